This design comes from an exercise in tuning for small area, a short achievable clock period and few clock cycles on the open sky130 flow, not from production work. RTL that was checked went through simulation tests only; none was proved equivalent to the original. The runs stand in the order in which they began. Some may have run side by side, so a run need not build on the results above it, and the first need not be the original design. The series may have gaps, and a smaller design here may also do less where the tests do not look. For runs 19, 20, 23, 26, 27, 30 and 31, only the layout was checked, not whether the RTL still works.

### design/flow/design.v
module hive_div (
    input  wire        clk,
    input  wire        rst,
    input  wire        in_valid,
    output wire        in_ready,
    input  wire [1:0]  in_op,
    input  wire [31:0] in_a,
    input  wire [31:0] in_b,
    output reg         out_valid,
    output reg  [31:0] out_result
);
    localparam [1:0] S_IDLE = 2'd0, S_RUN = 2'd1, S_DONE = 2'd2;
    reg [1:0]  state;
    reg [4:0]  count;
    reg        want_mod;
    reg        neg_a, neg_b;
    reg [31:0] divisor;      
    reg [31:0] b_raw;        
    reg [31:0] quo;          
    reg [32:0] rem;
    assign in_ready = (state == S_IDLE);
    wire        is_signed = !in_op[0];
    wire        a_neg     = is_signed && in_a[31];
    wire        b_neg     = is_signed && in_b[31];
    wire [31:0] a_mag     = a_neg ? (~in_a + 32'd1) : in_a;
    wire [31:0] b_mag     = b_neg ? (~in_b + 32'd1) : in_b;
    wire        b_zero    = (in_b == 32'd0);
    wire        overflow  = is_signed && (in_a == 32'h8000_0000) && (in_b == 32'hFFFF_FFFF);
    reg [31:0] special;
    always @(*) begin
        if (in_op[1])
            special = 32'd0;                                    
        else if (overflow)
            special = 32'h7FFF_FFFF;
        else if (!is_signed)
            special = 32'hFFFF_FFFF;                            
        else
            special = in_a[31] ? 32'h8000_0000 : 32'h7FFF_FFFF;  
    end
    wire [32:0] rem_sh = {rem[31:0], quo[31]};
    wire [32:0] trial  = rem_sh - {1'b0, divisor};
    wire        fits   = !trial[32];
    wire        q_neg   = neg_a ^ neg_b;
    wire [31:0] q_trunc = q_neg ? (~quo + 32'd1) : quo;
    wire [31:0] r_trunc = neg_a ? (~rem[31:0] + 32'd1) : rem[31:0];
    wire        adjust  = q_neg && (rem[31:0] != 32'd0);
    wire [31:0] q_floor = adjust ? q_trunc - 32'd1 : q_trunc;
    wire [31:0] r_floor = adjust ? r_trunc + b_raw : r_trunc;
    always @(posedge clk) begin
        if (rst) begin
            state     <= S_IDLE;
            out_valid <= 1'b0;
        end else begin
            out_valid <= 1'b0;
            case (state)
                S_IDLE: begin
                    if (in_valid) begin
                        if (b_zero || overflow) begin
                            out_result <= special;
                            out_valid  <= 1'b1;
                        end else begin
                            state <= S_RUN;
                        end
                    end
                end
                S_RUN: begin
                    rem   <= fits ? trial : rem_sh;
                    quo   <= {quo[30:0], fits};
                    count <= count + 5'd1;
                    if (count == 5'd31)
                        state <= S_DONE;
                end
                default: begin
                    out_result <= want_mod ? r_floor : q_floor;
                    out_valid  <= 1'b1;
                    state      <= S_IDLE;
                end
            endcase
        end
        if (state == S_IDLE && in_valid) begin
            want_mod <= in_op[1];
            neg_a    <= a_neg;
            neg_b    <= b_neg;
            divisor  <= b_mag;
            b_raw    <= in_b;
            quo      <= a_mag;
            rem      <= 33'd0;
            count    <= 5'd0;
        end
    end
endmodule
### design/flow/run.sh
#!/bin/bash
# synth_recipe.tcl (not shown) runs the flow's synth.tcl, then flattens the netlist and writes it again
# the make line also repeats each setting of config.mk as NAME=value (left out here)
make -C /OpenROAD-flow-scripts/flow DESIGN_CONFIG=/design/flow/config.mk WORK_HOME=/design/flow/orfs CLKGATE_MAP_FILE= SYNTH_SCRIPT=/design/flow/synth_recipe.tcl finish
### design/flow/config.mk
export PLATFORM = sky130hd
export DESIGN_NAME = hive_div
export DESIGN_NICKNAME = hive_div
export VERILOG_FILES = /design/flow/design.v
export SDC_FILE = /design/flow/constraint.sdc
export NUM_CORES = 4
export LEC_CHECK = 0
export CAP_MARGIN = 20
export CORE_MARGIN = 2
export CORE_UTILIZATION = 40
export PLACE_DENSITY = 0.6
export SLEW_MARGIN = 20
### design/flow/constraint.sdc
create_clock -name core_clock -period 10.0 [get_ports {clk}]
set_input_delay 2.0000 -clock core_clock [delete_from_list [all_inputs] [get_ports {clk}]]
set_output_delay 2.0000 -clock core_clock [all_outputs]
set_load 0.01 [all_outputs]
==> flow_summary_export.csv, run 1 <==
group,metric,value,unit
logic_synthesis,ys_seq_area_share,33.70,%
critical_path,cpPeakStageDelay,0.76,ns
sta,hold_viol,0,
routing,ant_nets,0,
floorplan,fp.dieArea,36410,um2
clocking,cts_max_level,4,
routing,dr_total_vias,12398,
clocking,clk_path_buf_depth,2,
floorplan,chipWidth,190.8,um
run_status,status,"finished clean",
global_route,grt_first_pass_wirelength,65.05,mm
logic_synthesis,yosys.area_share.adder,7.188,%
critical_path,critPathMaxFanout,32,
cells_and_area,final_nets,1818,
global_route,antenna_found_initial,1,
logic_synthesis,yosysUniqueCellTypes,90,
routing,wire_per_inst,19.18,um
clocking,clock_latency,0.46,ns
sta,period_share,60.20,%
critical_path,cpMaxStageDelayCell,"nor4_1",
cells_and_area,areaGrowthSynthToFinish,14.98,%
logic_synthesis,syn-num-nets,1755,
global_route,gr-usage-all-layers,22.87,%
logic_synthesis,synth-seq-cells,170,
routing,viasPerCell,5.799,
critical_path,path_cells,"clkdlybuf4s50_1 > or4_1 > nor4_1 > nand2_1 > nor2_1 > nand3_1 > o22ai_1 > a31oi_1 > nor2_4",
clocking,cts_sinks,170,
sta,slew_headroom,26.80,%
sta,setup_violations,0,
global_route,grt-ovfl-total,0,
clocking,cts_root_buf,"clkbuf_16",
sta,clock_skew,0.01002,ns
sta,slew_viol_final,0,
clocking,ctsHoldBuffers,0,
cells_and_area,diodes,0,
routing,drcViolationCount,0,
critical_path,critPathBufInv,1,
floorplan,rows,68,
clocking,cts_made_buffers,17,
critical_path,worstPathArrival,6.10,ns
sta,tightest_slew,1.098,ns
critical_path,critical-path-top-delay-family,"simple AND/OR/NAND/NOR gates",
floorplan,chipHeight,190.8,um
logic_synthesis,async_flop_share,0,%
logic_synthesis,synth_compound_area_share,21.09,%
cells_and_area,final_layout_size_suffix_gt1_share,5.526,%
clocking,post-cts-setup-buffer-count,0,
placement,portBuffers,102,
cells_and_area,n_fill_cell,3338,
logic_synthesis,synth_xor_area_share,12.29,%
placement,hpwl,30.86,mm
floorplan,start_util,40.52,%
sta,tns,0,ns
flow_run,drv_cap,0,
critical_path,start_kind,"input port",
sta,fmax,166.1,MHz
logic_synthesis,synth_mux_area_share,2.590,%
logic_synthesis,synth-simple-area-share,18.74,%
logic_synthesis,synth_comb_area_leader,"compound AO/OA/AOI/OAI gates",
logic_synthesis,synth_ff_type,"edfxtp_1",
routing,routed_wl,41.00,mm
critical_path,endpoint_kind,"flip-flop",
clocking,cts_resized,0,
sta,min_period,6.020,ns
logic_synthesis,ys_warn_count,1,
global_route,grt_max_degree,76,
clocking,cts_tree,"built",
logic_synthesis,post_synth.cell_area_avg,8.688,um2
clocking,clkSlewWorstSetupHoldPaths,0.07,ns
floorplan,core,34460,um2
critical_path,worstSetupPathType,"in -> reg",
global_route,grt_pass1_vias,11871,
placement,gp_congestion,0.9256,
min_path,hp-class,"reg -> reg",
logic_synthesis,synth_edf_count,130,
critical_path,cp_data_required_time,10.08,ns
floorplan,ios,103,
logic_synthesis,syn_inst,1607,
routing,drt-initial-drc-count,1120,
logic_synthesis,synth_area,13960,um2
routing,firstDrtPassIters,8,
sta,rsz0062_at_grt,"no",
-- cell type report --
type / count / area [um2] / area share [%]
multi-input cells: 1286 / 8706 / 54.23
flip-flops and latches: 170 / 4705 / 29.31
repair buffers: 118 / 1141 / 7.108
well taps: 455 / 569.3 / 3.546
clock buffers: 20 / 500.5 / 3.118
inverters: 77 / 289.0 / 1.800
clock inverters: 12 / 142.6 / 0.8885
-- synthesized netlist by cell type, types with 35 or more instances --
cell	instances	area, um2
edfxtp_1	130	3904
ha_1	77	963.4
inv_1	74	277.8
nand2_1	166	623.1
o21ai_0	160	800.8
xnor2_1	122	1069
mux2i_1	35	350.3
nor2_1	112	420.4
xor2_1	72	630.6
clkbuf_1	55	206.5
nor3_1	45	225.2
dfxtp_1	40	800.8
a21oi_1	95	475.5
-- kinds of logic (layout without fill, tap and decap cells) --
kind of cell,count (synthesis),in the layout
multiplexers,36,36
AND/OR/NAND/NOR,510,510
flip-flops,170,170
adder cells (fa/ha/maj),79,79
buffers and inverters,151,227
AO/OA/AOI/OAI,466,466
XOR/XNOR,195,195
-- routing by layer --
| layer | up-vias | global-route usage (%) | routed length [um] |
|---|---|---|---|
| met5 | - | 0 | 13 |
| met4 | 2 | 7.454 | 1023 |
| met3 | 62 | 3.625 | 2084 |
| met2 | 344 | 36.27 | 18620 |
| met1 | 5926 | 31.73 | 19260 |
| li1 | 6064 | - | - |
-- layout by cell type, fill, tap and decap left out, drive strengths merged, types with 9 or more instances in the layout --
| cell type | count |
|---|---|
| nand4 | 21 |
| nor2 | 112 |
| a211oi | 15 |
| a21o | 23 |
| xnor2 | 122 |
| dfxtp | 40 |
| nor2b | 9 |
| o41ai | 14 |
| o21ai | 170 |
| or3 | 14 |
| nor3 | 49 |
| o21a | 9 |
| clkdlybuf4s50 | 102 |
| o31ai | 27 |
| a21oi | 96 |
| clkbuf | 20 |
| nand2b | 15 |
| o22ai | 9 |
| nand3 | 29 |
| or4 | 23 |
| edfxtp | 130 |
| xor2 | 73 |
| nand2 | 167 |
| mux2i | 35 |
| buf | 16 |
| or2 | 10 |
| nor4 | 24 |
| inv | 81 |
| o211ai | 16 |
| a31oi | 14 |
| ha | 77 |
-- path summary, 6_finish.rpt --
path	start	endpoint	slack, ns	cells after the start
worst max-delay path	in_b[6]	out_result[1]	3.98	9
worst min-delay path	count[4]	count[4]	0.47	2
worst max register to register	rem[11]	out_result[31]	5.09	14
worst min register to register	count[4]	count[4]	0.47	2
-- through the flow --
stage	setup slack (ns)	util [%]	cells	area [um2]	hold WS [ns]
2_1_floorplan	4.389	-	1607	13960	0.4406
3_3_place_gp	3.627	44.69	2106	15400	0.4471
3_5_place_dp	3.540	44.72	2106	15410	0.4554
4_1_cts	3.998	46.58	2138	16050	0.4655
5_1_grt	3.681	46.59	2138	16050	0.4984
6_report	3.980	46.59	2138	16050	0.4650
-- state kept, by name (all words and copies together) (netlist names) --
signal / cells
rem: 32
divisor: 32
state: 2
out_valid: 1
neg_b: 1
count: 5
b_raw: 31
neg_a: 1
want_mod: 1
quo: 32
out_result: 32
-- worst reg2reg max path, delay by kind of cell, from the launching register on --
family,cells,cell delay (ns)
and+or+nand+nor,6,1.88
muxes,1,0.23
adders and majority gates,1,0.47
xor gates and xnor gates,1,0.18
AOI/OAI and AO/OA,5,1.49
DFF,1,0.40
Testbench counts, summed over its fixed seeds: cycles 272,004.
Power of run 1 is not shown: the default activity estimate is doubtful for this run.
==> run 2: changes to the inputs <==
==> design/flow/design.v (replaced) <==
module hive_div (
    input  wire        clk,
    input  wire        rst,
    input  wire        in_valid,
    output wire        in_ready,
    input  wire [1:0]  in_op,
    input  wire [31:0] in_a,
    input  wire [31:0] in_b,
    output reg         out_valid,
    output wire [31:0] out_result
);
    reg        rdy;                  
    reg        p1, p2, it, fx;
    reg [1:0]  opr;
    reg [31:0] R;                    
    reg [31:0] Q;                    
    reg [33:0] D;                    
    reg [5:0]  cnt;
    reg        sa_f, sb_f, inv_f, frc_f, mod_f;
    assign in_ready   = rdy;
    assign out_result = R;
    function [5:0] bitlen;
        input [31:0] x;
        integer i;
        begin
            bitlen = 6'd0;
            for (i = 0; i < 32; i = i + 1)
                if (x[i]) bitlen = i + 1;
        end
    endfunction
    wire        sgn    = !opr[0];
    wire [31:0] a      = Q;
    wire [31:0] b      = D[31:0];
    wire        sa     = sgn && a[31];
    wire        sb     = sgn && b[31];
    wire        a_zero = (a == 32'd0);
    wire        b_zero = (b == 32'd0);
    wire        ovf    = sgn && (a == 32'h8000_0000) && (b == 32'hFFFF_FFFF);
    wire        spec   = b_zero || ovf;
    wire        zr     = spec || a_zero;
    wire [6:0]  la     = {1'b0, bitlen(a ^ {32{sa}})} + {6'd0, sa && sb};
    wire [6:0]  lb     = {1'b0, bitlen(b ^ {32{sb}})};
    wire [6:0]  nd     = la - lb;
    wire        skip   = nd[6] || zr;
    wire        sa_e   = sa && !zr;
    wire        sb_e   = sb && !zr;
    wire        frc    = opr[1] && (sa_e == sb_e);
    wire [31:0] M      = (a - {31'd0, sb}) ^ {32{sa}};
    wire [31:0] spec_q = ovf ? 32'h7FFF_FFFF :
                         !sgn ? 32'hFFFF_FFFF :
                         a[31] ? 32'h8000_0000 : 32'h7FFF_FFFF;
    wire [33:0] Dconv  = {2'b11, b ^ {32{!sb}}};
    wire        cin    = fx ? !(sa_f && sb_f) : !sb_f;
    wire [34:0] sum    = {3'b000, R} + {1'b0, D} + {34'd0, cin};
    wire        fits   = sum[34];
    wire        last   = (cnt == 6'd0);
    wire [33:0] Dsh    = (D << cnt) | ({34{!sb_f}} & ~({34{1'b1}} << cnt));
    always @(posedge clk) begin
        if (rst) begin
            rdy       <= 1'b1;
            p1        <= 1'b0;
            p2        <= 1'b0;
            it        <= 1'b0;
            fx        <= 1'b0;
            out_valid <= 1'b0;
        end else begin
            out_valid <= fx;
            if (rdy) begin
                fx  <= 1'b0;
                if (in_valid) begin
                    rdy <= 1'b0;
                    p1  <= 1'b1;
                end
            end
            if (p1) begin
                p1 <= 1'b0;
                if (skip) begin
                    fx  <= 1'b1;
                    rdy <= 1'b1;
                end else begin
                    p2  <= 1'b1;
                end
            end
            if (p2) begin
                p2 <= 1'b0;
                it <= 1'b1;
            end
            if (it && last) begin
                it  <= 1'b0;
                fx  <= 1'b1;
                rdy <= 1'b1;
            end
        end
        if (rdy) begin
            Q       <= in_a;
            D[31:0] <= in_b;
            opr     <= in_op;
        end
        if (p1) begin
            R     <= zr ? 32'd0 : M;
            Q     <= spec ? spec_q : a_zero ? 32'd0 : {32{sa_e ^ sb_e}};
            D     <= (skip && frc) ? {34{1'b1}} : Dconv;
            cnt   <= nd[5:0];
            sa_f  <= sa_e;
            sb_f  <= sb_e;
            inv_f <= sa_e ^ sb_e;
            frc_f <= frc;
            mod_f <= opr[1];
        end
        if (p2)
            D <= Dsh;
        if (it) begin
            if (fits)
                R <= sum[31:0];
            Q <= {Q[30:0], fits ^ inv_f};
            if (last) begin
                if (frc_f)
                    D <= {34{1'b1}};
            end else begin
                D   <= {D[33], D[33:1]};
                cnt <= cnt - 6'd1;
            end
        end
        if (fx)
            R <= mod_f ? (sum[31:0] ^ {32{sa_f}}) : Q;
    end
endmodule
==> run 2 against run 1 <==
  * Still clean
  * Design area decreased by 5.3%
  * Clock-buffer cell count unchanged
  * Non-clock buffer count grew 12
  * Highest routed layer unchanged
  * Fmax shrank 8.0%
  * Worst hold slack improved by 0.11 ns
  * Register-to-register slack worse by 1.6 ns
  * Utilization is 1.1 points lower
  * Critical endpoint is now D[1]
  * Largest cell class unchanged
  * Critical path depth is 14 higher
  * Clock skew hardly changed
  * First-iteration DRC count grew 52%
==> flow_summary_export.csv, run 2 <==
group,metric,value,unit
run_status,status,"finished clean",
placement,portBuffers,102,
routing,dr_total_vias,14466,
logic_synthesis,synth-simple-area-share,22.40,%
sta,rsz0062_at_grt,"no",
critical_path,endpoint_kind,"flip-flop",
floorplan,core,33450,um2
clocking,cts_made_buffers,17,
sta,hold_viol,0,
logic_synthesis,yosysTopAreaCellShare,11.40,%
critical_path,start_kind,"flip-flop",
cells_and_area,multi_input_area,9793,um2
logic_synthesis,synth_comb_area_leader,"compound AO/OA/AOI/OAI gates",
logic_synthesis,synth_mux_area_share,6.522,%
cells_and_area,diodes,0,
floorplan,chipWidth,187.9,um
critical_path,worstPathArrival,6.93,ns
cells_and_area,final_cell_mix,"nand2_1 (202), nor2_1 (182), o21ai_0 (136)",
routing,ant_nets,0,
sta,tns,0,ns
clocking,clock_latency,0.45,ns
cells_and_area,areaGrowthSynthToFinish,12.39,%
routing,viasPerCell,6.356,
cells_and_area,n_fill_cell,3372,
critical_path,cp_data_required_time,10.39,ns
logic_synthesis,yosysMostFrequentCell,"nand2_1",
sta,setup_violations,0,
cells_and_area,final_common_cell,"nand2_1",
critical_path,critical-path-top-delay-family,"compound AO/OA/AOI/OAI gates",
logic_synthesis,yosysUniqueCellTypes,88,
cells_and_area,regArea,2749,um2
routing,wire_per_inst,23.28,um
min_path,hp-class,"reg -> reg",
clocking,cts_root_buf,"clkbuf_16",
logic_synthesis,syn-num-nets,1972,
logic_synthesis,synth_xor_area_share,9.084,%
sta,min_period,6.542,ns
routing,drcViolationCount,0,
routing,routed_wl,52.99,mm
cells_and_area,largest_register_ffs,34,
critical_path,cpMaxStageDelayCell,"dfxtp_1",
logic_synthesis,ys_warn_count,1,
clocking,post-cts-setup-buffer-count,0,
logic_synthesis,synth_ff_type,"dfxtp_1",
sta,clock_skew,0.009948,ns
global_route,grt_pass1_vias,13169,
logic_synthesis,async_flop_share,0,%
placement,gp_congestion,0.9304,
routing,drt-initial-drc-count,1702,
critical_path,critPathBufInv,1,
logic_synthesis,synth_area,13530,um2
global_route,antenna_found_initial,1,
cells_and_area,top_register,"D",
critical_path,critPathMaxFanout,23,
cells_and_area,final_nets,1936,
placement,hpwl,38.01,mm
cells_and_area,final_layout_size_suffix_gt1_share,7.877,%
sta,slew_viol_final,0,
sta,fmax,152.9,MHz
cells_and_area,reg_top3,"D (34), Q (32), R (32)",
floorplan,fp.dieArea,35300,um2
global_route,gr-usage-all-layers,29.35,%
clocking,ctsHoldBuffers,0,
floorplan,rows,67,
critical_path,path_cells,"nand2b_1 > inv_2 > nor3_1 > o31a_1 > o311ai_1 > a311oi_1 > a221oi_1 > o21a_1 > a311oi_1 > a211o_1 > nand2_1 > ha_1 > fa_1 > a21o_1 > a21oi_1 > o21bai_1 > a21oi_1 > xnor2_1 > nor2_1 > o21a_2 > nor2_1 > a2111oi_2 > o32a_1",
global_route,grt_first_pass_wirelength,80.32,mm
logic_synthesis,synth-seq-cells,117,
logic_synthesis,synth_edf_count,40,
floorplan,start_util,40.44,%
clocking,clk_path_buf_depth,2,
clocking,cts_tree,"built",
logic_synthesis,ys_seq_area_share,20.28,%
sta,period_share,65.42,%
floorplan,ios,103,
clocking,cts_sinks,117,
global_route,grt_max_degree,77,
clocking,cts_max_level,4,
logic_synthesis,syn_inst,1851,
critical_path,cpPeakStageDelay,0.67,ns
global_route,grt-ovfl-total,0,
logic_synthesis,post_synth.cell_area_avg,7.307,um2
sta,whs,0.5734,ns
logic_synthesis,synthTopCellsByCount,"nand2_1 (202), nor2_1 (183), o21ai_0 (137)",
sta,tightest_slew,1.113,ns
logic_synthesis,synth_compound_area_share,29.21,%
clocking,cts_resized,0,
sta,slew_headroom,25.33,%
clocking,clkSlewWorstSetupHoldPaths,0.06,ns
critical_path,worstSetupPathType,"reg -> reg",
routing,firstDrtPassIters,6,
floorplan,chipHeight,187.9,um
flow_run,drv_cap,0,
logic_synthesis,synth_area_leaders,"dfxtp_1 (11%), edfxtp_1 (8.9%), xnor2_1 (7.7%), nand2_1 (5.6%), nor2_1 (5.1%)",
logic_synthesis,yosys.area_share.adder,4.977,%
logic_synthesis,synth_largest_area_cell,"dfxtp_1",
[run 2: cell count changes in the layout (fill, tap and decap cells not counted), moves of 16 or more]
cell      before  now
o211ai_1      15   31
xor2_1        70   11
ha_1          77   49
or4_1         18    2
nor2_1       109  182
o21ai_0      159  136
mux4_2         0   21
nand3_1       29   56
nand2_1      165  202
dfxtp_1       40   74
a21oi_1       95  121
o221ai_1       7   29
edfxtp_1     130   40
o22ai_1        9   28
[run 2: worst paths after layout]
path / slack [ns] / depth (start not counted) / start / to
worst min-delay path: 0.57 / 2 / D[32] / D[31]
worst max-delay path: 3.46 / 23 / D[31] / D[1]
worst min register to register: 0.57 / 2 / D[32] / D[31]
worst max register to register: 3.46 / 23 / D[31] / D[1]
[run 2: cells by family after synthesis]
group	Yosys count
AOI/OAI and AO/OA	589
buffers and inverters	252
xor gates and xnor gates	134
adders and majority gates	52
and+or+nand+nor	646
muxes	61
DFF	117
[run 2: through the flow]
step                      instance area [um2]  util, %  cells  setup slack [ns]
final                                   15200    45.45   2276             3.458
after floorplan                         13530        -   1851             5.138
after global placement                  14590    43.61   2244             3.762
after global routing                    15200    45.45   2276             2.973
after detailed placement                14590    43.61   2244             3.595
after CTS                               15200    45.45   2276             3.575
[run 2: routing by layer]
metal	up-vias	GRT usage, %	routed length [um]
li1	6697	-	-
met1	6923	41.93	23940
met2	744	42.56	22380
met3	100	7.655	5114
met4	2	9.903	1545
met5	-	0	13
[run 2: final cells by class]
type	instances	area share [%]
inverter	67	1.654
timing repair buffer	130	8.099
clock buffer	20	2.873
clock inverter	12	1.177
sequential	117	18.08
multi-input combinational	1482	64.43
tap	448	3.688
[run 2: worst register-to-register path: stages (launching register included)]
cell and delay [ns]:
dfxtp_1 0.67, nand2b_1 0.53, inv_2 0.60, nor3_1 0.10
o31a_1 0.15, o311ai_1 0.27, a311oi_1 0.13, a221oi_1 0.40
o21a_1 0.19, a311oi_1 0.04, a211o_1 0.32, nand2_1 0.09
ha_1 0.27, fa_1 0.47, a21o_1 0.17, a21oi_1 0.21
o21bai_1 0.09, a21oi_1 0.17, xnor2_1 0.10, nor2_1 0.21
o21a_2 0.65, nor2_1 0.11, a2111oi_2 0.36, o32a_1 0.20
Testbench counts for the RTL of run 2, summed over its fixed seeds: cycles 72,416.
Power of run 2 is not shown: the default activity estimate is doubtful for this run.
==> run 3: changes to the inputs <==
==> design/flow/design.v (replaced) <==
module hive_div (
    input  wire        clk,
    input  wire        rst,
    input  wire        in_valid,
    output wire        in_ready,
    input  wire [1:0]  in_op,
    input  wire [31:0] in_a,
    input  wire [31:0] in_b,
    output reg         out_valid,
    output wire [31:0] out_result
);
    reg        rdy;                  
    reg        p1, p2, it, fx;
    reg        sgn, is_mod, sa, sb;  
    reg [31:0] R;                    
    reg [31:0] Q;                    
    reg [32:0] D;                    
    reg [4:0]  cnt;
    reg        sa_f, inv_f, frc_f, cin_f;
    reg        cin, frc_x;           
    assign in_ready   = rdy;
    assign out_result = Q;
    function [5:0] msb;
        input [31:0] x;
        reg [15:0] v1; reg [15:0] p1_;
        reg [7:0]  v2; reg [15:0] p2_;
        reg [3:0]  v3; reg [11:0] p3_;
        reg [1:0]  v4; reg [7:0]  p4_;
        integer i;
        begin
            for (i = 0; i < 16; i = i + 1) begin
                v1[i]  = x[2*i+1] | x[2*i];
                p1_[i] = x[2*i+1];
            end
            for (i = 0; i < 8; i = i + 1) begin
                v2[i]        = v1[2*i+1] | v1[2*i];
                p2_[2*i+:2]  = v1[2*i+1] ? {1'b1, p1_[2*i+1]} : {1'b0, p1_[2*i]};
            end
            for (i = 0; i < 4; i = i + 1) begin
                v3[i]        = v2[2*i+1] | v2[2*i];
                p3_[3*i+:3]  = v2[2*i+1] ? {1'b1, p2_[4*i+2+:2]} : {1'b0, p2_[4*i+:2]};
            end
            for (i = 0; i < 2; i = i + 1) begin
                v4[i]        = v3[2*i+1] | v3[2*i];
                p4_[4*i+:4]  = v3[2*i+1] ? {1'b1, p3_[6*i+3+:3]} : {1'b0, p3_[6*i+:3]};
            end
            msb = {v4[1] | v4[0], v4[1] ? {1'b1, p4_[7:4]} : {1'b0, p4_[3:0]}};
        end
    endfunction
    wire [31:0] a      = R;
    wire [31:0] b      = D[31:0];
    wire        e      = sa && sb;
    wire        sdiff  = sa ^ sb;
    wire [5:0]  ma     = msb(a ^ {32{sa}});
    wire [5:0]  mb     = msb(b ^ {32{sb}});
    wire [6:0]  la     = (ma[5] ? {2'b00, ma[4:0]} + 7'd1 : 7'd0) + {6'd0, e};
    wire [6:0]  lb     = {2'b00, mb[4:0]} + 7'd1;
    wire [6:0]  nd     = la - lb;
    wire        a_zero = (a == 32'd0);
    wire        b_zero = (b == 32'd0);
    wire        ovf    = sgn && (a == 32'h8000_0000) && (b == 32'hFFFF_FFFF);
    wire        spec   = b_zero || ovf;
    wire        zr     = spec || a_zero;
    wire        skip   = nd[6] || zr;
    wire        addb   = sdiff && !zr;   
    wire [31:0] spec_q = ovf ? 32'h7FFF_FFFF :
                         !sgn ? 32'hFFFF_FFFF :
                         a[31] ? 32'h8000_0000 : 32'h7FFF_FFFF;
    wire [31:0] lo     = {a[30:0], 1'b0};
    wire [31:0] z1     = lo | (lo << 1);
    wire [31:0] z2     = z1 | (z1 << 2);
    wire [31:0] z4     = z2 | (z2 << 4);
    wire [31:0] z8     = z4 | (z4 << 8);
    wire [31:0] zl     = z8 | (z8 << 16);       
    wire [31:0] M      = a ^ ({32{sb}} & ~zl) ^ {32{sa}};
    wire [32:0] Dc     = {1'b1, b ^ {32{!sb}}};
    wire [32:0] Dsh    = (Dc << cnt) | ({33{!sb}} & ~({33{1'b1}} << cnt));
    wire [32:0] Y      = D | {33{frc_x}};
    wire [34:0] sum_c  = {2'b00, R, 1'b1} + {1'b0, Y, cin};    
    wire [33:0] sum    = sum_c[34:1];
    wire        fits   = sum[33];
    wire        last   = (cnt == 5'd0);
    always @(posedge clk) begin
        if (rst) begin
            rdy       <= 1'b1;
            p1        <= 1'b0;
            p2        <= 1'b0;
            it        <= 1'b0;
            fx        <= 1'b0;
            out_valid <= 1'b0;
        end else begin
            out_valid <= fx;
            if (rdy) begin
                fx  <= 1'b0;
                if (in_valid) begin
                    rdy <= 1'b0;
                    p1  <= 1'b1;
                end
            end
            if (p1) begin
                p1 <= 1'b0;
                if (skip) begin
                    fx  <= 1'b1;
                    rdy <= 1'b1;
                end else begin
                    p2  <= 1'b1;
                end
            end
            if (p2) begin
                p2 <= 1'b0;
                it <= 1'b1;
            end
            if (it && last) begin
                it  <= 1'b0;
                fx  <= 1'b1;
                rdy <= 1'b1;
            end
        end
        if (rdy) begin
            R       <= in_a;
            D[31:0] <= in_b;
            sgn     <= !in_op[0];
            is_mod  <= in_op[1];
            sa      <= !in_op[0] && in_a[31];
            sb      <= !in_op[0] && in_b[31];
        end
        if (p1) begin
            if (spec)
                R <= 32'd0;
            Q     <= spec ? spec_q : {32{addb}};
            cnt   <= nd[4:0];
            sa_f  <= sa && !skip;
            inv_f <= sdiff;
            frc_f <= (sa == sb);
            cin_f <= !e;
            cin   <= skip ? !addb : !sb;
            frc_x <= skip && !addb;
        end
        if (fx)
            frc_x <= 1'b0;
        if (p2) begin
            R <= M;
            D <= Dsh;
        end
        if (it) begin
            if (fits)
                R <= sum[31:0];
            Q <= {Q[30:0], fits ^ inv_f};
            if (!last) begin
                D   <= {D[32], D[32:1]};
                cnt <= cnt - 5'd1;
            end else begin
                cin   <= cin_f;
                frc_x <= frc_f;
            end
        end
        if (fx && is_mod)
            Q <= sum[31:0] ^ {32{sa_f}};
    end
endmodule
==> run 3 against run 2 <==
  * Still clean
  * Clock skew is 0.0037 ns higher
  * Worst setup slack better by 1.4 ns
  * Register-to-register slack improved by 1.4 ns
  * Critical path type unchanged
  * Highest routed layer is now met4
==> flow_summary_export.csv, run 3 <==
group,metric,value,unit
clocking,cts_sinks,118,
clocking,cts_max_level,4,
placement,gp_congestion,0.9165,
floorplan,rows,65,
routing,ant_nets,0,
sta,tns,0,ns
logic_synthesis,synth_largest_area_cell,"dfxtp_1",
clocking,cts_root_buf,"clkbuf_16",
clocking,post-cts-setup-buffer-count,0,
placement,portBuffers,102,
clocking,cts_resized,0,
cells_and_area,final_cell_mix,"nand2_1 (160), o21ai_0 (154), a21oi_1 (128)",
routing,drcViolationCount,0,
logic_synthesis,yosysTopAreaCellShare,12.16,%
cells_and_area,final_nets,1738,
sta,slew_headroom,33.80,%
cells_and_area,reg_top3,"D (33), Q (32), R (32)",
critical_path,start_kind,"flip-flop",
cells_and_area,n_fill_cell,3154,
clocking,cts_made_buffers,17,
critical_path,cp_data_required_time,10.33,ns
critical_path,endpoint_kind,"flip-flop",
logic_synthesis,synth_area_leaders,"dfxtp_1 (12%), edfxtp_1 (9.7%), xnor2_1 (7.7%), o21ai_0 (6.1%), a21oi_1 (5.1%)",
logic_synthesis,synth_ff_type,"dfxtp_1",
sta,period_share,50.99,%
routing,wire_per_inst,20.75,um
logic_synthesis,ys_seq_area_share,21.86,%
logic_synthesis,syn_inst,1643,
logic_synthesis,synth-seq-cells,118,
sta,clock_skew,0.01365,ns
clocking,clk_path_buf_depth,2,
placement,hpwl,30.47,mm
global_route,gr-usage-all-layers,25.40,%
floorplan,start_util,40.39,%
floorplan,core,31390,um2
global_route,grt_first_pass_wirelength,66.22,mm
min_path,hp-class,"reg -> reg",
sta,fmax,196.1,MHz
global_route,grt_max_degree,65,
routing,firstDrtPassIters,5,
routing,drt-initial-drc-count,1151,
routing,dr_total_vias,12316,
clocking,cts_tree,"built",
logic_synthesis,ys_warn_count,1,
cells_and_area,top_register,"D",
critical_path,cpMaxStageDelayCell,"buf_4",
cells_and_area,largest_register_ffs,33,
sta,slew_viol_final,0,
routing,viasPerCell,6.043,
floorplan,chipHeight,182.1,um
critical_path,worstSetupPathType,"reg -> reg",
critical_path,cpPeakStageDelay,0.65,ns
clocking,clock_latency,0.44,ns
logic_synthesis,yosysMostFrequentCell,"nand2_1",
logic_synthesis,post_synth.cell_area_avg,7.718,um2
logic_synthesis,async_flop_share,0,%
logic_synthesis,yosysUniqueCellTypes,78,
logic_synthesis,synthTopCellsByCount,"nand2_1 (160), o21ai_0 (154), clkbuf_1 (134)",
critical_path,path_common_cell,"o21ai_0",
logic_synthesis,synth_area,12680,um2
logic_synthesis,syn-num-nets,1758,
run_status,status,"finished clean",
clocking,ctsHoldBuffers,0,
cells_and_area,diodes,0,
cells_and_area,final_layout_size_suffix_gt1_share,11.00,%
routing,routed_wl,42.29,mm
floorplan,fp.dieArea,33140,um2
global_route,grt-ovfl-total,0,
global_route,grt_pass1_vias,11700,
critical_path,critPathMaxFanout,57,
sta,min_period,5.099,ns
floorplan,ios,103,
floorplan,chipWidth,182.1,um
critical_path,worstPathArrival,5.43,ns
flow_run,drv_cap,0,
critical_path,path_cells,"buf_4 > buf_4 > o21ai_0 > o21ai_0 > nor2_1 > nand2_1 > o21ai_0 > a22oi_1 > o221ai_1 > fa_1 > fa_1 > nor2b_1 > o21ai_0 > nand2b_1 > a211oi_1 > or3_1 > mux2i_1 > mux2i_1 > mux2_2",
sta,hold_viol,0,
cells_and_area,areaGrowthSynthToFinish,13.40,%
sta,rsz0062_at_grt,"no",
cells_and_area,final_common_cell,"nand2_1",
sta,setup_violations,0,
logic_synthesis,synth_edf_count,41,
global_route,antenna_found_initial,0,
sta,tightest_slew,0.9920,ns
clocking,clkSlewWorstSetupHoldPaths,0.07,ns
[run 3: worst max-delay path: cells and delay by family, from the launching register on]
family	cells	cell delay [ns]
AO/OA/AOI/OAI	7	1.21
adder cells (fa/ha/maj)	2	0.94
buffers and inverters	2	0.98
flip-flops	1	0.33
multiplexers	3	0.53
AND/OR/NAND/NOR	5	0.97
[run 3: kinds of logic (layout without fill, tap and decap cells)]
group / count (synthesis) / in the layout / synth area share (%)
adders and majority gates: 46 / 46 / 4.716
buffers and inverters: 206 / 199 / 6.315
muxes: 123 / 123 / 12.32
DFF: 118 / 118 / 21.86
AOI/OAI and AO/OA: 491 / 491 / 24.09
and+or+nand+nor: 498 / 498 / 19.36
xor gates and xnor gates: 161 / 161 / 11.34
[run 3: metrics by stage]
| step | utilization, % | worst slack (ns) | cells | hold WS [ns] | area [um2] |
|---|---|---|---|---|---|
| 2_1_floorplan | - | 5.208 | 1643 | 0.4176 | 12680 |
| 3_3_place_gp | 43.79 | 5.087 | 2006 | 0.4299 | 13750 |
| 3_5_place_dp | 43.81 | 5.004 | 2006 | 0.4354 | 13750 |
| 4_1_cts | 45.81 | 4.992 | 2038 | 0.4575 | 14380 |
| 5_1_grt | 45.81 | 4.476 | 2038 | 0.4857 | 14380 |
| 6_report | 45.81 | 4.901 | 2038 | 0.4517 | 14380 |
[run 3: layer usage]
| metal | global-route usage (%) | wire length [um] |
|---|---|---|
| met5 | 0 | 0 |
| met4 | 9.129 | 1333 |
| met3 | 3.792 | 2432 |
| met2 | 41.71 | 19540 |
| met1 | 33.98 | 18990 |
[run 3: final cells by class]
type / count / area, um2 / share of cell area [%]
clock buffer: 18 / 429.2 / 2.984
clock inverter: 14 / 198.9 / 1.383
inverter: 45 / 168.9 / 1.175
multi-input combinational: 1319 / 9129 / 63.48
sequential: 118 / 2780 / 19.33
tap: 402 / 503.0 / 3.498
timing repair buffer: 122 / 1171 / 8.144
[run 3: worst paths after layout]
check / start / slack (ns) / cells past startpoint / end
worst max-delay path: sb / 4.90 / 19 / cin
worst min-delay path: frc_f / 0.45 / 2 / frc_x
worst max register to register: sb / 4.90 / 19 / cin
worst min register to register: frc_f / 0.45 / 2 / frc_x
Testbench counts for the RTL of run 3, summed over its fixed seeds: cycles 72,373.
Power of run 3 is not shown: the default activity estimate is doubtful for this run.
==> run 4: changes to the inputs <==
--- a/design/flow/config.mk
+++ b/design/flow/config.mk
@@ -10,3 +10,4 @@
 export CORE_UTILIZATION = 40
 export PLACE_DENSITY = 0.6
+export SETUP_SLACK_MARGIN = 5
 export SLEW_MARGIN = 20
==> run 4 against run 3 <==
  * Still clean on timing, DRC and antenna
  * Highest routed layer unchanged
  * Critical endpoint unchanged
  * Area after synthesis unchanged
  * Synthesized cell count unchanged
  * Design area increased by 0.17%
==> flow_summary_export.csv, run 4 <==
group,metric,value,unit
floorplan,core,31390,um2
floorplan,chipHeight,182.1,um
sta,rsz0062_at_grt,"yes",
routing,firstDrtPassIters,8,
logic_synthesis,yosysTopAreaCellShare,12.16,%
logic_synthesis,ys_warn_count,1,
critical_path,path_common_cell,"o21ai_0",
logic_synthesis,synth_area_leaders,"dfxtp_1 (12%), edfxtp_1 (9.7%), xnor2_1 (7.7%), o21ai_0 (6.1%), a21oi_1 (5.1%)",
global_route,grt_pass1_vias,11700,
logic_synthesis,synth_compound_area_share,24.08,%
logic_synthesis,synth_edf_count,41,
logic_synthesis,synth_ff_type,"dfxtp_1",
logic_synthesis,synth_comb_area_leader,"compound AO/OA/AOI/OAI gates",
logic_synthesis,async_flop_share,0,%
flow_run,drv_cap,0,
cells_and_area,final_nets,1738,
global_route,antenna_found_initial,0,
logic_synthesis,yosysMostFrequentCell,"nand2_1",
clocking,post-cts-setup-buffer-count,0,
routing,ant_nets,0,
critical_path,cpMaxStageDelayCell,"fa_1",
floorplan,fp.dieArea,33140,um2
cells_and_area,areaGrowthSynthToFinish,13.59,%
routing,drcViolationCount,0,
critical_path,endpoint_kind,"flip-flop",
clocking,cts_root_buf,"clkbuf_16",
cells_and_area,largest_register_ffs,33,
routing,viasPerCell,6.047,
sta,slew_headroom,34.47,%
logic_synthesis,synth-simple-area-share,19.36,%
logic_synthesis,synthTopCellsByCount,"nand2_1 (160), o21ai_0 (154), clkbuf_1 (134)",
routing,drt-initial-drc-count,1150,
routing,wire_per_inst,20.78,um
critical_path,worstPathArrival,5.10,ns
logic_synthesis,post_synth.cell_area_avg,7.718,um2
floorplan,start_util,40.39,%
clocking,cts_made_buffers,17,
logic_synthesis,ys_seq_area_share,21.86,%
logic_synthesis,yosys.area_share.adder,4.716,%
clocking,cts_tree,"built",
critical_path,path_cells,"buf_4 > buf_12 > and2_1 > a221oi_1 > o21ai_0 > a221oi_1 > o21ai_0 > a22oi_1 > a21oi_1 > o221ai_1 > fa_1 > fa_1 > nor2b_1 > o21ai_0 > nand2b_1 > a211oi_1 > or3_1 > mux2i_1 > mux2i_1 > mux2_2",
critical_path,critPathMaxFanout,57,
placement,hpwl,30.47,mm
critical_path,cpPeakStageDelay,0.47,ns
cells_and_area,top_register,"D",
logic_synthesis,synth_mux_area_share,12.32,%
clocking,clkSlewWorstSetupHoldPaths,0.06,ns
clocking,cts_max_level,4,
sta,setup_violations,0,
logic_synthesis,yosysUniqueCellTypes,78,
floorplan,ios,103,
clocking,cts_sinks,118,
sta,tightest_slew,0.9819,ns
clocking,ctsHoldBuffers,0,
global_route,grt-ovfl-total,0,
logic_synthesis,syn-num-nets,1758,
sta,min_period,4.770,ns
floorplan,chipWidth,182.1,um
run_status,status,"finished clean",
cells_and_area,reg_top3,"D (33), Q (32), R (32)",
critical_path,critPathBufInv,2,
logic_synthesis,synth_largest_area_cell,"dfxtp_1",
sta,fmax,209.7,MHz
routing,dr_total_vias,12324,
global_route,grt_max_degree,65,
cells_and_area,utilization,45.88,%
sta,hold_viol,0,
cells_and_area,diodes,0,
critical_path,worstSetupPathType,"reg -> reg",
sta,clock_skew,0.01475,ns
sta,slew_viol_final,0,
min_path,hp-class,"reg -> reg",
critical_path,start_kind,"flip-flop",
cells_and_area,final_cell_mix,"nand2_1 (160), o21ai_0 (154), a21oi_1 (128)",
sta,tns,0,ns
critical_path,cp_data_required_time,10.33,ns
logic_synthesis,synth_area,12680,um2
placement,gp_congestion,0.9165,
clocking,clk_path_buf_depth,2,
logic_synthesis,synth-seq-cells,118,
clocking,clock_latency,0.45,ns
cells_and_area,final_common_cell,"nand2_1",
logic_synthesis,syn_inst,1643,
critical_path,critical-path-top-delay-family,"compound AO/OA/AOI/OAI gates",
placement,portBuffers,102,
floorplan,rows,65,
global_route,grt_first_pass_wirelength,66.22,mm
cells_and_area,final_layout_size_suffix_gt1_share,11.19,%
logic_synthesis,synth_xor_area_share,11.34,%
sta,period_share,47.70,%
global_route,gr-usage-all-layers,25.40,%
routing,routed_wl,42.34,mm
-- run 4: changes by cell type in the layout (fill, tap and decap cells not counted) --
cell	before	now
nor2_2	1	2
buf_12	0	1
inv_2	1	0
dfxtp_2	3	5
inv_4	0	1
dfxtp_1	73	71
buf_4	20	18
buf_6	0	1
nor2_1	115	114
-- run 4: logic make-up after synthesis --
group	Yosys count
DFF	118
AOI/OAI and AO/OA	491
buffers and inverters	206
muxes	123
and+or+nand+nor	498
adders and majority gates	46
xor gates and xnor gates	161
-- run 4: what timing repair did --
action / in CTS / in global routing
endpoints found under the hold margin: 0 / 0
gates resized for setup: 1 / 9
endpoints found under the setup margin: 1 / 14
-- run 4: worst paths after layout --
| check | start | slack (ns) | cells after the start | endpoint |
|---|---|---|---|---|
| max | sb | 5.23 | 20 | cin |
| min | frc_f | 0.45 | 2 | frc_x |
| max reg2reg | sb | 5.23 | 20 | cin |
| min reg2reg | frc_f | 0.45 | 2 | frc_x |
-- run 4: per-stage QoR --
step / worst slack (ns) / hold slack [ns] / instance area, um2 / instances
global route: 4.848 / 0.4856 / 14400 / 2038
detailed placement: 5.004 / 0.4354 / 13750 / 2006
global placement: 5.087 / 0.4299 / 13750 / 2006
finish: 5.230 / 0.4503 / 14400 / 2038
floorplan: 5.208 / 0.4176 / 12680 / 1643
CTS: 5.095 / 0.4575 / 14380 / 2038
-- run 4: final cells by class --
type	count	area, um2
fillers	3149	16990
multi-input cells	1319	9131
flip-flops and latches	118	2783
repair buffers	122	1187
well taps	402	503.0
clock buffers	18	429.2
clock inverters	14	198.9
inverters	45	171.4
-- run 4: worst register-to-register path: cells and delay by family, from the launching register on --
kind                       cells  cell delay [ns]
buffers and inverters          2             0.72
and+or+nand+nor                4             0.89
AOI/OAI and AO/OA              9             1.27
DFF                            1             0.33
adders and majority gates      2             0.94
muxes                          3             0.52
-- run 4: per-layer routing --
| layer | track usage (%) | up-vias | wire, um |
|---|---|---|---|
| li1 | - | 5901 | - |
| met1 | 33.98 | 5871 | 18870 |
| met2 | 41.71 | 477 | 19570 |
| met3 | 3.792 | 75 | 2569 |
| met4 | 9.129 | 0 | 1337 |
| met5 | 0 | - | 0 |
Power of run 4 is not shown: the default activity estimate is doubtful for this run.
==> run 5: changes to the inputs <==
--- a/design/flow/design.v
+++ b/design/flow/design.v
@@ -13,10 +13,11 @@
     reg        p1, p2, it, fx;
     reg        sgn, is_mod, sa, sb;  
+    reg        sax, sbx, nsb, ee;    
     reg [31:0] R;                    
     reg [31:0] Q;                    
     reg [32:0] D;                    
     reg [4:0]  cnt;
-    reg        sa_f, inv_f, frc_f, cin_f;
-    reg        cin, frc_x;           
+    reg        inv_f, frc_f, cfx_f, xfx_f, fxw;
+    reg        cin, frc_x, xinv;     
     assign in_ready   = rdy;
     assign out_result = Q;
@@ -50,11 +51,10 @@
     wire [31:0] a      = R;
     wire [31:0] b      = D[31:0];
-    wire        e      = sa && sb;
+    wire [31:0] bx     = b ^ {32{sbx}};
     wire        sdiff  = sa ^ sb;
-    wire [5:0]  ma     = msb(a ^ {32{sa}});
-    wire [5:0]  mb     = msb(b ^ {32{sb}});
-    wire [6:0]  la     = (ma[5] ? {2'b00, ma[4:0]} + 7'd1 : 7'd0) + {6'd0, e};
-    wire [6:0]  lb     = {2'b00, mb[4:0]} + 7'd1;
-    wire [6:0]  nd     = la - lb;
+    wire [31:0] ax     = ee ? {~a[30:0], 1'b1} : (a ^ {32{sax}});
+    wire [5:0]  ma     = msb(ax);
+    wire [5:0]  mb     = msb(bx);
+    wire [5:0]  nd     = {1'b0, ma[4:0]} - {1'b0, mb[4:0]};    
     wire        a_zero = (a == 32'd0);
     wire        b_zero = (b == 32'd0);
@@ -62,22 +62,21 @@
     wire        spec   = b_zero || ovf;
     wire        zr     = spec || a_zero;
-    wire        skip   = nd[6] || zr;
+    wire        skip   = nd[5] || !ma[5] || zr;
     wire        addb   = sdiff && !zr;   
-    wire [31:0] spec_q = ovf ? 32'h7FFF_FFFF :
+    wire [31:0] spec_q = is_mod ? 32'd0 :
+                         ovf ? 32'h7FFF_FFFF :
                          !sgn ? 32'hFFFF_FFFF :
                          a[31] ? 32'h8000_0000 : 32'h7FFF_FFFF;
-    wire [31:0] lo     = {a[30:0], 1'b0};
-    wire [31:0] z1     = lo | (lo << 1);
-    wire [31:0] z2     = z1 | (z1 << 2);
-    wire [31:0] z4     = z2 | (z2 << 4);
-    wire [31:0] z8     = z4 | (z4 << 8);
-    wire [31:0] zl     = z8 | (z8 << 16);       
-    wire [31:0] M      = a ^ ({32{sb}} & ~zl) ^ {32{sa}};
-    wire [32:0] Dc     = {1'b1, b ^ {32{!sb}}};
-    wire [32:0] Dsh    = (Dc << cnt) | ({33{!sb}} & ~({33{1'b1}} << cnt));
+    wire        fill   = nsb;
+    wire [32:0] s0     = {1'b1, ~bx};
+    wire [32:0] s1     = cnt[0] ? {s0[31:0], fill}        : s0;
+    wire [32:0] s2     = cnt[1] ? {s1[30:0], {2{fill}}}   : s1;
+    wire [32:0] s3     = cnt[2] ? {s2[28:0], {4{fill}}}   : s2;
+    wire [32:0] s4     = cnt[3] ? {s3[24:0], {8{fill}}}   : s3;
+    wire [32:0] Dsh    = cnt[4] ? {s4[16:0], {16{fill}}}  : s4;
     wire [32:0] Y      = D | {33{frc_x}};
     wire [34:0] sum_c  = {2'b00, R, 1'b1} + {1'b0, Y, cin};    
-    wire [33:0] sum    = sum_c[34:1];
-    wire        fits   = sum[33];
+    wire        fits   = sum_c[34];
+    wire [31:0] X      = sum_c[32:1] ^ {32{xinv}};
     wire        last   = (cnt == 5'd0);
     always @(posedge clk) begin
@@ -124,37 +123,45 @@
             sa      <= !in_op[0] && in_a[31];
             sb      <= !in_op[0] && in_b[31];
+            sax     <= !in_op[0] && in_a[31];
+            sbx     <= !in_op[0] && in_b[31];
+            nsb     <= !(!in_op[0] && in_b[31]);
+            ee      <= !in_op[0] && in_a[31] && in_b[31];
         end
+        if (p2 || (it && fits))
+            R <= X;
+        if (p2)
+            D <= Dsh;
+        if (it && !last)
+            D <= {D[32], D[32:1]};
+        if (p1)
+            Q <= spec ? spec_q : {32{addb}};
+        if (it)
+            Q <= {Q[30:0], fits ^ inv_f};
+        if (fx && fxw)
+            Q <= X;
         if (p1) begin
-            if (spec)
-                R <= 32'd0;
-            Q     <= spec ? spec_q : {32{addb}};
             cnt   <= nd[4:0];
-            sa_f  <= sa && !skip;
             inv_f <= sdiff;
-            frc_f <= (sa == sb);
-            cin_f <= !e;
+            frc_f <= is_mod && (sa == sb);
+            cfx_f <= !(sa && sb);
+            xfx_f <= sa;
+            fxw   <= is_mod && !spec;
+            frc_x <= !skip || !addb;
             cin   <= skip ? !addb : !sb;
-            frc_x <= skip && !addb;
+            xinv  <= !skip && sa;
         end
-        if (fx)
+        if (p2) begin
             frc_x <= 1'b0;
-        if (p2) begin
-            R <= M;
-            D <= Dsh;
+            xinv  <= 1'b0;
         end
         if (it) begin
-            if (fits)
-                R <= sum[31:0];
-            Q <= {Q[30:0], fits ^ inv_f};
-            if (!last) begin
-                D   <= {D[32], D[32:1]};
+            if (!last)
                 cnt <= cnt - 5'd1;
-            end else begin
-                cin   <= cin_f;
+            else begin
                 frc_x <= frc_f;
+                cin   <= cfx_f;
+                xinv  <= xfx_f;
             end
         end
-        if (fx && is_mod)
-            Q <= sum[31:0] ^ {32{sa_f}};
     end
 endmodule
==> run 5 against run 4 <==
  * Wire length shrank 5.7%
  * First-iteration DRC count grew 1.3%
  * Utilization grew 0.63 points
  * Worst setup slack better by 0.18 ns
  * Worst hold slack better by 0.0045 ns
  * Die area is 4.7% lower
==> flow_summary_export.csv, run 5 <==
group,metric,value,unit
cells_and_area,final_layout_size_suffix_gt1_share,13.41,%
sta,hold_viol,0,
run_status,status,"finished clean",
logic_synthesis,yosysTopAreaCellShare,26.87,%
critical_path,endpoint_kind,"flip-flop",
logic_synthesis,syn-num-nets,1508,
clocking,clk_path_buf_depth,2,
clocking,cts_root_buf,"clkbuf_16",
global_route,grt_max_degree,78,
logic_synthesis,ys_seq_area_share,29.19,%
placement,portBuffers,102,
floorplan,fp.dieArea,31580,um2
critical_path,critPathMaxFanout,36,
logic_synthesis,synth_ff_type,"edfxtp_1",
cells_and_area,areaGrowthSynthToFinish,14.51,%
routing,drcViolationCount,0,
logic_synthesis,synth-seq-cells,122,
cells_and_area,top_register,"D",
logic_synthesis,ys_warn_count,1,
logic_synthesis,syn_inst,1398,
critical_path,cp_data_required_time,10.32,ns
logic_synthesis,post_synth.cell_area_avg,8.635,um2
global_route,antenna_found_initial,3,
critical_path,start_kind,"flip-flop",
sta,slew_viol_final,0,
cells_and_area,final_nets,1536,
routing,wire_per_inst,21.82,um
floorplan,chipWidth,177.7,um
logic_synthesis,async_flop_share,0,%
sta,min_period,4.585,ns
sta,clock_skew,0.01733,ns
clocking,clkSlewWorstSetupHoldPaths,0.06,ns
cells_and_area,layoutNonFillerInstCount,1830,
routing,routed_wl,39.92,mm
cells_and_area,reg_top3,"D (33), Q (32), R (32)",
sta,tns,0,ns
global_route,gr-usage-all-layers,25.48,%
critical_path,worstPathArrival,4.91,ns
clocking,cts_tree,"built",
clocking,clock_latency,0.44,ns
cells_and_area,final_common_cell,"nand2_1",
clocking,cts_made_buffers,17,
routing,viasPerCell,5.964,
critical_path,ff2ff_setup_slack,5.41,ns
floorplan,chipHeight,177.7,um
routing,dr_total_vias,10914,
logic_synthesis,synth_largest_area_cell,"edfxtp_1",
cells_and_area,largest_register_ffs,33,
sta,rsz0062_at_grt,"no",
logic_synthesis,synthTopCellsByCount,"nand2_1 (139), edfxtp_1 (108), o21ai_0 (104)",
placement,dp_cells,1797,
clocking,cts_max_level,4,
routing,ant_nets,0,
floorplan,start_util,40.62,%
floorplan,core,29720,um2
sta,fmax,218.1,MHz
clocking,cts_sinks,122,
logic_synthesis,synth_area_leaders,"edfxtp_1 (27%), mux2i_1 (6.8%), xnor2_1 (5.9%), nand2_1 (4.3%), o21ai_0 (4.3%)",
logic_synthesis,synth_edf_count,108,
global_route,grt_first_pass_wirelength,61.00,mm
sta,setup_violations,0,
logic_synthesis,synth_area,12070,um2
cells_and_area,final_cell_mix,"nand2_1 (139), edfxtp_1 (108), o21ai_0 (104)",
global_route,grt-ovfl-total,0,
routing,firstDrtPassIters,6,
sta,period_share,45.85,%
sta,slew_headroom,28.40,%
routing,drt-initial-drc-count,1165,
logic_synthesis,yosysUniqueCellTypes,80,
global_route,grt_pass1_vias,10317,
placement,hpwl,29.29,mm
flow_run,drv_cap,0,
min_path,hp-class,"reg -> reg",
sta,tightest_slew,1.064,ns
sta,timing.final.ws_setup,5.415,ns
placement,pre_cts_slack,5.440,ns
critical_path,worstSetupPathType,"reg -> reg",
placement,gp_congestion,0.9223,
logic_synthesis,yosysMostFrequentCell,"nand2_1",
clocking,post-cts-setup-buffer-count,0,
floorplan,rows,63,
floorplan,ios,103,
==> run 5: cell types whose count changed in the layout (fill, tap and decap cells not counted), moves of 26 or more <==
cell | before | now
edfxtp_1 | 41 | 108
dfxtp_1 | 71 | 10
a21oi_2 | 1 | 56
o21ai_0 | 154 | 104
a21oi_1 | 128 | 80
mux2_2 | 45 | 13
nor2_1 | 114 | 83
xnor2_1 | 112 | 82
a221oi_1 | 33 | 4
mux2i_1 | 56 | 82
==> run 5: area by class of cell <==
class	instances	area, um2
sequential	122	3528
inverter	66	251.5
fill	2886	15890
clock inverter	10	142.6
antenna	1	2.502
clock buffer	22	444.2
timing repair buffer	119	1149
multi-input combinational	1100	7818
tap	390	488.0
==> run 5: routing by layer <==
metal	GRT usage, %	part of all wire, %	vias up
li1	-	-	5148
met1	34.30	44	5286
met2	40.34	46	430
met3	5.591	7.5	50
met4	8.675	2.4	0
met5	0	0	-
==> run 5: kinds of logic (layout without fill, tap and decap cells) <==
kind of cell	Yosys count	in the layout	synth area share [%]
fa+ha+maj	41	41	4.374
xor+xnor	106	106	7.691
simple gates	428	428	17.53
other cells	0	1	0
mux	117	117	11.93
compound gates	408	408	23.06
buf+inv	176	217	6.229
flops	122	122	29.19
==> run 5: final timing paths <==
path,cells past startpoint,endpoint,start
min,2,frc_x,frc_f
min reg2reg,2,frc_x,frc_f
max reg2reg,19,xinv,sax
max,19,xinv,sax
==> run 5: stage by stage <==
stage	hold slack [ns]	instance area (um2)	utilization, %
2_1_floorplan	0.4176	12070	-
3_3_place_gp	0.4515	13220	44.48
3_5_place_dp	0.4549	13220	44.48
4_1_cts	0.4690	13800	46.45
5_1_grt	0.4814	13820	46.51
6_report	0.4548	13820	46.52
==> run 5: repair_timing <==
item	4_1_cts	5_1_grt
endpoints found under the setup margin	0	5
hold buffers	0	0
resized for setup	0	4
==> run 5: worst max-delay path, stage by stage, from the launching register on <==
cell and delay [ns]:
edfxtp_1 0.32, buf_4 0.36, nor2b_2 0.53, a22o_1 0.21, a22o_1 0.17, nand2_1 0.14
o221ai_1 0.28, o21ai_0 0.14, a211oi_1 0.26, nor3_1 0.11, o32ai_1 0.33, ha_1 0.24
nor2b_1 0.05, o21ai_0 0.19, a21boi_0 0.15, o21ai_0 0.17, a21oi_1 0.12, o31ai_2 0.17
a21oi_1 0.23, a22o_1 0.26
Testbench counts for the RTL of run 5, summed over its fixed seeds: cycles 72,373.
Power of run 5 is not shown: the default activity estimate is doubtful for this run.
==> run 6: changes to the inputs <==
--- a/design/flow/design.v
+++ b/design/flow/design.v
@@ -13,5 +13,4 @@
     reg        p1, p2, it, fx;
     reg        sgn, is_mod, sa, sb;  
-    reg        sax, sbx, nsb, ee;    
     reg [31:0] R;                    
     reg [31:0] Q;                    
@@ -51,10 +50,12 @@
     wire [31:0] a      = R;
     wire [31:0] b      = D[31:0];
-    wire [31:0] bx     = b ^ {32{sbx}};
+    wire [31:0] bx     = b ^ {32{sb}};
+    wire        e      = sa && sb;
     wire        sdiff  = sa ^ sb;
-    wire [31:0] ax     = ee ? {~a[30:0], 1'b1} : (a ^ {32{sax}});
-    wire [5:0]  ma     = msb(ax);
+    wire [5:0]  ma     = msb(a ^ {32{sa}});
     wire [5:0]  mb     = msb(bx);
-    wire [5:0]  nd     = {1'b0, ma[4:0]} - {1'b0, mb[4:0]};    
+    wire [6:0]  la     = (ma[5] ? {2'b00, ma[4:0]} + 7'd1 : 7'd0) + {6'd0, e};
+    wire [6:0]  lb     = {2'b00, mb[4:0]} + 7'd1;
+    wire [6:0]  nd     = la - lb;
     wire        a_zero = (a == 32'd0);
     wire        b_zero = (b == 32'd0);
@@ -62,5 +63,5 @@
     wire        spec   = b_zero || ovf;
     wire        zr     = spec || a_zero;
-    wire        skip   = nd[5] || !ma[5] || zr;
+    wire        skip   = nd[6] || zr;
     wire        addb   = sdiff && !zr;   
     wire [31:0] spec_q = is_mod ? 32'd0 :
@@ -68,5 +69,5 @@
                          !sgn ? 32'hFFFF_FFFF :
                          a[31] ? 32'h8000_0000 : 32'h7FFF_FFFF;
-    wire        fill   = nsb;
+    wire        fill   = !sb;
     wire [32:0] s0     = {1'b1, ~bx};
     wire [32:0] s1     = cnt[0] ? {s0[31:0], fill}        : s0;
@@ -123,8 +124,4 @@
             sa      <= !in_op[0] && in_a[31];
             sb      <= !in_op[0] && in_b[31];
-            sax     <= !in_op[0] && in_a[31];
-            sbx     <= !in_op[0] && in_b[31];
-            nsb     <= !(!in_op[0] && in_b[31]);
-            ee      <= !in_op[0] && in_a[31] && in_b[31];
         end
         if (p2 || (it && fits))
@@ -144,5 +141,5 @@
             inv_f <= sdiff;
             frc_f <= is_mod && (sa == sb);
-            cfx_f <= !(sa && sb);
+            cfx_f <= !e;
             xfx_f <= sa;
             fxw   <= is_mod && !spec;
==> run 6 against run 5 <==
  * Critical endpoint is now cin
  * Global-route usage fell by 2.9 points
  * Clock skew grew 0.00082 ns
  * Final cell count is 3.8% lower
  * Utilization up 0.16 points
  * Still clean on timing, DRC and antenna
  * Fmax is 1.6% lower
  * Synthesized cell count is 4.9% lower
  * Area after synthesis shrank 3.9%
  * Critical path depth rose by 1
==> flow_summary_export.csv, run 6 <==
group,metric,value,unit
global_route,antenna_found_initial,0,
critical_path,critPathMaxFanout,75,
global_route,gr-usage-all-layers,22.61,%
routing,dr_wl_met2,15.97,mm
routing,top_layer,"met4",
logic_synthesis,synthTopCellsByCount,"nand2_1 (151), edfxtp_1 (106), a21oi_1 (92)",
critical_path,critical-path-top-delay-family,"compound AO/OA/AOI/OAI gates",
logic_synthesis,yosysTopAreaCellShare,27.44,%
cells_and_area,final_nets,1474,
clocking,clk_path_buf_depth,2,
global_route,grt-ovfl-total,0,
run_status,status,"finished clean",
floorplan,core,28630,um2
clocking,cts_tree,"built",
routing,firstDrtPassIters,5,
logic_synthesis,synth_area,11600,um2
sta,setup_violations,0,
floorplan,chipWidth,174.3,um
logic_synthesis,ys_warn_count,1,
routing,viasPerCell,5.768,
critical_path,critPathBufInv,2,
logic_synthesis,syn-num-nets,1441,
routing,wire_per_inst,19.31,um
routing,dr_total_vias,10152,
sta,slew_viol_final,0,
cells_and_area,largest_register_ffs,33,
logic_synthesis,synth_ff_type,"edfxtp_1",
cells_and_area,n_fill_cell,2753,
floorplan,fp.dieArea,30380,um2
placement,portBuffers,102,
clocking,post-cts-setup-buffer-count,0,
logic_synthesis,synth_area_leaders,"edfxtp_1 (27%), xnor2_1 (6.9%), mux2i_1 (6.3%), mux4_2 (5.8%), nand2_1 (4.9%)",
sta,fmax,214.6,MHz
sta,period_share,46.61,%
sta,tightest_slew,1.107,ns
logic_synthesis,yosys.area_share.adder,4.724,%
placement,hpwl,24.13,mm
logic_synthesis,async_flop_share,0,%
floorplan,rows,62,
logic_synthesis,yosysUniqueCellTypes,77,
sta,hold_viol,0,
sta,clock_skew,0.01815,ns
routing,drcViolationCount,0,
routing,ant_nets,0,
cells_and_area,layoutNonFillerInstCount,1760,
sta,min_period,4.661,ns
floorplan,chipHeight,174.3,um
logic_synthesis,syn_inst,1330,
routing,drt-initial-drc-count,847,
critical_path,worstSetupPathType,"reg -> reg",
global_route,grt_max_degree,76,
cells_and_area,final_cell_mix,"nand2_1 (151), edfxtp_1 (106), clkdlybuf4s50_1 (102)",
cells_and_area,diodes,0,
logic_synthesis,synth_comb_area_leader,"compound AO/OA/AOI/OAI gates",
clocking,cts_made_buffers,17,
global_route,grt_pass1_vias,10007,
logic_synthesis,synth_xor_area_share,8.229,%
clocking,clkSlewWorstSetupHoldPaths,0.07,ns
floorplan,start_util,40.53,%
clocking,cts_max_level,4,
routing,route.met3.wl,1.715,mm
logic_synthesis,synth-simple-area-share,18.09,%
min_path,hp-class,"reg -> reg",
critical_path,cpMaxStageDelayCell,"fa_1",
routing,routed_wl,33.98,mm
clocking,ctsHoldBuffers,0,
critical_path,start_kind,"flip-flop",
critical_path,path_cells,"clkbuf_8 > inv_4 > mux2i_1 > o21ai_0 > a21boi_0 > o22ai_1 > o21ai_0 > a21boi_0 > o221ai_1 > a21oi_1 > fa_1 > fa_1 > nor2b_1 > o21ai_0 > nand2b_1 > a221o_1 > nand2_1 > o221ai_1 > o21ai_0 > mux2_2",
cells_and_area,reg_top3,"D (33), Q (32), R (32)",
critical_path,cpPeakStageDelay,0.46,ns
placement,dp_cells,1728,
critical_path,endpoint_kind,"flip-flop",
clocking,clock_latency,0.44,ns
critical_path,cp_data_required_time,10.33,ns
logic_synthesis,yosysMostFrequentCell,"nand2_1",
logic_synthesis,synth-seq-cells,120,
cells_and_area,final_common_cell,"nand2_1",
critical_path,path_common_cell,"o21ai_0",
cells_and_area,top_register,"D",
floorplan,ios,103,
logic_synthesis,synth_largest_area_cell,"edfxtp_1",
logic_synthesis,synth_mux_area_share,12.90,%
logic_synthesis,synth_compound_area_share,19.66,%
placement,gp_congestion,0.9013,
critical_path,worstPathArrival,4.99,ns
routing,drt-met1-wl,15.30,mm
cells_and_area,areaGrowthSynthToFinish,15.18,%
logic_synthesis,post_synth.cell_area_avg,8.723,um2
logic_synthesis,synth_edf_count,106,
logic_synthesis,ys_seq_area_share,29.85,%
sta,rsz0062_at_grt,"no",
sta,slew_headroom,26.18,%
clocking,cts_sinks,120,
cells_and_area,final_layout_size_suffix_gt1_share,10.68,%
sta,tns,0,ns
clocking,cts_root_buf,"clkbuf_16",
global_route,grt_first_pass_wirelength,54.48,mm
flow_run,drv_cap,0,
==> run 6: cell count changes after synthesis, sizes merged, moves of 8 or more <==
cell   previous run  this run
a21oi           136        93
a22o             12         0
a22oi             3        29
and2             16         8
mux2i            82        73
mux4             20        30
nand2           139       152
nor2             87        72
o21ai           107        87
or3               4        12
xnor2            82        91
==> run 6: metrics by stage <==
step	instance area, um2	hold WS (ns)	worst slack, ns	utilization, %
after floorplan	11600	0.4176	6.017	-
after global placement	12720	0.4550	5.059	44.45
after detailed placement	12720	0.4516	4.973	44.45
after CTS	13360	0.4769	5.209	46.66
after global routing	13360	0.5043	5.048	46.68
final	13360	0.4811	5.339	46.68
==> run 6: cells by family (layout without fill, tap and decap cells) <==
| family | after synthesis | after routing |
|---|---|---|
| flip-flops | 120 | 120 |
| XOR/XNOR | 109 | 109 |
| AO/OA/AOI/OAI | 353 | 353 |
| multiplexers | 111 | 111 |
| AND/OR/NAND/NOR | 426 | 426 |
| buffers and inverters | 169 | 215 |
| adder cells (fa/ha/maj) | 42 | 42 |
==> run 6: worst paths after layout <==
| kind | depth (start not counted) | endpoint | slack, ns | from |
|---|---|---|---|---|
| setup / recovery | 20 | cin | 5.34 | sb |
| hold / removal | 1 | xinv | 0.48 | xfx_f |
| setup reg to reg | 20 | cin | 5.34 | sb |
| hold reg to reg | 1 | xinv | 0.48 | xfx_f |
==> run 6: timing repair <==
action | 4_1_cts | 5_1_grt
pin swaps | 0 | 0
setup endpoints to repair | 1 | 4
hold endpoints to repair | 0 | 0
resized for setup | 1 | 3
==> run 6: per-layer routing <==
metal / up-vias / GRT usage, %
met5: - / 0
met4: 0 / 8.508
met3: 52 / 3.434
met2: 325 / 37.25
met1: 4846 / 29.98
li1: 4929 / -
==> run 6: area by class of cell <==
type / count / area, um2 / share of cell area, %
clock buffer: 17 / 425.4 / 3.184
sequential: 120 / 3468 / 25.96
clock inverter: 15 / 202.7 / 1.517
inverter: 63 / 239.0 / 1.789
tap: 384 / 480.5 / 3.596
multi-input combinational: 1041 / 7383 / 55.26
timing repair buffer: 120 / 1162 / 8.699
==> run 6: worst reg2reg max path, delay by kind of cell, from the launching register on <==
| kind | cells | cell delay (ns) |
|---|---|---|
| adders and majority gates | 2 | 0.87 |
| DFF | 1 | 0.37 |
| and+or+nand+nor | 3 | 0.34 |
| AOI/OAI and AO/OA | 11 | 1.62 |
| buffers and inverters | 2 | 0.83 |
| muxes | 2 | 0.54 |
Testbench counts for the RTL of run 6, summed over its fixed seeds: cycles 72,373.
Power of run 6 is not shown: the default activity estimate is doubtful for this run.
==> run 7: changes to the inputs <==
--- a/design/flow/design.v
+++ b/design/flow/design.v
@@ -13,9 +13,10 @@
     reg        p1, p2, it, fx;
     reg        sgn, is_mod, sa, sb;  
+    reg        sax, sbx, nsb, ee;    
     reg [31:0] R;                    
     reg [31:0] Q;                    
     reg [32:0] D;                    
     reg [4:0]  cnt;
-    reg        inv_f, frc_f, cfx_f, xfx_f, fxw;
+    reg        inv_f, frc_f, cfx_f, xfx_f, fxw, dv_f;
     reg        cin, frc_x, xinv;     
     assign in_ready   = rdy;
@@ -50,12 +51,10 @@
     wire [31:0] a      = R;
     wire [31:0] b      = D[31:0];
-    wire [31:0] bx     = b ^ {32{sb}};
-    wire        e      = sa && sb;
+    wire [31:0] bx     = b ^ {32{sbx}};
     wire        sdiff  = sa ^ sb;
-    wire [5:0]  ma     = msb(a ^ {32{sa}});
+    wire [31:0] ax     = ee ? {~a[30:0], 1'b1} : (a ^ {32{sax}});
+    wire [5:0]  ma     = msb(ax);
     wire [5:0]  mb     = msb(bx);
-    wire [6:0]  la     = (ma[5] ? {2'b00, ma[4:0]} + 7'd1 : 7'd0) + {6'd0, e};
-    wire [6:0]  lb     = {2'b00, mb[4:0]} + 7'd1;
-    wire [6:0]  nd     = la - lb;
+    wire [5:0]  nd     = {1'b0, ma[4:0]} - {1'b0, mb[4:0]};    
     wire        a_zero = (a == 32'd0);
     wire        b_zero = (b == 32'd0);
@@ -63,5 +62,5 @@
     wire        spec   = b_zero || ovf;
     wire        zr     = spec || a_zero;
-    wire        skip   = nd[6] || zr;
+    wire        skip   = nd[5] || !ma[5] || zr;
     wire        addb   = sdiff && !zr;   
     wire [31:0] spec_q = is_mod ? 32'd0 :
@@ -69,5 +68,5 @@
                          !sgn ? 32'hFFFF_FFFF :
                          a[31] ? 32'h8000_0000 : 32'h7FFF_FFFF;
-    wire        fill   = !sb;
+    wire        fill   = nsb;
     wire [32:0] s0     = {1'b1, ~bx};
     wire [32:0] s1     = cnt[0] ? {s0[31:0], fill}        : s0;
@@ -111,10 +110,18 @@
                 it <= 1'b1;
             end
-            if (it && last) begin
-                it  <= 1'b0;
+            if ((p2 && last || it && cnt == 5'd1) && dv_f) begin
                 fx  <= 1'b1;
                 rdy <= 1'b1;
             end
+            if (it && last) begin
+                it  <= 1'b0;
+                if (!dv_f) begin
+                    fx  <= 1'b1;
+                    rdy <= 1'b1;
+                end
+            end
         end
+        if (p2 || (it && fits))
+            R <= X;
         if (rdy) begin
             R       <= in_a;
@@ -124,7 +131,9 @@
             sa      <= !in_op[0] && in_a[31];
             sb      <= !in_op[0] && in_b[31];
+            sax     <= !in_op[0] && in_a[31];
+            sbx     <= !in_op[0] && in_b[31];
+            nsb     <= !(!in_op[0] && in_b[31]);
+            ee      <= !in_op[0] && in_a[31] && in_b[31];
         end
-        if (p2 || (it && fits))
-            R <= X;
         if (p2)
             D <= Dsh;
@@ -141,7 +150,8 @@
             inv_f <= sdiff;
             frc_f <= is_mod && (sa == sb);
-            cfx_f <= !e;
+            cfx_f <= !(sa && sb);
             xfx_f <= sa;
             fxw   <= is_mod && !spec;
+            dv_f  <= !is_mod;
             frc_x <= !skip || !addb;
             cin   <= skip ? !addb : !sb;
==> run 7 against run 6 <==
  * Critical endpoint is now frc_x
  * Global-route usage grew 3.9 points
  * Clock skew fell by 0.0027 ns
  * Clock-buffer cell count grew 4
  * Die area increased by 5.1%
  * Sequential share of layout area decreased by 0.53 points
  * First-iteration DRC count rose by 62%
  * Design area increased by 4.7%
==> flow_summary_export.csv, run 7 <==
group,metric,value,unit
sta,period_share,42.03,%
floorplan,chipHeight,178.7,um
global_route,grt-ovfl-total,0,
cells_and_area,final_nets,1560,
sta,min_period,4.203,ns
logic_synthesis,synth_largest_area_cell,"edfxtp_1",
cells_and_area,final_cell_mix,"nand2_1 (119), a21oi_1 (114), edfxtp_1 (109)",
routing,dr_total_vias,11400,
critical_path,critical-path-top-delay-family,"compound AO/OA/AOI/OAI gates",
global_route,gr-usage-all-layers,26.54,%
floorplan,start_util,40.84,%
sta,rsz0062_at_grt,"no",
routing,viasPerCell,6.156,
clocking,cts_sinks,123,
logic_synthesis,yosysTopAreaCellShare,26.83,%
clocking,clock_latency,0.46,ns
floorplan,ios,103,
global_route,grt_max_degree,66,
cells_and_area,diodes,0,
critical_path,cpMaxStageDelayCell,"buf_4",
clocking,clkSlewWorstSetupHoldPaths,0.06,ns
global_route,grt_first_pass_wirelength,64.05,mm
min_path,hp-class,"reg -> reg",
cells_and_area,final_area,13990,um2
clocking,cts_root_buf,"clkbuf_16",
placement,gp_congestion,0.9330,
clocking,clk_path_buf_depth,2,
critical_path,worstSetupPathType,"reg -> reg",
placement,hpwl,30.29,mm
floorplan,rows,63,
critical_path,worstPathArrival,4.52,ns
clocking,ctsHoldBuffers,0,
sta,tns,0,ns
routing,firstDrtPassIters,7,
cells_and_area,final_common_cell,"nand2_1",
sta,setup_violations,0,
critical_path,cpPeakStageDelay,0.65,ns
critical_path,ff2ff_setup_slack,5.80,ns
cells_and_area,top_register,"D",
logic_synthesis,yosysMostFrequentCell,"nand2_1",
logic_synthesis,synth_area_leaders,"edfxtp_1 (27%), mux2i_1 (5.8%), xnor2_1 (5.8%), a21oi_1 (4.7%), o21ai_0 (4.5%)",
placement,placed_cell_area,13350,um2
sta,clock_skew,0.01549,ns
logic_synthesis,ys_warn_count,1,
critical_path,critPathMaxFanout,65,
sta,slew_headroom,27.40,%
cells_and_area,n_fill_cell,2826,
floorplan,core,29870,um2
placement,portBuffers,102,
logic_synthesis,ys_seq_area_share,29.12,%
critical_path,endpoint_kind,"flip-flop",
critical_path,critPathBufInv,2,
floorplan,fp.dieArea,31920,um2
clocking,cts_tree,"built",
sta,tightest_slew,1.089,ns
routing,routed_wl,41.64,mm
logic_synthesis,syn_inst,1430,
sta,hold_viol,0,
logic_synthesis,synthTopCellsByCount,"nand2_1 (120), a21oi_1 (115), edfxtp_1 (109), o21ai_0 (109), clkbuf_1 (85)",
critical_path,path_common_cell,"o21bai_1",
logic_synthesis,synth_ff_type,"edfxtp_1",
clocking,post-cts-setup-buffer-count,0,
critical_path,path_cells,"buf_4 > inv_2 > mux2i_1 > o21ai_0 > o21bai_1 > a31oi_1 > o21bai_1 > o2111a_1 > ha_1 > a21o_1 > a21oi_1 > o21bai_1 > a21o_1 > and3_1 > nor3b_1 > o41ai_1",
critical_path,cp_data_required_time,10.31,ns
logic_synthesis,synth_edf_count,109,
routing,ant_nets,0,
logic_synthesis,synth-seq-cells,123,
cells_and_area,largest_register_ffs,33,
clocking,cts_resized,0,
global_route,grt_pass1_vias,10573,
cells_and_area,areaGrowthSynthToFinish,14.69,%
clocking,cts_made_buffers,17,
routing,drt-initial-drc-count,1368,
clocking,cts_max_level,4,
logic_synthesis,async_flop_share,0,%
logic_synthesis,synth_area,12200,um2
logic_synthesis,post_synth.cell_area_avg,8.533,um2
logic_synthesis,syn-num-nets,1541,
floorplan,chipWidth,178.7,um
critical_path,start_kind,"flip-flop",
flow_run,drv_cap,0,
cells_and_area,reg_top3,"D (33), Q (32), R (32)",
global_route,antenna_found_initial,1,
run_status,status,"finished clean",
sta,slew_viol_final,0,
sta,fmax,237.9,MHz
logic_synthesis,yosysUniqueCellTypes,81,
cells_and_area,final_layout_size_suffix_gt1_share,11.15,%
routing,wire_per_inst,22.49,um
routing,drcViolationCount,0,
[run 7: stage by stage]
stage,worst slack (ns),std cells,hold slack (ns),utilization [%]
after global placement,6.029,1820,0.4311,44.70
after detailed placement,5.944,1820,0.4319,44.70
after CTS,5.922,1852,0.4454,46.84
after floorplan,5.840,1430,0.4124,-
after global routing,5.551,1852,0.4773,46.84
final,5.797,1852,0.4518,46.84
[run 7: cells by family (layout without fill, tap and decap cells)]
group	count (synthesis)	after routing	share of synthesized area (%)
buf+inv	176	208	5.845
flops	123	123	29.12
xor+xnor	108	108	7.752
compound gates	431	431	22.60
fa+ha+maj	42	42	4.430
mux	112	112	11.73
simple gates	438	438	18.52
[run 7: routing by layer]
metal	track usage (%)	routed length (um)	vias to the layer above
met4	8.604	1028	2
met3	4.813	3271	77
met2	38.84	18350	479
met1	39.28	18980	5525
met5	0	10	-
li1	-	-	5317
[run 7: path summary, 6_finish.rpt]
path	end	cells past startpoint	start
min reg2reg	xinv	2	xfx_f
min	xinv	2	xfx_f
max	frc_x	16	sbx
max reg2reg	frc_x	16	sbx
[run 7: worst min-delay path, cell delays in order, from the launching register on]
cell,delay [ns]
edfxtp_1,0.32
nand2_1,0.05
o31ai_1,0.05
[run 7: cell type report]
cell class / count / area, um2 / area share, %
Tap cell: 390 / 488.0 / 3.487
Clock buffer: 21 / 525.5 / 3.755
Timing Repair Buffer: 117 / 1134 / 8.100
Sequential cell: 123 / 3558 / 25.43
Clock inverter: 11 / 115.1 / 0.8225
Inverter: 59 / 221.5 / 1.582
Multi-Input combinational cell: 1131 / 7953 / 56.83
Testbench counts for the RTL of run 7, summed over its fixed seeds: cycles 70,102.
Power of run 7 is not shown: the default activity estimate is doubtful for this run.
==> run 8: changes to the inputs <==
==> design/flow/flow/run.sh (new file) <==
#!/bin/bash
# The standard layout, with timing repair aimed at a shorter period than the
# clock's: repair_timing treats any path with less than 7 ns of slack at the
# 10 ns clock as failing. Constraints and clock are the design's own.
set -euo pipefail
bash standard.sh finish SETUP_SLACK_MARGIN=7 > flow_make.log 2>&1
==> design/flow/standard.sh (new file) <==
#!/bin/bash
# synth_recipe.tcl (not shown) runs the flow's synth.tcl, then flattens the netlist and writes it again
# the make line also repeats each setting of config.mk as NAME=value (left out here)
make -C /OpenROAD-flow-scripts/flow DESIGN_CONFIG=/design/flow/config.mk WORK_HOME=/design/flow/orfs CLKGATE_MAP_FILE= SYNTH_SCRIPT=/design/flow/synth_recipe.tcl "${@:-finish}"
--- a/design/flow/config.mk
+++ b/design/flow/config.mk
@@ -10,4 +10,3 @@
 export CORE_UTILIZATION = 40
 export PLACE_DENSITY = 0.6
-export SETUP_SLACK_MARGIN = 5
 export SLEW_MARGIN = 20
removed: design/flow/run.sh
==> run 8 against run 7 <==
  * Via count rose by 8.0%
  * Sequential share of layout area shrank 3.5 points
  * Sequential cell count unchanged
  * Worst setup slack improved by 0.57 ns
  * Synthesized cell count did not move
  * Utilization up 7.5 points
  * Critical path depth decreased by 2
  * Clock-buffer cell count is the same
  * Non-clock buffer count is 147 higher
  * Critical path type unchanged
  * Largest cell class unchanged
  * Highest routed layer is now met4
==> flow_summary_export.csv, run 8 <==
group,metric,value,unit
clocking,cts_max_level,4,
run_status,status,"finished clean",
floorplan,fp.dieArea,31920,um2
routing,viasPerCell,6.146,
global_route,grt_max_degree,66,
sta,rsz0062_at_grt,"yes",
sta,setup_violations,0,
critical_path,r2r_cells,14,
sta,hold_viol,0,
logic_synthesis,synth-seq-cells,123,
floorplan,chipWidth,178.7,um
cells_and_area,final_layout_size_suffix_gt1_share,29.45,%
clocking,cts_sinks,123,
cells_and_area,top_register,"D",
floorplan,rows,63,
critical_path,critPathMaxFanout,4,
routing,routed_wl,45.67,mm
logic_synthesis,synth_largest_area_cell,"edfxtp_1",
logic_synthesis,synthTopCellsByCount,"nand2_1 (120), a21oi_1 (115), edfxtp_1 (109), o21ai_0 (109), clkbuf_1 (85)",
clocking,clk_path_buf_depth,2,
routing,ant_nets,0,
placement,gp_congestion,0.8991,
cells_and_area,n_fill_cell,2655,
logic_synthesis,synth_edf_count,109,
sta,tightest_slew,1.104,ns
sta,tns,0,ns
min_path,min_from,"xfx_f",
sta,period_share,36.37,%
clocking,cts_made_buffers,17,
critical_path,endpoint_kind,"flip-flop",
min_path,worstHoldPathCells,2,
logic_synthesis,syn_inst,1430,
routing,dr_total_vias,12310,
global_route,grt-ovfl-total,0,
logic_synthesis,synth_area_leaders,"edfxtp_1 (27%), mux2i_1 (5.8%), xnor2_1 (5.8%), a21oi_1 (4.7%), o21ai_0 (4.5%)",
global_route,grt_first_pass_wirelength,67.65,mm
logic_synthesis,ys_seq_area_share,29.12,%
cells_and_area,largest_register_ffs,33,
placement,hpwl,29.17,mm
cells_and_area,diodes,0,
sta,slew_headroom,26.40,%
clocking,ctsHoldBuffers,0,
cells_and_area,reg_top3,"D (33), Q (32), R (32)",
floorplan,start_util,40.84,%
clocking,clkSlewWorstSetupHoldPaths,0.07,ns
critical_path,worstSetupPathType,"reg -> reg",
logic_synthesis,yosysMostFrequentCell,"nand2_1",
cells_and_area,final_nets,1711,
global_route,grt_pass1_vias,11325,
logic_synthesis,async_flop_share,0,%
logic_synthesis,synth_area,12200,um2
floorplan,chipHeight,178.7,um
logic_synthesis,yosysTopAreaCellShare,26.83,%
routing,drcViolationCount,0,
routing,drt-initial-drc-count,1194,
critical_path,r2r-start,"D[20]",
cells_and_area,final_cell_mix,"buf_4 (128), nand2_1 (116), edfxtp_1 (109)",
logic_synthesis,post_synth.cell_area_avg,8.533,um2
min_path,hp-class,"reg -> reg",
critical_path,crit_start,"D[20]",
sta,slew_viol_final,0,
flow_run,drv_cap,0,
logic_synthesis,ys_warn_count,1,
cells_and_area,utilization,54.30,%
sta,whs,0.4375,ns
placement,portBuffers,102,
global_route,antenna_found_initial,0,
routing,firstDrtPassIters,6,
logic_synthesis,yosysUniqueCellTypes,81,
sta,min_period,3.637,ns
sta,fmax,275.0,MHz
critical_path,start_kind,"flip-flop",
routing,wire_per_inst,22.80,um
clocking,cts_tree,"built",
critical_path,ff2ff_setup_slack,6.36,ns
sta,clock_skew,0.01099,ns
clocking,cts_root_buf,"clkbuf_16",
clocking,clock_latency,0.44,ns
floorplan,core,29870,um2
cells_and_area,final_common_cell,"buf_4",
cells_and_area,areaGrowthSynthToFinish,32.96,%
logic_synthesis,synth_ff_type,"edfxtp_1",
global_route,gr-usage-all-layers,28.05,%
floorplan,ios,103,
critical_path,worstPathArrival,3.94,ns
logic_synthesis,syn-num-nets,1541,
critical_path,cp_data_required_time,10.30,ns
run 8: repair_timing:
| item | 4_1_cts | 5_1_grt |
|---|---|---|
| setup buffers | 94 | 50 |
| endpoints found under the setup margin | 185 | 182 |
| hold endpoints to repair | 0 | 0 |
| pin swaps | 33 | 43 |
| cloned | 6 | 2 |
| resized for setup | 251 | 103 |
run 8: area by class of cell:
class	instances	area, um2	area share [%]
Clock buffer	21	525.5	3.239
Clock inverter	11	90.09	0.5553
Inverter	59	229.0	1.411
Multi-Input combinational cell	1135	8944	55.13
Sequential cell	123	3565	21.97
Tap cell	390	488.0	3.008
Timing Repair Buffer	264	2382	14.68
run 8: cells by family after synthesis:
logic type | count (synthesis) | synth area share (%)
compound gates | 431 | 22.60
xor+xnor | 108 | 7.752
fa+ha+maj | 42 | 4.430
buf+inv | 176 | 5.845
flops | 123 | 29.12
mux | 112 | 11.73
simple gates | 438 | 18.52
run 8: through the flow:
stage	cell area [um2]	setup slack (ns)	cells
detailed placement	13460	5.797	1818
floorplan	12380	6.540	1430
finish	16220	6.363	2003
CTS	15370	6.371	1950
global placement	13460	5.930	1818
global route	16220	6.168	2003
run 8: routing by layer:
metal  vias up  wire length [um]  track usage (%)
met5         -                 0                0
met2       554             20550            41.94
met4         0              1221            10.33
li1       5637                 -                -
met3        86              3747            6.764
met1      6033             20150            39.24
run 8: final timing paths:
| path | endpoint |
|---|---|
| worst max register to register | frc_x |
| worst min register to register | xinv |
| worst min-delay path | xinv |
| worst max-delay path | frc_x |
run 8: worst max-delay path, stage by stage, from the launching register on:
cell and delay (ns):
edfxtp_1 0.51, or4_1 0.65, o21ai_0 0.34, nand2_1 0.16
a31oi_1 0.21, o21bai_1 0.14, o2111a_1 0.17, ha_1 0.26
a21o_1 0.19, a21oi_2 0.17, o21bai_1 0.08, a21o_1 0.20
and3_4 0.18, nor3b_2 0.16, o41ai_1 0.09
Power of run 8 is not shown: the default activity estimate is doubtful for this run.
==> run 9: changes to the inputs <==
--- a/design/flow/design.v
+++ b/design/flow/design.v
@@ -13,5 +13,5 @@
     reg        p1, p2, it, fx;
     reg        sgn, is_mod, sa, sb;  
-    reg        sax, sbx, nsb, ee;    
+    reg        nsb, ee;              
     reg [31:0] R;                    
     reg [31:0] Q;                    
@@ -49,15 +49,14 @@
         end
     endfunction
-    wire [31:0] a      = R;
-    wire [31:0] b      = D[31:0];
-    wire [31:0] bx     = b ^ {32{sbx}};
+    wire        e      = sa && sb;
     wire        sdiff  = sa ^ sb;
-    wire [31:0] ax     = ee ? {~a[30:0], 1'b1} : (a ^ {32{sax}});
+    wire [31:0] ax     = ee ? {~R[30:0], 1'b1} : R;
     wire [5:0]  ma     = msb(ax);
-    wire [5:0]  mb     = msb(bx);
+    wire [5:0]  mb     = msb(~D[31:0]);
     wire [5:0]  nd     = {1'b0, ma[4:0]} - {1'b0, mb[4:0]};    
-    wire        a_zero = (a == 32'd0);
-    wire        b_zero = (b == 32'd0);
-    wire        ovf    = sgn && (a == 32'h8000_0000) && (b == 32'hFFFF_FFFF);
+    wire        a_zero = (R == 32'd0) && !sa;
+    wire        d_ones = (D[31:0] == 32'hFFFF_FFFF);          
+    wire        b_zero = d_ones && !sb;
+    wire        ovf    = d_ones && sb && (R == 32'h8000_0000);
     wire        spec   = b_zero || ovf;
     wire        zr     = spec || a_zero;
@@ -67,7 +66,7 @@
                          ovf ? 32'h7FFF_FFFF :
                          !sgn ? 32'hFFFF_FFFF :
-                         a[31] ? 32'h8000_0000 : 32'h7FFF_FFFF;
+                         sa ? 32'h8000_0000 : 32'h7FFF_FFFF;
     wire        fill   = nsb;
-    wire [32:0] s0     = {1'b1, ~bx};
+    wire [32:0] s0     = D;
     wire [32:0] s1     = cnt[0] ? {s0[31:0], fill}        : s0;
     wire [32:0] s2     = cnt[1] ? {s1[30:0], {2{fill}}}   : s1;
@@ -125,12 +124,10 @@
             R <= X;
         if (rdy) begin
-            R       <= in_a;
-            D[31:0] <= in_b;
+            R       <= in_a ^ {32{!in_op[0] && in_a[31] && !in_b[31]}};
+            D       <= {1'b1, in_b ^ {32{!(!in_op[0] && in_b[31])}}};
             sgn     <= !in_op[0];
             is_mod  <= in_op[1];
             sa      <= !in_op[0] && in_a[31];
             sb      <= !in_op[0] && in_b[31];
-            sax     <= !in_op[0] && in_a[31];
-            sbx     <= !in_op[0] && in_b[31];
             nsb     <= !(!in_op[0] && in_b[31]);
             ee      <= !in_op[0] && in_a[31] && in_b[31];
@@ -155,6 +152,6 @@
             dv_f  <= !is_mod;
             frc_x <= !skip || !addb;
-            cin   <= skip ? !addb : !sb;
-            xinv  <= !skip && sa;
+            cin   <= skip ? (!addb || sa) : !sb;
+            xinv  <= skip ? (addb && sa) : e;
         end
         if (p2) begin
==> design/flow/run.sh (new file) <==
#!/bin/bash
# synth_recipe.tcl (not shown) runs the flow's synth.tcl, then flattens the netlist and writes it again
# the make line also repeats each setting of config.mk as NAME=value (left out here)
make -C /OpenROAD-flow-scripts/flow DESIGN_CONFIG=/design/flow/config.mk WORK_HOME=/design/flow/orfs CLKGATE_MAP_FILE= SYNTH_SCRIPT=/design/flow/synth_recipe.tcl finish
--- a/design/flow/config.mk
+++ b/design/flow/config.mk
@@ -10,3 +10,4 @@
 export CORE_UTILIZATION = 40
 export PLACE_DENSITY = 0.6
+export SETUP_SLACK_MARGIN = 5
 export SLEW_MARGIN = 20
removed: design/flow/flow/run.sh
removed: design/flow/standard.sh
==> run 9 against run 8 <==
  * Critical path type unchanged
  * Clock skew hardly changed
  * Largest cell class unchanged
  * Sequential share of layout area is 4.9 points higher
  * Highest routed layer unchanged
  * Via count down 17%
  * Synthesized cell count fell by 8.4%
  * Final cell count shrank 12%
  * Worst hold slack better by 0.019 ns
  * Global-route usage down 4.2 points
  * Area after synthesis decreased by 7.3%
  * Die area shrank 7.2%
  * Worst setup slack worse by 0.80 ns
  * Clock-buffer cell count down 3
  * Design area is 18% lower
==> flow_summary_export.csv, run 9 <==
group,metric,value,unit
run_status,status,"finished clean",
critical_path,r2r_cells,10,
clocking,cts_sinks,123,
critical_path,worstSetupEndpoint,"Q[28]",
logic_synthesis,synth_ff_type,"edfxtp_1",
routing,drcViolationCount,0,
clocking,cts_tree,"built",
critical_path,worstSetupPathType,"reg -> reg",
logic_synthesis,ys_warn_count,1,
global_route,antenna_found_initial,0,
critical_path,r2r_end,"Q[28]",
clocking,clkSlewWorstSetupHoldPaths,0.07,ns
clocking,cts_made_buffers,17,
floorplan,start_util,40.70,%
cells_and_area,largest_register_ffs,33,
cells_and_area,final_nets,1473,
routing,drt-initial-drc-count,1081,
logic_synthesis,ys_seq_area_share,31.43,%
sta,slew_viol_final,0,
logic_synthesis,yosysUniqueCellTypes,72,
clocking,post-cts-setup-buffer-count,0,
logic_synthesis,synth-seq-cells,123,
routing,firstDrtPassIters,5,
clocking,clock_latency,0.44,ns
cells_and_area,final_cell_mix,"nand2_1 (167), nor2_1 (112), edfxtp_1 (109), a21oi_1 (109), clkdlybuf4s50_1 (102)",
floorplan,ios,103,
floorplan,chipWidth,172.1,um
logic_synthesis,post_synth.cell_area_avg,8.630,um2
clocking,cts_resized,0,
logic_synthesis,yosysMostFrequentCell,"nand2_1",
placement,hpwl,25.03,mm
critical_path,start_kind,"flip-flop",
global_route,grt-ovfl-total,0,
routing,viasPerCell,5.816,
flow_run,drv_cap,0,
floorplan,fp.dieArea,29630,um2
logic_synthesis,syn_inst,1310,
sta,clock_skew,0.01148,ns
floorplan,rows,61,
sta,tightest_slew,1.080,ns
critical_path,worstPathArrival,4.60,ns
sta,timing.final.ws_setup,5.559,ns
critical_path,cp_data_required_time,10.16,ns
cells_and_area,final_layout_size_suffix_gt1_share,10.11,%
logic_synthesis,synth_area_leaders,"edfxtp_1 (29%), xnor2_1 (7.3%), nand2_1 (5.6%), mux4_2 (5.4%), a21oi_1 (4.8%)",
min_path,hp-class,"reg -> reg",
critical_path,endpoint_kind,"flip-flop",
clocking,cts_root_buf,"clkbuf_16",
logic_synthesis,synth_edf_count,109,
clocking,cts_max_level,4,
logic_synthesis,yosysTopAreaCellShare,28.95,%
routing,dr_total_vias,10196,
clocking,ctsHoldBuffers,0,
cells_and_area,reg_top3,"D (33), Q (32), R (32)",
critical_path,critPathMaxFanout,35,
sta,fmax,225.2,MHz
sta,min_period,4.441,ns
global_route,grt_first_pass_wirelength,54.70,mm
logic_synthesis,synth_area,11310,um2
floorplan,core,27780,um2
logic_synthesis,synth_largest_area_cell,"edfxtp_1",
sta,slew_headroom,27.45,%
critical_path,ff2ff_setup_slack,5.56,ns
cells_and_area,diodes,0,
logic_synthesis,syn-num-nets,1421,
global_route,grt_max_degree,73,
cells_and_area,top_register,"D",
global_route,grt_pass1_vias,9593,
critical_path,r2r-start,"frc_x",
global_route,gr-usage-all-layers,23.90,%
sta,tns,0,ns
sta,period_share,44.41,%
critical_path,crit_start,"frc_x",
placement,portBuffers,102,
placement,gp_congestion,0.9041,
routing,wire_per_inst,19.83,um
logic_synthesis,synthTopCellsByCount,"nand2_1 (168), nor2_1 (112), a21oi_1 (109), edfxtp_1 (109), xnor2_1 (94)",
sta,hold_viol,0,
routing,routed_wl,34.76,mm
sta,setup_violations,0,
clocking,clk_path_buf_depth,2,
sta,rsz0062_at_grt,"no",
cells_and_area,areaGrowthSynthToFinish,17.24,%
placement,pre_cts_slack,5.754,ns
cells_and_area,final_common_cell,"nand2_1",
logic_synthesis,async_flop_share,0,%
routing,ant_nets,0,
floorplan,chipHeight,172.1,um
==> run 9: changes by cell type in the layout (fill, tap and decap cells not counted), sizes merged, moves of 30 or more <==
cell / change
buf: -173
clkdlybuf4s50: +34
nor2: +30
nand2: +44
inv: -33
o21ai: -45
==> run 9: worst max-delay path, stage by stage, from the launching register on <==
cell and delay, ns:
dfxtp_1 0.59, or2_2 0.42, ha_1 0.36, o21ai_0 0.13, o211ai_1 0.19, nand2_1 0.17
a2111oi_0 0.78, o21ai_0 0.39, a2111oi_0 0.80, or4_1 0.24, a31oi_1 0.09
==> run 9: cells by family (layout without fill, tap and decap cells) <==
group / Yosys count / count (layout) / synth area share [%]
xor gates and xnor gates: 126 / 126 / 9.761
muxes: 88 / 88 / 10.91
AOI/OAI and AO/OA: 380 / 380 / 21.46
buffers and inverters: 119 / 184 / 4.028
adders and majority gates: 42 / 42 / 4.781
and+or+nand+nor: 432 / 432 / 17.63
DFF: 123 / 123 / 31.43
==> run 9: layer usage <==
layer / vias up / part of all wire (%) / global-route usage [%]
met2: 319 / 46 / 37.59
met1: 4895 / 47 / 34.40
met4: 0 / 1.2 / 5.152
met5: - / 0 / 0
met3: 31 / 5.9 / 4.189
li1: 4951 / - / -
==> run 9: worst min path at each step <==
| stage | start | to | slack (ns) | cells after the start |
|---|---|---|---|---|
| 2_1_floorplan | xfx_f | xinv | 0.41 | 2 |
| 3_3_place_gp | xfx_f | xinv | 0.44 | 2 |
| 3_5_place_dp | xfx_f | xinv | 0.45 | 2 |
| 4_1_cts | frc_f | frc_x | 0.46 | 2 |
| 5_1_grt | frc_f | frc_x | 0.48 | 2 |
| 6_report | frc_f | frc_x | 0.46 | 2 |
==> run 9: stage by stage <==
step / cells / instance area [um2] / hold WS [ns] / util, %
floorplan: 1310 / 11310 / 0.4124 / -
global placement: 1721 / 12630 / 0.4407 / 45.46
detailed placement: 1721 / 12630 / 0.4532 / 45.46
CTS: 1753 / 13260 / 0.4616 / 47.71
global route: 1753 / 13260 / 0.4763 / 47.71
finish: 1753 / 13260 / 0.4563 / 47.71
==> run 9: area by class of cell <==
type | count | area [um2]
clock buffers | 18 | 429.2
clock inverters | 14 | 195.2
fillers | 2750 | 14530
inverters | 31 | 116.4
multi-input cells | 1068 | 7318
flip-flops and latches | 123 | 3560
well taps | 378 | 473.0
repair buffers | 121 | 1164
Testbench counts for the RTL of run 9, summed over its fixed seeds: cycles 70,102.
Power of run 9 is not shown: the default activity estimate is doubtful for this run.
==> run 10: changes to the inputs <==
--- a/design/flow/config.mk
+++ b/design/flow/config.mk
@@ -8,6 +8,6 @@
 export CAP_MARGIN = 20
 export CORE_MARGIN = 2
-export CORE_UTILIZATION = 40
-export PLACE_DENSITY = 0.6
+export CORE_UTILIZATION = 65
+export PLACE_DENSITY = 0.8
 export SETUP_SLACK_MARGIN = 5
 export SLEW_MARGIN = 20
==> run 10 against run 9 <==
  * Non-clock buffer count is 2 lower
  * Critical path depth stayed put
  * Register-to-register slack worse by 0.06 ns
  * Die area is 38% lower
  * Final cell count down 8.8%
  * Area after synthesis did not move
  * Clock skew is 0.0039 ns higher
  * Utilization rose by 28 points
  * Sequential cell count did not move
  * Via count increased by 5.1%
==> flow_summary_export.csv, run 10 <==
group,metric,value,unit
clocking,ctsHoldBuffers,0,
min_path,hp-class,"reg -> reg",
clocking,cts_sinks,123,
sta,fmax,222.0,MHz
critical_path,worstSetupPathType,"reg -> reg",
logic_synthesis,synth-seq-cells,123,
global_route,gr-usage-all-layers,36.70,%
logic_synthesis,synth_area_leaders,"edfxtp_1 (29%), xnor2_1 (7.3%), nand2_1 (5.6%), mux4_2 (5.4%), a21oi_1 (4.8%)",
sta,period_share,45.05,%
cells_and_area,final_layout_size_suffix_gt1_share,10.12,%
routing,wire_per_inst,21.03,um
critical_path,critPathBufInv,0,
sta,tns,0,ns
routing,dr_total_vias,10721,
clocking,cts_max_level,4,
global_route,grt-ovfl-total,0,
logic_synthesis,ys_seq_area_share,31.43,%
clocking,post-cts-setup-buffer-count,0,
cells_and_area,final_nets,1471,
cells_and_area,top_register,"D",
cells_and_area,diodes,0,
sta,rsz0062_at_grt,"no",
placement,hpwl,23.34,mm
sta,min_period,4.505,ns
logic_synthesis,async_flop_share,0,%
floorplan,start_util,65.82,%
global_route,grt_max_degree,63,
routing,drt-initial-drc-count,1401,
placement,portBuffers,102,
critical_path,cpPeakStageDelay,0.88,ns
clocking,clkSlewWorstSetupHoldPaths,0.07,ns
cells_and_area,areaGrowthSynthToFinish,15.02,%
logic_synthesis,yosysTopAreaCellShare,28.95,%
critical_path,cp_data_required_time,10.16,ns
clocking,clk_path_buf_depth,2,
logic_synthesis,syn-num-nets,1421,
clocking,cts_made_buffers,17,
sta,whs,0.4547,ns
sta,clock_skew,0.01534,ns
floorplan,chipWidth,135.9,um
logic_synthesis,synth_edf_count,109,
floorplan,fp.dieArea,18460,um2
routing,drcViolationCount,0,
logic_synthesis,synth_area,11310,um2
logic_synthesis,yosysMostFrequentCell,"nand2_1",
logic_synthesis,syn_inst,1310,
logic_synthesis,ys_warn_count,1,
cells_and_area,largest_register_ffs,33,
routing,ant_nets,0,
critical_path,worstPathArrival,4.66,ns
floorplan,ios,103,
routing,routed_wl,33.60,mm
logic_synthesis,yosysUniqueCellTypes,72,
run_status,status,"finished clean",
sta,slew_headroom,29.79,%
cells_and_area,final_common_cell,"nand2_1",
sta,tightest_slew,1.053,ns
clocking,clock_latency,0.44,ns
critical_path,start_kind,"flip-flop",
clocking,cts_tree,"built",
global_route,grt_pass1_vias,9761,
routing,firstDrtPassIters,7,
clocking,cts_resized,0,
sta,hold_viol,0,
global_route,grt_first_pass_wirelength,52.52,mm
cells_and_area,final_cell_mix,"nand2_1 (167), nor2_1 (112), edfxtp_1 (109), a21oi_1 (109), clkdlybuf4s50_1 (102)",
floorplan,rows,48,
floorplan,chipHeight,135.9,um
critical_path,endpoint_kind,"flip-flop",
critical_path,critical-path-top-delay-family,"compound AO/OA/AOI/OAI gates",
placement,gp_congestion,0.9604,
critical_path,cpMaxStageDelayCell,"a2111oi_0",
sta,setup_violations,0,
global_route,antenna_found_initial,0,
logic_synthesis,synthTopCellsByCount,"nand2_1 (168), nor2_1 (112), a21oi_1 (109), edfxtp_1 (109), xnor2_1 (94)",
critical_path,ff2ff_setup_slack,5.50,ns
clocking,cts_root_buf,"clkbuf_16",
logic_synthesis,post_synth.cell_area_avg,8.630,um2
floorplan,core,17180,um2
critical_path,path_cells,"or2_2 > ha_1 > o21ai_0 > o211ai_1 > nand2_1 > a2111oi_0 > o21ai_0 > a2111oi_0 > or4_1 > a31oi_1",
cells_and_area,n_fill_cell,1302,
routing,viasPerCell,6.709,
flow_run,drv_cap,0,
logic_synthesis,synth_largest_area_cell,"edfxtp_1",
cells_and_area,reg_top3,"D (33), Q (32), R (32)",
logic_synthesis,synth_ff_type,"edfxtp_1",
sta,slew_viol_final,0,
critical_path,critPathMaxFanout,35,
==> run 10: tightest hold or removal path: stages (launching register included) <==
cell	delay, ns
edfxtp_1	0.33
nand2_1	0.05
o41ai_1	0.05
==> run 10: path summary, 6_finish.rpt <==
kind | startpoint | to | cells after the start
max | frc_x | Q[28] | 10
min | xfx_f | xinv | 2
max reg2reg | frc_x | Q[28] | 10
min reg2reg | xfx_f | xinv | 2
==> run 10: logic make-up (layout without fill, tap and decap cells) <==
kind of cell / after synthesis / count (layout) / synth area share, %
and+or+nand+nor: 432 / 432 / 17.63
AOI/OAI and AO/OA: 380 / 380 / 21.46
xor gates and xnor gates: 126 / 126 / 9.761
DFF: 123 / 123 / 31.43
buffers and inverters: 119 / 182 / 4.028
muxes: 88 / 88 / 10.91
adders and majority gates: 42 / 42 / 4.781
==> run 10: final cells by class <==
cell class	instances	area, um2	share of cell area (%)
inverters	31	116.4	0.8948
clock buffers	17	425.4	3.271
well taps	225	281.5	2.165
multi-input cells	1068	7318	56.28
repair buffers	119	1149	8.833
clock inverters	15	151.4	1.164
flip-flops and latches	123	3562	27.39
==> run 10: metrics by stage <==
step / instance area [um2] / std cells / util, % / setup WS [ns]
2_1_floorplan: 11310 / 1310 / - / 5.502
3_3_place_gp: 12420 / 1566 / 72.33 / 5.793
3_5_place_dp: 12420 / 1566 / 72.33 / 5.641
4_1_cts: 13000 / 1598 / 75.69 / 5.614
5_1_grt: 13000 / 1598 / 75.71 / 5.208
6_report: 13000 / 1598 / 75.71 / 5.495
==> run 10: layer usage <==
layer  GRT usage (%)  routed length, um  vias to the layer above
met5               0                  0                        -
met4           11.75                604                        0
met3           8.464               3900                       60
met2           55.67              15070                      665
met1           52.27              14030                     5059
li1                -                  -                     4937
Power of run 10 is not shown: the default activity estimate is doubtful for this run.
==> run 11: changes to the inputs <==
--- a/design/flow/config.mk
+++ b/design/flow/config.mk
@@ -6,8 +6,9 @@
 export NUM_CORES = 4
 export LEC_CHECK = 0
+export ABC_AREA = 1
 export CAP_MARGIN = 20
 export CORE_MARGIN = 2
-export CORE_UTILIZATION = 65
-export PLACE_DENSITY = 0.8
+export CORE_UTILIZATION = 40
+export PLACE_DENSITY = 0.6
 export SETUP_SLACK_MARGIN = 5
 export SLEW_MARGIN = 20
==> run 11 against run 10 <==
  * Worst hold slack lost 0.0020 ns
  * Synthesized cell count grew 34%
  * Clock-buffer cell count grew 1
  * Global-route usage shrank 10 points
  * Utilization shrank 28 points
  * Worst setup slack gained 0.46 ns
  * Wire length grew 21%
  * Via count grew 12%
  * Critical path depth shrank 4
  * Critical path type unchanged
==> flow_summary_export.csv, run 11 <==
group,metric,value,unit
clocking,cts_sinks,123,
logic_synthesis,synth_ff_type,"edfxtp_1",
logic_synthesis,synth_area,11840,um2
cells_and_area,layoutNonFillerInstCount,2216,
sta,setup_violations,0,
cells_and_area,final_layout_size_suffix_gt1_share,6.059,%
critical_path,worstPathArrival,4.17,ns
floorplan,start_util,40.93,%
global_route,grt-ovfl-total,0,
cells_and_area,regArea,3553,um2
global_route,grt_pass1_vias,11665,
run_status,status,"finished clean",
sta,tightest_slew,1.054,ns
cells_and_area,final_common_cell,"nand2_1",
sta,min_period,4.047,ns
sta,tns,0,ns
sta,slew_viol_final,0,
sta,slew_headroom,29.57,%
logic_synthesis,ys_seq_area_share,30.00,%
logic_synthesis,synth_area_leaders,"edfxtp_1 (28%), nand2_1 (18%), o21ai_0 (8.5%), xor2_1 (5.6%), inv_1 (4.8%)",
placement,portBuffers,102,
logic_synthesis,ys_warn_count,1,
sta,fmax,247.1,MHz
sta,period_share,40.47,%
clocking,clkSlewWorstSetupHoldPaths,0.06,ns
logic_synthesis,async_flop_share,0,%
logic_synthesis,syn-num-nets,1869,
routing,viasPerCell,5.441,
logic_synthesis,syn_inst,1758,
logic_synthesis,synth_largest_area_cell,"edfxtp_1",
min_path,min_from,"fx",
placement,hpwl,31.20,mm
critical_path,path_cells,"inv_1 > nand2_1 > nand2_1 > buf_4 > clkinv_1 > nor2_1",
cells_and_area,final_nets,1931,
critical_path,cpPeakStageDelay,0.83,ns
min_path,hp-class,"reg -> reg",
routing,routed_wl,40.80,mm
sta,hold_viol,0,
sta,timing.final.ws_setup,5.953,ns
logic_synthesis,synth_edf_count,109,
critical_path,r2r-start,"cnt[4]",
critical_path,critPathBufInv,3,
placement,pre_cts_slack,5.880,ns
global_route,gr-usage-all-layers,26.55,%
floorplan,chipHeight,176.1,um
routing,drt-initial-drc-count,1038,
logic_synthesis,synthTopCellsByCount,"nand2_1 (556), o21ai_0 (201), inv_1 (150)",
routing,wire_per_inst,18.41,um
clocking,clk_path_buf_depth,2,
critical_path,cpMaxStageDelayCell,"nand2_1",
sta,whs,0.4527,ns
clocking,cts_resized,0,
cells_and_area,top_register,"D",
clocking,cts_made_buffers,17,
clocking,ctsHoldBuffers,0,
placement,gp_congestion,0.9427,
routing,ant_nets,0,
logic_synthesis,yosysMostFrequentCell,"nand2_1",
floorplan,ios,103,
critical_path,critical-path-top-delay-family,"buffers and inverters",
logic_synthesis,synth-seq-cells,123,
clocking,clock_latency,0.44,ns
global_route,grt_max_degree,66,
critical_path,critPathMaxFanout,33,
floorplan,chipWidth,176.1,um
cells_and_area,multi_input_area,7376,um2
cells_and_area,largest_register_ffs,33,
sta,rsz0062_at_grt,"no",
routing,dr_total_vias,12057,
critical_path,cp_data_required_time,10.12,ns
cells_and_area,n_fill_cell,2983,
floorplan,fp.dieArea,31000,um2
cells_and_area,final_cell_mix,"nand2_1 (554), o21ai_0 (201), inv_1 (150)",
global_route,antenna_found_initial,0,
flow_run,drv_cap,0,
clocking,cts_max_level,4,
critical_path,start_kind,"flip-flop",
critical_path,endpoint_kind,"flip-flop",
cells_and_area,reg_top3,"D (33), Q (32), R (32)",
global_route,grt_first_pass_wirelength,64.07,mm
clocking,cts_root_buf,"clkbuf_16",
floorplan,rows,62,
placement,dp_cells,2185,
floorplan,core,28940,um2
routing,drcViolationCount,0,
sta,clock_skew,0.02169,ns
cells_and_area,areaGrowthSynthToFinish,16.08,%
critical_path,crit_start,"cnt[4]",
logic_synthesis,post_synth.cell_area_avg,6.737,um2
routing,firstDrtPassIters,5,
logic_synthesis,yosysTopAreaCellShare,27.64,%
clocking,cts_tree,"built",
clocking,post-cts-setup-buffer-count,0,
critical_path,worstSetupPathType,"reg -> reg",
critical_path,path_common_cell,"nand2_1",
cells_and_area,diodes,0,
logic_synthesis,yosysUniqueCellTypes,56,
run 11: cell type report:
class	count	area share [%]
multi-input combinational	1401	53.65
sequential	123	25.85
timing repair buffer	117	8.245
inverter	160	4.368
tap	384	3.495
clock buffer	18	3.122
clock inverter	13	1.274
run 11: worst reg2reg max path, stage by stage, from the launching register on:
cell	delay, ns
dfxtp_1	0.54
inv_1	0.71
nand2_1	0.27
nand2_1	0.83
buf_4	0.48
clkinv_1	0.61
nor2_1	0.31
run 11: kinds of logic after synthesis:
kind of cell	Yosys count	synth area share [%]
AOI/OAI and AO/OA	393	19.05
xor gates and xnor gates	110	8.134
adders and majority gates	42	4.564
buffers and inverters	234	7.828
DFF	123	30.00
muxes	8	0.6867
and+or+nand+nor	848	29.74
run 11: path summary, 6_finish.rpt:
check	to	slack, ns	cells past startpoint
max reg2reg	D[32]	5.95	6
max	D[32]	5.95	6
min	out_valid	0.45	2
min reg2reg	out_valid	0.45	2
run 11: layer usage:
metal	share of wire (%)	vias up	routed length, um	track usage [%]
met5	0	-	0	0
met4	3.3	0	1340	9.298
met3	5.1	72	2061	3.273
met2	45	421	18490	42.96
met1	46	5582	18910	36.59
li1	-	5982	-	-
run 11: per-stage QoR:
stage	cell area [um2]	util (%)
after floorplan	11840	-
after CTS	13750	47.51
after global routing	13750	47.51
final	13750	47.51
after global placement	13140	45.43
after detailed placement	13140	45.43
Power of run 11 is not shown: the default activity estimate is doubtful for this run.
==> run 12: changes to the inputs <==
==> design/flow/flow/run.sh (new file) <==
#!/bin/bash
# The standard layout, with timing repair aimed at a shorter period than the
# clock's: repair_timing treats any path with less than 6 ns of slack at the
# 10 ns clock as failing. Constraints and clock are the design's own.
set -euo pipefail
bash standard.sh finish SETUP_SLACK_MARGIN=6 > flow_make.log 2>&1
==> design/flow/standard.sh (new file) <==
#!/bin/bash
# synth_recipe.tcl (not shown) runs the flow's synth.tcl, then flattens the netlist and writes it again
# the make line also repeats each setting of config.mk as NAME=value (left out here)
make -C /OpenROAD-flow-scripts/flow DESIGN_CONFIG=/design/flow/config.mk WORK_HOME=/design/flow/orfs CLKGATE_MAP_FILE= SYNTH_SCRIPT=/design/flow/synth_recipe.tcl "${@:-finish}"
--- a/design/flow/config.mk
+++ b/design/flow/config.mk
@@ -6,9 +6,7 @@
 export NUM_CORES = 4
 export LEC_CHECK = 0
-export ABC_AREA = 1
 export CAP_MARGIN = 20
 export CORE_MARGIN = 2
 export CORE_UTILIZATION = 40
 export PLACE_DENSITY = 0.6
-export SETUP_SLACK_MARGIN = 5
 export SLEW_MARGIN = 20
removed: design/flow/run.sh
==> run 12 against run 11 <==
  * Still clean
  * Clock skew decreased by 0.0069 ns
  * Register-to-register slack better by 0.11 ns
  * Sequential cell count unchanged
  * Critical path type unchanged
  * Utilization increased by 0.70 points
  * Fmax rose by 2.7%
  * Highest routed layer unchanged
  * Design area shrank 2.6%
  * Non-clock buffer count increased by 15
  * Critical endpoint is now Q[28]
  * Worst setup slack better by 0.11 ns
  * Worst hold slack got worse by 0.0032 ns
==> flow_summary_export.csv, run 12 <==
group,metric,value,unit
critical_path,critPathMaxFanout,30,
floorplan,start_util,40.70,%
floorplan,chipHeight,172.1,um
routing,firstDrtPassIters,7,
routing,viasPerCell,5.908,
floorplan,fp.dieArea,29630,um2
placement,gp_congestion,0.9138,
floorplan,ios,103,
sta,min_period,3.940,ns
min_path,min_from,"xfx_f",
sta,tightest_slew,1.065,ns
cells_and_area,largest_register_ffs,33,
clocking,cts_root_buf,"clkbuf_16",
routing,dr_total_vias,10415,
logic_synthesis,syn-num-nets,1421,
logic_synthesis,ys_warn_count,1,
logic_synthesis,post_synth.cell_area_avg,8.630,um2
critical_path,start_kind,"flip-flop",
min_path,hp-class,"reg -> reg",
critical_path,endpoint_kind,"flip-flop",
clocking,ctsHoldBuffers,0,
critical_path,r2r_end,"Q[28]",
cells_and_area,layoutNonFillerInstCount,1763,
critical_path,cp_data_required_time,10.16,ns
sta,slew_headroom,28.59,%
routing,ant_nets,0,
clocking,cts_sinks,123,
sta,whs,0.4495,ns
clocking,cts_made_buffers,17,
cells_and_area,reg_top3,"D (33), Q (32), R (32)",
logic_synthesis,synth_ff_type,"edfxtp_1",
min_path,worstHoldPathCells,2,
sta,tns,0,ns
sta,fmax,253.8,MHz
floorplan,rows,61,
logic_synthesis,yosysUniqueCellTypes,72,
routing,routed_wl,34.82,mm
critical_path,ff2ff_setup_slack,6.06,ns
logic_synthesis,yosysMostFrequentCell,"nand2_1",
floorplan,core,27780,um2
floorplan,chipWidth,172.1,um
cells_and_area,final_layout_size_suffix_gt1_share,11.26,%
global_route,antenna_found_initial,0,
logic_synthesis,yosysTopAreaCellShare,28.95,%
sta,hold_viol,0,
logic_synthesis,synth_area,11310,um2
clocking,cts_tree,"built",
routing,drcViolationCount,0,
flow_run,drv_cap,0,
critical_path,r2r-start,"R[20]",
placement,hpwl,24.92,mm
logic_synthesis,synth-seq-cells,123,
global_route,grt-ovfl-total,0,
sta,rsz0062_at_grt,"yes",
clocking,clock_latency,0.43,ns
global_route,grt_first_pass_wirelength,54.59,mm
cells_and_area,final_cell_mix,"nand2_1 (167), nor2_1 (112), edfxtp_1 (109), a21oi_1 (109), clkdlybuf4s50_1 (102)",
critical_path,r2r_cells,9,
logic_synthesis,async_flop_share,0,%
placement,dp_cells,1720,
min_path,worstHoldEndpoint,"xinv",
logic_synthesis,synth_largest_area_cell,"edfxtp_1",
sta,slew_viol_final,0,
sta,clock_skew,0.01479,ns
cells_and_area,top_register,"D",
placement,portBuffers,102,
routing,wire_per_inst,19.75,um
critical_path,crit_start,"R[20]",
routing,drt-initial-drc-count,1061,
logic_synthesis,synth_edf_count,109,
run_status,status,"finished clean",
cells_and_area,utilization,48.22,%
logic_synthesis,ys_seq_area_share,31.43,%
cells_and_area,diodes,0,
global_route,gr-usage-all-layers,23.68,%
sta,period_share,39.40,%
critical_path,worstSetupPathType,"reg -> reg",
clocking,cts_max_level,4,
global_route,grt_max_degree,72,
clocking,clk_path_buf_depth,2,
logic_synthesis,synth_area_leaders,"edfxtp_1 (29%), xnor2_1 (7.3%), nand2_1 (5.6%), mux4_2 (5.4%), a21oi_1 (4.8%)",
clocking,clkSlewWorstSetupHoldPaths,0.06,ns
sta,setup_violations,0,
critical_path,worstPathArrival,4.10,ns
logic_synthesis,synthTopCellsByCount,"nand2_1 (168), nor2_1 (112), a21oi_1 (109), edfxtp_1 (109), xnor2_1 (94)",
cells_and_area,areaGrowthSynthToFinish,18.48,%
global_route,grt_pass1_vias,9616,
logic_synthesis,syn_inst,1310,
cells_and_area,final_nets,1484,
cells_and_area,final_common_cell,"nand2_1",
-- run 12: changes by cell type in the layout (fill, tap and decap cells not counted), sizes merged, moves of 44 or more --
cell | before | now
nand2 | 566 | 168
inv | 158 | 28
o21ai | 203 | 86
xnor2 | 34 | 94
nand3 | 81 | 25
xor2 | 76 | 32
-- run 12: kinds of logic (layout without fill, tap and decap cells) --
logic type      count (synthesis)  after routing  synth area share [%]
flops                         123            123                 31.43
buf+inv                       119            194                 4.028
fa+ha+maj                      42             42                 4.781
xor+xnor                      126            126                 9.761
simple gates                  432            432                 17.63
mux                            88             88                 10.91
compound gates                380            380                 21.46
-- run 12: area by class of cell --
cell class | instances | area [um2]
Timing Repair Buffer | 132 | 1285
Clock buffer | 17 | 425.4
Clock inverter | 14 | 155.1
Multi-Input combinational cell | 1068 | 7376
Fill cell | 2748 | 14390
Inverter | 31 | 120.1
Tap cell | 378 | 473.0
Sequential cell | 123 | 3561
-- run 12: routing by layer --
layer	share of wire [%]	track usage [%]	routed length [um]	vias up
met5	0	0	0	-
met4	1.2	5.554	421	0
met3	5.7	2.907	1968	37
met2	46	37.45	15880	380
met1	48	34.55	16550	5019
li1	-	-	-	4979
-- run 12: worst max-delay path by stage --
stage | to | slack, ns | cells past startpoint
6_report | Q[28] | 6.06 | 9
5_1_grt | Q[28] | 5.95 | 9
4_1_cts | Q[28] | 6.03 | 10
3_5_place_dp | R[31] | 5.78 | 11
3_3_place_gp | D[19] | 5.69 | 6
2_1_floorplan | R[0] | 6.09 | 12
-- run 12: timing repair --
item / 4_1_cts / 5_1_grt
pin swaps: 1 / 2
endpoints found under the setup margin: 32 / 40
resized for setup: 5 / 17
setup buffers: 0 / 12
-- run 12: metrics by stage --
step,cell area [um2],setup slack [ns]
floorplan,11310,6.087
global placement,12620,5.694
detailed placement,12640,5.777
CTS,13240,6.030
global route,13400,5.951
finish,13400,6.060
-- run 12: critical path: stages (launching register included) --
cell and delay [ns]:
edfxtp_1 0.49, or4_1 0.59, or4_1 0.60, or3_1 0.43, or3_1 0.39, and3_4 0.22
o31ai_4 0.24, buf_4 0.37, a21boi_1 0.25, a31oi_1 0.06
Power of run 12 is not shown: the default activity estimate is doubtful for this run.
==> run 13: changes to the inputs <==
--- a/design/flow/config.mk
+++ b/design/flow/config.mk
@@ -6,4 +6,5 @@
 export NUM_CORES = 4
 export LEC_CHECK = 0
+export ABC_AREA = 1
 export CAP_MARGIN = 20
 export CORE_MARGIN = 2
==> run 13 against run 12 <==
  * Design area is 2.7% higher
  * Synthesized cell count is 34% higher
  * Die area is 4.6% higher
  * Worst hold slack better by 0.0069 ns
  * Area after synthesis is 4.8% higher
  * Critical path depth is 8 lower
  * First-iteration DRC count is 13% higher
  * Register-to-register slack better by 0.28 ns
  * Sequential cell count stayed put
==> flow_summary_export.csv, run 13 <==
group,metric,value,unit
run_status,status,"finished clean",
sta,slew_viol_final,0,
logic_synthesis,yosysMostFrequentCell,"nand2_1",
floorplan,chipWidth,176.1,um
cells_and_area,multi_input_area,7378,um2
critical_path,endpoint_kind,"output port",
logic_synthesis,ys_seq_area_share,30.00,%
cells_and_area,n_fill_cell,2985,
routing,routed_wl,40.75,mm
placement,gp_congestion,0.9427,
cells_and_area,final_nets,1932,
logic_synthesis,synth_edf_count,109,
cells_and_area,final_layout_size_suffix_gt1_share,6.274,%
logic_synthesis,syn-num-nets,1869,
routing,drcViolationCount,0,
floorplan,fp.dieArea,31000,um2
routing,dr_wl_met2,18.57,mm
critical_path,critPathBufInv,1,
min_path,hp-class,"reg -> reg",
logic_synthesis,ys_warn_count,1,
logic_synthesis,syn_inst,1758,
sta,clock_skew,0.02158,ns
sta,min_period,3.671,ns
sta,tightest_slew,1.009,ns
routing,viasPerCell,5.422,
cells_and_area,largest_register_ffs,33,
routing,firstDrtPassIters,6,
cells_and_area,diodes,0,
clocking,cts_tree,"built",
critical_path,critical-path-top-delay-family,"buffers and inverters",
sta,rsz0062_at_grt,"no",
critical_path,r2r_cells,6,
logic_synthesis,yosysTopAreaCellShare,27.64,%
routing,wire_per_inst,18.38,um
sta,setup_violations,0,
logic_synthesis,synth-seq-cells,123,
routing,dr_total_vias,12020,
global_route,antenna_found_initial,0,
critical_path,path_cells,"clkdlybuf4s50_1",
floorplan,core,28940,um2
sta,fmax,272.4,MHz
logic_synthesis,synth_area,11840,um2
critical_path,worstSetupEndpoint,"in_ready",
global_route,grt_pass1_vias,11665,
global_route,grt-ovfl-total,0,
critical_path,crit_start,"rdy",
routing,route.met3.wl,2.163,mm
clocking,cts_root_buf,"clkbuf_16",
placement,portBuffers,102,
critical_path,cp_data_required_time,8.00,ns
sta,tns,0,ns
critical_path,cpPeakStageDelay,0.62,ns
logic_synthesis,async_flop_share,0,%
floorplan,chipHeight,176.1,um
critical_path,cpMaxStageDelayCell,"clkdlybuf4s50_1",
critical_path,worstSetupPathType,"reg -> out",
sta,period_share,36.71,%
logic_synthesis,synth_largest_area_cell,"edfxtp_1",
floorplan,ios,103,
floorplan,rows,62,
routing,drt-met1-wl,18.79,mm
cells_and_area,final_cell_mix,"nand2_1 (553), o21ai_0 (201), inv_1 (149)",
floorplan,start_util,40.93,%
routing,drt-initial-drc-count,1199,
flow_run,drv_cap,0,
clocking,cts_sinks,123,
critical_path,start_kind,"flip-flop",
sta,slew_headroom,32.53,%
logic_synthesis,synthTopCellsByCount,"nand2_1 (556), o21ai_0 (201), inv_1 (150)",
clocking,clock_latency,0.44,ns
global_route,gr-usage-all-layers,26.55,%
logic_synthesis,synth_ff_type,"edfxtp_1",
logic_synthesis,post_synth.cell_area_avg,6.737,um2
global_route,grt_first_pass_wirelength,64.07,mm
clocking,cts_max_level,4,
placement,hpwl,31.20,mm
routing,ant_nets,0,
clocking,clkSlewWorstSetupHoldPaths,0.06,ns
clocking,ctsHoldBuffers,0,
logic_synthesis,synth_area_leaders,"edfxtp_1 (28%), nand2_1 (18%), o21ai_0 (8.5%), xor2_1 (5.6%), inv_1 (4.8%)",
cells_and_area,areaGrowthSynthToFinish,16.18,%
cells_and_area,regArea,3555,um2
routing,top_layer,"met4",
cells_and_area,top_register,"D",
critical_path,critPathMaxFanout,18,
critical_path,worstPathArrival,1.67,ns
clocking,cts_made_buffers,17,
critical_path,ff2ff_setup_slack,6.34,ns
critical_path,r2r-start,"cnt[4]",
cells_and_area,final_common_cell,"nand2_1",
critical_path,crit_cells,1,
logic_synthesis,yosysUniqueCellTypes,56,
cells_and_area,reg_top3,"D (33), Q (32), R (32)",
critical_path,r2r_end,"D[32]",
sta,hold_viol,0,
global_route,grt_max_degree,66,
clocking,clk_path_buf_depth,2,
## run 13: stage by stage
stage	setup WS, ns	area (um2)	utilization, %	cells	hold slack [ns]
2_1_floorplan	6.773	11840	-	1758	0.4163
3_3_place_gp	5.912	13140	45.43	2185	0.4410
3_5_place_dp	5.880	13140	45.43	2185	0.4431
4_1_cts	6.024	13750	47.52	2216	0.4514
5_1_grt	6.016	13760	47.56	2217	0.4749
6_report	6.329	13760	47.56	2217	0.4564
## run 13: cell families (layout without fill, tap and decap cells)
group	count (synthesis)	after routing	share of synthesized area (%)
AO/OA/AOI/OAI	393	393	19.05
XOR/XNOR	110	110	8.134
adder cells (fa/ha/maj)	42	42	4.564
buffers and inverters	234	309	7.828
flip-flops	123	123	30.00
multiplexers	8	8	0.6867
AND/OR/NAND/NOR	848	848	29.74
## run 13: per-layer routing
| layer | GRT usage [%] | vias up |
|---|---|---|
| met4 | 9.298 | 0 |
| li1 | - | 5975 |
| met1 | 36.59 | 5558 |
| met5 | 0 | - |
| met3 | 3.273 | 68 |
| met2 | 42.96 | 419 |
## run 13: final cells by class
cell class                      instances  area share (%)
Clock buffer                           18           3.119
Clock inverter                         13           1.273
Inverter                              160           4.392
Multi-Input combinational cell       1401           53.62
Sequential cell                       123           25.83
Tap cell                              384           3.492
Timing Repair Buffer                  117           8.238
Timing Repair inverter                  1         0.03637
## run 13: worst min-delay path by stage
| stage | startpoint | to | slack, ns | cells past startpoint |
|---|---|---|---|---|
| final | fx | out_valid | 0.46 | 2 |
| after global routing | fx | out_valid | 0.47 | 2 |
| after CTS | fx | out_valid | 0.45 | 2 |
| after detailed placement | fx | out_valid | 0.44 | 2 |
| after global placement | fx | out_valid | 0.44 | 2 |
| after floorplan | fx | out_valid | 0.42 | 2 |
## run 13: tightest hold or removal path: cells and delay by family (launching register included)
family                 cells  cell delay [ns]
flip-flops                 1             0.33
buffers and inverters      1             0.06
AND/OR/NAND/NOR            1             0.04
## run 13: timing repair
action,4_1_cts,5_1_grt
cloned,0,1
setup buffers,0,0
endpoints found under the setup margin,1,51
gates resized for setup,1,2
Power of run 13 is not shown: the default activity estimate is doubtful for this run.
==> run 14: changes to the inputs <==
--- a/design/flow/design.v
+++ b/design/flow/design.v
@@ -18,4 +18,5 @@
     reg [32:0] D;                    
     reg [4:0]  cnt;
+    reg        last, one, dsh;       
     reg        inv_f, frc_f, cfx_f, xfx_f, fxw, dv_f;
     reg        cin, frc_x, xinv;     
@@ -78,5 +79,4 @@
     wire        fits   = sum_c[34];
     wire [31:0] X      = sum_c[32:1] ^ {32{xinv}};
-    wire        last   = (cnt == 5'd0);
     always @(posedge clk) begin
         if (rst) begin
@@ -109,5 +109,5 @@
                 it <= 1'b1;
             end
-            if ((p2 && last || it && cnt == 5'd1) && dv_f) begin
+            if ((p2 && last || it && one) && dv_f) begin
                 fx  <= 1'b1;
                 rdy <= 1'b1;
@@ -135,5 +135,5 @@
         if (p2)
             D <= Dsh;
-        if (it && !last)
+        if (dsh)
             D <= {D[32], D[32:1]};
         if (p1)
@@ -145,4 +145,6 @@
         if (p1) begin
             cnt   <= nd[4:0];
+            last  <= (nd[4:0] == 5'd0);
+            one   <= (nd[4:0] == 5'd1);
             inv_f <= sdiff;
             frc_f <= is_mod && (sa == sb);
@@ -155,4 +157,5 @@
             xinv  <= skip ? (addb && sa) : e;
         end
+        dsh <= !rst && (p2 ? !last : (it && !last && !one));
         if (p2) begin
             frc_x <= 1'b0;
@@ -160,6 +163,9 @@
         end
         if (it) begin
-            if (!last)
-                cnt <= cnt - 5'd1;
+            if (!last) begin
+                cnt  <= cnt - 5'd1;
+                last <= one;
+                one  <= (cnt == 5'd2);
+            end
             else begin
                 frc_x <= frc_f;
==> design/flow/flow/run.sh (replaced) <==
#!/bin/bash
# The standard layout, with timing repair aimed at a shorter period than the
# clock's: repair_timing treats any path with less than 6.5 ns of slack at the
# 10 ns clock as failing. Constraints and clock are the design's own.
set -euo pipefail
bash standard.sh finish SETUP_SLACK_MARGIN=6.5 > flow_make.log 2>&1
==> run 14 against run 13 <==
  * Final cell count down 0.59%
  * Wire length increased by 1.5%
  * Non-clock buffer count rose by 7
  * Via count shrank 0.32%
  * Utilization is 0.27 points lower
  * First-iteration DRC count rose by 14%
  * Worst hold slack worse by 0.00069 ns
  * Die area is 2.0% higher
  * Critical path depth grew 8
  * Clock-buffer cell count grew 2
  * Fmax up 8.5%
  * Global-route usage decreased by 0.086 points
  * Largest cell class unchanged
==> flow_summary_export.csv, run 14 <==
group,metric,value,unit
run_status,status,"finished clean",
critical_path,start_kind,"input port",
sta,tns,0,ns
global_route,grt_pass1_vias,11135,
logic_synthesis,synth_edf_count,109,
placement,hpwl,31.70,mm
floorplan,start_util,40.65,%
logic_synthesis,synthTopCellsByCount,"nand2_1 (542), o21ai_0 (178), inv_1 (137)",
sta,whs,0.4557,ns
sta,timing.final.ws_setup,6.617,ns
sta,hold_viol,0,
sta,setup_violations,0,
cells_and_area,top_register,"D",
logic_synthesis,syn-num-nets,1844,
clocking,clkSlewWorstSetupHoldPaths,0.06,ns
critical_path,worstPathArrival,3.57,ns
routing,firstDrtPassIters,6,
routing,drcViolationCount,0,
clocking,cts_made_buffers,17,
sta,clock_skew,0.02375,ns
clocking,cts_root_buf,"clkbuf_16",
critical_path,cpPeakStageDelay,0.57,ns
floorplan,chipWidth,177.8,um
logic_synthesis,async_flop_share,0,%
floorplan,fp.dieArea,31610,um2
cells_and_area,reg_top3,"D (33), Q (32), R (32)",
global_route,grt_max_degree,62,
logic_synthesis,synth_largest_area_cell,"edfxtp_1",
sta,tightest_slew,0.9965,ns
critical_path,endpoint_kind,"flip-flop",
sta,min_period,3.383,ns
logic_synthesis,yosysMostFrequentCell,"nand2_1",
clocking,clock_latency,0.45,ns
logic_synthesis,syn_inst,1733,
clocking,cts_tree,"built",
sta,slew_viol_final,0,
clocking,cts_sinks,126,
cells_and_area,areaGrowthSynthToFinish,16.31,%
sta,fmax,295.6,MHz
clocking,clk_path_buf_depth,2,
logic_synthesis,ys_seq_area_share,29.91,%
logic_synthesis,ys_warn_count,1,
floorplan,core,29720,um2
clocking,ctsHoldBuffers,0,
logic_synthesis,synth_area,12080,um2
critical_path,cp_data_required_time,10.19,ns
placement,portBuffers,102,
critical_path,path_common_cell,"nand2_1",
cells_and_area,final_nets,1912,
global_route,grt-ovfl-total,0,
routing,drt-initial-drc-count,1364,
logic_synthesis,synth_ff_type,"edfxtp_1",
logic_synthesis,post_synth.cell_area_avg,6.971,um2
logic_synthesis,synth_area_leaders,"edfxtp_1 (27%), nand2_1 (17%), o21ai_0 (7.4%), xor2_1 (5.7%), a21oi_1 (4.8%)",
cells_and_area,largest_register_ffs,33,
routing,wire_per_inst,18.77,um
routing,routed_wl,41.38,mm
floorplan,rows,63,
sta,period_share,33.83,%
critical_path,critPathMaxFanout,15,
critical_path,critPathBufInv,4,
global_route,antenna_found_initial,0,
logic_synthesis,synth-seq-cells,126,
routing,ant_nets,0,
logic_synthesis,yosysUniqueCellTypes,53,
critical_path,path_cells,"clkdlybuf4s50_1 > inv_2 > nor2_4 > buf_4 > clkbuf_16 > xor2_1 > nand2_1 > nand3_1 > nand2_1",
critical_path,critical-path-top-delay-family,"buffers and inverters",
cells_and_area,diodes,0,
cells_and_area,final_cell_mix,"nand2_1 (540), o21ai_0 (176), inv_1 (135)",
logic_synthesis,yosysTopAreaCellShare,27.09,%
placement,pre_cts_slack,5.773,ns
cells_and_area,n_fill_cell,3095,
critical_path,worstSetupPathType,"in -> reg",
floorplan,chipHeight,177.8,um
sta,rsz0062_at_grt,"yes",
min_path,hp-class,"reg -> reg",
critical_path,cpMaxStageDelayCell,"clkdlybuf4s50_1",
cells_and_area,final_common_cell,"nand2_1",
global_route,gr-usage-all-layers,26.47,%
flow_run,drv_cap,0,
sta,slew_headroom,33.49,%
floorplan,ios,103,
clocking,cts_max_level,4,
placement,gp_congestion,0.9438,
cells_and_area,final_layout_size_suffix_gt1_share,7.552,%
routing,dr_total_vias,11981,
routing,viasPerCell,5.436,
global_route,grt_first_pass_wirelength,63.72,mm
-- run 14: changes by cell type in the layout (fill, tap and decap cells not counted), moves of 13 or more --
cell	delta
o21ai_0	-25
inv_1	-14
o21ai_1	+14
a21oi_1	+18
a21oi_4	+26
nand2_1	-13
a21oi_2	-13
-- run 14: kinds of logic (layout without fill, tap and decap cells) --
group | after synthesis | after routing | synth area share, %
AO/OA/AOI/OAI | 403 | 403 | 20.84
XOR/XNOR | 111 | 111 | 8.048
adder cells (fa/ha/maj) | 42 | 42 | 4.474
buffers and inverters | 224 | 305 | 7.737
flip-flops | 126 | 126 | 29.91
multiplexers | 12 | 12 | 0.9943
AND/OR/NAND/NOR | 815 | 815 | 28.00
-- run 14: final timing paths --
kind | slack, ns | cells after the start | from | to
setup / recovery | 6.62 | 9 | in_b[31] | D[23]
hold / removal | 0.46 | 2 | xfx_f | xinv
hold reg to reg | 0.46 | 2 | xfx_f | xinv
setup reg to reg | 6.66 | 10 | frc_x | Q[18]
-- run 14: final cells by class --
class	instances	area [um2]	area share, %
clock buffers	20	489.2	3.482
clock inverters	12	96.34	0.6857
inverters	148	559.3	3.980
multi-input cells	1383	7570	53.87
flip-flops and latches	126	3615	25.73
well taps	390	488.0	3.473
repair buffers	124	1226	8.727
repair inverters	1	7.507	0.05343
-- run 14: through the flow --
| stage | utilization, % | area, um2 | cells |
|---|---|---|---|
| 2_1_floorplan | - | 12080 | 1733 |
| 3_3_place_gp | 44.93 | 13350 | 2166 |
| 3_5_place_dp | 44.93 | 13350 | 2166 |
| 4_1_cts | 47.03 | 13980 | 2200 |
| 5_1_grt | 47.28 | 14050 | 2204 |
| 6_report | 47.28 | 14050 | 2204 |
-- run 14: timing repair --
action | in CTS | in global routing
setup buffers | 1 | 3
pin swaps | 0 | 2
setup endpoints to repair | 79 | 72
gates cloned | 1 | 1
gates resized for setup | 8 | 9
-- run 14: worst reg2reg max path: stages, from the launching register on --
cell and delay [ns]:
dfxtp_1 0.56, clkinvlp_4 0.44, nand2_1 0.17, ha_1 0.29, a21oi_1 0.20, o21ai_0 0.20, a21oi_1 0.39, nand3_1 0.20
or2_2 0.32, a21oi_1 0.26, a21oi_4 0.04
-- run 14: per-layer routing --
metal / global-route usage, % / wire length, um / vias to the layer above
met5: 0 / 0 / -
met4: 6.831 / 853 / 0
met3: 3.813 / 3060 / 55
met2: 40.46 / 18090 / 468
met1: 38.89 / 19380 / 5518
li1: - / - / 5940
Testbench counts for the RTL of run 14, summed over its fixed seeds: cycles 70,102.
Power of run 14 is not shown: the default activity estimate is doubtful for this run.
==> run 15: changes to the inputs <==
==> design/flow/flow/run.sh (replaced) <==
#!/bin/bash
# The standard layout, with timing repair aimed at a shorter period than the
# clock's: repair_timing treats any path with less than 6 ns of slack at the
# 10 ns clock as failing. Constraints and clock are the design's own.
set -euo pipefail
bash standard.sh finish SETUP_SLACK_MARGIN=6 > flow_make.log 2>&1
==> run 15 against run 14 <==
  * Worst hold slack got worse by 0.00089 ns
  * Area after synthesis did not move
  * Final cell count fell by 0.23%
  * Worst setup slack got worse by 0.36 ns
  * Clock skew fell by 0.0030 ns
  * Critical endpoint is now R[22]
==> flow_summary_export.csv, run 15 <==
group,metric,value,unit
global_route,grt-ovfl-total,0,
cells_and_area,reg_top3,"D (33), Q (32), R (32)",
routing,wire_per_inst,18.70,um
global_route,gr-usage-met3,3.792,%
floorplan,chipHeight,177.8,um
logic_synthesis,synth_area,12080,um2
logic_synthesis,synth_edf_count,109,
placement,gp_congestion,0.9438,
sta,slew_headroom,30.52,%
critical_path,cp_data_required_time,10.15,ns
min_path,hp-class,"reg -> reg",
flow_run,drv_cap,0,
routing,routed_wl,41.12,mm
global_route,grt-busiest-layer,"met2",
sta,hold_viol,0,
clocking,cts_tree,"built",
routing,firstDrtPassIters,9,
sta,tns,0,ns
sta,fmax,267.3,MHz
floorplan,chipWidth,177.8,um
clocking,cts_sinks,126,
critical_path,worstSetupPathType,"in -> reg",
sta,tightest_slew,1.038,ns
routing,viasPerCell,5.460,
clocking,clkSlewWorstSetupHoldPaths,0.06,ns
floorplan,fp.dieArea,31610,um2
cells_and_area,top_register,"D",
floorplan,core,29720,um2
cells_and_area,areaGrowthSynthToFinish,15.51,%
global_route,gr-usage-all-layers,26.38,%
placement,portBuffers,102,
clocking,cts_made_buffers,17,
floorplan,rows,63,
cells_and_area,largest_register_ffs,33,
sta,rsz0062_at_grt,"no",
clocking,cts_max_level,4,
cells_and_area,n_fill_cell,3104,
run_status,status,"finished clean",
logic_synthesis,yosysUniqueCellTypes,53,
floorplan,start_util,40.65,%
logic_synthesis,synth_ff_type,"edfxtp_1",
clocking,clk_path_buf_depth,2,
logic_synthesis,post_synth.cell_area_avg,6.971,um2
cells_and_area,final_nets,1907,
placement,hpwl,31.70,mm
critical_path,worstPathArrival,3.89,ns
routing,drt-initial-drc-count,1275,
clocking,ctsHoldBuffers,0,
cells_and_area,final_common_cell,"nand2_1",
logic_synthesis,ys_seq_area_share,29.91,%
routing,drcViolationCount,0,
critical_path,r2r_cells,11,
logic_synthesis,ys_warn_count,1,
routing,ant_nets,0,
logic_synthesis,yosysTopAreaCellShare,27.09,%
logic_synthesis,synth_largest_area_cell,"edfxtp_1",
clocking,post-cts-setup-buffer-count,0,
sta,period_share,37.42,%
global_route,grt_pass1_vias,11107,
logic_synthesis,syn_inst,1733,
global_route,antenna_found_initial,0,
logic_synthesis,synth-seq-cells,126,
critical_path,critPathMaxFanout,32,
floorplan,ios,103,
cells_and_area,final_cell_mix,"nand2_1 (540), o21ai_0 (178), inv_1 (136)",
min_path,worstHoldPathCells,2,
clocking,cts_resized,0,
logic_synthesis,synthTopCellsByCount,"nand2_1 (542), o21ai_0 (178), inv_1 (137)",
cells_and_area,diodes,0,
logic_synthesis,syn-num-nets,1844,
global_route,grt_max_degree,62,
cells_and_area,final_layout_size_suffix_gt1_share,7.131,%
clocking,clock_latency,0.45,ns
sta,min_period,3.742,ns
sta,slew_viol_final,0,
global_route,use_met2,40.44,%
critical_path,start_kind,"input port",
logic_synthesis,async_flop_share,0,%
logic_synthesis,yosysMostFrequentCell,"nand2_1",
routing,dr_total_vias,12006,
global_route,grt_first_pass_wirelength,63.54,mm
sta,setup_violations,0,
global_route,grt_use_met1,38.75,%
clocking,cts_root_buf,"clkbuf_16",
sta,clock_skew,0.02078,ns
logic_synthesis,synth_area_leaders,"edfxtp_1 (27%), nand2_1 (17%), o21ai_0 (7.4%), xor2_1 (5.7%), a21oi_1 (4.8%)",
critical_path,endpoint_kind,"flip-flop",
## run 15: cell counts after synthesis
Identical to the previous run, type by type.
## run 15: path summary, 6_finish.rpt
kind	end	slack (ns)	startpoint
setup reg to reg	R[9]	6.54	frc_x
hold / removal	xinv	0.45	xfx_f
hold reg to reg	xinv	0.45	xfx_f
setup / recovery	R[22]	6.26	in_op[0]
## run 15: kinds of logic after synthesis
family | count (synthesis) | share of synthesized area, %
simple gates | 815 | 28.00
mux | 12 | 0.9943
flops | 126 | 29.91
fa+ha+maj | 42 | 4.474
xor+xnor | 111 | 8.048
buf+inv | 224 | 7.737
compound gates | 403 | 20.84
## run 15: metrics by stage
step | hold WS (ns) | cell area (um2) | utilization (%) | setup slack (ns) | std cells
2_1_floorplan | 0.4190 | 12080 | - | 6.844 | 1733
6_report | 0.4548 | 13950 | 46.95 | 6.258 | 2199
3_3_place_gp | 0.4449 | 13350 | 44.93 | 5.842 | 2166
4_1_cts | 0.4581 | 13940 | 46.90 | 6.036 | 2198
5_1_grt | 0.5149 | 13950 | 46.95 | 6.039 | 2199
3_5_place_dp | 0.4421 | 13350 | 44.93 | 5.773 | 2166
## run 15: layout make-up
class / count / area, um2 / area share, %
timing repair inverter: 1 / 7.507 / 0.05380
tap: 390 / 488.0 / 3.497
clock buffer: 20 / 489.2 / 3.506
timing repair buffer: 119 / 1149 / 8.232
inverter: 148 / 559.3 / 4.008
clock inverter: 12 / 96.34 / 0.6905
multi-input combinational: 1383 / 7550 / 54.11
sequential: 126 / 3615 / 25.91
## run 15: layer usage
metal	share of wire, %	routed length, um	vias up
met5	0	0	-
met4	1.9	775	0
met3	7.0	2889	45
met2	44	17970	494
met1	47	19480	5541
li1	-	-	5926
## run 15: critical path, cell delays in order
cell,delay (ns)
clkdlybuf4s50_1,0.66
nor2_1,0.12
nand2_2,0.77
xor2_1,0.21
o21ai_0,0.11
Power of run 15 is not shown: the default activity estimate is doubtful for this run.
==> run 16: changes to the inputs <==
==> design/flow/flow/run.sh (replaced) <==
#!/bin/bash
# The standard layout, with timing repair aimed at a shorter period than the
# clock's: repair_timing treats any path with less than 7.5 ns of slack at the
# 10 ns clock as failing. Constraints and clock are the design's own.
set -euo pipefail
bash standard.sh finish SETUP_SLACK_MARGIN=7.5 > flow_make.log 2>&1
==> run 16 against run 15 <==
  * Register-to-register slack better by 0.38 ns
  * Via count up 15%
  * Die area stayed put
  * Global-route usage up 3.5 points
  * First-iteration DRC count grew 28%
  * Sequential share of layout area decreased by 6.7 points
  * Clock skew shrank 0.0014 ns
  * Worst hold slack got worse by 0.0064 ns
  * Non-clock buffer count is 203 higher
  * Wire length up 24%
  * Fmax increased by 20%
  * Utilization up 16 points
  * Critical endpoint is now out_result[30]
  * Highest routed layer unchanged
==> flow_summary_export.csv, run 16 <==
group,metric,value,unit
critical_path,worstPathArrival,1.13,ns
cells_and_area,final_layout_size_suffix_gt1_share,39.62,%
cells_and_area,areaGrowthSynthToFinish,55.67,%
critical_path,crit_start,"Q[30]",
global_route,grt-busiest-layer,"met2",
floorplan,rows,63,
logic_synthesis,synthTopCellsByCount,"nand2_1 (542), o21ai_0 (178), inv_1 (137)",
sta,setup_violations,0,
min_path,hp-class,"reg -> reg",
cells_and_area,regArea,3621,um2
sta,tightest_slew,1.030,ns
sta,fmax,319.5,MHz
cells_and_area,diodes,0,
logic_synthesis,ys_warn_count,1,
clocking,ctsHoldBuffers,0,
global_route,grt_max_degree,64,
logic_synthesis,synth_area_leaders,"edfxtp_1 (27%), nand2_1 (17%), o21ai_0 (7.4%), xor2_1 (5.7%), a21oi_1 (4.8%)",
sta,slew_viol_final,0,
clocking,cts_sinks,126,
flow_run,drv_cap,0,
sta,rsz0062_at_grt,"yes",
critical_path,start_kind,"flip-flop",
routing,drcViolationCount,0,
logic_synthesis,syn-num-nets,1844,
cells_and_area,top_register,"D",
floorplan,chipHeight,177.8,um
critical_path,endpoint_kind,"output port",
critical_path,critPathMaxFanout,2,
routing,viasPerCell,5.735,
logic_synthesis,async_flop_share,0,%
clocking,clock_latency,0.46,ns
critical_path,critPathBufInv,1,
clocking,cts_root_buf,"clkbuf_16",
global_route,grt_first_pass_wirelength,71.36,mm
logic_synthesis,yosysUniqueCellTypes,53,
global_route,gr-usage-all-layers,29.93,%
critical_path,worstSetupPathType,"reg -> out",
clocking,cts_max_level,4,
routing,ant_nets,0,
routing,drt-initial-drc-count,1626,
cells_and_area,final_common_cell,"nand2_1",
cells_and_area,reg_top3,"D (33), Q (32), R (32)",
critical_path,r2r-start,"ee",
sta,slew_headroom,31.23,%
sta,hold_viol,0,
placement,gp_congestion,0.9574,
critical_path,critical-path-top-delay-family,"flip-flops",
logic_synthesis,post_synth.cell_area_avg,6.971,um2
clocking,clkSlewWorstSetupHoldPaths,0.06,ns
sta,period_share,31.29,%
logic_synthesis,yosysMostFrequentCell,"nand2_1",
cells_and_area,n_fill_cell,2446,
clocking,cts_tree,"built",
logic_synthesis,ys_seq_area_share,29.91,%
sta,min_period,3.129,ns
global_route,grt-ovfl-total,0,
global_route,use_met2,46.93,%
routing,wire_per_inst,21.20,um
routing,routed_wl,51.08,mm
min_path,min_from,"xfx_f",
clocking,clk_path_buf_depth,2,
critical_path,cp_data_required_time,8.00,ns
critical_path,cpPeakStageDelay,0.49,ns
logic_synthesis,synth_largest_area_cell,"edfxtp_1",
logic_synthesis,synth_ff_type,"edfxtp_1",
logic_synthesis,synth_edf_count,109,
placement,portBuffers,102,
global_route,grt_use_met1,42.26,%
clocking,cts_made_buffers,17,
cells_and_area,largest_register_ffs,33,
run_status,status,"finished clean",
global_route,grt_pass1_vias,12344,
logic_synthesis,synth_area,12080,um2
critical_path,cpMaxStageDelayCell,"edfxtp_1",
floorplan,fp.dieArea,31610,um2
sta,whs,0.4485,ns
placement,hpwl,31.12,mm
routing,dr_total_vias,13816,
sta,clock_skew,0.01937,ns
global_route,antenna_found_initial,0,
critical_path,path_cells,"buf_2",
routing,firstDrtPassIters,7,
global_route,gr-usage-met3,5.527,%
logic_synthesis,synth-seq-cells,126,
floorplan,start_util,40.65,%
cells_and_area,multi_input_area,10310,um2
floorplan,ios,103,
cells_and_area,final_cell_mix,"nand2_1 (397), buf_4 (149), edfxtp_1 (109)",
floorplan,chipWidth,177.8,um
cells_and_area,final_nets,2117,
sta,tns,0,ns
floorplan,core,29720,um2
logic_synthesis,syn_inst,1733,
logic_synthesis,yosysTopAreaCellShare,27.09,%
run 16: cell count changes in the layout (fill, tap and decap cells not counted), moves of 40 or more:
cell | before | now
buf_4 | 17 | 149
o21ai_1 | 14 | 55
nand2_4 | 3 | 44
nor2_1 | 130 | 67
a21oi_1 | 116 | 48
clkdlybuf4s50_1 | 102 | 58
o21ai_0 | 178 | 106
nor2_4 | 4 | 44
nand2_1 | 540 | 397
nand2_2 | 8 | 101
run 16: area by class of cell:
cell class,count,area share [%]
multi-input combinational,1390,54.81
timing repair inverter,1,0.03992
clock buffer,19,2.528
tap,390,2.595
inverter,148,3.267
sequential,126,19.25
timing repair buffer,322,16.85
clock inverter,13,0.6520
run 16: repair_timing:
action / CTS / global route
pin swaps: 96 / 182
gates resized for setup: 515 / 371
cloned: 17 / 1
setup endpoints to repair: 179 / 207
setup buffers: 99 / 95
run 16: kinds of logic (layout without fill, tap and decap cells):
| kind of cell | Yosys count | in the layout | synth area share [%] |
|---|---|---|---|
| simple gates | 815 | 822 | 28.00 |
| compound gates | 403 | 403 | 20.84 |
| buf+inv | 224 | 503 | 7.737 |
| flops | 126 | 126 | 29.91 |
| xor+xnor | 111 | 111 | 8.048 |
| fa+ha+maj | 42 | 42 | 4.474 |
| mux | 12 | 12 | 0.9943 |
run 16: metal layers:
| layer | vias up | share of wire, % |
|---|---|---|
| met5 | - | 0 |
| met4 | 0 | 3.7 |
| met3 | 140 | 8.6 |
| met2 | 710 | 46 |
| met1 | 6602 | 42 |
| li1 | 6364 | - |
run 16: worst paths after layout:
| check | endpoint | slack (ns) | depth (start not counted) |
|---|---|---|---|
| worst max-delay path | out_result[30] | 6.87 | 1 |
| worst min-delay path | xinv | 0.45 | 2 |
| worst max register to register | cin | 6.92 | 19 |
| worst min register to register | xinv | 0.45 | 2 |
run 16: stage by stage:
step / utilization [%] / area, um2 / setup slack, ns / cells
final: 63.28 / 18810 / 6.871 / 2409
after floorplan: - / 12220 / 7.037 / 1733
after CTS: 55.09 / 16370 / 6.872 / 2313
after detailed placement: 45.20 / 13430 / 5.723 / 2165
after global placement: 45.20 / 13430 / 5.749 / 2165
after global routing: 63.28 / 18810 / 6.816 / 2409
Power of run 16 is not shown: the default activity estimate is doubtful for this run.
==> run 17: changes to the inputs <==
==> design/flow/flow/run.sh (replaced) <==
#!/bin/bash
# The standard layout, with timing repair aimed at a shorter period than the
# clock's: repair_timing treats any path with less than 7 ns of slack at the
# 10 ns clock as failing. Constraints and clock are the design's own.
set -euo pipefail
bash standard.sh finish SETUP_SLACK_MARGIN=7 > flow_make.log 2>&1
==> run 17 against run 16 <==
  * Wire length fell by 15%
  * Clock-buffer cell count fell by 2
  * Critical path depth did not move
  * Die area did not move
  * Critical path type unchanged
==> flow_summary_export.csv, run 17 <==
group,metric,value,unit
run_status,status,"finished clean",
critical_path,start_kind,"flip-flop",
critical_path,cpPeakStageDelay,0.42,ns
logic_synthesis,synth_edf_count,109,
sta,setup_violations,0,
cells_and_area,utilization,50.04,%
cells_and_area,areaGrowthSynthToFinish,23.10,%
logic_synthesis,ys_warn_count,1,
clocking,clock_latency,0.45,ns
cells_and_area,regArea,3623,um2
critical_path,critPathBufInv,1,
sta,fmax,330.6,MHz
flow_run,drv_cap,0,
clocking,cts_root_buf,"clkbuf_16",
logic_synthesis,syn_inst,1733,
logic_synthesis,synth-seq-cells,126,
cells_and_area,diodes,0,
logic_synthesis,synth_area,12080,um2
logic_synthesis,synth_largest_area_cell,"edfxtp_1",
cells_and_area,final_cell_mix,"nand2_1 (523), o21ai_0 (155), inv_1 (125)",
logic_synthesis,synth_ff_type,"edfxtp_1",
placement,dp_cells,2165,
floorplan,rows,63,
placement,gp_congestion,0.9369,
logic_synthesis,async_flop_share,0,%
sta,slew_headroom,35.42,%
floorplan,ios,103,
floorplan,start_util,40.65,%
cells_and_area,top_register,"D",
clocking,cts_max_level,4,
routing,viasPerCell,5.507,
logic_synthesis,synth_area_leaders,"edfxtp_1 (27%), nand2_1 (17%), o21ai_0 (7.4%), xor2_1 (5.7%), a21oi_1 (4.8%)",
sta,min_period,3.025,ns
floorplan,chipHeight,177.8,um
global_route,grt_max_degree,62,
sta,hold_viol,0,
logic_synthesis,yosysTopAreaCellShare,27.09,%
logic_synthesis,synthTopCellsByCount,"nand2_1 (542), o21ai_0 (178), inv_1 (137)",
global_route,grt_first_pass_wirelength,65.04,mm
cells_and_area,final_common_cell,"nand2_1",
logic_synthesis,ys_seq_area_share,29.91,%
routing,drcViolationCount,0,
routing,ant_nets,0,
critical_path,worstSetupPathType,"reg -> out",
global_route,grt_pass1_vias,11286,
global_route,antenna_found_initial,0,
min_path,hp-class,"reg -> reg",
cells_and_area,final_nets,1969,
clocking,ctsHoldBuffers,0,
cells_and_area,largest_register_ffs,33,
clocking,cts_sinks,126,
cells_and_area,final_layout_size_suffix_gt1_share,16.25,%
critical_path,critPathMaxFanout,2,
sta,tns,0,ns
placement,pre_cts_slack,5.766,ns
logic_synthesis,yosysMostFrequentCell,"nand2_1",
critical_path,path_cells,"buf_2",
clocking,cts_made_buffers,17,
sta,rsz0062_at_grt,"yes",
sta,tightest_slew,0.9677,ns
critical_path,cp_data_required_time,8.00,ns
logic_synthesis,post_synth.cell_area_avg,6.971,um2
sta,slew_viol_final,0,
routing,firstDrtPassIters,6,
floorplan,fp.dieArea,31610,um2
global_route,grt-ovfl-total,0,
logic_synthesis,syn-num-nets,1844,
critical_path,endpoint_kind,"output port",
clocking,clk_path_buf_depth,2,
routing,drt-initial-drc-count,1307,
placement,portBuffers,102,
placement,hpwl,31.17,mm
sta,timing.final.ws_setup,6.975,ns
logic_synthesis,yosysUniqueCellTypes,53,
routing,dr_total_vias,12451,
cells_and_area,multi_input_area,7908,um2
global_route,gr-usage-all-layers,27.22,%
floorplan,core,29720,um2
cells_and_area,reg_top3,"D (33), Q (32), R (32)",
floorplan,chipWidth,177.8,um
sta,clock_skew,0.01961,ns
sta,period_share,30.25,%
critical_path,cpMaxStageDelayCell,"edfxtp_1",
cells_and_area,layoutNonFillerInstCount,2261,
critical_path,critical-path-top-delay-family,"flip-flops",
cells_and_area,n_fill_cell,2960,
clocking,cts_tree,"built",
clocking,clkSlewWorstSetupHoldPaths,0.06,ns
critical_path,worstPathArrival,1.02,ns
routing,wire_per_inst,19.16,um
routing,routed_wl,43.31,mm
run 17: cell types whose count changed in the layout (fill, tap and decap cells not counted), moves of 30 or more:
| cell | before | now |
|---|---|---|
| nand2_4 | 44 | 4 |
| a21oi_4 | 60 | 30 |
| ha_1 | 6 | 39 |
| o21ai_0 | 106 | 155 |
| buf_6 | 36 | 6 |
| a21oi_1 | 48 | 104 |
| nor2_4 | 44 | 12 |
| ha_4 | 34 | 0 |
| nor2_1 | 67 | 118 |
| buf_4 | 149 | 62 |
| nand2_1 | 397 | 523 |
| nand2_2 | 101 | 24 |
run 17: layer usage:
metal | wire length [um] | global-route usage [%] | vias to the layer above
met5 | 0 | 0 | -
met4 | 839 | 6.831 | 0
met3 | 3388 | 4.606 | 58
met2 | 19170 | 41.60 | 502
met1 | 19910 | 39.62 | 5815
li1 | - | - | 6076
run 17: logic make-up after synthesis:
family          share of synthesized area, %
buf+inv                                7.737
xor+xnor                               8.048
simple gates                           28.00
mux                                   0.9943
fa+ha+maj                              4.474
flops                                  29.91
compound gates                         20.84
run 17: through the flow:
step	hold WS [ns]	area [um2]
finish	0.4445	14870
global route	0.4678	14870
CTS	0.4460	14390
detailed placement	0.4321	13350
global placement	0.4280	13350
floorplan	0.4190	12100
run 17: layout make-up:
class                   instances  area share [%]
flip-flops and latches        126           24.37
multi-input cells            1386           53.18
inverters                     148           3.854
clock buffers                  17           2.861
repair buffers                178           10.61
well taps                     390           3.281
repair inverters                1         0.05048
clock inverters                15           1.801
run 17: path summary, 6_finish.rpt:
kind | start | cells past startpoint | slack (ns) | endpoint
worst max register to register | ee | 17 | 7.06 | cin
worst min-delay path | frc_f | 2 | 0.44 | frc_x
worst min register to register | frc_f | 2 | 0.44 | frc_x
worst max-delay path | Q[0] | 1 | 6.98 | out_result[0]
run 17: timing repair:
item,CTS,global route
gates resized for setup,191,96
gates cloned,7,1
setup endpoints to repair,166,130
setup buffers,25,31
pin swaps,12,30
Power of run 17 is not shown: the default activity estimate is doubtful for this run.
==> run 18: changes to the inputs <==
==> design/flow/flow/run.sh (replaced) <==
#!/bin/bash
# The standard layout, with timing repair aimed at a shorter period than the
# clock's: repair_timing treats any path with less than 6.8 ns of slack at the
# 10 ns clock as failing. Constraints and clock are the design's own.
set -euo pipefail
bash standard.sh finish SETUP_SLACK_MARGIN=6.8 > flow_make.log 2>&1
==> run 18 against run 17 <==
  * Critical path type is now in -> reg
  * Largest cell class unchanged
  * First-iteration DRC count grew 3.9%
  * Wire length shrank 0.35%
  * Non-clock buffer count shrank 33
  * Final cell count shrank 1.5%
  * Register-to-register slack lost 0.22 ns
  * Synthesized cell count is the same
  * Still clean
  * Design area shrank 2.8%
==> flow_summary_export.csv, run 18 <==
group,metric,value,unit
cells_and_area,largest_register_ffs,33,
cells_and_area,utilization,48.63,%
logic_synthesis,post_synth.cell_area_avg,6.971,um2
min_path,hp-class,"reg -> reg",
placement,gp_congestion,0.9438,
logic_synthesis,yosysMostFrequentCell,"nand2_1",
routing,drt-met1-wl,19.67,mm
logic_synthesis,synth_ff_type,"edfxtp_1",
cells_and_area,final_layout_size_suffix_gt1_share,9.848,%
cells_and_area,multi_input_area,7721,um2
floorplan,rows,63,
clocking,cts_root_buf,"clkbuf_16",
sta,clock_skew,0.02279,ns
logic_synthesis,ys_seq_area_share,29.91,%
routing,drcViolationCount,0,
cells_and_area,top_register,"D",
routing,routed_wl,43.16,mm
sta,min_period,3.170,ns
clocking,cts_sinks,126,
sta,hold_viol,0,
clocking,clock_latency,0.45,ns
floorplan,chipWidth,177.8,um
clocking,clkSlewWorstSetupHoldPaths,0.06,ns
routing,firstDrtPassIters,7,
floorplan,start_util,40.65,%
logic_synthesis,ys_warn_count,1,
logic_synthesis,synth_largest_area_cell,"edfxtp_1",
min_path,worstHoldPathCells,2,
logic_synthesis,yosysTopAreaCellShare,27.09,%
critical_path,worstSetupPathType,"in -> reg",
critical_path,path_cells,"clkdlybuf4s15_2 > inv_6 > nor2_4 > bufbuf_16 > xnor2_1 > o211ai_1 > o21ai_0",
sta,timing.final.ws_setup,6.830,ns
routing,ant_nets,0,
logic_synthesis,synth_area_leaders,"edfxtp_1 (27%), nand2_1 (17%), o21ai_0 (7.4%), xor2_1 (5.7%), a21oi_1 (4.8%)",
routing,dr_wl_met2,19.26,mm
routing,viasPerCell,5.510,
global_route,antenna_found_initial,0,
cells_and_area,reg_top3,"D (33), Q (32), R (32)",
global_route,gr-usage-all-layers,27.34,%
global_route,grt-ovfl-total,0,
min_path,min_from,"xfx_f",
global_route,grt_max_degree,62,
routing,dr_total_vias,12277,
cells_and_area,final_nets,1936,
sta,slew_headroom,32.90,%
critical_path,cp_data_required_time,10.15,ns
sta,fmax,315.5,MHz
floorplan,chipHeight,177.8,um
sta,tns,0,ns
sta,setup_violations,0,
logic_synthesis,yosysUniqueCellTypes,53,
clocking,cts_made_buffers,17,
floorplan,core,29720,um2
logic_synthesis,synthTopCellsByCount,"nand2_1 (542), o21ai_0 (178), inv_1 (137)",
min_path,worstHoldEndpoint,"xinv",
critical_path,r2r-start,"ee",
critical_path,endpoint_kind,"flip-flop",
critical_path,critPathMaxFanout,7,
logic_synthesis,syn_inst,1733,
logic_synthesis,async_flop_share,0,%
sta,rsz0062_at_grt,"yes",
routing,wire_per_inst,19.37,um
critical_path,start_kind,"input port",
flow_run,drv_cap,0,
cells_and_area,diodes,0,
critical_path,cpMaxStageDelayCell,"bufbuf_16",
logic_synthesis,syn-num-nets,1844,
critical_path,ff2ff_setup_slack,6.84,ns
floorplan,ios,103,
cells_and_area,final_cell_mix,"nand2_1 (538), o21ai_0 (169), inv_1 (135)",
critical_path,r2r_end,"last",
placement,pre_cts_slack,5.773,ns
cells_and_area,final_common_cell,"nand2_1",
sta,period_share,31.70,%
routing,top_layer,"met4",
floorplan,fp.dieArea,31610,um2
clocking,cts_tree,"built",
cells_and_area,areaGrowthSynthToFinish,19.64,%
clocking,clk_path_buf_depth,2,
run_status,status,"finished clean",
logic_synthesis,synth_area,12080,um2
routing,route.met3.wl,3.566,mm
sta,tightest_slew,1.005,ns
global_route,grt_pass1_vias,11279,
placement,portBuffers,102,
critical_path,worstPathArrival,3.31,ns
critical_path,r2r_cells,16,
logic_synthesis,synth-seq-cells,126,
cells_and_area,n_fill_cell,3069,
placement,hpwl,31.70,mm
global_route,grt_first_pass_wirelength,65.31,mm
sta,slew_viol_final,0,
logic_synthesis,synth_edf_count,109,
routing,drt-initial-drc-count,1358,
cells_and_area,regArea,3616,um2
critical_path,cpPeakStageDelay,0.32,ns
clocking,cts_max_level,4,
[run 18: cell types whose count changed in the layout (fill, tap and decap cells not counted), moves of 8 or more]
cell	previous run	this run
a21oi_1	104	112
a21oi_2	15	7
buf_2	33	0
buf_4	62	32
dlygate4sd2_1	1	34
inv_1	125	135
inv_2	16	7
nand2_1	523	538
nand2_2	24	9
nor2_1	118	127
o21ai_0	155	169
o21ai_1	31	20
[run 18: repair_timing]
action                                  CTS  global route
setup buffers                            13             8
gates cloned                              6             3
gates resized for setup                  59            37
pin swaps                                 4             9
hold buffers                              0             0
endpoints found under the setup margin  152            88
[run 18: critical path: cells and delay by family]
kind	cells	cell delay [ns]
compound gates	2	0.29
xor+xnor	1	0.09
buf+inv	3	0.69
simple gates	1	0.23
[run 18: how the worst max path moves through the flow]
stage | start | to | slack [ns] | cells after the start
floorplan | in_a[31] | R[13] | 6.84 | 6
global placement | in_op[0] | R[10] | 5.84 | 6
detailed placement | in_op[0] | R[22] | 5.77 | 5
CTS | in_a[31] | R[22] | 6.79 | 7
global route | D[29] | one | 6.68 | 13
finish | in_b[31] | D[6] | 6.83 | 7
[run 18: stage by stage]
| stage | cell area (um2) | hold slack, ns | instances |
|---|---|---|---|
| after global routing | 14450 | 0.5149 | 2228 |
| final | 14450 | 0.4581 | 2228 |
| after detailed placement | 13350 | 0.4421 | 2166 |
| after global placement | 13350 | 0.4449 | 2166 |
| after CTS | 14220 | 0.4581 | 2217 |
| after floorplan | 12080 | 0.4190 | 1733 |
[run 18: per-layer routing]
| layer | global-route usage [%] | vias up |
|---|---|---|
| li1 | - | 6005 |
| met1 | 39.13 | 5711 |
| met2 | 42.47 | 519 |
| met3 | 5.077 | 42 |
| met4 | 6.455 | 0 |
| met5 | 0 | - |
[run 18: final cells by class]
type                    count  share of cell area (%)
repair buffers            145                   10.15
flip-flops and latches    126                   25.02
well taps                 390                   3.376
clock inverters            12                  0.6666
multi-input cells        1386                   53.42
clock buffers              20                   3.385
repair inverters            1                 0.05194
inverters                 148                   3.922
[run 18: kinds of logic (layout without fill, tap and decap cells)]
| family | after synthesis | after routing | share of synthesized area [%] |
|---|---|---|---|
| fa+ha+maj | 42 | 42 | 4.474 |
| flops | 126 | 126 | 29.91 |
| mux | 12 | 12 | 0.9943 |
| simple gates | 815 | 818 | 28.00 |
| compound gates | 403 | 403 | 20.84 |
| xor+xnor | 111 | 111 | 8.048 |
| buf+inv | 224 | 326 | 7.737 |
Power of run 18 is not shown: the default activity estimate is doubtful for this run.
==> run 19: changes to the inputs <==
--- a/design/flow/design.v
+++ b/design/flow/design.v
@@ -76,7 +76,26 @@
     wire [32:0] Dsh    = cnt[4] ? {s4[16:0], {16{fill}}}  : s4;
     wire [32:0] Y      = D | {33{frc_x}};
-    wire [34:0] sum_c  = {2'b00, R, 1'b1} + {1'b0, Y, cin};    
-    wire        fits   = sum_c[34];
-    wire [31:0] X      = sum_c[32:1] ^ {32{xinv}};
+    wire [32:0] ga     = {1'b0, R} & Y;
+    wire [32:0] pa     = {1'b0, R} ^ Y;
+    reg  [32:0] G, P;
+    reg  [32:0] cy;                  
+    integer     i, k;
+    always @(*) begin
+        G = ga; P = pa;
+        G[0] = ga[0] | (pa[0] & cin);
+        for (k = 1; k < 33; k = k * 2)
+            for (i = 2 * k - 1; i < 33; i = i + 2 * k) begin
+                G[i] = G[i] | (P[i] & G[i - k]);
+                P[i] = P[i] & P[i - k];
+            end
+        for (k = 16; k >= 1; k = k / 2)
+            for (i = 3 * k - 1; i < 33; i = i + 2 * k) begin
+                G[i] = G[i] | (P[i] & G[i - k]);
+                P[i] = P[i] & P[i - k];
+            end
+        cy = G;
+    end
+    wire        fits   = cy[32];
+    wire [31:0] X      = (pa[31:0] ^ {cy[30:0], cin}) ^ {32{xinv}};
     always @(posedge clk) begin
         if (rst) begin
==> design/flow/flow/run.sh (replaced) <==
#!/bin/bash
# The standard layout, with timing repair aimed at a shorter period than the
# clock's: repair_timing treats any path with less than 7 ns of slack at the
# 10 ns clock as failing. Constraints and clock are the design's own.
set -euo pipefail
bash standard.sh finish SETUP_SLACK_MARGIN=7 > flow_make.log 2>&1
==> run 19 against run 18 <==
  * Design area up 2.7%
  * Area after synthesis decreased by 5.0%
  * Register-to-register slack got worse by 0.13 ns
  * Critical path depth up 11
  * Critical endpoint is now R[30]
==> flow_summary_export.csv, run 19 <==
group,metric,value,unit
logic_synthesis,async_flop_share,0,%
critical_path,cp_data_required_time,10.15,ns
cells_and_area,reg_top3,"D (33), Q (32), R (32)",
placement,hpwl,27.12,mm
logic_synthesis,synth_edf_count,109,
sta,tns,0,ns
global_route,grt_max_degree,65,
flow_run,drv_cap,0,
global_route,grt-ovfl-total,0,
routing,ant_nets,0,
routing,firstDrtPassIters,7,
cells_and_area,final_layout_size_suffix_gt1_share,21.48,%
cells_and_area,diodes,0,
cells_and_area,regArea,3621,um2
critical_path,critPathMaxFanout,6,
critical_path,worstPathArrival,3.44,ns
cells_and_area,areaGrowthSynthToFinish,29.37,%
floorplan,rows,62,
logic_synthesis,ys_seq_area_share,31.49,%
cells_and_area,n_fill_cell,2795,
cells_and_area,largest_register_ffs,33,
run_status,status,"finished clean",
logic_synthesis,synth_ff_type,"edfxtp_1",
critical_path,endpoint_kind,"flip-flop",
sta,tightest_slew,0.9946,ns
cells_and_area,final_cell_mix,"nand2_1 (515), o21ai_0 (154), inv_1 (122)",
placement,portBuffers,102,
clocking,ctsHoldBuffers,0,
sta,rsz0062_at_grt,"yes",
critical_path,r2r_end,"R[30]",
critical_path,r2r_cells,18,
floorplan,ios,103,
min_path,worstHoldEndpoint,"xinv",
floorplan,chipHeight,173.4,um
critical_path,start_kind,"flip-flop",
sta,setup_violations,0,
global_route,grt_first_pass_wirelength,58.37,mm
placement,gp_congestion,0.9243,
clocking,clkSlewWorstSetupHoldPaths,0.07,ns
logic_synthesis,syn-num-nets,1741,
critical_path,worstSetupPathType,"reg -> reg",
sta,fmax,304.1,MHz
routing,wire_per_inst,18.29,um
routing,drt-initial-drc-count,1026,
placement,pre_cts_slack,5.744,ns
clocking,cts_root_buf,"clkbuf_16",
logic_synthesis,synth_area_leaders,"edfxtp_1 (29%), nand2_1 (18%), o21ai_0 (7.7%), xor2_1 (5.0%), inv_1 (4.4%)",
routing,viasPerCell,5.252,
logic_synthesis,synth-seq-cells,126,
floorplan,fp.dieArea,30060,um2
floorplan,core,28470,um2
sta,slew_viol_final,0,
sta,hold_viol,0,
sta,timing.final.ws_setup,6.711,ns
cells_and_area,utilization,52.15,%
logic_synthesis,yosysUniqueCellTypes,49,
critical_path,ff2ff_setup_slack,6.71,ns
logic_synthesis,post_synth.cell_area_avg,7.101,um2
min_path,worstHoldPathCells,2,
sta,clock_skew,0.01635,ns
logic_synthesis,synth_largest_area_cell,"edfxtp_1",
cells_and_area,top_register,"D",
cells_and_area,final_common_cell,"nand2_1",
logic_synthesis,synthTopCellsByCount,"nand2_1 (551), o21ai_0 (176), inv_1 (135)",
min_path,hp-class,"reg -> reg",
clocking,cts_sinks,126,
sta,slew_headroom,33.62,%
logic_synthesis,ys_warn_count,1,
logic_synthesis,yosysTopAreaCellShare,28.52,%
clocking,cts_made_buffers,17,
cells_and_area,final_nets,1895,
logic_synthesis,syn_inst,1616,
floorplan,chipWidth,173.4,um
sta,period_share,32.89,%
clocking,cts_tree,"built",
cells_and_area,multi_input_area,7645,um2
critical_path,r2r-start,"frc_x",
global_route,gr-usage-all-layers,24.75,%
min_path,min_from,"xfx_f",
global_route,antenna_found_initial,0,
sta,min_period,3.289,ns
logic_synthesis,yosysMostFrequentCell,"nand2_1",
floorplan,start_util,40.31,%
routing,routed_wl,39.64,mm
logic_synthesis,synth_area,11480,um2
global_route,grt_pass1_vias,10500,
routing,dr_total_vias,11382,
clocking,clock_latency,0.44,ns
clocking,cts_max_level,4,
routing,drcViolationCount,0,
clocking,clk_path_buf_depth,2,
sta,whs,0.4481,ns
[run 19: worst max-delay path by stage]
stage	to	from	depth (start not counted)	slack, ns
floorplan	R[30]	frc_x	20	6.89
global placement	D[24]	in_b[31]	9	5.76
detailed placement	D[24]	in_b[31]	9	5.74
CTS	R[30]	D[0]	19	6.76
global route	R[30]	frc_x	18	6.60
finish	R[30]	frc_x	18	6.71
[run 19: worst max-delay path: stages (launching register included)]
cell and delay (ns):
dfxtp_4 0.39, buf_4 0.15, nor2_1 0.30, inv_1 0.09, ha_1 0.21, nand2_1 0.10
nand2_1 0.11, nand3_1 0.10, nand2_1 0.08, nand2_1 0.06, nand2_1 0.09, o21bai_4 0.20
inv_2 0.09, o21bai_4 0.07, a21oi_2 0.18, fa_2 0.46, xnor2_2 0.15, nand2_1 0.08
o21ai_1 0.09
[run 19: logic make-up after synthesis]
| family | after synthesis | share of synthesized area (%) |
|---|---|---|
| AND/OR/NAND/NOR | 785 | 28.43 |
| flip-flops | 126 | 31.49 |
| adder cells (fa/ha/maj) | 56 | 7.283 |
| buffers and inverters | 217 | 8.057 |
| AO/OA/AOI/OAI | 307 | 15.03 |
| multiplexers | 15 | 1.308 |
| XOR/XNOR | 110 | 8.395 |
[run 19: area by class of cell]
class | count | area share, %
clock inverters | 13 | 0.7669
clock buffers | 19 | 3.059
repair buffers | 210 | 13.28
repair inverters | 2 | 0.08427
inverters | 140 | 3.691
multi-input cells | 1273 | 51.49
flip-flops and latches | 126 | 24.39
well taps | 384 | 3.236
[run 19: metal layers]
metal	wire, um	track usage (%)
met1	17870	34.21
met2	18470	40.88
met3	2343	3.114
met4	946	6.709
met5	0	0
[run 19: metrics by stage]
stage | cells | instance area [um2]
after CTS | 2125 | 13900
after floorplan | 1616 | 11560
final | 2167 | 14850
after detailed placement | 2043 | 12790
after global placement | 2042 | 12760
after global routing | 2167 | 14850
[run 19: repair_timing]
item / 4_1_cts / 5_1_grt
gates resized for setup: 199 / 139
setup endpoints to repair: 170 / 113
pin swaps: 37 / 68
gates cloned: 4 / 8
setup buffers: 46 / 34
Power of run 19 is not shown: the default activity estimate is doubtful for this run.
==> run 20: changes to the inputs <==
==> design/flow/flow/run.sh (replaced) <==
#!/bin/bash
# The standard layout, with timing repair aimed at a shorter period than the
# clock's: repair_timing treats any path with less than 7.2 ns of slack at the
# 10 ns clock as failing. Constraints and clock are the design's own.
set -euo pipefail
bash standard.sh finish SETUP_SLACK_MARGIN=7.2 > flow_make.log 2>&1
==> run 20 against run 19 <==
  * Highest routed layer unchanged
  * Clock-buffer cell count is 1 higher
  * Design area up 4.0%
  * Still clean
  * Wire length grew 3.7%
  * Clock skew shrank 0.0016 ns
  * Sequential share of layout area down 0.93 points
==> flow_summary_export.csv, run 20 <==
group,metric,value,unit
logic_synthesis,synth_compound_area_share,15.03,%
clocking,cts_made_buffers,17,
critical_path,cp_data_required_time,10.12,ns
critical_path,critPathMaxFanout,3,
logic_synthesis,post_synth.cell_area_avg,7.101,um2
logic_synthesis,syn-num-nets,1741,
logic_synthesis,synth_xor_area_share,8.395,%
cells_and_area,n_fill_cell,2721,
logic_synthesis,synth_area,11480,um2
logic_synthesis,async_flop_share,0,%
placement,hpwl,26.87,mm
logic_synthesis,yosysUniqueCellTypes,49,
floorplan,chipHeight,173.4,um
cells_and_area,diodes,0,
critical_path,worstSetupPathType,"reg -> reg",
sta,setup_violations,0,
placement,gp_congestion,0.9162,
min_path,hp-class,"reg -> reg",
sta,fmax,300.3,MHz
sta,hold_viol,0,
critical_path,start_kind,"flip-flop",
critical_path,path_common_cell,"fa_2",
routing,drt-initial-drc-count,1231,
logic_synthesis,synth-simple-area-share,28.43,%
clocking,clk_path_buf_depth,2,
floorplan,start_util,40.31,%
global_route,antenna_found_initial,0,
logic_synthesis,syn_inst,1616,
cells_and_area,top_register,"D",
run_status,status,"finished clean",
logic_synthesis,synthTopCellsByCount,"nand2_1 (551), o21ai_0 (176), inv_1 (135)",
routing,dr_total_vias,11688,
floorplan,fp.dieArea,30060,um2
cells_and_area,final_area,15440,um2
critical_path,cpMaxStageDelayCell,"edfxtp_1",
routing,drcViolationCount,0,
cells_and_area,final_layout_size_suffix_gt1_share,25.57,%
global_route,grt-ovfl-total,0,
clocking,clkSlewWorstSetupHoldPaths,0.07,ns
placement,placed_cell_area,12810,um2
sta,slew_viol_final,0,
routing,ant_nets,0,
clocking,clock_latency,0.43,ns
critical_path,critPathBufInv,3,
cells_and_area,reg_top3,"D (33), Q (32), R (32)",
critical_path,endpoint_kind,"flip-flop",
logic_synthesis,ys_warn_count,1,
clocking,ctsHoldBuffers,0,
global_route,grt_use_met1,36.58,%
logic_synthesis,ys_seq_area_share,31.49,%
clocking,cts_sinks,126,
global_route,grt_first_pass_wirelength,60.78,mm
placement,portBuffers,102,
sta,slew_headroom,34.16,%
routing,viasPerCell,5.344,
sta,min_period,3.330,ns
logic_synthesis,synth_comb_area_leader,"simple AND/OR/NAND/NOR gates",
cells_and_area,final_cell_mix,"nand2_1 (494), o21ai_0 (136), inv_1 (113)",
logic_synthesis,yosys.area_share.adder,7.283,%
global_route,grt-busiest-layer,"met2",
sta,tightest_slew,0.9865,ns
critical_path,path_cells,"nor2_4 > fa_2 > inv_2 > fa_2 > nand2_2 > nand2_2 > nand3_2 > nand3_4 > nand2_4 > nand2_4 > buf_6 > a21oi_4 > buf_6 > fa_2 > xnor2_2 > nand2_1 > o21ai_0",
sta,rsz0062_at_grt,"yes",
clocking,cts_tree,"built",
logic_synthesis,synth_mux_area_share,1.308,%
clocking,cts_root_buf,"clkbuf_16",
floorplan,ios,103,
global_route,grt_max_degree,65,
routing,routed_wl,41.09,mm
logic_synthesis,synth_area_leaders,"edfxtp_1 (29%), nand2_1 (18%), o21ai_0 (7.7%), xor2_1 (5.0%), inv_1 (4.4%)",
cells_and_area,final_nets,1915,
cells_and_area,layoutNonFillerInstCount,2187,
logic_synthesis,yosysMostFrequentCell,"nand2_1",
routing,firstDrtPassIters,7,
sta,period_share,33.30,%
logic_synthesis,synth_largest_area_cell,"edfxtp_1",
flow_run,drv_cap,0,
floorplan,core,28470,um2
global_route,gr-usage-all-layers,25.87,%
cells_and_area,largest_register_ffs,33,
global_route,use_met2,41.68,%
critical_path,cpPeakStageDelay,0.50,ns
critical_path,critical-path-top-delay-family,"adder cells",
cells_and_area,final_common_cell,"nand2_1",
critical_path,worstPathArrival,3.46,ns
logic_synthesis,yosysTopAreaCellShare,28.52,%
routing,wire_per_inst,18.79,um
floorplan,chipWidth,173.4,um
logic_synthesis,synth-seq-cells,126,
cells_and_area,multi_input_area,7995,um2
clocking,cts_max_level,4,
global_route,grt_pass1_vias,10903,
sta,clock_skew,0.01474,ns
global_route,gr-usage-met3,2.741,%
logic_synthesis,synth_ff_type,"edfxtp_1",
cells_and_area,areaGrowthSynthToFinish,34.54,%
floorplan,rows,62,
placement,dp_cells,2041,
sta,tns,0,ns
cells_and_area,regArea,3622,um2
logic_synthesis,synth_edf_count,109,
[run 20: final timing paths]
check	slack, ns	from	depth (start not counted)	end
setup / recovery	6.67	D[0]	17	R[20]
hold / removal	0.45	frc_f	2	frc_x
setup reg to reg	6.67	D[0]	17	R[20]
hold reg to reg	0.45	frc_f	2	frc_x
[run 20: per-layer routing]
metal | vias to the layer above | wire, um
met4 | 0 | 1168
li1 | 5650 | -
met2 | 461 | 19250
met5 | - | 0
met1 | 5502 | 18380
met3 | 75 | 2291
[run 20: through the flow]
stage	setup slack, ns	hold WS, ns	util (%)
5_1_grt	6.521	0.4859	54.23
3_5_place_dp	5.752	0.4428	45.01
6_report	6.670	0.4472	54.23
3_3_place_gp	5.779	0.4366	45.01
4_1_cts	6.717	0.4589	50.76
2_1_floorplan	6.906	0.4189	-
[run 20: kinds of logic (layout without fill, tap and decap cells)]
group | Yosys count | after routing
AO/OA/AOI/OAI | 307 | 307
XOR/XNOR | 110 | 110
adder cells (fa/ha/maj) | 56 | 56
buffers and inverters | 217 | 401
flip-flops | 126 | 126
multiplexers | 15 | 15
AND/OR/NAND/NOR | 785 | 788
[run 20: final cells by class]
type / instances / area share (%)
Clock buffer: 20 / 2.893
Clock inverter: 12 / 1.045
Inverter: 140 / 3.744
Multi-Input combinational cell: 1276 / 51.78
Sequential cell: 126 / 23.46
Tap cell: 384 / 3.112
Timing Repair Buffer: 226 / 13.85
Timing Repair inverter: 3 / 0.1135
[run 20: worst min-delay path: stages (launching register included)]
cell and delay (ns):
edfxtp_1 0.32, nand2_1 0.05, nand2_1 0.04
[run 20: what timing repair did]
item	in CTS	in global routing
pin swaps	62	72
gates resized for setup	301	139
cloned	7	7
endpoints found under the setup margin	174	168
setup buffers	62	38
Power of run 20 is not shown: the default activity estimate is doubtful for this run.
==> run 21: changes to the inputs <==
--- a/design/flow/design.v
+++ b/design/flow/design.v
@@ -76,26 +76,7 @@
     wire [32:0] Dsh    = cnt[4] ? {s4[16:0], {16{fill}}}  : s4;
     wire [32:0] Y      = D | {33{frc_x}};
-    wire [32:0] ga     = {1'b0, R} & Y;
-    wire [32:0] pa     = {1'b0, R} ^ Y;
-    reg  [32:0] G, P;
-    reg  [32:0] cy;                  
-    integer     i, k;
-    always @(*) begin
-        G = ga; P = pa;
-        G[0] = ga[0] | (pa[0] & cin);
-        for (k = 1; k < 33; k = k * 2)
-            for (i = 2 * k - 1; i < 33; i = i + 2 * k) begin
-                G[i] = G[i] | (P[i] & G[i - k]);
-                P[i] = P[i] & P[i - k];
-            end
-        for (k = 16; k >= 1; k = k / 2)
-            for (i = 3 * k - 1; i < 33; i = i + 2 * k) begin
-                G[i] = G[i] | (P[i] & G[i - k]);
-                P[i] = P[i] & P[i - k];
-            end
-        cy = G;
-    end
-    wire        fits   = cy[32];
-    wire [31:0] X      = (pa[31:0] ^ {cy[30:0], cin}) ^ {32{xinv}};
+    wire [34:0] sum_c  = {2'b00, R, 1'b1} + {1'b0, Y, cin};    
+    wire        fits   = sum_c[34];
+    wire [31:0] X      = sum_c[32:1] ^ {32{xinv}};
     always @(posedge clk) begin
         if (rst) begin
==> design/flow/flow/run.sh (replaced) <==
#!/bin/bash
# The standard layout, with timing repair aimed at a shorter period than the
# clock's: repair_timing treats any path with less than 7 ns of slack at the
# 10 ns clock as failing. Constraints and clock are the design's own.
set -euo pipefail
bash standard.sh finish SETUP_SLACK_MARGIN=7 > flow_make.log 2>&1
--- a/design/flow/config.mk
+++ b/design/flow/config.mk
@@ -6,5 +6,4 @@
 export NUM_CORES = 4
 export LEC_CHECK = 0
-export ABC_AREA = 1
 export CAP_MARGIN = 20
 export CORE_MARGIN = 2
==> run 21 against run 20 <==
  * Non-clock buffer count is 8 higher
  * Sequential cell count stayed put
  * Fmax is 12% lower
  * Sequential share of layout area is 0.081 points higher
  * Worst setup slack worse by 0.47 ns
  * Largest cell class unchanged
==> flow_summary_export.csv, run 21 <==
group,metric,value,unit
run_status,status,"finished clean",
clocking,cts_root_buf,"clkbuf_16",
critical_path,worstPathArrival,3.95,ns
routing,firstDrtPassIters,6,
clocking,clk_path_buf_depth,2,
logic_synthesis,synth-seq-cells,126,
floorplan,rows,61,
global_route,grt_use_met1,35.21,%
logic_synthesis,yosysMostFrequentCell,"nand2_1",
critical_path,cp_data_required_time,10.15,ns
floorplan,core,27860,um2
critical_path,critical-path-top-delay-family,"compound AO/OA/AOI/OAI gates",
critical_path,start_kind,"flip-flop",
global_route,grt_first_pass_wirelength,57.62,mm
logic_synthesis,ys_warn_count,1,
logic_synthesis,syn-num-nets,1405,
floorplan,chipHeight,172.4,um
sta,slew_viol_final,0,
placement,portBuffers,102,
clocking,cts_sinks,126,
floorplan,chipWidth,172.4,um
global_route,grt_max_degree,74,
placement,gp_congestion,0.8830,
logic_synthesis,synth_edf_count,109,
routing,viasPerCell,5.912,
clocking,cts_tree,"built",
logic_synthesis,synth_largest_area_cell,"edfxtp_1",
clocking,cts_max_level,4,
critical_path,critPathBufInv,5,
critical_path,endpoint_kind,"flip-flop",
logic_synthesis,yosysTopAreaCellShare,28.85,%
critical_path,cpPeakStageDelay,0.48,ns
sta,period_share,38.00,%
logic_synthesis,synthTopCellsByCount,"nand2_1 (159), edfxtp_1 (109), a21oi_1 (103)",
global_route,grt-ovfl-total,0,
cells_and_area,final_cell_mix,"nand2_1 (153), edfxtp_1 (109), buf_4 (95)",
logic_synthesis,synth_area_leaders,"edfxtp_1 (29%), xnor2_1 (6.4%), mux4_2 (6.2%), nand2_1 (5.3%), a21oi_1 (4.5%)",
floorplan,start_util,40.73,%
global_route,gr-usage-all-layers,25.30,%
routing,ant_nets,0,
routing,wire_per_inst,21.05,um
routing,drcViolationCount,0,
clocking,ctsHoldBuffers,0,
floorplan,fp.dieArea,29730,um2
sta,hold_viol,0,
cells_and_area,diodes,0,
flow_run,drv_cap,0,
logic_synthesis,post_synth.cell_area_avg,8.769,um2
global_route,use_met2,40.31,%
sta,slew_headroom,29.63,%
cells_and_area,top_register,"D",
critical_path,cpMaxStageDelayCell,"edfxtp_1",
floorplan,ios,103,
cells_and_area,final_layout_size_suffix_gt1_share,30.72,%
critical_path,path_cells,"buf_4 > buf_6 > buf_6 > or2_4 > ha_4 > nand4_1 > nor4b_2 > o21ai_2 > a21boi_2 > a21oi_4 > o31ai_4 > a31oi_4 > o31ai_4 > buf_6 > clkbuf_16",
global_route,antenna_found_initial,0,
cells_and_area,largest_register_ffs,33,
logic_synthesis,synth_area,11350,um2
global_route,grt_pass1_vias,10342,
logic_synthesis,async_flop_share,0,%
sta,fmax,263.2,MHz
sta,tns,0,ns
global_route,gr-usage-met3,3.937,%
critical_path,critPathMaxFanout,8,
clocking,clkSlewWorstSetupHoldPaths,0.06,ns
placement,hpwl,24.91,mm
cells_and_area,reg_top3,"D (33), Q (32), R (32)",
logic_synthesis,yosysUniqueCellTypes,74,
logic_synthesis,ys_seq_area_share,31.84,%
clocking,cts_made_buffers,17,
cells_and_area,final_common_cell,"nand2_1",
global_route,grt-busiest-layer,"met2",
routing,routed_wl,38.86,mm
sta,tightest_slew,1.056,ns
sta,clock_skew,0.01301,ns
sta,rsz0062_at_grt,"yes",
min_path,hp-class,"reg -> reg",
clocking,clock_latency,0.44,ns
critical_path,worstSetupPathType,"reg -> reg",
cells_and_area,areaGrowthSynthToFinish,35.65,%
logic_synthesis,syn_inst,1294,
cells_and_area,final_nets,1566,
sta,setup_violations,0,
routing,dr_total_vias,10914,
logic_synthesis,synth_ff_type,"edfxtp_1",
sta,min_period,3.800,ns
critical_path,path_common_cell,"buf_6",
routing,drt-initial-drc-count,1107,
-- run 21: cell types whose count changed in the layout (fill, tap and decap cells not counted), moves of 31 or more --
| cell | before | now |
|---|---|---|
| nand2_2 | 81 | 5 |
| inv_1 | 113 | 50 |
| o21ai_0 | 136 | 59 |
| mux4_2 | 0 | 31 |
| a21oi_1 | 45 | 91 |
| nand2_1 | 494 | 153 |
-- run 21: cell type report --
cell class / count / area [um2]
Clock buffer: 21 / 493.0
Clock inverter: 11 / 95.09
Fill cell: 2499 / 12470
Inverter: 54 / 212.7
Multi-Input combinational cell: 1021 / 8337
Sequential cell: 126 / 3623
Tap cell: 378 / 473.0
Timing Repair Buffer: 234 / 2153
Timing Repair inverter: 1 / 5.005
-- run 21: logic make-up after synthesis --
| kind of cell | after synthesis | synth area share [%] |
|---|---|---|
| AND/OR/NAND/NOR | 403 | 16.77 |
| AO/OA/AOI/OAI | 361 | 20.43 |
| buffers and inverters | 147 | 5.006 |
| flip-flops | 126 | 31.84 |
| XOR/XNOR | 125 | 9.648 |
| multiplexers | 90 | 11.53 |
| adder cells (fa/ha/maj) | 42 | 4.763 |
-- run 21: path summary, 6_finish.rpt --
kind              slack (ns)  endpoint   from  cells after the start
setup / recovery        6.20     R[28]  D[11]                     15
hold / removal          0.45     frc_x  frc_f                      1
setup reg to reg        6.20     R[28]  D[11]                     15
hold reg to reg         0.45     frc_x  frc_f                      1
-- run 21: routing by layer --
| metal | part of all wire [%] | up-vias | wire (um) |
|---|---|---|---|
| li1 | - | 5091 | - |
| met1 | 44 | 5309 | 16980 |
| met2 | 47 | 445 | 18160 |
| met3 | 6.9 | 69 | 2674 |
| met4 | 2.7 | 0 | 1043 |
| met5 | 0 | - | 0 |
-- run 21: stage by stage --
step	instance area, um2	cells	hold slack (ns)	util, %	setup slack [ns]
after floorplan	11940	1294	0.4176	-	6.310
after global placement	13010	1697	0.4319	46.69	5.875
after detailed placement	13010	1697	0.4355	46.69	5.833
after CTS	14510	1798	0.4530	52.10	6.377
after global routing	15390	1846	0.4651	55.25	6.078
final	15390	1846	0.4524	55.25	6.200
-- run 21: worst register-to-register path: cells and delay by family, from the launching register on --
| family | cells | cell delay [ns] |
|---|---|---|
| buffers and inverters | 5 | 0.74 |
| adder cells (fa/ha/maj) | 1 | 0.28 |
| AND/OR/NAND/NOR | 3 | 0.64 |
| flip-flops | 1 | 0.48 |
| AO/OA/AOI/OAI | 6 | 1.38 |
-- run 21: timing repair --
action / in CTS / in global routing
gates cloned: 5 / 4
setup buffers: 64 / 44
endpoints found under the setup margin: 166 / 142
gates resized for setup: 240 / 91
pin swaps: 49 / 75
Testbench counts for the RTL of run 21, summed over its fixed seeds: cycles 70,102.
Power of run 21 is not shown: the default activity estimate is doubtful for this run.
==> run 22: changes to the inputs <==
--- a/design/flow/config.mk
+++ b/design/flow/config.mk
@@ -6,7 +6,8 @@
 export NUM_CORES = 4
 export LEC_CHECK = 0
+export ABC_AREA = 1
 export CAP_MARGIN = 20
 export CORE_MARGIN = 2
-export CORE_UTILIZATION = 40
-export PLACE_DENSITY = 0.6
+export CORE_UTILIZATION = 55
+export PLACE_DENSITY = 0.7
 export SLEW_MARGIN = 20
==> run 22 against run 21 <==
  * Wire length rose by 9.7%
  * Register-to-register slack improved by 0.73 ns
  * Worst hold slack got worse by 0.0067 ns
  * Utilization rose by 13 points
  * Global-route usage rose by 10 points
  * Die area fell by 22%
  * Critical path depth rose by 1
  * Critical endpoint is now last
  * Largest cell class unchanged
==> flow_summary_export.csv, run 22 <==
group,metric,value,unit
min_path,min_from,"xfx_f",
critical_path,crit_start,"ee",
critical_path,cp_data_required_time,10.36,ns
clocking,cts_root_buf,"clkbuf_16",
min_path,hp-class,"reg -> reg",
placement,portBuffers,102,
floorplan,ios,103,
critical_path,worstPathArrival,3.44,ns
sta,tns,0,ns
cells_and_area,largest_register_ffs,33,
placement,pre_cts_slack,5.818,ns
clocking,clkSlewWorstSetupHoldPaths,0.07,ns
critical_path,r2r-start,"ee",
critical_path,path_cells,"buf_6 > buf_16 > nand2_4 > a21oi_4 > nand3_4 > o21ai_2 > nand2_1 > nand4_1 > o21ai_1 > ha_2 > fa_2 > o21ai_2 > xor2_2 > nor4_1 > nand3_1 > o211ai_1",
logic_synthesis,syn_inst,1733,
cells_and_area,diodes,0,
placement,hpwl,29.29,mm
logic_synthesis,syn-num-nets,1844,
routing,drcViolationCount,0,
sta,setup_violations,0,
cells_and_area,utilization,67.91,%
cells_and_area,final_layout_size_suffix_gt1_share,15.94,%
logic_synthesis,yosysTopAreaCellShare,27.09,%
cells_and_area,reg_top3,"D (33), Q (32), R (32)",
cells_and_area,final_nets,1967,
flow_run,drv_cap,0,
critical_path,worstSetupPathType,"reg -> reg",
logic_synthesis,synth_edf_count,109,
clocking,cts_made_buffers,17,
critical_path,crit_cells,16,
routing,drt-initial-drc-count,1526,
global_route,gr-usage-all-layers,35.54,%
cells_and_area,n_fill_cell,1870,
sta,min_period,3.074,ns
critical_path,critPathBufInv,2,
cells_and_area,top_register,"D",
clocking,cts_tree,"built",
logic_synthesis,ys_warn_count,1,
min_path,worstHoldEndpoint,"xinv",
sta,fmax,325.3,MHz
global_route,grt_first_pass_wirelength,64.98,mm
clocking,clock_latency,0.44,ns
sta,clock_skew,0.01389,ns
routing,wire_per_inst,19.83,um
logic_synthesis,ys_seq_area_share,29.91,%
critical_path,critPathMaxFanout,5,
cells_and_area,areaGrowthSynthToFinish,21.93,%
floorplan,start_util,55.70,%
placement,gp_congestion,0.9530,
logic_synthesis,synth_ff_type,"edfxtp_1",
clocking,ctsHoldBuffers,0,
critical_path,path_common_cell,"o21ai_2",
logic_synthesis,yosysUniqueCellTypes,53,
logic_synthesis,synthTopCellsByCount,"nand2_1 (542), o21ai_0 (178), inv_1 (137)",
min_path,worstHoldPathCells,2,
cells_and_area,final_common_cell,"nand2_1",
floorplan,core,21690,um2
routing,firstDrtPassIters,5,
critical_path,r2r_end,"last",
critical_path,cpMaxStageDelayCell,"edfxtp_1",
sta,rsz0062_at_grt,"yes",
clocking,cts_max_level,4,
routing,viasPerCell,5.899,
critical_path,start_kind,"flip-flop",
cells_and_area,final_cell_mix,"nand2_1 (516), o21ai_0 (158), inv_1 (131)",
logic_synthesis,post_synth.cell_area_avg,6.971,um2
global_route,grt_max_degree,64,
logic_synthesis,synth_area,12080,um2
critical_path,cpPeakStageDelay,0.51,ns
floorplan,fp.dieArea,23170,um2
sta,period_share,30.74,%
critical_path,r2r_cells,16,
critical_path,endpoint_kind,"flip-flop",
routing,routed_wl,42.61,mm
logic_synthesis,async_flop_share,0,%
global_route,grt_pass1_vias,11738,
sta,timing.final.ws_setup,6.926,ns
routing,ant_nets,0,
run_status,status,"finished clean",
clocking,cts_sinks,126,
global_route,grt-ovfl-total,0,
global_route,antenna_found_initial,0,
logic_synthesis,synth_largest_area_cell,"edfxtp_1",
critical_path,critical-path-top-delay-family,"compound AO/OA/AOI/OAI gates",
sta,hold_viol,0,
logic_synthesis,synth-seq-cells,126,
critical_path,ff2ff_setup_slack,6.93,ns
cells_and_area,layoutNonFillerInstCount,2149,
placement,dp_cells,2055,
floorplan,chipHeight,152.2,um
logic_synthesis,synth_area_leaders,"edfxtp_1 (27%), nand2_1 (17%), o21ai_0 (7.4%), xor2_1 (5.7%), a21oi_1 (4.8%)",
floorplan,chipWidth,152.2,um
sta,slew_viol_final,0,
sta,slew_headroom,28.74,%
logic_synthesis,yosysMostFrequentCell,"nand2_1",
floorplan,rows,54,
routing,dr_total_vias,12678,
sta,tightest_slew,1.068,ns
clocking,clk_path_buf_depth,2,
## run 22: cell count changes after synthesis, moves of 36 or more
| cell | previous run | this run |
|---|---|---|
| nand3_1 | 20 | 72 |
| nor2_1 | 92 | 131 |
| xnor2_1 | 83 | 33 |
| o21ai_0 | 82 | 178 |
| xor2_1 | 42 | 78 |
| inv_1 | 53 | 137 |
| nand2_1 | 159 | 542 |
## run 22: worst max path at each step
| stage | endpoint | slack [ns] |
|---|---|---|
| floorplan | D[10] | 7.01 |
| global placement | R[10] | 5.91 |
| detailed placement | R[10] | 5.82 |
| CTS | in_ready | 6.94 |
| global route | last | 6.82 |
| finish | last | 6.93 |
## run 22: worst reg2reg max path, cell delays in order, from the launching register on
cell and delay, ns:
edfxtp_1 0.51, buf_6 0.18, buf_16 0.12, nand2_4 0.06
a21oi_4 0.22, nand3_4 0.11, o21ai_2 0.15, nand2_1 0.06
nand4_1 0.11, o21ai_1 0.09, ha_2 0.20, fa_2 0.39
o21ai_2 0.18, xor2_2 0.11, nor4_1 0.26, nand3_1 0.14
o211ai_1 0.10
## run 22: through the flow
| stage | instance area [um2] | hold slack, ns |
|---|---|---|
| 2_1_floorplan | 12100 | 0.4190 |
| 3_3_place_gp | 13210 | 0.4337 |
| 3_5_place_dp | 13210 | 0.4322 |
| 4_1_cts | 14210 | 0.4447 |
| 5_1_grt | 14730 | 0.4941 |
| 6_report | 14730 | 0.4457 |
## run 22: kinds of logic (layout without fill, tap and decap cells)
kind of cell             count (synthesis)  count (layout)  share of synthesized area (%)
flip-flops                             126             126                          29.91
AND/OR/NAND/NOR                        815             818                          28.00
AO/OA/AOI/OAI                          403             403                          20.84
buffers and inverters                  224             357                          7.737
multiplexers                            12              12                         0.9943
adder cells (fa/ha/maj)                 42              42                          4.474
XOR/XNOR                               111             111                          8.048
## run 22: area by class of cell
| type | instances | area [um2] | area share, % |
|---|---|---|---|
| multi-input cells | 1386 | 7988 | 54.23 |
| flip-flops and latches | 126 | 3622 | 24.59 |
| repair buffers | 176 | 1633 | 11.09 |
| inverters | 148 | 565.5 | 3.840 |
| clock buffers | 18 | 429.2 | 2.914 |
| well taps | 280 | 350.3 | 2.379 |
| clock inverters | 14 | 133.9 | 0.9089 |
| repair inverters | 1 | 7.507 | 0.05097 |
## run 22: repair_timing
item / 4_1_cts / 5_1_grt
setup buffers: 33 / 18
cloned: 8 / 3
pin swaps: 21 / 33
endpoints found under the setup margin: 168 / 110
resized for setup: 189 / 98
## run 22: routing by layer
layer / wire, um / global-route usage [%]
met1: 18190 / 50.16
met4: 1176 / 10.86
met5: 0 / 0
met3: 4242 / 7.110
met2: 18990 / 55.32
Power of run 22 is not shown: the default activity estimate is doubtful for this run.
==> run 23: changes to the inputs <==
--- a/design/flow/design.v
+++ b/design/flow/design.v
@@ -19,5 +19,5 @@
     reg [4:0]  cnt;
     reg        last, one, dsh;       
-    reg        inv_f, frc_f, cfx_f, xfx_f, fxw, dv_f;
+    reg        fxw;                  
     reg        cin, frc_x, xinv;     
     assign in_ready   = rdy;
@@ -109,5 +109,5 @@
                 it <= 1'b1;
             end
-            if ((p2 && last || it && one) && dv_f) begin
+            if ((p2 && cnt == 5'd0 || it && one) && !is_mod) begin
                 fx  <= 1'b1;
                 rdy <= 1'b1;
@@ -115,5 +115,5 @@
             if (it && last) begin
                 it  <= 1'b0;
-                if (!dv_f) begin
+                if (is_mod) begin
                     fx  <= 1'b1;
                     rdy <= 1'b1;
@@ -140,23 +140,18 @@
             Q <= spec ? spec_q : {32{addb}};
         if (it)
-            Q <= {Q[30:0], fits ^ inv_f};
+            Q <= {Q[30:0], fits ^ sdiff};
         if (fx && fxw)
             Q <= X;
         if (p1) begin
             cnt   <= nd[4:0];
-            last  <= (nd[4:0] == 5'd0);
-            one   <= (nd[4:0] == 5'd1);
-            inv_f <= sdiff;
-            frc_f <= is_mod && (sa == sb);
-            cfx_f <= !(sa && sb);
-            xfx_f <= sa;
             fxw   <= is_mod && !spec;
-            dv_f  <= !is_mod;
             frc_x <= !skip || !addb;
             cin   <= skip ? (!addb || sa) : !sb;
             xinv  <= skip ? (addb && sa) : e;
         end
-        dsh <= !rst && (p2 ? !last : (it && !last && !one));
+        dsh <= !rst && (p2 ? (cnt != 5'd0) : (it && !last && !one));
         if (p2) begin
+            last  <= (cnt == 5'd0);
+            one   <= (cnt == 5'd1);
             frc_x <= 1'b0;
             xinv  <= 1'b0;
@@ -169,7 +164,7 @@
             end
             else begin
-                frc_x <= frc_f;
-                cin   <= cfx_f;
-                xinv  <= xfx_f;
+                frc_x <= is_mod && (sa == sb);
+                cin   <= !e;
+                xinv  <= sa;
             end
         end
--- a/design/flow/config.mk
+++ b/design/flow/config.mk
@@ -9,5 +9,5 @@
 export CAP_MARGIN = 20
 export CORE_MARGIN = 2
-export CORE_UTILIZATION = 55
-export PLACE_DENSITY = 0.7
+export CORE_UTILIZATION = 40
+export PLACE_DENSITY = 0.6
 export SLEW_MARGIN = 20
==> run 23 against run 22 <==
  * First-iteration DRC count is 40% lower
  * Die area is 31% higher
  * Wire length is 4.9% lower
  * Register-to-register slack better by 0.04 ns
  * Largest cell class unchanged
  * Worst hold slack better by 0.011 ns
  * Non-clock buffer count is 15 lower
  * Still clean
==> flow_summary_export.csv, run 23 <==
group,metric,value,unit
run_status,status,"finished clean",
sta,slew_headroom,46.86,%
floorplan,chipWidth,174.4,um
critical_path,worstSetupPathType,"reg -> reg",
cells_and_area,final_cell_mix,"nand2_1 (494), o21ai_0 (168), nor2_1 (159)",
floorplan,core,28630,um2
cells_and_area,final_layout_size_suffix_gt1_share,13.15,%
logic_synthesis,yosysUniqueCellTypes,57,
cells_and_area,final_common_cell,"nand2_1",
cells_and_area,largest_register_ffs,33,
placement,hpwl,29.84,mm
floorplan,ios,103,
flow_run,drv_cap,0,
critical_path,start_kind,"flip-flop",
logic_synthesis,synth_area_leaders,"edfxtp_1 (27%), nand2_1 (16%), o21ai_0 (8.1%), xor2_1 (6.8%), nor2_1 (5.5%)",
sta,slew_viol_final,0,
sta,tns,0,ns
global_route,gr-usage-all-layers,26.70,%
routing,viasPerCell,5.419,
critical_path,critical-path-top-delay-family,"simple AND/OR/NAND/NOR gates",
placement,gp_congestion,0.9292,
sta,setup_violations,0,
logic_synthesis,yosysMostFrequentCell,"nand2_1",
global_route,grt-ovfl-total,0,
clocking,clkSlewWorstSetupHoldPaths,0.06,ns
global_route,grt_use_met1,35.02,%
clocking,cts_root_buf,"clkbuf_16",
logic_synthesis,syn_inst,1726,
sta,hold_viol,0,
logic_synthesis,yosysTopAreaCellShare,26.88,%
routing,wire_per_inst,18.15,um
routing,routed_wl,40.51,mm
floorplan,rows,62,
global_route,grt-busiest-layer,"met2",
logic_synthesis,synthTopCellsByCount,"nand2_1 (503), o21ai_0 (187), nor2_1 (171)",
routing,dr_total_vias,12096,
logic_synthesis,synth_area,11620,um2
routing,drt-initial-drc-count,922,
global_route,grt_max_degree,64,
critical_path,cpMaxStageDelayCell,"edfxtp_1",
sta,rsz0062_at_grt,"yes",
logic_synthesis,ys_seq_area_share,29.81,%
logic_synthesis,syn-num-nets,1839,
routing,ant_nets,0,
cells_and_area,final_nets,1948,
cells_and_area,top_register,"D",
routing,firstDrtPassIters,5,
clocking,clock_latency,0.44,ns
cells_and_area,diodes,0,
global_route,grt_pass1_vias,11764,
global_route,gr-usage-met3,3.937,%
logic_synthesis,ys_warn_count,1,
sta,tightest_slew,0.7962,ns
cells_and_area,areaGrowthSynthToFinish,21.80,%
clocking,cts_sinks,121,
global_route,grt_first_pass_wirelength,63.55,mm
clocking,cts_tree,"built",
critical_path,endpoint_kind,"flip-flop",
critical_path,critPathBufInv,5,
placement,portBuffers,102,
sta,period_share,30.33,%
logic_synthesis,synth_largest_area_cell,"edfxtp_1",
cells_and_area,reg_top3,"D (33), Q (32), R (32)",
sta,clock_skew,0.01096,ns
sta,fmax,329.7,MHz
min_path,hp-class,"reg -> reg",
critical_path,ff2ff_setup_slack,6.97,ns
floorplan,fp.dieArea,30420,um2
global_route,antenna_found_initial,0,
critical_path,cp_data_required_time,10.38,ns
logic_synthesis,synth_edf_count,104,
routing,drcViolationCount,0,
clocking,clk_path_buf_depth,2,
clocking,cts_made_buffers,17,
sta,min_period,3.033,ns
floorplan,start_util,40.58,%
logic_synthesis,post_synth.cell_area_avg,6.730,um2
logic_synthesis,synth-seq-cells,121,
clocking,cts_max_level,4,
logic_synthesis,async_flop_share,0,%
critical_path,path_cells,"buf_6 > buf_6 > clkbuf_16 > nand2_1 > nand2_1 > nor2_2 > nand2_2 > nor2_2 > buf_4 > a22oi_1 > ha_1 > a21oi_2 > o21ai_1 > nor2_1 > a21oi_2 > buf_4 > nand3b_1 > nand2_1 > nand2_1 > a21oi_2",
critical_path,path_common_cell,"nand2_1",
global_route,use_met2,44.39,%
critical_path,critPathMaxFanout,5,
critical_path,cpPeakStageDelay,0.42,ns
logic_synthesis,synth_ff_type,"edfxtp_1",
floorplan,chipHeight,174.4,um
critical_path,worstPathArrival,3.41,ns
[run 23: cell types whose count changed in the layout (fill, tap and decap cells not counted), sizes merged, moves of 5 or more]
cell	previous run	this run
nand2	554	509
nor2	141	176
xnor2	33	9
a21oi	149	132
inv	148	165
o211ai	28	14
xor2	78	90
buf	103	92
a22oi	2	9
nand3	75	82
nand4	14	8
a32oi	0	5
edfxtp	109	104
[run 23: cell families (layout without fill, tap and decap cells)]
kind of cell	count (synthesis)	after routing	share of synthesized area, %
compound gates	395	395	19.61
flops	121	121	29.81
buf+inv	242	361	8.304
xor+xnor	99	99	7.465
mux	17	17	1.476
simple gates	808	811	28.46
fa+ha+maj	44	44	4.869
[run 23: metrics by stage]
stage / hold slack (ns) / instance area [um2] / std cells / utilization, % / setup WS [ns]
after global placement: 0.4365 / 12930 / 2154 / 45.16 / 5.728
after global routing: 0.4716 / 14150 / 2232 / 49.43 / 6.804
final: 0.4569 / 14150 / 2232 / 49.43 / 6.967
after floorplan: 0.4163 / 11650 / 1726 / - / 6.847
after CTS: 0.4498 / 13820 / 2215 / 48.29 / 6.966
after detailed placement: 0.4402 / 12930 / 2154 / 45.16 / 5.637
[run 23: cell type report]
cell class                 count  area (um2)
timing repair buffer         161        1495
inverter                     167       651.9
tap                          384       480.5
multi-input combinational   1366        7465
clock inverter                13       143.9
clock buffer                  19       432.9
sequential                   121        3472
fill                        2938       14480
timing repair inverter         1       7.507
[run 23: timing repair]
item | 4_1_cts | 5_1_grt
hold buffers | 0 | 0
setup buffers | 22 | 15
cloned | 7 | 2
resized for setup | 189 | 58
pin swaps | 12 | 35
setup endpoints to repair | 164 | 97
[run 23: final timing paths]
path          endpoint  depth (start not counted)  from
min reg2reg  out_valid                          2    fx
max reg2reg        cin                         20    ee
max                cin                         20    ee
min          out_valid                          2    fx
[run 23: worst min-delay path, stage by stage (launching register included)]
cell and delay [ns]:
dfxtp_1 0.33, inv_1 0.05, nor2_1 0.03
[run 23: metal layers]
| layer | share of wire, % | routed length, um |
|---|---|---|
| met1 | 45 | 18340 |
| met2 | 46 | 18740 |
| met3 | 5.1 | 2052 |
| met4 | 3.4 | 1374 |
| met5 | 0 | 0 |
Power of run 23 is not shown: the default activity estimate is doubtful for this run.
==> run 24: changes to the inputs <==
--- a/design/flow/design.v
+++ b/design/flow/design.v
@@ -109,5 +109,5 @@
                 it <= 1'b1;
             end
-            if ((p2 && cnt == 5'd0 || it && one) && !is_mod) begin
+            if ((p2 && last || it && one) && !is_mod) begin
                 fx  <= 1'b1;
                 rdy <= 1'b1;
@@ -145,4 +145,6 @@
         if (p1) begin
             cnt   <= nd[4:0];
+            last  <= (nd[4:0] == 5'd0);
+            one   <= (nd[4:0] == 5'd1);
             fxw   <= is_mod && !spec;
             frc_x <= !skip || !addb;
@@ -150,8 +152,6 @@
             xinv  <= skip ? (addb && sa) : e;
         end
-        dsh <= !rst && (p2 ? (cnt != 5'd0) : (it && !last && !one));
+        dsh <= !rst && (p2 ? !last : (it && !last && !one));
         if (p2) begin
-            last  <= (cnt == 5'd0);
-            one   <= (cnt == 5'd1);
             frc_x <= 1'b0;
             xinv  <= 1'b0;
==> run 24 against run 23 <==
  * First-iteration DRC count rose by 18%
  * Global-route usage rose by 0.32 points
  * Via count rose by 0.93%
  * Final cell count barely moved
  * Worst setup slack improved by 0.012 ns
  * Critical path depth fell by 19
  * Critical endpoint is now out_result[11]
  * Largest cell class unchanged
==> flow_summary_export.csv, run 24 <==
group,metric,value,unit
logic_synthesis,synth_area_leaders,"edfxtp_1 (27%), nand2_1 (18%), o21ai_0 (8.2%), xor2_1 (5.3%), inv_1 (4.7%)",
critical_path,cp_data_required_time,8.00,ns
logic_synthesis,synth-simple-area-share,28.00,%
cells_and_area,final_common_cell,"nand2_1",
sta,tightest_slew,1.039,ns
floorplan,rows,62,
global_route,grt_pass1_vias,11668,
global_route,grt-ovfl-total,0,
critical_path,worstPathArrival,1.02,ns
floorplan,ios,103,
logic_synthesis,synth_ff_type,"edfxtp_1",
logic_synthesis,synthTopCellsByCount,"nand2_1 (549), o21ai_0 (191), inv_1 (148)",
sta,hold_viol,0,
clocking,cts_tree,"built",
clocking,cts_max_level,4,
sta,slew_headroom,30.73,%
cells_and_area,areaGrowthSynthToFinish,22.20,%
cells_and_area,diodes,0,
global_route,gr-usage-all-layers,27.02,%
min_path,worstHoldPathCells,2,
logic_synthesis,post_synth.cell_area_avg,6.761,um2
critical_path,critical-path-top-delay-family,"flip-flops",
routing,drt-initial-drc-count,1085,
critical_path,critPathBufInv,1,
cells_and_area,layoutNonFillerInstCount,2233,
critical_path,worstSetupPathType,"reg -> out",
floorplan,core,28780,um2
sta,clock_skew,0.02088,ns
sta,rsz0062_at_grt,"yes",
floorplan,chipWidth,175.1,um
sta,setup_violations,0,
min_path,hp-class,"reg -> reg",
clocking,clk_path_buf_depth,2,
logic_synthesis,synth_largest_area_cell,"edfxtp_1",
logic_synthesis,ys_seq_area_share,29.56,%
logic_synthesis,synth_mux_area_share,0.9504,%
critical_path,r2r-start,"ee",
critical_path,r2r_end,"cin",
routing,drcViolationCount,0,
clocking,cts_sinks,121,
placement,dp_cells,2156,
cells_and_area,n_fill_cell,2913,
routing,wire_per_inst,18.83,um
critical_path,critPathMaxFanout,2,
sta,period_share,30.21,%
floorplan,chipHeight,175.1,um
placement,gp_congestion,0.9670,
logic_synthesis,synth_compound_area_share,20.62,%
placement,portBuffers,102,
routing,ant_nets,0,
clocking,cts_root_buf,"clkbuf_16",
routing,viasPerCell,5.467,
logic_synthesis,synth_xor_area_share,8.223,%
logic_synthesis,syn-num-nets,1844,
floorplan,fp.dieArea,30680,um2
logic_synthesis,async_flop_share,0,%
logic_synthesis,yosys.area_share.adder,4.613,%
placement,hpwl,30.20,mm
global_route,antenna_found_initial,0,
routing,firstDrtPassIters,6,
min_path,min_from,"fx",
sta,min_period,3.021,ns
logic_synthesis,yosysMostFrequentCell,"nand2_1",
cells_and_area,top_register,"D",
critical_path,path_cells,"buf_2",
logic_synthesis,ys_warn_count,1,
flow_run,drv_cap,0,
critical_path,ff2ff_setup_slack,7.05,ns
critical_path,cpMaxStageDelayCell,"edfxtp_1",
cells_and_area,reg_top3,"D (33), Q (32), R (32)",
sta,fmax,331.0,MHz
logic_synthesis,yosysUniqueCellTypes,55,
global_route,grt_first_pass_wirelength,64.50,mm
routing,routed_wl,42.04,mm
cells_and_area,final_layout_size_suffix_gt1_share,14.28,%
global_route,grt_max_degree,62,
cells_and_area,largest_register_ffs,33,
critical_path,r2r_cells,22,
sta,tns,0,ns
clocking,clock_latency,0.44,ns
clocking,clkSlewWorstSetupHoldPaths,0.07,ns
logic_synthesis,syn_inst,1733,
logic_synthesis,synth_area,11720,um2
cells_and_area,final_cell_mix,"nand2_1 (527), o21ai_0 (161), inv_1 (141)",
routing,dr_total_vias,12208,
sta,slew_viol_final,0,
min_path,worstHoldEndpoint,"out_valid",
logic_synthesis,yosysTopAreaCellShare,26.66,%
critical_path,cpPeakStageDelay,0.42,ns
logic_synthesis,synth_edf_count,104,
run_status,status,"finished clean",
logic_synthesis,synth-seq-cells,121,
critical_path,start_kind,"flip-flop",
clocking,cts_made_buffers,17,
logic_synthesis,synth_comb_area_leader,"simple AND/OR/NAND/NOR gates",
floorplan,start_util,40.71,%
cells_and_area,final_nets,1947,
critical_path,endpoint_kind,"output port",
run 24: cell types whose count changed in the layout (fill, tap and decap cells not counted), sizes merged, moves of 6 or more:
| cell | change |
|---|---|
| mux2i | -6 |
| inv | -7 |
| nand2 | +45 |
| a31oi | -6 |
| nand3 | -8 |
| xnor2 | +30 |
| nor2 | -36 |
| a22oi | -7 |
| a21oi | +9 |
| xor2 | -19 |
| o211ai | +16 |
run 24: metrics by stage:
step,hold slack [ns],setup WS (ns),area (um2),util [%]
floorplan,0.4163,6.858,11850,-
global placement,0.4498,5.735,13080,45.44
detailed placement,0.4404,5.708,13080,45.44
CTS,0.4541,6.970,13940,48.44
global route,0.4897,6.888,14320,49.75
finish,0.4535,6.979,14320,49.75
run 24: per-layer routing:
metal  vias up  wire [um]  global-route usage (%)
met1      5708      18580                   36.35
met5         -          0                       0
met2       435      20070                   45.73
met4         0       1045                   8.507
li1       6002          -                       -
met3        63       2356                   2.546
run 24: worst max-delay path by stage:
| stage | from | endpoint | slack (ns) | cells after the start |
|---|---|---|---|---|
| after floorplan | in_b[31] | D[23] | 6.86 | 8 |
| after global placement | in_b[31] | D[23] | 5.74 | 9 |
| after detailed placement | in_b[31] | D[23] | 5.71 | 9 |
| after CTS | Q[11] | out_result[11] | 6.97 | 1 |
| after global routing | ee | cin | 6.89 | 22 |
| final | Q[11] | out_result[11] | 6.98 | 1 |
run 24: what timing repair did:
item                                    4_1_cts  5_1_grt
setup buffers                                19       18
cloned                                        7        1
hold buffers                                  0        0
resized for setup                           188       78
endpoints found under the setup margin      169       97
pin swaps                                    11       25
run 24: final cells by class:
type | instances | area [um2] | share of cell area, %
sequential | 121 | 3467 | 24.22
timing repair buffer | 159 | 1469 | 10.26
tap | 384 | 480.5 | 3.356
clock buffer | 18 | 429.2 | 2.997
inverter | 157 | 620.6 | 4.335
timing repair inverter | 1 | 7.507 | 0.05243
multi-input combinational | 1379 | 7705 | 53.81
clock inverter | 14 | 138.9 | 0.9700
run 24: kinds of logic after synthesis:
| group | count (synthesis) |
|---|---|
| mux | 11 |
| simple gates | 807 |
| compound gates | 407 |
| fa+ha+maj | 42 |
| flops | 121 |
| xor+xnor | 110 |
| buf+inv | 235 |
Testbench counts for the RTL of run 24, summed over its fixed seeds: cycles 70,102.
Power of run 24 is not shown: the default activity estimate is doubtful for this run.
==> run 25: changes to the inputs <==
--- a/design/flow/config.mk
+++ b/design/flow/config.mk
@@ -10,4 +10,4 @@
 export CORE_MARGIN = 2
 export CORE_UTILIZATION = 40
-export PLACE_DENSITY = 0.6
+export PLACE_DENSITY = 0.5
 export SLEW_MARGIN = 20
==> run 25 against run 24 <==
  * Still clean on timing, DRC and antenna
  * Via count fell by 0.34%
  * Fmax is essentially flat
  * Utilization increased by 0.27 points
  * Register-to-register slack about the same
==> flow_summary_export.csv, run 25 <==
group,metric,value,unit
run_status,status,"finished clean",
critical_path,worstSetupPathType,"reg -> out",
sta,min_period,3.020,ns
placement,portBuffers,102,
sta,period_share,30.20,%
routing,routed_wl,43.28,mm
routing,dr_total_vias,12167,
floorplan,core,28780,um2
clocking,clk_path_buf_depth,2,
cells_and_area,n_fill_cell,2955,
global_route,gr-usage-met3,3.982,%
cells_and_area,final_cell_mix,"nand2_1 (538), o21ai_0 (156), inv_1 (137)",
critical_path,r2r_end,"last",
floorplan,chipWidth,175.1,um
logic_synthesis,ys_seq_area_share,29.56,%
routing,ant_nets,0,
clocking,clock_latency,0.44,ns
critical_path,cpPeakStageDelay,0.43,ns
logic_synthesis,synth_edf_count,104,
critical_path,r2r-start,"ee",
global_route,grt-ovfl-total,0,
logic_synthesis,synth_largest_area_cell,"edfxtp_1",
cells_and_area,final_common_cell,"nand2_1",
min_path,worstHoldEndpoint,"out_valid",
sta,tightest_slew,1.060,ns
logic_synthesis,async_flop_share,0,%
logic_synthesis,synth_area,11720,um2
global_route,grt_use_met1,37.63,%
cells_and_area,reg_top3,"D (33), Q (32), R (32)",
cells_and_area,final_layout_size_suffix_gt1_share,14.64,%
min_path,hp-class,"reg -> reg",
global_route,grt-busiest-layer,"met2",
clocking,cts_made_buffers,17,
floorplan,fp.dieArea,30680,um2
critical_path,cp_data_required_time,8.00,ns
cells_and_area,largest_register_ffs,33,
floorplan,start_util,40.71,%
critical_path,critical-path-top-delay-family,"flip-flops",
logic_synthesis,synth_area_leaders,"edfxtp_1 (27%), nand2_1 (18%), o21ai_0 (8.2%), xor2_1 (5.3%), inv_1 (4.7%)",
placement,hpwl,31.64,mm
logic_synthesis,ys_warn_count,1,
sta,slew_viol_final,0,
routing,drcViolationCount,0,
global_route,grt_first_pass_wirelength,65.92,mm
sta,fmax,331.2,MHz
logic_synthesis,synth_ff_type,"edfxtp_1",
routing,viasPerCell,5.410,
critical_path,critPathMaxFanout,2,
min_path,worstHoldPathCells,2,
global_route,antenna_found_initial,0,
critical_path,ff2ff_setup_slack,7.06,ns
cells_and_area,diodes,0,
logic_synthesis,post_synth.cell_area_avg,6.761,um2
placement,gp_congestion,0.9594,
sta,slew_headroom,29.34,%
cells_and_area,areaGrowthSynthToFinish,22.86,%
global_route,use_met2,46.39,%
routing,drt-initial-drc-count,932,
logic_synthesis,syn_inst,1733,
critical_path,start_kind,"flip-flop",
critical_path,r2r_cells,15,
floorplan,rows,62,
logic_synthesis,yosysTopAreaCellShare,26.66,%
logic_synthesis,synthTopCellsByCount,"nand2_1 (549), o21ai_0 (191), inv_1 (148)",
clocking,clkSlewWorstSetupHoldPaths,0.06,ns
global_route,grt_max_degree,62,
sta,tns,0,ns
global_route,gr-usage-all-layers,28.18,%
logic_synthesis,synth-seq-cells,121,
clocking,cts_root_buf,"clkbuf_16",
sta,clock_skew,0.01492,ns
critical_path,path_cells,"buf_6",
cells_and_area,top_register,"D",
critical_path,endpoint_kind,"output port",
floorplan,chipHeight,175.1,um
critical_path,cpMaxStageDelayCell,"edfxtp_1",
flow_run,drv_cap,0,
sta,setup_violations,0,
logic_synthesis,yosysMostFrequentCell,"nand2_1",
clocking,cts_sinks,121,
floorplan,ios,103,
routing,firstDrtPassIters,7,
critical_path,worstPathArrival,1.02,ns
critical_path,critPathBufInv,1,
routing,wire_per_inst,19.24,um
sta,hold_viol,0,
logic_synthesis,syn-num-nets,1844,
global_route,grt_pass1_vias,11540,
cells_and_area,final_nets,1963,
min_path,min_from,"fx",
sta,rsz0062_at_grt,"yes",
clocking,cts_tree,"built",
clocking,cts_max_level,4,
logic_synthesis,yosysUniqueCellTypes,55,
## run 25: cell counts after synthesis
Identical to the previous run, type by type.
## run 25: how the worst max path moves through the flow
stage	startpoint	endpoint	slack, ns	cells after the start
after global placement	in_b[31]	D[23]	5.75	9
final	Q[0]	out_result[0]	6.98	1
after CTS	Q[0]	out_result[0]	6.97	1
after floorplan	in_b[31]	D[23]	6.86	8
after detailed placement	in_b[31]	D[23]	5.70	9
after global routing	ee	last	6.94	17
## run 25: routing by layer
metal,up-vias,part of all wire [%]
li1,6035,-
met2,399,46
met3,75,5.0
met1,5658,46
met4,0,3.4
met5,-,0
## run 25: timing repair
item | in CTS | in global routing
gates resized for setup | 182 | 82
endpoints found under the setup margin | 171 | 105
endpoints found under the hold margin | 0 | 0
cloned | 6 | 1
setup buffers | 15 | 38
pin swaps | 11 | 37
hold buffers | 0 | 0
## run 25: final cells by class
cell class	instances	area (um2)	share of cell area [%]
repair buffers	174	1528	10.61
clock inverters	13	152.6	1.060
well taps	384	480.5	3.338
inverters	157	615.6	4.276
clock buffers	19	432.9	3.007
flip-flops and latches	121	3468	24.09
multi-input cells	1380	7710	53.56
repair inverters	1	7.507	0.05215
## run 25: cells by family (layout without fill, tap and decap cells)
group	count (synthesis)	count (layout)	share of synthesized area, %
simple gates	807	810	28.00
buf+inv	235	364	8.031
fa+ha+maj	42	42	4.613
mux	11	11	0.9505
flops	121	121	29.56
xor+xnor	110	110	8.223
compound gates	407	407	20.62
## run 25: through the flow
step	setup WS (ns)	utilization, %	instance area, um2	cells	hold WS, ns
after floorplan	6.858	-	11850	1733	0.4163
after global placement	5.754	45.47	13090	2157	0.4431
after detailed placement	5.700	45.47	13090	2157	0.4392
after CTS	6.969	48.17	13860	2210	0.4483
after global routing	6.941	50.02	14400	2249	0.4696
final	6.980	50.02	14400	2249	0.4487
Power of run 25 is not shown: the default activity estimate is doubtful for this run.
==> run 26: changes to the inputs <==
--- a/design/flow/design.v
+++ b/design/flow/design.v
@@ -11,5 +11,5 @@
 );
     reg        rdy;                  
-    reg        p1, p2, it, fx;
+    reg        p1, it, fx;
     reg        sgn, is_mod, sa, sb;  
     reg        nsb, ee;              
@@ -68,11 +68,12 @@
                          !sgn ? 32'hFFFF_FFFF :
                          sa ? 32'h8000_0000 : 32'h7FFF_FFFF;
+    wire [4:0]  sh     = nd[4:0] & {5{!nd[5]}};
     wire        fill   = nsb;
     wire [32:0] s0     = D;
-    wire [32:0] s1     = cnt[0] ? {s0[31:0], fill}        : s0;
-    wire [32:0] s2     = cnt[1] ? {s1[30:0], {2{fill}}}   : s1;
-    wire [32:0] s3     = cnt[2] ? {s2[28:0], {4{fill}}}   : s2;
-    wire [32:0] s4     = cnt[3] ? {s3[24:0], {8{fill}}}   : s3;
-    wire [32:0] Dsh    = cnt[4] ? {s4[16:0], {16{fill}}}  : s4;
+    wire [32:0] s1     = sh[0] ? {s0[31:0], fill}        : s0;
+    wire [32:0] s2     = sh[1] ? {s1[30:0], {2{fill}}}   : s1;
+    wire [32:0] s3     = sh[2] ? {s2[28:0], {4{fill}}}   : s2;
+    wire [32:0] s4     = sh[3] ? {s3[24:0], {8{fill}}}   : s3;
+    wire [32:0] Dsh    = sh[4] ? {s4[16:0], {16{fill}}}  : s4;
     wire [32:0] Y      = D | {33{frc_x}};
     wire [34:0] sum_c  = {2'b00, R, 1'b1} + {1'b0, Y, cin};    
@@ -83,5 +84,4 @@
             rdy       <= 1'b1;
             p1        <= 1'b0;
-            p2        <= 1'b0;
             it        <= 1'b0;
             fx        <= 1'b0;
@@ -102,12 +102,8 @@
                     rdy <= 1'b1;
                 end else begin
-                    p2  <= 1'b1;
+                    it  <= 1'b1;
                 end
             end
-            if (p2) begin
-                p2 <= 1'b0;
-                it <= 1'b1;
-            end
-            if ((p2 && last || it && one) && !is_mod) begin
+            if ((p1 && !skip && sh == 5'd0 || it && one) && !is_mod) begin
                 fx  <= 1'b1;
                 rdy <= 1'b1;
@@ -121,5 +117,5 @@
             end
         end
-        if (p2 || (it && fits))
+        if (p1 || (it && fits))
             R <= X;
         if (rdy) begin
@@ -133,5 +129,5 @@
             ee      <= !in_op[0] && in_a[31] && in_b[31];
         end
-        if (p2)
+        if (p1)
             D <= Dsh;
         if (dsh)
@@ -144,17 +140,13 @@
             Q <= X;
         if (p1) begin
-            cnt   <= nd[4:0];
-            last  <= (nd[4:0] == 5'd0);
-            one   <= (nd[4:0] == 5'd1);
-            fxw   <= is_mod && !spec;
-            frc_x <= !skip || !addb;
-            cin   <= skip ? (!addb || sa) : !sb;
-            xinv  <= skip ? (addb && sa) : e;
+            cnt   <= sh;
+            last  <= (sh == 5'd0);
+            one   <= (sh == 5'd1);
+            fxw   <= is_mod && !zr;
+            frc_x <= skip && !addb;
+            cin   <= skip ? !e : !sb;
+            xinv  <= skip && sa;
         end
-        dsh <= !rst && (p2 ? !last : (it && !last && !one));
-        if (p2) begin
-            frc_x <= 1'b0;
-            xinv  <= 1'b0;
-        end
+        dsh <= !rst && (p1 ? (!skip && sh != 5'd0) : (it && !last && !one));
         if (it) begin
             if (!last) begin
@@ -169,4 +161,9 @@
             end
         end
+        if (rdy) begin
+            frc_x <= 1'b1;
+            cin   <= !(!in_op[0] && in_b[31]);
+            xinv  <= !in_op[0] && in_a[31] && in_b[31];
+        end
     end
 endmodule
--- a/design/flow/config.mk
+++ b/design/flow/config.mk
@@ -10,4 +10,4 @@
 export CORE_MARGIN = 2
 export CORE_UTILIZATION = 40
-export PLACE_DENSITY = 0.5
+export PLACE_DENSITY = 0.6
 export SLEW_MARGIN = 20
==> run 26 against run 25 <==
  * Final cell count is 10% higher
  * Global-route usage is 5.7 points higher
  * Critical path depth is 18 higher
  * Design area is 20% higher
  * Area after synthesis is 2.9% higher
  * Worst hold slack better by 0.022 ns
  * Critical path type is now reg -> reg
  * Largest cell class unchanged
==> flow_summary_export.csv, run 26 <==
group,metric,value,unit
run_status,status,"finished clean",
routing,firstDrtPassIters,7,
sta,fmax,258.5,MHz
critical_path,cp_data_required_time,10.28,ns
routing,routed_wl,55.09,mm
cells_and_area,largest_register_ffs,33,
floorplan,rows,63,
logic_synthesis,yosysUniqueCellTypes,52,
sta,slew_headroom,26.76,%
global_route,grt_use_met1,49.09,%
clocking,clock_latency,0.44,ns
global_route,use_met2,49.32,%
clocking,clkSlewWorstSetupHoldPaths,0.07,ns
cells_and_area,top_register,"D",
logic_synthesis,post_synth.cell_area_avg,6.474,um2
min_path,hp-class,"reg -> reg",
cells_and_area,final_common_cell,"nand2_1",
cells_and_area,final_layout_size_suffix_gt1_share,27.46,%
clocking,cts_max_level,4,
sta,setup_violations,0,
logic_synthesis,syn_inst,1863,
floorplan,start_util,40.70,%
global_route,gr-usage-met3,8.440,%
floorplan,chipHeight,177.7,um
clocking,cts_made_buffers,17,
flow_run,drv_cap,0,
clocking,clk_path_buf_depth,2,
placement,portBuffers,102,
routing,viasPerCell,5.973,
global_route,grt-ovfl-total,0,
global_route,antenna_found_initial,2,
sta,tns,0,ns
logic_synthesis,ys_warn_count,1,
logic_synthesis,syn-num-nets,1974,
routing,wire_per_inst,22.26,um
critical_path,r2r_cells,19,
routing,drcViolationCount,0,
critical_path,start_kind,"flip-flop",
logic_synthesis,yosysMostFrequentCell,"nand2_1",
cells_and_area,n_fill_cell,2771,
critical_path,worstSetupPathType,"reg -> reg",
floorplan,core,29640,um2
sta,slew_viol_final,0,
sta,rsz0062_at_grt,"yes",
sta,period_share,38.69,%
floorplan,chipWidth,177.7,um
sta,hold_viol,0,
routing,dr_total_vias,14784,
placement,gp_congestion,1.026,
logic_synthesis,synth_area,12060,um2
critical_path,worstPathArrival,4.14,ns
clocking,ctsHoldBuffers,0,
global_route,grt_pass1_vias,13505,
floorplan,ios,103,
clocking,cts_root_buf,"clkbuf_16",
logic_synthesis,synth_ff_type,"edfxtp_1",
critical_path,ff2ff_setup_slack,6.13,ns
cells_and_area,reg_top3,"D (33), Q (32), R (32)",
routing,drt-initial-drc-count,2057,
clocking,cts_tree,"built",
global_route,gr-usage-all-layers,33.89,%
cells_and_area,final_nets,2181,
global_route,grt_first_pass_wirelength,80.97,mm
floorplan,fp.dieArea,31560,um2
sta,clock_skew,0.01903,ns
placement,hpwl,36.25,mm
logic_synthesis,synth_largest_area_cell,"edfxtp_1",
logic_synthesis,synth_edf_count,104,
global_route,grt-busiest-layer,"met2",
logic_synthesis,synth_area_leaders,"edfxtp_1 (26%), nand2_1 (17%), nand3_1 (12%), inv_1 (5.4%), xor2_1 (5.2%)",
critical_path,endpoint_kind,"flip-flop",
logic_synthesis,synthTopCellsByCount,"nand2_1 (554), nand3_1 (291), inv_1 (173)",
routing,ant_nets,0,
critical_path,critPathMaxFanout,8,
logic_synthesis,synth-seq-cells,120,
logic_synthesis,yosysTopAreaCellShare,25.89,%
logic_synthesis,ys_seq_area_share,28.55,%
sta,min_period,3.869,ns
cells_and_area,final_cell_mix,"nand2_1 (486), nand3_1 (184), inv_1 (153)",
global_route,grt_max_degree,51,
cells_and_area,areaGrowthSynthToFinish,43.07,%
clocking,cts_sinks,120,
sta,tightest_slew,1.099,ns
logic_synthesis,async_flop_share,0,%
min_path,worstHoldPathCells,2,
-- run 26: cell types whose count changed after synthesis, sizes merged, moves of 4 or more --
| cell | delta |
|---|---|
| nor2 | +25 |
| nand2 | +10 |
| xnor2 | -14 |
| o21bai | +6 |
| a22oi | +24 |
| buf | +4 |
| nand3 | +217 |
| a21oi | -38 |
| o211ai | -24 |
| inv | +21 |
| o21ai | -92 |
-- run 26: final timing paths --
path / start / to
worst min register to register: fx / out_valid
worst max register to register: D[21] / D[13]
worst max-delay path: D[21] / D[13]
worst min-delay path: fx / out_valid
-- run 26: logic make-up (layout without fill, tap and decap cells) --
| kind of cell | count (synthesis) | count (layout) | synth area share, % |
|---|---|---|---|
| other | 0 | 2 | 0 |
| xor gates and xnor gates | 96 | 96 | 6.971 |
| DFF | 120 | 120 | 28.55 |
| muxes | 8 | 8 | 0.6639 |
| AOI/OAI and AO/OA | 275 | 275 | 13.34 |
| and+or+nand+nor | 1063 | 1073 | 37.62 |
| buffers and inverters | 259 | 469 | 8.371 |
| adders and majority gates | 42 | 42 | 4.481 |
-- run 26: what timing repair did --
item | CTS | global route
setup buffers | 79 | 48
pin swaps | 80 | 74
resized for setup | 441 | 166
gates cloned | 23 | 2
endpoints found under the setup margin | 177 | 152
-- run 26: layout make-up --
| cell class | instances | area (um2) | share of cell area (%) |
|---|---|---|---|
| inverters | 180 | 782.0 | 4.532 |
| well taps | 390 | 488.0 | 2.828 |
| diodes | 2 | 5.005 | 0.02900 |
| repair buffers | 250 | 2442 | 14.15 |
| flip-flops and latches | 120 | 3446 | 19.97 |
| repair inverters | 7 | 103.9 | 0.6018 |
| clock inverters | 13 | 105.1 | 0.6090 |
| multi-input cells | 1494 | 9429 | 54.64 |
| clock buffers | 19 | 455.4 | 2.639 |
-- run 26: worst max-delay path, cell delays in order, from the launching register on --
cell and delay [ns]:
edfxtp_1 0.55, nand2_1 0.18, nor2_4 0.18, nand2_2 0.11
nor2_8 0.18, o311ai_1 0.18, o21ai_1 0.24, ha_4 0.27
buf_4 0.12, buf_4 0.13, nand2_2 0.07, inv_2 0.05
nor2_4 0.21, nand2_8 0.20, clkinv_16 0.11, buf_12 0.13
nand3_1 0.14, nand3_1 0.16, nand3_1 0.25, a22oi_2 0.24
-- run 26: routing by layer --
metal	routed length, um	share of wire [%]
met5	0	0
met4	2032	3.7
met3	6591	12
met2	23120	42
met1	23340	42
-- run 26: metrics by stage --
stage | hold slack [ns] | instances | area (um2) | worst slack [ns] | util, %
3_5_place_dp | 0.4591 | 2288 | 13450 | 4.081 | 45.39
6_report | 0.4706 | 2475 | 17260 | 6.131 | 58.22
4_1_cts | 0.4705 | 2422 | 16140 | 6.378 | 54.44
3_3_place_gp | 0.4593 | 2288 | 13450 | 4.124 | 45.39
5_1_grt | 0.5098 | 2473 | 17250 | 6.052 | 58.21
2_1_floorplan | 0.4191 | 1863 | 12340 | 6.837 | -
Power of run 26 is left out: the tool's default activity adds up to more than one toggle a clock period on the data nets, which glitch-free logic cannot reach.
==> run 27: changes to the inputs <==
==> design/flow/flow/run.sh (replaced) <==
#!/bin/bash
# The standard layout, with timing repair aimed at a shorter period than the
# clock's: repair_timing treats any path with less than 6.7 ns of slack at the
# 10 ns clock as failing. Constraints and clock are the design's own.
set -euo pipefail
bash standard.sh finish SETUP_SLACK_MARGIN=6.7 > flow_make.log 2>&1
==> run 27 against run 26 <==
  * Clock skew is 0.0064 ns lower
  * Synthesized cell count stayed put
  * Die area stayed put
  * Register-to-register slack hardly changed
==> flow_summary_export.csv, run 27 <==
group,metric,value,unit
cells_and_area,final_nets,2118,
cells_and_area,multi_input_area,8767,um2
critical_path,r2r_cells,30,
global_route,gr-usage-all-layers,30.54,%
min_path,worstHoldPathCells,2,
sta,fmax,258.0,MHz
sta,rsz0062_at_grt,"yes",
global_route,grt_pass1_vias,12950,
global_route,antenna_found_initial,0,
sta,clock_skew,0.01259,ns
critical_path,start_kind,"flip-flop",
clocking,ctsHoldBuffers,0,
cells_and_area,n_fill_cell,2870,
logic_synthesis,yosysUniqueCellTypes,52,
critical_path,path_common_cell,"nand2_1",
routing,ant_nets,0,
cells_and_area,final_common_cell,"nand2_1",
logic_synthesis,synth-seq-cells,120,
sta,slew_viol_final,0,
sta,period_share,38.76,%
cells_and_area,areaGrowthSynthToFinish,35.49,%
routing,viasPerCell,5.678,
logic_synthesis,ys_seq_area_share,28.55,%
critical_path,critPathBufInv,10,
cells_and_area,final_cell_mix,"nand2_1 (503), nand3_1 (180), inv_1 (161)",
critical_path,crit_cells,30,
clocking,cts_made_buffers,17,
sta,min_period,3.876,ns
sta,setup_violations,0,
logic_synthesis,synth_ff_type,"edfxtp_1",
logic_synthesis,synthTopCellsByCount,"nand2_1 (554), nand3_1 (291), inv_1 (173)",
logic_synthesis,syn-num-nets,1974,
critical_path,critPathMaxFanout,8,
clocking,cts_max_level,4,
clocking,clkSlewWorstSetupHoldPaths,0.07,ns
placement,gp_congestion,0.9355,
critical_path,critical-path-top-delay-family,"simple AND/OR/NAND/NOR gates",
logic_synthesis,post_synth.cell_area_avg,6.474,um2
logic_synthesis,synth_edf_count,104,
critical_path,cpMaxStageDelayCell,"edfxtp_1",
global_route,grt_first_pass_wirelength,73.49,mm
cells_and_area,top_register,"D",
critical_path,endpoint_kind,"flip-flop",
floorplan,ios,103,
floorplan,rows,63,
logic_synthesis,synth_area,12060,um2
clocking,cts_sinks,120,
cells_and_area,reg_top3,"D (33), Q (32), R (32)",
clocking,clock_latency,0.44,ns
placement,portBuffers,102,
cells_and_area,regArea,3446,um2
sta,tightest_slew,1.014,ns
sta,slew_headroom,32.38,%
clocking,cts_tree,"built",
logic_synthesis,synth_largest_area_cell,"edfxtp_1",
clocking,cts_root_buf,"clkbuf_16",
placement,hpwl,33.81,mm
global_route,grt_max_degree,50,
min_path,hp-class,"reg -> reg",
sta,tns,0,ns
flow_run,drv_cap,0,
routing,drcViolationCount,0,
logic_synthesis,yosysMostFrequentCell,"nand2_1",
routing,drt-initial-drc-count,1242,
logic_synthesis,async_flop_share,0,%
logic_synthesis,synth_area_leaders,"edfxtp_1 (26%), nand2_1 (17%), nand3_1 (12%), inv_1 (5.4%), xor2_1 (5.2%)",
run_status,status,"finished clean",
logic_synthesis,yosysTopAreaCellShare,25.89,%
floorplan,fp.dieArea,31560,um2
floorplan,chipHeight,177.7,um
global_route,grt-ovfl-total,0,
floorplan,start_util,40.70,%
floorplan,core,29640,um2
routing,routed_wl,49.68,mm
sta,hold_viol,0,
clocking,clk_path_buf_depth,2,
routing,wire_per_inst,20.61,um
cells_and_area,diodes,0,
logic_synthesis,syn_inst,1863,
floorplan,chipWidth,177.7,um
critical_path,cpPeakStageDelay,0.41,ns
critical_path,cp_data_required_time,10.20,ns
routing,firstDrtPassIters,5,
critical_path,worstSetupPathType,"reg -> reg",
routing,dr_total_vias,13685,
cells_and_area,largest_register_ffs,33,
cells_and_area,final_layout_size_suffix_gt1_share,19.26,%
logic_synthesis,ys_warn_count,1,
critical_path,worstPathArrival,4.08,ns
[run 27: cell types whose count changed in the layout (fill, tap and decap cells not counted), sizes merged, moves of 3 or more]
cell          previous run  this run
buf                    182        83
clkinvlp                 2        13
inv                    188       172
nand3                  294       291
dlymetal6s2s             0         3
dlygate4sd2              2        33
bufbuf                   0         6
clkinv                  10        13
nand2                  569       566
[run 27: area by class of cell]
cell class | count | area share [%]
Timing Repair Buffer | 195 | 13.98
Tap cell | 390 | 2.986
Sequential cell | 120 | 21.09
Multi-Input combinational cell | 1488 | 53.65
Timing Repair inverter | 5 | 0.2297
Clock inverter | 15 | 0.9264
Inverter | 180 | 4.540
Clock buffer | 17 | 2.603
[run 27: cell families after synthesis]
kind of cell               after synthesis  synth area share, %
DFF                                    120                28.55
and+or+nand+nor                       1063                37.62
xor gates and xnor gates                96                6.971
AOI/OAI and AO/OA                      275                13.34
adders and majority gates               42                4.481
muxes                                    8               0.6639
buffers and inverters                  259                8.371
[run 27: path summary, 6_finish.rpt]
check | slack [ns] | end | startpoint
setup / recovery | 6.12 | D[27] | ee
hold / removal | 0.46 | out_valid | fx
setup reg to reg | 6.12 | D[27] | ee
hold reg to reg | 0.46 | out_valid | fx
[run 27: what timing repair did]
action,in CTS,in global routing
setup buffers,39,22
gates resized for setup,230,146
setup endpoints to repair,151,132
endpoints found under the hold margin,0,0
pin swaps,27,50
gates cloned,17,7
[run 27: worst reg2reg max path: cells and delay by family, from the launching register on]
kind                       cells  cell delay [ns]
buffers and inverters         10             1.18
DFF                            1             0.41
adders and majority gates      1             0.34
AOI/OAI and AO/OA              3             0.52
and+or+nand+nor               16             1.18
[run 27: through the flow]
step / setup slack, ns / instance area, um2 / hold WS (ns) / instances / utilization [%]
floorplan: 6.702 / 12100 / 0.4191 / 1863 / -
global placement: 5.116 / 13400 / 0.4638 / 2293 / 45.20
detailed placement: 5.105 / 13400 / 0.4439 / 2293 / 45.20
CTS: 6.299 / 15400 / 0.4576 / 2381 / 51.95
global route: 5.878 / 16340 / 0.4969 / 2410 / 55.14
finish: 6.124 / 16340 / 0.4568 / 2410 / 55.14
[run 27: per-layer routing]
layer | share of wire [%] | vias up | track usage (%) | wire [um]
li1 | - | 6524 | - | -
met1 | 41 | 6410 | 38.80 | 20440
met5 | 0 | - | 0 | 0
met3 | 6.7 | 141 | 4.413 | 3351
met4 | 5.5 | 0 | 14.75 | 2736
met2 | 47 | 610 | 50.74 | 23150
Power of run 27 is left out for the same reason.
==> run 28: changes to the inputs <==
==> design/flow/design.v: back to that of run 24 <==
==> design/flow/flow/run.sh (replaced) <==
#!/bin/bash
# The standard layout, with timing repair aimed at a shorter period than the
# clock's: repair_timing treats any path with less than 7 ns of slack at the
# 10 ns clock as failing. Constraints and clock are the design's own.
set -euo pipefail
bash standard.sh finish SETUP_SLACK_MARGIN=7 > flow_make.log 2>&1
--- a/design/flow/config.mk
+++ b/design/flow/config.mk
@@ -9,5 +9,5 @@
 export CAP_MARGIN = 20
 export CORE_MARGIN = 2
-export CORE_UTILIZATION = 40
+export CORE_UTILIZATION = 30
 export PLACE_DENSITY = 0.6
 export SLEW_MARGIN = 20
==> run 28 against run 27 <==
  * Still clean
  * Final cell count down 1.2%
  * Die area is 29% higher
  * Area after synthesis shrank 2.9%
  * Design area down 8.9%
  * Synthesized cell count down 7.0%
  * Sequential share of layout area rose by 2.2 points
  * Critical path depth is 29 lower
  * Worst setup slack gained 0.84 ns
  * Critical path type is now reg -> out
  * Highest routed layer unchanged
==> flow_summary_export.csv, run 28 <==
group,metric,value,unit
min_path,hp-class,"reg -> reg",
clocking,cts_root_buf,"clkbuf_16",
floorplan,chipHeight,201.6,um
cells_and_area,final_common_cell,"nand2_1",
clocking,cts_sinks,121,
routing,firstDrtPassIters,6,
routing,drt-initial-drc-count,1137,
clocking,clk_path_buf_depth,2,
clocking,cts_max_level,4,
sta,min_period,3.031,ns
clocking,clkSlewWorstSetupHoldPaths,0.07,ns
floorplan,core,38560,um2
logic_synthesis,ys_warn_count,1,
cells_and_area,final_cell_mix,"nand2_1 (519), o21ai_0 (160), inv_1 (137)",
run_status,status,"finished clean",
routing,drcViolationCount,0,
critical_path,endpoint_kind,"output port",
logic_synthesis,synth_area_leaders,"edfxtp_1 (27%), nand2_1 (18%), o21ai_0 (8.2%), xor2_1 (5.3%), inv_1 (4.7%)",
logic_synthesis,synth_largest_area_cell,"edfxtp_1",
critical_path,worstSetupPathType,"reg -> out",
sta,fmax,330.0,MHz
logic_synthesis,synthTopCellsByCount,"nand2_1 (549), o21ai_0 (191), inv_1 (148)",
critical_path,critPathMaxFanout,2,
critical_path,worstPathArrival,1.03,ns
sta,slew_viol_final,0,
floorplan,rows,72,
placement,gp_congestion,0.9156,
placement,portBuffers,102,
logic_synthesis,synth_ff_type,"edfxtp_1",
cells_and_area,areaGrowthSynthToFinish,27.10,%
sta,tightest_slew,0.9303,ns
placement,hpwl,31.93,mm
logic_synthesis,synth-seq-cells,121,
critical_path,cp_data_required_time,8.00,ns
clocking,cts_made_buffers,17,
sta,whs,0.4465,ns
critical_path,start_kind,"flip-flop",
sta,hold_viol,0,
sta,setup_violations,0,
routing,dr_total_vias,12392,
global_route,grt_pass1_vias,11877,
flow_run,drv_cap,0,
cells_and_area,final_nets,1962,
routing,wire_per_inst,18.73,um
global_route,grt_first_pass_wirelength,68.37,mm
logic_synthesis,syn_inst,1733,
clocking,cts_tree,"built",
cells_and_area,largest_register_ffs,33,
sta,slew_headroom,37.91,%
global_route,antenna_found_initial,0,
critical_path,critPathBufInv,1,
logic_synthesis,ys_seq_area_share,29.56,%
routing,ant_nets,0,
critical_path,critical-path-top-delay-family,"flip-flops",
global_route,grt_max_degree,62,
logic_synthesis,syn-num-nets,1844,
routing,viasPerCell,5.202,
cells_and_area,final_layout_size_suffix_gt1_share,15.83,%
sta,tns,0,ns
cells_and_area,top_register,"D",
floorplan,ios,103,
logic_synthesis,synth_edf_count,104,
critical_path,cpPeakStageDelay,0.43,ns
floorplan,chipWidth,201.6,um
clocking,clock_latency,0.44,ns
global_route,grt-ovfl-total,0,
logic_synthesis,post_synth.cell_area_avg,6.761,um2
logic_synthesis,yosysMostFrequentCell,"nand2_1",
critical_path,path_cells,"buf_2",
sta,period_share,30.31,%
floorplan,fp.dieArea,40650,um2
routing,routed_wl,44.62,mm
logic_synthesis,yosysUniqueCellTypes,55,
cells_and_area,reg_top3,"D (33), Q (32), R (32)",
logic_synthesis,async_flop_share,0,%
cells_and_area,n_fill_cell,4133,
sta,rsz0062_at_grt,"yes",
floorplan,start_util,30.39,%
cells_and_area,diodes,0,
logic_synthesis,synth_area,11720,um2
critical_path,cpMaxStageDelayCell,"edfxtp_1",
global_route,gr-usage-all-layers,21.69,%
logic_synthesis,yosysTopAreaCellShare,26.66,%
sta,clock_skew,0.01879,ns
==> run 28: cell count changes after synthesis, sizes merged, moves of 6 or more <==
cell / before / now
nand3: 291 / 74
o211ai: 6 / 30
nand2: 562 / 552
o21bai: 8 / 2
xnor2: 25 / 39
inv: 175 / 154
o21ai: 101 / 193
nor2: 165 / 140
a22oi: 26 / 2
a21oi: 103 / 141
==> run 28: logic make-up after synthesis <==
family / count (synthesis) / synth area share, %
fa+ha+maj: 42 / 4.613
mux: 11 / 0.9505
simple gates: 807 / 28.00
xor+xnor: 110 / 8.223
compound gates: 407 / 20.62
buf+inv: 235 / 8.031
flops: 121 / 29.56
==> run 28: repair_timing <==
item,in CTS,in global routing
setup endpoints to repair,171,121
hold buffers,0,0
cloned,9,2
pin swaps,37,46
setup buffers,32,14
gates resized for setup,224,92
==> run 28: per-stage QoR <==
step	setup slack [ns]	utilization (%)	instance area, um2	std cells
final	6.969	38.62	14890	2382
after CTS	6.952	37.38	14410	2366
after global routing	6.832	38.62	14890	2382
after global placement	5.703	34.40	13270	2293
after detailed placement	5.704	34.40	13270	2293
after floorplan	6.858	-	11850	1733
==> run 28: area by class of cell <==
type | instances | area, um2 | area share [%]
flip-flops and latches | 121 | 3470 | 23.30
repair inverters | 2 | 12.51 | 0.08402
multi-input cells | 1380 | 7895 | 53.02
clock buffers | 18 | 429.2 | 2.882
clock inverters | 14 | 135.1 | 0.9074
repair buffers | 172 | 1662 | 11.16
inverters | 157 | 640.6 | 4.302
well taps | 518 | 648.1 | 4.352
==> run 28: metal layers <==
metal  vias up  wire length, um  track usage [%]
met1      5842            20260            29.88
met5         -                0                0
met3        71             2469            2.980
met2       451            20780            35.63
li1       6028                -                -
met4         0             1106            5.699
==> run 28: final timing paths <==
path	startpoint	endpoint	slack [ns]	cells after the start
hold / removal	fx	out_valid	0.45	2
hold reg to reg	fx	out_valid	0.45	2
setup reg to reg	ee	last	6.99	17
setup / recovery	Q[1]	out_result[1]	6.97	1
Testbench counts for the RTL of run 28, summed over its fixed seeds: cycles 70,102.
Power of run 28 is not shown: the default activity estimate is doubtful for this run.
==> run 29: changes to the inputs <==
==> design/flow/flow/run.sh (replaced) <==
#!/bin/bash
# The standard layout, with timing repair aimed at a shorter period than the
# clock's: repair_timing treats any path with less than 7.1 ns of slack at the
# 10 ns clock as failing. Constraints and clock are the design's own.
set -euo pipefail
bash standard.sh finish SETUP_SLACK_MARGIN=7.1 > flow_make.log 2>&1
--- a/design/flow/config.mk
+++ b/design/flow/config.mk
@@ -9,5 +9,5 @@
 export CAP_MARGIN = 20
 export CORE_MARGIN = 2
-export CORE_UTILIZATION = 30
+export CORE_UTILIZATION = 40
 export PLACE_DENSITY = 0.6
 export SLEW_MARGIN = 20
==> run 29 against run 28 <==
  * Worst setup slack better by 0.0029 ns
  * Critical path depth unchanged
  * Still clean
  * Fmax hardly changed
  * Area after synthesis is the same
  * Via count is 0.92% higher
  * Wire length is 0.29% lower
  * Register-to-register slack about the same
  * Critical path type unchanged
  * Sequential cell count is the same
  * Sequential share of layout area rose by 0.14 points
  * Largest cell class unchanged
  * Global-route usage up 6.5 points
  * First-iteration DRC count decreased by 8.2%
  * Critical endpoint is now out_result[0]
  * Utilization increased by 13 points
==> flow_summary_export.csv, run 29 <==
group,metric,value,unit
cells_and_area,final_layout_size_suffix_gt1_share,17.00,%
critical_path,path_cells,"buf_2",
global_route,grt_pass1_vias,11905,
logic_synthesis,async_flop_share,0,%
critical_path,cpMaxStageDelayCell,"edfxtp_1",
sta,period_share,30.28,%
sta,hold_viol,0,
floorplan,ios,103,
logic_synthesis,syn-num-nets,1844,
critical_path,worstSetupPathType,"reg -> out",
cells_and_area,final_nets,1974,
cells_and_area,reg_top3,"D (33), Q (32), R (32)",
clocking,cts_max_level,4,
placement,gp_congestion,0.9823,
logic_synthesis,ys_seq_area_share,29.56,%
logic_synthesis,synthTopCellsByCount,"nand2_1 (549), o21ai_0 (191), inv_1 (148)",
logic_synthesis,synth_largest_area_cell,"edfxtp_1",
cells_and_area,diodes,0,
global_route,grt-ovfl-total,0,
critical_path,crit_start,"Q[0]",
global_route,grt_first_pass_wirelength,66.59,mm
routing,drcViolationCount,0,
sta,slew_viol_final,0,
logic_synthesis,yosysTopAreaCellShare,26.66,%
clocking,clkSlewWorstSetupHoldPaths,0.07,ns
routing,drt-initial-drc-count,1044,
routing,viasPerCell,5.534,
floorplan,chipWidth,175.1,um
sta,tns,0,ns
logic_synthesis,synth_edf_count,104,
global_route,grt_max_degree,62,
routing,ant_nets,0,
logic_synthesis,synth_area,11720,um2
sta,fmax,330.3,MHz
critical_path,critPathBufInv,1,
cells_and_area,final_cell_mix,"nand2_1 (514), o21ai_0 (164), inv_1 (139)",
clocking,cts_made_buffers,17,
logic_synthesis,yosysUniqueCellTypes,55,
sta,slew_headroom,28.75,%
min_path,hp-class,"reg -> reg",
clocking,clock_latency,0.44,ns
routing,routed_wl,44.49,mm
floorplan,rows,62,
floorplan,chipHeight,175.1,um
floorplan,fp.dieArea,30680,um2
floorplan,start_util,40.71,%
min_path,min_from,"fx",
logic_synthesis,synth_ff_type,"edfxtp_1",
cells_and_area,largest_register_ffs,33,
placement,portBuffers,102,
clocking,cts_sinks,121,
critical_path,r2r-start,"ee",
logic_synthesis,ys_warn_count,1,
critical_path,critPathMaxFanout,2,
clocking,ctsHoldBuffers,0,
routing,firstDrtPassIters,6,
routing,dr_total_vias,12506,
run_status,status,"finished clean",
global_route,antenna_found_initial,0,
flow_run,drv_cap,0,
cells_and_area,top_register,"D",
critical_path,start_kind,"flip-flop",
global_route,gr-usage-all-layers,28.17,%
sta,min_period,3.028,ns
logic_synthesis,syn_inst,1733,
sta,rsz0062_at_grt,"yes",
logic_synthesis,synth-seq-cells,121,
floorplan,core,28780,um2
critical_path,critical-path-top-delay-family,"flip-flops",
critical_path,cp_data_required_time,8.00,ns
sta,tightest_slew,1.069,ns
cells_and_area,areaGrowthSynthToFinish,26.38,%
clocking,clk_path_buf_depth,2,
sta,clock_skew,0.01798,ns
placement,hpwl,31.09,mm
logic_synthesis,yosysMostFrequentCell,"nand2_1",
critical_path,cpPeakStageDelay,0.42,ns
cells_and_area,final_common_cell,"nand2_1",
routing,wire_per_inst,19.69,um
logic_synthesis,post_synth.cell_area_avg,6.761,um2
clocking,cts_tree,"built",
critical_path,endpoint_kind,"output port",
clocking,cts_root_buf,"clkbuf_16",
sta,setup_violations,0,
critical_path,worstPathArrival,1.03,ns
logic_synthesis,synth_area_leaders,"edfxtp_1 (27%), nand2_1 (18%), o21ai_0 (8.2%), xor2_1 (5.3%), inv_1 (4.7%)",
run 29: cell counts after synthesis:
Identical to the previous run, type by type.
run 29: repair_timing:
action / CTS / global route
setup buffers: 29 / 32
setup endpoints to repair: 172 / 141
resized for setup: 221 / 110
cloned: 10 / 1
pin swaps: 25 / 47
run 29: per-stage QoR:
step / area [um2] / util, % / hold WS [ns] / setup slack (ns) / std cells
after CTS: 14130 / 49.11 / 0.4505 / 6.992 / 2227
after global placement: 13020 / 45.23 / 0.4427 / 5.821 / 2156
after detailed placement: 13020 / 45.23 / 0.4362 / 5.810 / 2156
after global routing: 14810 / 51.45 / 0.4697 / 6.825 / 2260
after floorplan: 11790 / - / 0.4163 / 6.895 / 1733
final: 14810 / 51.45 / 0.4421 / 6.972 / 2260
run 29: kinds of logic (layout without fill, tap and decap cells):
family | count (synthesis) | in the layout | share of synthesized area (%)
buf+inv | 235 | 375 | 8.031
fa+ha+maj | 42 | 42 | 4.613
simple gates | 807 | 810 | 28.00
compound gates | 407 | 407 | 20.62
flops | 121 | 121 | 29.56
mux | 11 | 11 | 0.9505
xor+xnor | 110 | 110 | 8.223
run 29: layout make-up:
type                    count  area [um2]
repair inverters            2       18.77
clock inverters            14       171.4
repair buffers            184        1723
inverters                 157       626.9
fillers                  2882       13970
flip-flops and latches    121        3471
multi-input cells        1380        7886
well taps                 384       480.5
clock buffers              18       429.2
run 29: worst paths after layout:
check                  end  slack (ns)  cells after the start
max          out_result[0]        6.97                      1
min              out_valid        0.44                      2
max reg2reg             fx        6.98                     21
min reg2reg      out_valid        0.44                      2
run 29: layer usage:
metal  up-vias  track usage (%)  share of wire, %
li1       6057                -                 -
met1      5898            36.77                44
met2       451            47.74                47
met3       100            3.198               5.3
met4         0            10.69               4.0
met5         -                0                 0
Power of run 29 is not shown: the default activity estimate is doubtful for this run.
==> run 30: changes to the inputs <==
--- a/design/flow/design.v
+++ b/design/flow/design.v
@@ -68,11 +68,13 @@
                          !sgn ? 32'hFFFF_FFFF :
                          sa ? 32'h8000_0000 : 32'h7FFF_FFFF;
+    wire [4:0]  sh     = nd[4:0] & {5{!nd[5]}};
     wire        fill   = nsb;
     wire [32:0] s0     = D;
-    wire [32:0] s1     = cnt[0] ? {s0[31:0], fill}        : s0;
-    wire [32:0] s2     = cnt[1] ? {s1[30:0], {2{fill}}}   : s1;
-    wire [32:0] s3     = cnt[2] ? {s2[28:0], {4{fill}}}   : s2;
-    wire [32:0] s4     = cnt[3] ? {s3[24:0], {8{fill}}}   : s3;
-    wire [32:0] Dsh    = cnt[4] ? {s4[16:0], {16{fill}}}  : s4;
+    wire        far    = (sh[4:2] != 3'd0);
+    wire [32:0] s1     = sh[0] ? {s0[31:0], fill}        : s0;
+    wire [32:0] Dlo    = sh[1] ? {s1[30:0], {2{fill}}}   : s1;
+    wire [32:0] s3     = cnt[2] ? {D[28:0], {4{fill}}}   : D;
+    wire [32:0] s4     = cnt[3] ? {s3[24:0], {8{fill}}}  : s3;
+    wire [32:0] Dhi    = cnt[4] ? {s4[16:0], {16{fill}}} : s4;
     wire [32:0] Y      = D | {33{frc_x}};
     wire [34:0] sum_c  = {2'b00, R, 1'b1} + {1'b0, Y, cin};    
@@ -101,6 +103,8 @@
                     fx  <= 1'b1;
                     rdy <= 1'b1;
+                end else if (far) begin
+                    p2  <= 1'b1;
                 end else begin
-                    p2  <= 1'b1;
+                    it  <= 1'b1;
                 end
             end
@@ -109,5 +113,5 @@
                 it <= 1'b1;
             end
-            if ((p2 && last || it && one) && !is_mod) begin
+            if ((p1 && !skip && sh == 5'd0 || it && one) && !is_mod) begin
                 fx  <= 1'b1;
                 rdy <= 1'b1;
@@ -121,5 +125,5 @@
             end
         end
-        if (p2 || (it && fits))
+        if (p1 || (it && fits))
             R <= X;
         if (rdy) begin
@@ -133,6 +137,8 @@
             ee      <= !in_op[0] && in_a[31] && in_b[31];
         end
+        if (p1)
+            D <= Dlo;
         if (p2)
-            D <= Dsh;
+            D <= Dhi;
         if (dsh)
             D <= {D[32], D[32:1]};
@@ -144,17 +150,13 @@
             Q <= X;
         if (p1) begin
-            cnt   <= nd[4:0];
-            last  <= (nd[4:0] == 5'd0);
-            one   <= (nd[4:0] == 5'd1);
-            fxw   <= is_mod && !spec;
-            frc_x <= !skip || !addb;
-            cin   <= skip ? (!addb || sa) : !sb;
-            xinv  <= skip ? (addb && sa) : e;
+            cnt   <= sh;
+            last  <= (sh == 5'd0);
+            one   <= (sh == 5'd1);
+            fxw   <= is_mod && !zr;
+            frc_x <= skip && !addb;
+            cin   <= skip ? !e : !sb;
+            xinv  <= skip && sa;
         end
-        dsh <= !rst && (p2 ? !last : (it && !last && !one));
-        if (p2) begin
-            frc_x <= 1'b0;
-            xinv  <= 1'b0;
-        end
+        dsh <= !rst && (p1 ? (!skip && !far && sh != 5'd0) : (p2 || it && !last && !one));
         if (it) begin
             if (!last) begin
@@ -169,4 +171,9 @@
             end
         end
+        if (rdy) begin
+            frc_x <= 1'b1;
+            cin   <= !(!in_op[0] && in_b[31]);
+            xinv  <= !in_op[0] && in_a[31] && in_b[31];
+        end
     end
 endmodule
==> design/flow/flow/run.sh (replaced) <==
#!/bin/bash
# The standard layout, with timing repair aimed at a shorter period than the
# clock's: repair_timing treats any path with less than 7 ns of slack at the
# 10 ns clock as failing. Constraints and clock are the design's own.
set -euo pipefail
bash standard.sh finish SETUP_SLACK_MARGIN=7 > flow_make.log 2>&1
==> run 30 against run 29 <==
  * Sequential share of layout area down 1.6 points
  * Via count is 8.6% higher
  * Die area rose by 1.2%
  * Global-route usage rose by 2.9 points
  * Area after synthesis is 1.2% higher
  * Critical path depth increased by 19
  * Utilization up 2.5 points
==> flow_summary_export.csv, run 30 <==
group,metric,value,unit
routing,wire_per_inst,20.67,um
critical_path,start_kind,"flip-flop",
routing,ant_nets,0,
critical_path,worstPathArrival,3.83,ns
run_status,status,"finished clean",
routing,firstDrtPassIters,8,
cells_and_area,diodes,0,
floorplan,ios,103,
sta,tns,0,ns
cells_and_area,n_fill_cell,2816,
sta,fmax,281.6,MHz
global_route,grt_pass1_vias,13089,
floorplan,rows,63,
min_path,hp-class,"reg -> reg",
logic_synthesis,synth_area_leaders,"edfxtp_1 (26%), nand2_1 (18%), o21ai_0 (8.2%), inv_1 (5.2%), a21oi_1 (4.9%)",
floorplan,start_util,40.33,%
floorplan,chipHeight,176.2,um
sta,min_period,3.551,ns
sta,setup_violations,0,
cells_and_area,top_register,"D",
logic_synthesis,synthTopCellsByCount,"nand2_1 (575), o21ai_0 (194), inv_1 (164)",
clocking,cts_sinks,121,
critical_path,critical-path-top-delay-family,"buffers and inverters",
sta,rsz0062_at_grt,"yes",
clocking,cts_tree,"built",
logic_synthesis,synth_edf_count,104,
logic_synthesis,synth_largest_area_cell,"edfxtp_1",
floorplan,chipWidth,176.2,um
placement,pre_cts_slack,5.301,ns
critical_path,critPathBufInv,7,
sta,slew_headroom,30.25,%
global_route,grt-ovfl-total,0,
logic_synthesis,ys_seq_area_share,29.20,%
logic_synthesis,yosysMostFrequentCell,"nand2_1",
sta,tightest_slew,1.046,ns
cells_and_area,final_common_cell,"nand2_1",
routing,viasPerCell,5.692,
floorplan,core,29400,um2
sta,hold_viol,0,
clocking,clkSlewWorstSetupHoldPaths,0.07,ns
logic_synthesis,post_synth.cell_area_avg,6.545,um2
clocking,clock_latency,0.45,ns
logic_synthesis,synth-seq-cells,121,
cells_and_area,reg_top3,"D (33), Q (32), R (32)",
critical_path,cp_data_required_time,10.28,ns
clocking,cts_max_level,4,
critical_path,cpPeakStageDelay,0.58,ns
global_route,grt_max_degree,64,
routing,dr_total_vias,13576,
floorplan,fp.dieArea,31040,um2
sta,slew_viol_final,0,
clocking,cts_root_buf,"clkbuf_16",
critical_path,endpoint_kind,"flip-flop",
clocking,ctsHoldBuffers,0,
logic_synthesis,yosysTopAreaCellShare,26.33,%
logic_synthesis,async_flop_share,0,%
cells_and_area,areaGrowthSynthToFinish,33.67,%
placement,dp_cells,2237,
cells_and_area,regArea,3470,um2
routing,routed_wl,49.29,mm
placement,portBuffers,102,
sta,timing.final.ws_setup,6.449,ns
clocking,clk_path_buf_depth,2,
routing,drt-initial-drc-count,1393,
cells_and_area,multi_input_area,8507,um2
cells_and_area,final_layout_size_suffix_gt1_share,21.65,%
cells_and_area,final_cell_mix,"nand2_1 (518), o21ai_0 (146), inv_1 (142)",
global_route,antenna_found_initial,0,
logic_synthesis,syn-num-nets,1923,
critical_path,path_cells,"buf_6 > inv_8 > or2_4 > nand2_4 > nor2_4 > buf_4 > o221ai_2 > nand3_1 > a32oi_1 > ha_2 > inv_2 > fa_2 > nand2_4 > nor2_4 > buf_12 > clkinvlp_4 > buf_12 > o211ai_1 > nand2_1 > a22oi_1",
logic_synthesis,synth_area,11860,um2
logic_synthesis,ys_warn_count,1,
logic_synthesis,synth_ff_type,"edfxtp_1",
placement,gp_congestion,0.9517,
critical_path,critPathMaxFanout,9,
cells_and_area,final_nets,2093,
flow_run,drv_cap,0,
placement,hpwl,32.00,mm
critical_path,worstSetupPathType,"reg -> reg",
logic_synthesis,yosysUniqueCellTypes,52,
global_route,grt_first_pass_wirelength,74.02,mm
critical_path,cpMaxStageDelayCell,"fa_2",
sta,clock_skew,0.01625,ns
cells_and_area,layoutNonFillerInstCount,2385,
sta,period_share,35.51,%
global_route,gr-usage-all-layers,31.09,%
logic_synthesis,syn_inst,1812,
cells_and_area,largest_register_ffs,33,
routing,drcViolationCount,0,
sta,whs,0.4604,ns
clocking,cts_made_buffers,17,
==> run 30: cells by family (layout without fill, tap and decap cells) <==
family,after synthesis,count (layout),share of synthesized area (%)
AOI/OAI and AO/OA,418,418,19.70
buffers and inverters,249,419,8.462
and+or+nand+nor,898,911,31.87
DFF,121,121,29.20
adders and majority gates,42,42,4.558
xor gates and xnor gates,84,84,6.204
==> run 30: worst paths after layout <==
| check | startpoint | to | slack, ns | cells past startpoint |
|---|---|---|---|---|
| setup / recovery | ee | D[21] | 6.45 | 20 |
| setup reg to reg | ee | D[21] | 6.45 | 20 |
| hold reg to reg | fx | out_valid | 0.46 | 2 |
| hold / removal | fx | out_valid | 0.46 | 2 |
==> run 30: final cells by class <==
type / count / share of cell area (%)
Multi-Input combinational cell: 1455 / 53.67
Sequential cell: 121 / 21.89
Timing Repair Buffer: 213 / 13.03
Inverter: 168 / 4.341
Tap cell: 390 / 3.078
Clock buffer: 17 / 2.684
Clock inverter: 15 / 0.9551
Timing Repair inverter: 6 / 0.3552
==> run 30: layer usage <==
layer | share of wire [%] | wire (um) | vias to the layer above | GRT usage, %
met2 | 45 | 22200 | 694 | 49.95
met1 | 42 | 20480 | 6274 | 40.25
li1 | - | - | 6436 | -
met4 | 5.8 | 2861 | 0 | 16.63
met3 | 7.6 | 3742 | 172 | 4.802
met5 | 0 | 0 | - | 0
==> run 30: per-stage QoR <==
| step | utilization, % | instance area [um2] |
|---|---|---|
| finish | 53.91 | 15850 |
| global route | 53.91 | 15850 |
| CTS | 51.46 | 15130 |
| detailed placement | 44.81 | 13170 |
| global placement | 44.81 | 13170 |
| floorplan | - | 12000 |
==> run 30: worst reg2reg max path: stages, from the launching register on <==
cell        delay [ns]
edfxtp_1          0.38
buf_6             0.19
inv_8             0.05
or2_4             0.24
nand2_4           0.06
nor2_4            0.05
buf_4             0.14
o221ai_2          0.06
nand3_1           0.12
a32oi_1           0.20
ha_2              0.21
inv_2             0.05
fa_2              0.58
nand2_4           0.08
nor2_4            0.13
buf_12            0.14
clkinvlp_4        0.11
buf_12            0.16
o211ai_1          0.20
nand2_1           0.08
a22oi_1           0.16
==> run 30: timing repair <==
item,in CTS,in global routing
cloned,22,0
endpoints found under the setup margin,176,140
resized for setup,326,143
setup buffers,64,29
pin swaps,67,51
Power of run 30 is not shown: the default activity estimate is doubtful for this run.
==> run 31: changes to the inputs <==
==> design/flow/flow/run.sh (replaced) <==
#!/bin/bash
# The standard layout, with timing repair aimed at a shorter period than the
# clock's: repair_timing treats any path with less than 6.8 ns of slack at the
# 10 ns clock as failing. Constraints and clock are the design's own.
set -euo pipefail
bash standard.sh finish SETUP_SLACK_MARGIN=6.8 > flow_make.log 2>&1
==> run 31 against run 30 <==
  * Register-to-register slack worse by 0.09 ns
  * Worst setup slack worse by 0.095 ns
  * Critical endpoint is now D[22]
  * Design area is 2.5% lower
  * Clock-buffer cell count is 2 higher
  * Fmax is 2.6% lower
  * Via count is 0.71% lower
  * First-iteration DRC count is 4.3% lower
  * Non-clock buffer count is 10 lower
  * Wire length is 2.0% lower
  * Synthesized cell count stayed put
  * Clock skew is 0.00071 ns higher
  * Critical path depth is 1 higher
==> flow_summary_export.csv, run 31 <==
group,metric,value,unit
run_status,status,"finished clean",
cells_and_area,largest_register_ffs,33,
routing,wire_per_inst,20.39,um
global_route,grt_use_met1,38.00,%
floorplan,core,29400,um2
global_route,gr-usage-met3,4.608,%
clocking,ctsHoldBuffers,0,
logic_synthesis,synth_edf_count,104,
logic_synthesis,synth_comb_area_leader,"simple AND/OR/NAND/NOR gates",
cells_and_area,diodes,0,
cells_and_area,top_register,"D",
logic_synthesis,yosysUniqueCellTypes,52,
flow_run,drv_cap,0,
logic_synthesis,yosysTopAreaCellShare,26.33,%
global_route,grt_first_pass_wirelength,69.83,mm
routing,viasPerCell,5.690,
floorplan,rows,63,
cells_and_area,utilization,52.58,%
cells_and_area,areaGrowthSynthToFinish,30.36,%
global_route,gr-usage-all-layers,29.06,%
logic_synthesis,yosysMostFrequentCell,"nand2_1",
global_route,grt-busiest-layer,"met2",
cells_and_area,final_layout_size_suffix_gt1_share,15.92,%
cells_and_area,final_cell_mix,"nand2_1 (546), o21ai_0 (154), inv_1 (145)",
clocking,clk_path_buf_depth,2,
critical_path,cp_data_required_time,10.27,ns
sta,tightest_slew,1.025,ns
sta,setup_violations,0,
critical_path,worstSetupPathType,"reg -> reg",
cells_and_area,final_nets,2077,
logic_synthesis,synth_xor_area_share,6.204,%
logic_synthesis,ys_warn_count,1,
clocking,clock_latency,0.44,ns
logic_synthesis,synthTopCellsByCount,"nand2_1 (575), o21ai_0 (194), inv_1 (164)",
placement,hpwl,31.84,mm
sta,clock_skew,0.01696,ns
placement,portBuffers,102,
clocking,cts_tree,"built",
sta,slew_viol_final,0,
sta,tns,0,ns
routing,drcViolationCount,0,
clocking,cts_root_buf,"clkbuf_16",
critical_path,cpMaxStageDelayCell,"fa_2",
floorplan,chipWidth,176.2,um
sta,rsz0062_at_grt,"yes",
sta,slew_headroom,31.66,%
routing,ant_nets,0,
logic_synthesis,yosys.area_share.adder,4.558,%
cells_and_area,reg_top3,"D (33), Q (32), R (32)",
logic_synthesis,synth_mux_area_share,0,%
sta,fmax,274.3,MHz
global_route,grt_max_degree,63,
logic_synthesis,synth_compound_area_share,19.70,%
logic_synthesis,async_flop_share,0,%
sta,period_share,36.45,%
critical_path,worstPathArrival,3.92,ns
logic_synthesis,syn-num-nets,1923,
critical_path,start_kind,"flip-flop",
floorplan,ios,103,
logic_synthesis,ys_seq_area_share,29.20,%
logic_synthesis,synth_ff_type,"edfxtp_1",
critical_path,endpoint_kind,"flip-flop",
clocking,cts_max_level,4,
floorplan,fp.dieArea,31040,um2
sta,min_period,3.645,ns
logic_synthesis,post_synth.cell_area_avg,6.545,um2
routing,dr_total_vias,13479,
logic_synthesis,synth-simple-area-share,31.87,%
logic_synthesis,synth_largest_area_cell,"edfxtp_1",
clocking,cts_sinks,121,
routing,routed_wl,48.31,mm
routing,firstDrtPassIters,6,
clocking,clkSlewWorstSetupHoldPaths,0.07,ns
global_route,grt_pass1_vias,12765,
logic_synthesis,synth_area,11860,um2
routing,drt-initial-drc-count,1333,
logic_synthesis,syn_inst,1812,
floorplan,start_util,40.33,%
sta,hold_viol,0,
cells_and_area,final_common_cell,"nand2_1",
floorplan,chipHeight,176.2,um
critical_path,critPathMaxFanout,7,
critical_path,path_cells,"buf_8 > buf_6 > nand2_1 > o21ai_1 > nand2_2 > nor2_4 > nand2_4 > inv_2 > nand3_1 > a32oi_1 > ha_2 > inv_2 > fa_2 > nand2_4 > nor2_4 > buf_12 > clkinvlp_4 > buf_12 > o211ai_1 > nand2_1 > a22oi_1",
global_route,use_met2,47.14,%
global_route,antenna_found_initial,0,
cells_and_area,n_fill_cell,2873,
placement,gp_congestion,0.9841,
min_path,hp-class,"reg -> reg",
global_route,grt-ovfl-total,0,
logic_synthesis,synth-seq-cells,121,
clocking,cts_made_buffers,17,
logic_synthesis,synth_area_leaders,"edfxtp_1 (26%), nand2_1 (18%), o21ai_0 (8.2%), inv_1 (5.2%), a21oi_1 (4.9%)",
critical_path,cpPeakStageDelay,0.57,ns
run 31: final timing paths:
check / startpoint / endpoint / slack, ns / cells past startpoint
hold / removal: fx / out_valid / 0.45 / 2
setup reg to reg: ee / D[22] / 6.35 / 21
setup / recovery: ee / D[22] / 6.35 / 21
hold reg to reg: fx / out_valid / 0.45 / 2
run 31: cell type report:
class	instances	area [um2]	area share (%)
clock inverter	13	177.7	1.149
multi-input combinational	1452	8065	52.17
timing repair inverter	3	25.02	0.1619
sequential	121	3467	22.43
clock buffer	19	432.9	2.800
timing repair buffer	203	2136	13.82
tap	390	488.0	3.156
inverter	168	668.1	4.322
run 31: kinds of logic (layout without fill, tap and decap cells):
logic type / after synthesis / after routing
AO/OA/AOI/OAI: 418 / 418
XOR/XNOR: 84 / 84
adder cells (fa/ha/maj): 42 / 42
buffers and inverters: 249 / 406
flip-flops: 121 / 121
AND/OR/NAND/NOR: 898 / 908
run 31: what timing repair did:
| item | CTS | global route |
|---|---|---|
| setup buffers | 49 | 27 |
| gates cloned | 11 | 10 |
| gates resized for setup | 135 | 125 |
| pin swaps | 28 | 43 |
| setup endpoints to repair | 167 | 130 |
run 31: per-stage QoR:
step           hold slack [ns]  std cells  cell area (um2)  worst slack (ns)
2_1_floorplan           0.4191       1812            11870             6.801
3_3_place_gp            0.4376       2239            13130             5.348
3_5_place_dp            0.4428       2239            13130             5.198
4_1_cts                 0.4522       2331            14600             6.553
5_1_grt                 0.4697       2369            15460             6.239
6_report                0.4518       2369            15460             6.355
run 31: layer usage:
| layer | up-vias | share of wire [%] | wire length [um] |
|---|---|---|---|
| li1 | 6388 | - | - |
| met1 | 6268 | 42 | 20060 |
| met2 | 660 | 45 | 21910 |
| met3 | 163 | 7.9 | 3807 |
| met4 | 0 | 5.2 | 2528 |
| met5 | - | 0 | 0 |
run 31: critical path, delay by kind of cell, from the launching register on:
family	cells	cell delay, ns
buf+inv	7	0.91
fa+ha+maj	2	0.78
simple gates	8	0.74
compound gates	4	0.63
flops	1	0.40
Power of run 31 is not shown: the default activity estimate is doubtful for this run.

## port drivers added, routing unchanged
The results above use ideal ports. As a check the final layouts listed here were re-extracted and re-timed, cells and wires unchanged. Step 1 (the two cells are an assumption about what drives the block):
set clk [get_ports {clk}]
set_driving_cell -lib_cell sky130_fd_sc_hd__clkbuf_16 $clk
set_driving_cell -lib_cell sky130_fd_sc_hd__buf_2 [delete_from_list [all_inputs] $clk]
Step 2, shift: input delay + t, output delay - t, t = (earliest + latest rising clock arrival at the registers) / 2. This alone moves slack from input paths to output paths. a / b / c = no drivers / after step 1 / after step 2; a / b = the first two.
| run | t (ns) | slack for setup (ns) | worst register clock-pin slew, ns |
|---|---|---|---|
| run 1 | 0.508 | 3.980 / 4.011 / 3.504 | 0.07 / 0.07 |
| run 2 | 0.496 | 3.458 / 3.458 / 3.458 | 0.06 / 0.06 |
| run 3 | 0.491 | 4.901 / 4.901 / 4.901 | 0.07 / 0.07 |
| run 4 | 0.490 | 5.230 / 5.230 / 5.230 | 0.07 / 0.07 |
| run 5 | 0.487 | 5.415 / 5.415 / 5.415 | 0.07 / 0.07 |
| run 6 | 0.482 | 5.339 / 5.339 / 5.339 | 0.07 / 0.07 |
| run 7 | 0.500 | 5.797 / 5.797 / 5.797 | 0.07 / 0.07 |
| run 8 | 0.484 | 6.363 / 6.363 / 6.363 | 0.07 / 0.07 |
| run 9 | 0.479 | 5.559 / 5.559 / 5.559 | 0.07 / 0.07 |
| run 10 | 0.478 | 5.495 / 5.495 / 5.495 | 0.07 / 0.07 |
| run 11 | 0.484 | 5.953 / 5.953 / 5.882 | 0.07 / 0.07 |
| run 12 | 0.475 | 6.060 / 6.060 / 5.917 | 0.07 / 0.07 |
| run 13 | 0.482 | 6.329 / 6.277 / 5.915 | 0.07 / 0.07 |
| run 14 | 0.489 | 6.617 / 6.596 / 6.154 | 0.08 / 0.08 |
| run 15 | 0.490 | 6.258 / 6.289 / 5.799 | 0.08 / 0.08 |
| run 16 | 0.500 | 6.871 / 6.819 / 6.606 | 0.07 / 0.07 |
| run 17 | 0.493 | 6.975 / 6.922 / 6.561 | 0.07 / 0.07 |
| run 18 | 0.491 | 6.830 / 6.800 / 6.366 | 0.08 / 0.08 |
| run 19 | 0.481 | 6.711 / 6.711 / 6.546 | 0.07 / 0.07 |
| run 20 | 0.473 | 6.670 / 6.670 / 6.670 | 0.07 / 0.07 |
| run 21 | 0.481 | 6.200 / 6.200 / 6.200 | 0.07 / 0.07 |
| run 22 | 0.481 | 6.926 / 6.926 / 6.582 | 0.07 / 0.07 |
| run 23 | 0.487 | 6.967 / 6.937 / 6.575 | 0.07 / 0.07 |
| run 24 | 0.488 | 6.979 / 6.923 / 6.644 | 0.08 / 0.08 |
| run 25 | 0.485 | 6.980 / 6.932 / 6.582 | 0.07 / 0.07 |
| run 26 | 0.481 | 6.131 / 6.131 / 6.090 | 0.08 / 0.08 |
| run 27 | 0.484 | 6.124 / 6.124 / 6.124 | 0.07 / 0.07 |
| run 28 | 0.479 | 6.969 / 6.919 / 6.625 | 0.07 / 0.07 |
| run 29 | 0.487 | 6.972 / 6.918 / 6.580 | 0.07 / 0.07 |
| run 30 | 0.493 | 6.449 / 6.449 / 6.328 | 0.07 / 0.07 |
| run 31 | 0.483 | 6.355 / 6.355 / 5.985 | 0.07 / 0.07 |
After both steps every run listed still meets setup and hold. For run 1, which loses most, drivers alone change the setup slack by +0.031 ns; drivers and shift together by -0.476 ns.
